Source: an optimization exercise on an open RTL-to-GDS flow (aim: small area, a short achievable clock period and few clock cycles). Production flows keep margins and buffers that such runs may drop. At most, simulation tests tie the RTL to the original design; equivalence was not proved. Order is by start time. A run may have started before the one above it ended, and the first run may already hold edits. The series may have gaps, and a smaller design here may also do less where the tests do not look. The RTL of runs 3 to 7, 11 and 12 was laid out without a check of its function. Power and IR drop assume default switching activity.

==> flow/run.sh <==
#!/bin/bash
# synth_recipe.tcl (not shown) runs the flow's synth.tcl, then flattens the netlist and writes it again
# the make line also repeats each setting of config.mk as NAME=value (left out here)
make -C /OpenROAD-flow-scripts/flow DESIGN_CONFIG=/design/flow/config.mk WORK_HOME=/design/flow/orfs CLKGATE_MAP_FILE= SYNTH_SCRIPT=/design/flow/synth_recipe.tcl finish
==> flow/config.mk <==
export PLATFORM = sky130hd
export DESIGN_NAME = dz3_tile_scrambler
export DESIGN_NICKNAME = dz3_tile_scrambler
export VERILOG_FILES = /design/flow/design.v
export SDC_FILE = /design/flow/constraint.sdc
export NUM_CORES = 4
export LEC_CHECK = 0
export CAP_MARGIN = 20
export CORE_MARGIN = 2
export CORE_UTILIZATION = 30
export PLACE_DENSITY = 0.5
export SLEW_MARGIN = 20
==> flow/constraint.sdc <==
create_clock -name core_clock -period 10.0 [get_ports {clk}]
set_input_delay 2.0000 -clock core_clock [delete_from_list [all_inputs] [get_ports {clk}]]
set_output_delay 2.0000 -clock core_clock [all_outputs]
set_load 0.01 [all_outputs]
==> flow/design.v <==
module dz3_tile_scrambler (
    input  wire        clk,
    input  wire        rst_n,
    input  wire        cmd_valid,
    output wire        cmd_ready,
    input  wire        cmd_dir,
    input  wire [63:0] cmd_block,
    input  wire [63:0] cmd_page,
    input  wire [63:0] cmd_slot,
    input  wire        in_valid,
    output wire        in_ready,
    input  wire [63:0] in_data,
    output reg         out_valid,
    output reg  [63:0] out_data,
    output reg         res_valid,
    output reg         res_crc_ok
);
    localparam [9:0]  BEATS  = 10'd516;
    localparam [22:0] MODULUS = 23'h7F_FFFF;
    localparam [2:0] S_IDLE   = 3'd0;
    localparam [2:0] S_SUM    = 3'd1;
    localparam [2:0] S_SEED   = 3'd2;
    localparam [2:0] S_STREAM = 3'd3;
    localparam [2:0] S_DONE   = 3'd4;
    reg [2:0]  state;
    reg [63:0] opnd;          
    reg [63:0] opnd_next1;    
    reg [63:0] opnd_next2;
    reg [15:0] coef;          
    reg [1:0]  term;          
    reg [3:0]  bit_cnt;
    reg        dir;
    reg [63:0] dividend;      
    reg [23:0] rem;           
    reg [6:0]  div_cnt;
    reg [22:0] lfsr;
    reg [31:0] crc;
    reg [9:0]  beat;
    reg [31:0] crc_stored;
    assign cmd_ready = (state == S_IDLE);
    assign in_ready  = (state == S_STREAM);
    function [86:0] prbs64;       
        input [22:0] s_in;
        reg   [22:0] s;
        reg   [63:0] ks;
        reg          o;
        integer i;
        begin
            s = s_in;
            for (i = 0; i < 64; i = i + 1) begin
                o = s[22] ^ s[17];
                s = {s[21:0], o};
                ks[i] = o;
            end
            prbs64 = {s, ks};
        end
    endfunction
    function [31:0] crc_bits;
        input [31:0] c_in;
        input [63:0] d;
        input integer nbits;
        reg   [31:0] c;
        integer i;
        begin
            c = c_in;
            for (i = 0; i < nbits; i = i + 1) begin
                c = c ^ {31'd0, d[i]};
                if (c[0])
                    c = (c >> 1) ^ 32'h82F6_3B78;
                else
                    c = c >> 1;
            end
            crc_bits = c;
        end
    endfunction
    wire [86:0] step      = prbs64(lfsr);
    wire [63:0] keystream = step[63:0];
    wire [63:0] result    = in_data ^ keystream;
    wire [63:0] plain     = dir ? result : in_data;
    wire        last      = (beat == BEATS - 10'd1);
    wire [31:0] crc_full  = crc_bits(crc, plain, 64);
    wire [31:0] crc_half  = crc_bits(crc, plain, 32);    
    wire [31:0] crc_next  = last ? crc_half : crc_full;
    wire [23:0] rem_shift = {rem[22:0], dividend[63]};
    wire        rem_ge    = (rem_shift >= {1'b0, MODULUS});
    wire [23:0] rem_next  = rem_ge ? (rem_shift - {1'b0, MODULUS}) : rem_shift;
    always @(posedge clk) begin
        if (!rst_n) begin
            state      <= S_IDLE;
            dir        <= 1'b0;
            dividend   <= 64'd0;
            opnd       <= 64'd0;
            opnd_next1 <= 64'd0;
            opnd_next2 <= 64'd0;
            coef       <= 16'd0;
            term       <= 2'd0;
            bit_cnt    <= 4'd0;
            rem        <= 24'd0;
            div_cnt    <= 7'd0;
            lfsr       <= 23'd1;
            crc        <= 32'hFFFF_FFFF;
            beat       <= 10'd0;
            crc_stored <= 32'd0;
            out_valid  <= 1'b0;
            res_valid  <= 1'b0;
            res_crc_ok <= 1'b0;
        end else begin
            out_valid <= 1'b0;
            res_valid <= 1'b0;
            case (state)
                S_IDLE: begin
                    if (cmd_valid) begin
                        dir        <= cmd_dir;
                        dividend   <= 64'd0;
                        opnd       <= cmd_page;
                        opnd_next1 <= cmd_slot;
                        opnd_next2 <= cmd_block;
                        coef       <= 16'h9E37;
                        term       <= 2'd0;
                        bit_cnt    <= 4'd0;
                        state      <= S_SUM;
                    end
                end
                S_SUM: begin
                    if (coef[0])
                        dividend <= dividend + opnd;
                    bit_cnt <= bit_cnt + 4'd1;
                    if (bit_cnt == 4'd15) begin
                        opnd       <= opnd_next1;
                        opnd_next1 <= opnd_next2;
                        term       <= term + 2'd1;
                        coef       <= (term == 2'd0) ? 16'h01F1 : 16'h002B;
                        if (term == 2'd2) begin
                            rem     <= 24'd0;
                            div_cnt <= 7'd0;
                            state   <= S_SEED;
                        end
                    end else begin
                        opnd <= opnd << 1;
                        coef <= coef >> 1;
                    end
                end
                S_SEED: begin
                    if (div_cnt == 7'd64) begin
                        lfsr  <= rem[22:0] + 23'd1;
                        crc   <= 32'hFFFF_FFFF;
                        beat  <= 10'd0;
                        state <= S_STREAM;
                    end else begin
                        rem      <= rem_next;
                        dividend <= {dividend[62:0], 1'b0};
                        div_cnt  <= div_cnt + 7'd1;
                    end
                end
                S_STREAM: begin
                    if (in_valid) begin
                        out_valid <= 1'b1;
                        lfsr      <= step[86:64];
                        crc       <= crc_next;
                        beat      <= beat + 10'd1;
                        if (last) begin
                            crc_stored <= plain[63:32];
                            state      <= S_DONE;
                        end
                    end
                end
                S_DONE: begin
                    res_valid  <= 1'b1;
                    res_crc_ok <= ((crc ^ 32'hFFFF_FFFF) == crc_stored);
                    state      <= S_IDLE;
                end
                default: state <= S_IDLE;
            endcase
        end
    end
    always @(posedge clk) begin
        if (state == S_STREAM && in_valid)
            out_data <= result;
    end
endmodule
==> flow_summary.toml, run 1 <==
[placed_design]
place.detailed.hpwl_mm = 87.6
place_inst = 5650
globalplace.congestion = 0.918
io_buffers = 329

[global_route]
antenna_found_initial = 10
grt_pass1_wl_mm = 175
gr-total-overflow = 0
grt_usage_pct = 20.2
grt_pass1_vias = 27440
grt_max_degree = 203

[yosys]
muxShareOfSynthArea_pct = 0.334
synth_top_area_share_pct = 25.0
synth_nets = 4035
synth_cell_types = 70
synth_top_area_cell = "dfxtp_1"
synth_comb_area_leader = "XOR/XNOR gates"
synth_compound_area_share_pct = 14.2
yosysMostFrequentCell = "nand2_1"
synth_async_sr_flop_share_pct = 0
synth_fa_ha_area_share_pct = 2.75
seq_area_frac_synth_pct = 30.8
synthCells = 3702
postSynthAreaPerCell_um2 = 8.91
yosys-top-cells-area = "dfxtp_1 (25%), xnor2_1 (15%), nand2_1 (7.4%)"
ys_ff_latch = 476
yosys.area_share.simple_pct = 14.9
synthXorXnorAreaFrac_pct = 33.8
ys_top_cells_by_count = "nand2_1 (653), xnor2_1 (566), dfxtp_1 (412), nor2_1 (316), xor2_1 (250)"
synthesis.area_um2 = 33000
synth-edff-count = 64
yosysWarnings = 1
synth_flop_cell = "dfxtp_1"

[critical_path]
r2r_end = "crc[4]"
crit_path_frequent_cell = "xnor2_4"
cp-start-kind = "input port"
worstRegToRegCells = 36
critPathKind = "input port to register"
crit_required_ns = 10.48
max_stage_delay_ns = 0.52
cp_max_fo = 6
cp_data_arrival_time_ns = 10.22
reg2reg_from = "dir"
crit_slowest_cell = "xor3_2"
endpoint_kind = "register"
r2r_slack_ns = 0.76

[clock_network]
hold_buffers = 0
cts_root_buf = "clkbuf_16"
clock_latency_ns = 0.69
clk_pin_slew_worst_paths_ns = 0.06
cts_inserted_buffers = 58
clk_path_buf_depth = 3
h-tree-depth = 2
cts_tree = "built"
clock-sinks = 476

[worst_hold_path]
min_from = "opnd_next2[43]"
hold_end = "opnd_next2[43]"
hold_path.class = "register to register"
holdPathStages = 2

[routing]
drt-initial-drc-count = 2156
wl_per_cell_um = 20.2
firstDrtPassIters = 5
ant_nets = 0
viasPerCell = 4.87
drc = 0
wl_mm = 117
vias = 28329

[timing]
worst_pin_slew_ns = 1.15
slew_headroom_pct = 23.1
drv_slew = 0
min_period_ns = 9.74
finalSetupViolCount = 0
hold_viol = 0
fmax_mhz = 103
period_share_pct = 97.4
rsz0062_at_grt = "true"
skew_ns = 0.0774
hold_slack_ns = 0.454

[die]
core-area_um2 = 109000
die_w_um = 336
die_h_um = 336
rows = 121
die-area_um2 = 113000
initial_core_util_pct = 30.3
ios = 330

[layout]
n_fill_cell = 10939
fin_nets = 4684
area_growth_pct = 34.4
instances_no_fill = 5816
drive_above_1_share_pct = 19.1

[job]
cap_violations = 0

[status]
status = "complete, no violations"
==> worst max-delay path, delay by kind of cell <==
| family | cells | cell delay (ns) |
|---|---|---|
| buf+inv | 8 | 1.29 |
| compound gates | 1 | 0.08 |
| xor+xnor | 26 | 6.81 |
==> timing repair <==
item	4_1_cts	5_1_grt
pin swaps	5	73
endpoints found under the setup margin	27	30
resized for setup	22	114
hold endpoints to repair	0	0
setup buffers	7	48
==> cells in the final DEF (no fill, tap or decap), types with 36 or more instances in the layout <==
cell	n
buf_4	464
xor2_1	218
xnor3_2	47
xnor2_1	501
nand2_1	652
dfxtp_1	411
clkbuf_16	60
a21oi_1	215
a311oi_1	132
ha_1	71
and3_1	74
o21ai_0	52
a22oi_1	72
xnor3_1	49
a211oi_1	82
clkdlybuf4s50_1	312
xnor2_4	36
xnor2_2	90
edfxtp_1	64
nor2_1	313
==> per-stage QoR <==
step                area [um^2]  util [%]  TNS (ns)  worst slack (ns)
finish                    44400      40.7         0             0.260
detailed placement        41000      37.6    -23.86            -0.898
global route              44400      40.7   -0.0674           -0.0355
floorplan                 33400         -     -5.24            -0.441
CTS                       43300      39.7   -0.0146           -0.0146
global placement          41000      37.6    -23.26            -0.864
==> cell families after synthesis <==
family / Yosys count
buf+inv: 266
simple gates: 1183
mux: 11
fa+ha+maj: 72
compound gates: 690
flops: 476
xor+xnor: 1004
==> state kept, by name, summed over array words and instances, names as in the netlist <==
signal      flops
dividend       64
opnd           64
opnd_next1     64
opnd_next2     64
out_data       64
crc            32
crc_stored     32
lfsr           23
rem            23
coef           16
beat           10
div_cnt         7
bit_cnt         4
state           3
term            2
dir             1
out_valid       1
res_crc_ok      1
res_valid       1
==> worst max path at each step <==
stage	start	cells past startpoint	slack [ns]	to
4_1_cts	in_data[1]	34	-0.01	crc[9]
3_3_place_gp	in_data[1]	31	-0.86	crc[4]
5_1_grt	in_data[3]	36	-0.04	crc[19]
3_5_place_dp	in_data[1]	31	-0.90	crc[19]
2_1_floorplan	in_data[7]	31	-0.44	crc[19]
6_report	in_data[3]	35	0.26	crc[4]
==> final cells by class <==
class	count	area [um^2]	area share (%)
Antenna cell	2	5.00	0.0113
Clock buffer	79	1650	3.73
Clock inverter	30	417	0.939
Inverter	34	135	0.305
Multi-Input combinational cell	2960	22900	51.7
Sequential cell	476	10200	22.9
Tap cell	1414	1770	3.99
Timing Repair Buffer	821	7260	16.4
==> layer usage <==
layer	up-vias	share of wire (%)	routed length, um	GRT usage [%]
met4	16	2.6	3080	4.82
li1	13972	-	-	-
met3	157	6.2	7250	3.48
met1	13429	47	54600	28.0
met5	-	0.092	108	0
met2	755	45	52200	32.5
Testbench counts, summed over its fixed seeds: cycles 80,776.
Power of run 1 is left out: the tool's default activity adds up to more than one toggle a clock period on the data nets, which glitch-free logic cannot reach.
==> inputs of run 2 (changes only) <==
==> flow/design.v (replaced) <==
module dz3_tile_scrambler (
    input  wire        clk,
    input  wire        rst_n,
    input  wire        cmd_valid,
    output reg         cmd_ready,
    input  wire        cmd_dir,
    input  wire [63:0] cmd_block,
    input  wire [63:0] cmd_page,
    input  wire [63:0] cmd_slot,
    input  wire        in_valid,
    output reg         in_ready,
    input  wire [63:0] in_data,
    output reg         out_valid,
    output reg  [63:0] out_data,
    output reg         res_valid,
    output reg         res_crc_ok
);
    localparam [31:0] RESIDUE = 32'hB798_B438;
    localparam [9:0]  BEAT_CMD = 10'd399;
    localparam [9:0]  BEAT_LAST = 10'd515;
    reg [63:0] p_sr, s_sr, b_sr;    
    reg [14:0] p_h;                 
    reg [8:0]  s_h;
    reg [4:0]  b_h;
    reg [3:0]  col_c;               
    reg        fa_c;                
    reg [6:0]  jc;                  
    reg        wrapped;
    reg        eng;                 
    reg        dir_n;               
    wire [4:0] col_sum = p_h[14] + p_h[12] + !p_h[8] + p_h[5] + !p_h[2] + !p_sr[0]
                       + s_h[8] + !s_h[3] + s_sr[0]
                       + b_h[4] + b_h[2] + b_h[1] + !b_sr[0]
                       + col_c;
    wire       s_bit  = col_sum[0] & (jc < 7'd64) & !wrapped;
    wire       a_lsb  = p_sr[41] & (wrapped | (jc >= 7'd23));
    wire       fa_sum = a_lsb ^ s_bit ^ fa_c;
    wire       fa_co  = (a_lsb & s_bit) | (a_lsb & fa_c) | (s_bit & fa_c);
    wire [22:0] seed  = p_sr[63:41];
    wire       seed_ok = eng & wrapped & (jc == 7'd46) & !fa_c;
    reg  [22:0] lfsr;
    reg         dir;
    reg  [9:0]  beat;
    reg  [63:0] plain_r;
    reg  [31:0] crc;
    reg         first1, last1, last2;
    function [86:0] prbs64;       
        input [22:0] s_in;
        reg   [22:0] s;
        reg   [63:0] ks;
        reg          o;
        integer i;
        begin
            s = s_in;
            for (i = 0; i < 64; i = i + 1) begin
                o = s[22] ^ s[17];
                s = {s[21:0], o};
                ks[i] = o;
            end
            prbs64 = {s, ks};
        end
    endfunction
    wire [86:0] step     = prbs64(lfsr);
    wire [63:0] result   = in_data ^ step[63:0];
    wire        adv      = in_valid & in_ready;
    wire        last     = (beat == BEAT_LAST);
    wire        take     = seed_ok & (!in_ready | (adv & last));
    wire        accept   = cmd_valid & cmd_ready;
    wire [31:0] crc_base = first1 ? 32'hFFFF_FFFF : crc;
    wire [63:0] cx = {plain_r[63:32], crc_base ^ plain_r[31:0]};
    wire [31:0] cy;
    wire [411:0] cg;
    assign cg[0] = cx[38] ^ cx[47];
    assign cg[1] = cx[14] ^ cx[18];
    assign cg[2] = cx[32] ^ cx[55];
    assign cg[3] = cx[1] ^ cx[12];
    assign cg[4] = cx[34] ^ cx[57];
    assign cg[5] = cx[33] ^ cx[52];
    assign cg[6] = cx[0] ^ cx[11];
    assign cg[7] = cx[15] ^ cx[27];
    assign cg[8] = cx[13] ^ cx[58];
    assign cg[9] = cx[25] ^ cx[31];
    assign cg[10] = cx[30] ^ cx[35];
    assign cg[11] = cx[23] ^ cx[29];
    assign cg[12] = cx[36] ^ cx[45];
    assign cg[13] = cx[53] ^ cx[54];
    assign cg[14] = cx[26] ^ cg[2];
    assign cg[15] = cx[39] ^ cx[48];
    assign cg[16] = cx[24] ^ cx[43];
    assign cg[17] = cx[28] ^ cg[0];
    assign cg[18] = cx[37] ^ cx[46];
    assign cg[19] = cx[40] ^ cx[49];
    assign cg[20] = cx[61] ^ cg[1];
    assign cg[21] = cx[16] ^ cx[63];
    assign cg[22] = cx[2] ^ cx[60];
    assign cg[23] = cx[41] ^ cx[62];
    assign cg[24] = cx[22] ^ cx[59];
    assign cg[25] = cx[17] ^ cx[42];
    assign cg[26] = cx[10] ^ cx[21];
    assign cg[27] = cx[44] ^ cg[9];
    assign cg[28] = cx[4] ^ cg[7];
    assign cg[29] = cx[5] ^ cx[51];
    assign cg[30] = cx[56] ^ cg[13];
    assign cg[31] = cx[3] ^ cx[50];
    assign cg[32] = cg[5] ^ cg[10];
    assign cg[33] = cx[7] ^ cg[19];
    assign cg[34] = cx[20] ^ cg[12];
    assign cg[35] = cx[8] ^ cg[16];
    assign cg[36] = cg[6] ^ cg[11];
    assign cg[37] = cg[8] ^ cg[22];
    assign cg[38] = cx[19] ^ cg[4];
    assign cg[39] = cx[6] ^ cg[15];
    assign cg[40] = cg[17] ^ cg[24];
    assign cg[41] = cg[18] ^ cg[26];
    assign cg[42] = cg[3] ^ cg[25];
    assign cg[43] = cx[9] ^ cg[28];
    assign cg[44] = cx[57] ^ cx[59];
    assign cg[45] = cg[23] ^ cg[27];
    assign cg[46] = cg[14] ^ cg[21];
    assign cg[47] = cx[3] ^ cg[20];
    assign cg[48] = cx[12] ^ cx[13];
    assign cg[49] = cx[16] ^ cg[29];
    assign cg[50] = cx[21] ^ cg[3];
    assign cg[51] = cx[55] ^ cx[63];
    assign cg[52] = cx[61] ^ cg[37];
    assign cg[53] = cx[31] ^ cx[50];
    assign cg[54] = cx[8] ^ cg[31];
    assign cg[55] = cx[18] ^ cg[34];
    assign cg[56] = cx[53] ^ cg[36];
    assign cg[57] = cx[15] ^ cg[33];
    assign cg[58] = cx[41] ^ cg[40];
    assign cg[59] = cg[13] ^ cg[49];
    assign cg[60] = cx[51] ^ cg[16];
    assign cg[61] = cg[23] ^ cg[44];
    assign cg[62] = cg[9] ^ cg[11];
    assign cg[63] = cg[14] ^ cg[30];
    assign cg[64] = cx[56] ^ cg[56];
    assign cg[65] = cx[40] ^ cg[46];
    assign cg[66] = cx[38] ^ cg[35];
    assign cg[67] = cx[13] ^ cg[32];
    assign cg[68] = cx[28] ^ cg[32];
    assign cg[69] = cx[24] ^ cx[39];
    assign cg[70] = cx[10] ^ cx[11];
    assign cg[71] = cx[37] ^ cx[58];
    assign cg[72] = cx[29] ^ cg[41];
    assign cg[73] = cx[42] ^ cx[60];
    assign cg[74] = cg[38] ^ cg[45];
    assign cg[75] = cx[34] ^ cg[1];
    assign cg[76] = cx[17] ^ cg[4];
    assign cg[77] = cx[44] ^ cg[39];
    assign cg[78] = cx[48] ^ cg[51];
    assign cg[79] = cx[0] ^ cx[4];
    assign cg[80] = cx[62] ^ cg[29];
    assign cg[81] = cx[1] ^ cg[21];
    assign cg[82] = cx[27] ^ cg[5];
    assign cg[83] = cg[62] ^ cg[70];
    assign cg[84] = cx[22] ^ cx[41];
    assign cg[85] = cx[26] ^ cg[0];
    assign cg[86] = cx[33] ^ cg[17];
    assign cg[87] = cx[55] ^ cg[58];
    assign cg[88] = cx[14] ^ cg[54];
    assign cg[89] = cx[10] ^ cg[27];
    assign cg[90] = cx[46] ^ cg[83];
    assign cg[91] = cx[9] ^ cx[60];
    assign cg[92] = cx[49] ^ cg[25];
    assign cg[93] = cx[25] ^ cg[77];
    assign cg[94] = cg[14] ^ cg[48];
    assign cg[95] = cx[19] ^ cg[43];
    assign cg[96] = cx[51] ^ cg[22];
    assign cg[97] = cx[9] ^ cg[74];
    assign cg[98] = cg[20] ^ cg[38];
    assign cg[99] = cx[43] ^ cx[56];
    assign cg[100] = cx[50] ^ cg[91];
    assign cg[101] = cx[16] ^ cg[6];
    assign cg[102] = cx[54] ^ cg[79];
    assign cg[103] = cx[30] ^ cg[18];
    assign cg[104] = cx[62] ^ cg[47];
    assign cg[105] = cg[30] ^ cg[60];
    assign cg[106] = cg[15] ^ cg[72];
    assign cg[107] = cg[45] ^ cg[81];
    assign cg[108] = cg[12] ^ cg[17];
    assign cg[109] = cx[23] ^ cg[41];
    assign cg[110] = cg[43] ^ cg[86];
    assign cg[111] = cx[35] ^ cg[20];
    assign cg[112] = cx[20] ^ cx[36];
    assign cg[113] = cg[42] ^ cg[64];
    assign cg[114] = cg[37] ^ cg[50];
    assign cg[115] = cx[45] ^ cg[10];
    assign cg[116] = cg[71] ^ cg[85];
    assign cg[117] = cg[31] ^ cg[43];
    assign cg[118] = cx[11] ^ cg[33];
    assign cg[119] = cg[35] ^ cg[48];
    assign cg[120] = cx[6] ^ cg[100];
    assign cg[121] = cg[53] ^ cg[59];
    assign cg[122] = cx[7] ^ cx[15];
    assign cg[123] = cx[61] ^ cg[66];
    assign cg[124] = cg[12] ^ cg[67];
    assign cg[125] = cg[18] ^ cg[34];
    assign cg[126] = cx[51] ^ cg[42];
    assign cg[127] = cx[38] ^ cg[15];
    assign cg[128] = cx[59] ^ cg[26];
    assign cg[129] = cx[44] ^ cg[68];
    assign cg[130] = cx[32] ^ cg[84];
    assign cg[131] = cg[69] ^ cg[120];
    assign cg[132] = cg[6] ^ cg[95];
    assign cg[133] = cx[12] ^ cg[8];
    assign cg[134] = cg[52] ^ cg[61];
    assign cg[135] = cg[39] ^ cg[90];
    assign cg[136] = cg[24] ^ cg[123];
    assign cg[137] = cg[8] ^ cg[80];
    assign cg[138] = cg[2] ^ cg[5];
    assign cg[139] = cx[49] ^ cg[129];
    assign cg[140] = cx[43] ^ cg[78];
    assign cg[141] = cg[50] ^ cg[55];
    assign cg[142] = cx[17] ^ cg[101];
    assign cg[143] = cg[89] ^ cg[131];
    assign cg[144] = cx[29] ^ cx[58];
    assign cg[145] = cx[63] ^ cg[96];
    assign cg[146] = cx[18] ^ cg[99];
    assign cg[147] = cg[19] ^ cg[23];
    assign cg[148] = cx[5] ^ cg[35];
    assign cg[149] = cg[36] ^ cg[116];
    assign cg[150] = cx[20] ^ cg[113];
    assign cg[151] = cx[36] ^ cg[106];
    assign cg[152] = cx[35] ^ cx[58];
    assign cg[153] = cg[53] ^ cg[127];
    assign cg[154] = cg[10] ^ cg[57];
    assign cg[155] = cx[5] ^ cg[82];
    assign cg[156] = cg[146] ^ cg[37];
    assign cg[157] = cg[38] ^ cg[142];
    assign cg[158] = cg[155] ^ cg[156];
    assign cg[159] = cg[157] ^ cg[158];
    assign cg[160] = cg[87] ^ cg[151];
    assign cg[161] = cg[159] ^ cg[160];
    assign cg[162] = cx[60] ^ cg[71];
    assign cg[163] = cg[10] ^ cg[19];
    assign cg[164] = cg[38] ^ cg[162];
    assign cg[165] = cg[163] ^ cg[77];
    assign cg[166] = cg[40] ^ cg[47];
    assign cg[167] = cg[164] ^ cg[165];
    assign cg[168] = cg[166] ^ cg[167];
    assign cg[169] = cg[150] ^ cg[168];
    assign cg[170] = cx[19] ^ cg[11];
    assign cg[171] = cg[16] ^ cg[102];
    assign cg[172] = cg[170] ^ cg[153];
    assign cg[173] = cg[171] ^ cg[134];
    assign cg[174] = cg[141] ^ cg[154];
    assign cg[175] = cg[172] ^ cg[173];
    assign cg[176] = cg[174] ^ cg[175];
    assign cg[177] = cx[19] ^ cx[21];
    assign cg[178] = cx[42] ^ cg[69];
    assign cg[179] = cg[112] ^ cg[2];
    assign cg[180] = cg[19] ^ cg[24];
    assign cg[181] = cg[29] ^ cg[177];
    assign cg[182] = cg[103] ^ cg[178];
    assign cg[183] = cg[179] ^ cg[180];
    assign cg[184] = cg[181] ^ cg[88];
    assign cg[185] = cg[52] ^ cg[182];
    assign cg[186] = cg[183] ^ cg[107];
    assign cg[187] = cg[184] ^ cg[185];
    assign cg[188] = cg[186] ^ cg[187];
    assign cg[189] = cx[28] ^ cx[42];
    assign cg[190] = cg[189] ^ cg[34];
    assign cg[191] = cg[98] ^ cg[137];
    assign cg[192] = cg[190] ^ cg[65];
    assign cg[193] = cg[117] ^ cg[191];
    assign cg[194] = cg[135] ^ cg[192];
    assign cg[195] = cg[193] ^ cg[194];
    assign cg[196] = cx[22] ^ cx[24];
    assign cg[197] = cx[38] ^ cx[62];
    assign cg[198] = cg[79] ^ cg[112];
    assign cg[199] = cg[1] ^ cg[4];
    assign cg[200] = cg[196] ^ cg[197];
    assign cg[201] = cg[39] ^ cg[198];
    assign cg[202] = cg[199] ^ cg[200];
    assign cg[203] = cg[94] ^ cg[145];
    assign cg[204] = cg[201] ^ cg[202];
    assign cg[205] = cg[154] ^ cg[203];
    assign cg[206] = cg[204] ^ cg[205];
    assign cg[207] = cx[1] ^ cg[22];
    assign cg[208] = cg[76] ^ cg[54];
    assign cg[209] = cg[207] ^ cg[111];
    assign cg[210] = cg[140] ^ cg[40];
    assign cg[211] = cg[57] ^ cg[208];
    assign cg[212] = cg[90] ^ cg[209];
    assign cg[213] = cg[210] ^ cg[211];
    assign cg[214] = cg[212] ^ cg[213];
    assign cg[215] = cg[76] ^ cg[80];
    assign cg[216] = cg[94] ^ cg[109];
    assign cg[217] = cg[215] ^ cg[117];
    assign cg[218] = cg[216] ^ cg[136];
    assign cg[219] = cg[139] ^ cg[217];
    assign cg[220] = cg[218] ^ cg[219];
    assign cg[221] = cx[4] ^ cx[22];
    assign cg[222] = cx[35] ^ cg[21];
    assign cg[223] = cg[221] ^ cg[75];
    assign cg[224] = cg[82] ^ cg[222];
    assign cg[225] = cg[108] ^ cg[137];
    assign cg[226] = cg[223] ^ cg[224];
    assign cg[227] = cg[64] ^ cg[225];
    assign cg[228] = cg[226] ^ cg[143];
    assign cg[229] = cg[227] ^ cg[228];
    assign cg[230] = cx[6] ^ cx[7];
    assign cg[231] = cx[23] ^ cx[25];
    assign cg[232] = cx[33] ^ cg[84];
    assign cg[233] = cg[0] ^ cg[7];
    assign cg[234] = cg[230] ^ cg[231];
    assign cg[235] = cg[115] ^ cg[20];
    assign cg[236] = cg[232] ^ cg[233];
    assign cg[237] = cg[234] ^ cg[105];
    assign cg[238] = cg[114] ^ cg[235];
    assign cg[239] = cg[236] ^ cg[65];
    assign cg[240] = cg[237] ^ cg[238];
    assign cg[241] = cg[239] ^ cg[240];
    assign cg[242] = cx[54] ^ cg[73];
    assign cg[243] = cg[122] ^ cg[26];
    assign cg[244] = cg[27] ^ cg[242];
    assign cg[245] = cg[243] ^ cg[148];
    assign cg[246] = cg[244] ^ cg[104];
    assign cg[247] = cg[149] ^ cg[245];
    assign cg[248] = cg[246] ^ cg[247];
    assign cg[249] = cx[30] ^ cx[45];
    assign cg[250] = cx[62] ^ cg[3];
    assign cg[251] = cg[249] ^ cg[250];
    assign cg[252] = cg[46] ^ cg[251];
    assign cg[253] = cg[93] ^ cg[252];
    assign cg[254] = cg[132] ^ cg[136];
    assign cg[255] = cg[253] ^ cg[254];
    assign cg[256] = cx[52] ^ cg[24];
    assign cg[257] = cg[33] ^ cg[256];
    assign cg[258] = cg[140] ^ cg[257];
    assign cg[259] = cg[141] ^ cg[149];
    assign cg[260] = cg[258] ^ cg[97];
    assign cg[261] = cg[259] ^ cg[260];
    assign cg[262] = cx[47] ^ cx[50];
    assign cg[263] = cg[4] ^ cg[262];
    assign cg[264] = cg[42] ^ cg[263];
    assign cg[265] = cg[148] ^ cg[46];
    assign cg[266] = cg[55] ^ cg[56];
    assign cg[267] = cg[264] ^ cg[265];
    assign cg[268] = cg[266] ^ cg[139];
    assign cg[269] = cg[267] ^ cg[268];
    assign cg[270] = cx[52] ^ cx[57];
    assign cg[271] = cg[3] ^ cg[6];
    assign cg[272] = cg[270] ^ cg[115];
    assign cg[273] = cg[271] ^ cg[59];
    assign cg[274] = cg[272] ^ cg[273];
    assign cg[275] = cg[87] ^ cg[143];
    assign cg[276] = cg[274] ^ cg[275];
    assign cg[277] = cx[7] ^ cx[40];
    assign cg[278] = cx[52] ^ cg[12];
    assign cg[279] = cg[277] ^ cg[278];
    assign cg[280] = cg[126] ^ cg[52];
    assign cg[281] = cg[63] ^ cg[279];
    assign cg[282] = cg[280] ^ cg[281];
    assign cg[283] = cg[135] ^ cg[282];
    assign cg[284] = cx[2] ^ cx[47];
    assign cg[285] = cg[284] ^ cg[82];
    assign cg[286] = cg[103] ^ cg[61];
    assign cg[287] = cg[118] ^ cg[119];
    assign cg[288] = cg[47] ^ cg[63];
    assign cg[289] = cg[285] ^ cg[286];
    assign cg[290] = cg[287] ^ cg[288];
    assign cg[291] = cg[289] ^ cg[290];
    assign cg[292] = cg[73] ^ cg[78];
    assign cg[293] = cg[133] ^ cg[30];
    assign cg[294] = cg[88] ^ cg[292];
    assign cg[295] = cg[293] ^ cg[74];
    assign cg[296] = cg[110] ^ cg[294];
    assign cg[297] = cg[295] ^ cg[296];
    assign cg[298] = cx[21] ^ cx[54];
    assign cg[299] = cg[5] ^ cg[298];
    assign cg[300] = cg[85] ^ cg[92];
    assign cg[301] = cg[130] ^ cg[299];
    assign cg[302] = cg[111] ^ cg[125];
    assign cg[303] = cg[145] ^ cg[300];
    assign cg[304] = cg[301] ^ cg[302];
    assign cg[305] = cg[303] ^ cg[132];
    assign cg[306] = cg[304] ^ cg[305];
    assign cg[307] = cx[15] ^ cg[31];
    assign cg[308] = cg[307] ^ cg[134];
    assign cg[309] = cg[308] ^ cg[150];
    assign cg[310] = cx[30] ^ cx[42];
    assign cg[311] = cg[21] ^ cg[44];
    assign cg[312] = cg[310] ^ cg[102];
    assign cg[313] = cg[60] ^ cg[311];
    assign cg[314] = cg[114] ^ cg[312];
    assign cg[315] = cg[313] ^ cg[104];
    assign cg[316] = cg[314] ^ cg[315];
    assign cg[317] = cx[56] ^ cg[4];
    assign cg[318] = cg[6] ^ cg[28];
    assign cg[319] = cg[317] ^ cg[86];
    assign cg[320] = cg[47] ^ cg[318];
    assign cg[321] = cg[107] ^ cg[319];
    assign cg[322] = cg[320] ^ cg[151];
    assign cg[323] = cg[321] ^ cg[322];
    assign cg[324] = cx[46] ^ cx[63];
    assign cg[325] = cg[73] ^ cg[3];
    assign cg[326] = cg[324] ^ cg[128];
    assign cg[327] = cg[14] ^ cg[146];
    assign cg[328] = cg[147] ^ cg[28];
    assign cg[329] = cg[325] ^ cg[326];
    assign cg[330] = cg[327] ^ cg[328];
    assign cg[331] = cg[124] ^ cg[329];
    assign cg[332] = cg[330] ^ cg[331];
    assign cg[333] = cx[44] ^ cx[52];
    assign cg[334] = cx[53] ^ cg[144];
    assign cg[335] = cg[25] ^ cg[51];
    assign cg[336] = cg[333] ^ cg[128];
    assign cg[337] = cg[20] ^ cg[334];
    assign cg[338] = cg[335] ^ cg[153];
    assign cg[339] = cg[336] ^ cg[337];
    assign cg[340] = cg[338] ^ cg[339];
    assign cg[341] = cx[0] ^ cx[2];
    assign cg[342] = cx[30] ^ cx[48];
    assign cg[343] = cg[7] ^ cg[8];
    assign cg[344] = cg[341] ^ cg[342];
    assign cg[345] = cg[76] ^ cg[138];
    assign cg[346] = cg[147] ^ cg[343];
    assign cg[347] = cg[344] ^ cg[72];
    assign cg[348] = cg[108] ^ cg[59];
    assign cg[349] = cg[345] ^ cg[346];
    assign cg[350] = cg[347] ^ cg[348];
    assign cg[351] = cg[349] ^ cg[350];
    assign cg[352] = cx[11] ^ cx[31];
    assign cg[353] = cg[144] ^ cg[18];
    assign cg[354] = cg[31] ^ cg[352];
    assign cg[355] = cg[75] ^ cg[81];
    assign cg[356] = cg[92] ^ cg[30];
    assign cg[357] = cg[32] ^ cg[39];
    assign cg[358] = cg[353] ^ cg[354];
    assign cg[359] = cg[355] ^ cg[356];
    assign cg[360] = cg[357] ^ cg[358];
    assign cg[361] = cg[359] ^ cg[360];
    assign cg[362] = cg[87] ^ cg[361];
    assign cg[363] = cx[42] ^ cg[130];
    assign cg[364] = cg[133] ^ cg[28];
    assign cg[365] = cg[68] ^ cg[109];
    assign cg[366] = cg[118] ^ cg[363];
    assign cg[367] = cg[364] ^ cg[121];
    assign cg[368] = cg[365] ^ cg[366];
    assign cg[369] = cg[367] ^ cg[368];
    assign cg[370] = cx[6] ^ cx[14];
    assign cg[371] = cx[34] ^ cx[36];
    assign cg[372] = cg[25] ^ cg[370];
    assign cg[373] = cg[371] ^ cg[138];
    assign cg[374] = cg[36] ^ cg[372];
    assign cg[375] = cg[119] ^ cg[373];
    assign cg[376] = cg[374] ^ cg[121];
    assign cg[377] = cg[58] ^ cg[375];
    assign cg[378] = cg[376] ^ cg[377];
    assign cg[379] = cx[37] ^ cg[91];
    assign cg[380] = cg[122] ^ cg[2];
    assign cg[381] = cg[11] ^ cg[75];
    assign cg[382] = cg[42] ^ cg[379];
    assign cg[383] = cg[380] ^ cg[67];
    assign cg[384] = cg[105] ^ cg[381];
    assign cg[385] = cg[382] ^ cg[93];
    assign cg[386] = cg[383] ^ cg[384];
    assign cg[387] = cg[385] ^ cg[386];
    assign cg[388] = cx[2] ^ cx[16];
    assign cg[389] = cx[26] ^ cx[55];
    assign cg[390] = cg[388] ^ cg[389];
    assign cg[391] = cg[30] ^ cg[390];
    assign cg[392] = cg[66] ^ cg[89];
    assign cg[393] = cg[98] ^ cg[57];
    assign cg[394] = cg[391] ^ cg[124];
    assign cg[395] = cg[392] ^ cg[393];
    assign cg[396] = cg[394] ^ cg[395];
    assign cg[397] = cx[39] ^ cg[7];
    assign cg[398] = cg[152] ^ cg[397];
    assign cg[399] = cg[88] ^ cg[125];
    assign cg[400] = cg[142] ^ cg[63];
    assign cg[401] = cg[398] ^ cg[399];
    assign cg[402] = cg[400] ^ cg[97];
    assign cg[403] = cg[401] ^ cg[402];
    assign cg[404] = cx[54] ^ cx[56];
    assign cg[405] = cg[152] ^ cg[44];
    assign cg[406] = cg[404] ^ cg[41];
    assign cg[407] = cg[405] ^ cg[126];
    assign cg[408] = cg[55] ^ cg[406];
    assign cg[409] = cg[65] ^ cg[110];
    assign cg[410] = cg[407] ^ cg[408];
    assign cg[411] = cg[409] ^ cg[410];
    assign cy[0] = cg[161];
    assign cy[1] = cg[169];
    assign cy[2] = cg[176];
    assign cy[3] = cg[188];
    assign cy[4] = cg[195];
    assign cy[5] = cg[206];
    assign cy[6] = cg[214];
    assign cy[7] = cg[220];
    assign cy[8] = cg[229];
    assign cy[9] = cg[241];
    assign cy[10] = cg[248];
    assign cy[11] = cg[255];
    assign cy[12] = cg[261];
    assign cy[13] = cg[269];
    assign cy[14] = cg[276];
    assign cy[15] = cg[283];
    assign cy[16] = cg[291];
    assign cy[17] = cg[297];
    assign cy[18] = cg[306];
    assign cy[19] = cg[309];
    assign cy[20] = cg[316];
    assign cy[21] = cg[323];
    assign cy[22] = cg[332];
    assign cy[23] = cg[340];
    assign cy[24] = cg[351];
    assign cy[25] = cg[362];
    assign cy[26] = cg[369];
    assign cy[27] = cg[378];
    assign cy[28] = cg[387];
    assign cy[29] = cg[396];
    assign cy[30] = cg[403];
    assign cy[31] = cg[411];
    reg         in_ready_n, eng_n;
    reg  [9:0]  beat_n;
    always @(*) begin
        in_ready_n = in_ready;
        if (take)
            in_ready_n = 1'b1;
        else if (adv & last)
            in_ready_n = 1'b0;
        eng_n = eng;
        if (accept)
            eng_n = 1'b1;
        else if (take)
            eng_n = 1'b0;
        beat_n = beat;
        if (take)
            beat_n = 10'd0;
        else if (adv)
            beat_n = beat + 10'd1;
    end
    always @(posedge clk) begin
        if (!rst_n) begin
            cmd_ready <= 1'b1;
            in_ready  <= 1'b0;
            eng       <= 1'b0;
            out_valid <= 1'b0;
            first1    <= 1'b0;
            last1     <= 1'b0;
            last2     <= 1'b0;
            res_valid <= 1'b0;
        end else begin
            cmd_ready <= !eng_n & (!in_ready_n | (beat_n >= BEAT_CMD));
            in_ready  <= in_ready_n;
            eng       <= eng_n;
            out_valid <= adv;
            first1    <= adv & (beat == 10'd0);
            last1     <= adv & last;
            last2     <= last1;
            res_valid <= last2;
        end
    end
    always @(posedge clk) begin
        if (accept) begin
            p_sr    <= cmd_page;
            s_sr    <= cmd_slot;
            b_sr    <= cmd_block;
            p_h     <= 15'd0;
            s_h     <= 9'd0;
            b_h     <= 5'd0;
            col_c   <= 4'd5;
            fa_c    <= 1'b1;
            jc      <= 7'd0;
            wrapped <= 1'b0;
            dir_n   <= cmd_dir;
        end else begin
            p_sr    <= {fa_sum, p_sr[63:1]};
            s_sr    <= {1'b0, s_sr[63:1]};
            b_sr    <= {1'b0, b_sr[63:1]};
            p_h     <= {p_h[13:0], p_sr[0]};
            s_h     <= {s_h[7:0], s_sr[0]};
            b_h     <= {b_h[3:0], b_sr[0]};
            col_c   <= col_sum[4:1];
            fa_c    <= fa_co;
            if (jc == 7'd68) begin
                jc      <= 7'd46;
                wrapped <= 1'b1;
            end else begin
                jc      <= jc + 7'd1;
            end
        end
        if (take) begin
            lfsr <= seed;
            dir  <= dir_n;
        end else if (adv) begin
            lfsr <= step[86:64];
        end
        beat     <= beat_n;
        out_data <= result;
        plain_r  <= dir ? result : in_data;
        if (out_valid)
            crc <= cy;
        res_crc_ok <= (crc == RESIDUE);
    end
endmodule
==> run 2 against run 1 <==
Still clean. Wire length decreased by 43%. Critical path depth decreased by 30. Register-to-register slack improved by 5.5 ns. Clock-buffer cell count decreased by 2. Area after synthesis decreased by 37%. Die area decreased by 37%. Synthesized cell count decreased by 43%. Global-route usage decreased by 1.4 points. Hold slack got worse by 0.039 ns. Utilization decreased by 1.8 points. Critical path type unchanged. Largest cell class unchanged.
==> flow_summary.toml, run 2 <==
[clock_network]
cts_root_buf = "clkbuf_16"
hold_buffers = 0
post_cts.repair.setup_buffers = 0
cts_tree = "built"
clk_pin_slew_worst_paths_ns = 0.06
h-tree-depth = 2
clock-sinks = 438
cts_resized = 0
clk_path_buf_depth = 3
clock_latency_ns = 0.61
cts_inserted_buffers = 50

[timing]
setup_ws_ns = 5.59
slew_headroom_pct = 26.3
min_period_ns = 4.41
rsz0062_at_grt = "false"
tns_ns = 0
period_share_pct = 44.1
fmax_mhz = 227
hold_viol = 0
drv_slew = 0
hold_slack_ns = 0.416
finalSetupViolCount = 0
worst_pin_slew_ns = 1.10
skew_ns = 0.0396

[die]
die-area_um2 = 71500
die_w_um = 267
die_h_um = 267
initial_core_util_pct = 30.3
rows = 96
core-area_um2 = 68700
ios = 330

[critical_path]
critPathKind = "input port to register"
r2r_end = "col_c[3]"
cp_cell_sequence = "clkdlybuf4s50_1 -> and3_1 -> nand4_1 -> a2111o_1 -> nand2_1"
crit_slowest_cell = "nand2_1"
crit_buf_inv = 1
cp_max_fo = 26
reg2reg_from = "s_sr[0]"
crit_required_ns = 10.22
worstRegToRegCells = 14
critical-path-top-delay-family = "simple AND/OR/NAND/NOR gates"
max_stage_delay_ns = 0.85
r2r_slack_ns = 6.29
endpoint_kind = "register"
cp_data_arrival_time_ns = 4.63
cp-start-kind = "input port"

[global_route]
antenna_found_initial = 7
met1_usage_pct = 22.0
grt_usage_pct = 18.8
met2_usage_pct = 32.4
grt_max_degree = 118
top_usage_layer = "met2"
grt_pass1_wl_mm = 98.1
use_met3_pct = 5.12
grt_pass1_vias = 15180
gr-total-overflow = 0

[power]
ir_worst_vdd_v = 0.000122
power_density_nw_per_um2 = 207
total_leakage_power_nw = 11.4

[routing]
viasPerCell = 4.29
wl_mm = 67.3
ant_nets = 0
firstDrtPassIters = 5
drc = 0
wl_per_cell_um = 19.8
vias = 14611
drt-initial-drc-count = 827

[layout]
layout_commonest_cell = "nand2_1"
n_fill_cell = 6889
design_area_um2 = 26700
drive_above_1_share_pct = 4.98
area_growth_pct = 28.3
post-route-util_pct = 38.9
layout_common_cells = "nand2_1 (649), xnor2_1 (408), dfxtp_1 (381), clkdlybuf4s50_1 (329), nor2_1 (145)"
fin_nets = 2714

[yosys]
synth_cell_types = 53
postSynthAreaPerCell_um2 = 9.79
synth_flop_cell = "dfxtp_1"
synthCells = 2126
synth_top_area_share_pct = 36.6
yosys-top-cells-area = "dfxtp_1 (37%), xnor2_1 (17%), nand2_1 (12%)"
ys_top_cells_by_count = "nand2_1 (650), xnor2_1 (408), dfxtp_1 (381), nor2_1 (145), xor2_1 (144)"
seq_area_frac_synth_pct = 44.9
synth_async_sr_flop_share_pct = 0
yosysWarnings = 1
yosysMostFrequentCell = "nand2_1"
synth_nets = 2410
ys_ff_latch = 438
synth_top_area_cell = "dfxtp_1"
synth-edff-count = 57
synthesis.area_um2 = 20800

[worst_hold_path]
holdPathStages = 2
min_from = "p_sr[4]"
hold_path.class = "register to register"
hold_end = "p_sr[3]"

[placed_design]
place.detailed.hpwl_mm = 53.3
globalplace.congestion = 0.970
place_area_um2 = 25000
pre_cts_slack_ns = 4.94
io_buffers = 329

[job]
cap_violations = 0

[status]
status = "complete, no violations"
## run 2: how the worst max path moves through the flow
stage / start / to / slack [ns] / cells past startpoint
6_report: in_valid / lfsr[4] / 5.59 / 5
2_1_floorplan: in_valid / lfsr[0] / 5.97 / 6
5_1_grt: in_valid / lfsr[3] / 5.40 / 5
3_5_place_dp: in_valid / lfsr[12] / 4.94 / 5
4_1_cts: in_valid / lfsr[13] / 5.59 / 5
3_3_place_gp: in_valid / lfsr[12] / 5.04 / 5
## run 2: layer usage
metal	wire, um	up-vias	share of wire, %
met5	82	-	0.12
met4	2870	12	4.3
met3	4940	127	7.3
met2	32700	426	49
met1	26800	6857	40
li1	-	7189	-
## run 2: layout make-up
type	instances	area, um^2	share of cell area [%]
Clock buffer	77	1480	5.56
Timing Repair Buffer	338	3370	12.6
Inverter	27	106	0.398
Sequential cell	438	9340	35.0
Clock inverter	16	196	0.735
Antenna cell	2	5.00	0.0187
Multi-Input combinational cell	1575	11000	41.4
Tap cell	931	1160	4.36
## run 2: metrics by stage
| stage | cells | power (mW) |
|---|---|---|
| after global placement | 3309 | 3.72 |
| after CTS | 3402 | 5.61 |
| after floorplan | 2126 | 3.26 |
| after global routing | 3402 | 5.81 |
| after detailed placement | 3309 | 3.73 |
| final | 3404 | 5.53 |
## run 2: cells by family (layout without fill, tap and decap cells)
group                      after synthesis  after routing  share of synthesized area [%]
muxes                                    7              7                          0.373
adders and majority gates               23             23                           1.74
xor gates and xnor gates               650            650                           33.3
DFF                                    438            438                           44.9
other                                    0              2                              0
AOI/OAI and AO/OA                       22             22                          0.703
and+or+nand+nor                        873            873                           16.8
buffers and inverters                  113            458                           2.15
## run 2: worst min-delay path, cell delays in order, from the launching register on
cell	delay, ns
dfxtp_1	0.30
nand2_1	0.04
nand2_1	0.05
## run 2: report_power, final
group          switching [mW]  internal [mW]  total (mW)
Combinational           0.726          0.856        1.58
Sequential             0.0911           2.02        2.11
Clock                   0.760           1.08        1.84
Testbench counts for the RTL of run 2, summed over its fixed seeds: cycles 66,640.
==> inputs of run 3 (changes only) <==
==> flow/design.v (replaced) <==
module dz3_tile_scrambler (
    input  wire        clk,
    input  wire        rst_n,
    input  wire        cmd_valid,
    output reg         cmd_ready,
    input  wire        cmd_dir,
    input  wire [63:0] cmd_block,
    input  wire [63:0] cmd_page,
    input  wire [63:0] cmd_slot,
    input  wire        in_valid,
    output reg         in_ready,
    input  wire [63:0] in_data,
    output reg         out_valid,
    output reg  [63:0] out_data,
    output reg         res_valid,
    output reg         res_crc_ok
);
    localparam [31:0] RESIDUE = 32'hB798_B438;
    localparam [9:0]  BEAT_CMD = 10'd398;
    localparam [9:0]  BEAT_LAST = 10'd515;
    reg [63:0] p_sr, s_sr, b_sr;    
    reg [13:0] p_h;                 
    reg [7:0]  s_h;
    reg [3:0]  b_h;
    reg [3:0]  col_n;               
    reg [3:0]  col_c;               
    reg        fa_c;                
    reg [6:0]  jc;                  
    reg        wrapped;
    reg        eng;                 
    reg        dir_n;               
    wire [3:0] col_nx = p_h[13] + p_h[11] + !p_h[7] + p_h[4] + !p_h[1] + !p_sr[1]
                      + s_h[7] + !s_h[2] + s_sr[1]
                      + b_h[3] + b_h[1] + b_h[0] + !b_sr[1];
    wire [3:0] col_n0 = 4'd3 + !cmd_page[0] + cmd_slot[0] + !cmd_block[0];
    wire [4:0] col_sum = col_n + col_c;
    wire       s_bit  = col_sum[0] & (jc < 7'd64) & !wrapped;
    wire       a_lsb  = p_sr[41] & (wrapped | (jc >= 7'd23));
    wire       fa_sum = a_lsb ^ s_bit ^ fa_c;
    wire       fa_co  = (a_lsb & s_bit) | (a_lsb & fa_c) | (s_bit & fa_c);
    wire [22:0] seed  = p_sr[63:41];
    wire       seed_ok = eng & wrapped & (jc == 7'd46) & !fa_c;
    reg  [22:0] lfsr;
    reg         dir;
    reg  [9:0]  beat;
    reg  [63:0] plain_r;
    reg  [31:0] crc;
    reg         first1, last1, last2;
    function [86:0] prbs64;       
        input [22:0] s_in;
        reg   [22:0] s;
        reg   [63:0] ks;
        reg          o;
        integer i;
        begin
            s = s_in;
            for (i = 0; i < 64; i = i + 1) begin
                o = s[22] ^ s[17];
                s = {s[21:0], o};
                ks[i] = o;
            end
            prbs64 = {s, ks};
        end
    endfunction
    wire [86:0] step     = prbs64(lfsr);
    wire [63:0] result   = in_data ^ step[63:0];
    wire        adv      = in_valid & in_ready;
    wire        last     = (beat == BEAT_LAST);
    wire        take     = seed_ok & (!in_ready | (adv & last));
    wire        accept   = cmd_valid & cmd_ready;
    wire [31:0] crc_base = first1 ? 32'hFFFF_FFFF : crc;
    wire [63:0] cx = {plain_r[63:32], crc_base ^ plain_r[31:0]};
    wire [31:0] cy;
    wire [412:0] cg;
    assign cg[0] = cx[32] ^ cx[55];
    assign cg[1] = cx[38] ^ cx[47];
    assign cg[2] = cx[14] ^ cx[18];
    assign cg[3] = cx[34] ^ cx[57];
    assign cg[4] = cx[33] ^ cx[52];
    assign cg[5] = cx[11] ^ cx[29];
    assign cg[6] = cx[1] ^ cx[12];
    assign cg[7] = cx[36] ^ cx[45];
    assign cg[8] = cx[42] ^ cx[58];
    assign cg[9] = cx[53] ^ cx[54];
    assign cg[10] = cx[13] ^ cx[51];
    assign cg[11] = cx[24] ^ cx[30];
    assign cg[12] = cx[15] ^ cx[27];
    assign cg[13] = cx[31] ^ cx[50];
    assign cg[14] = cx[37] ^ cx[46];
    assign cg[15] = cx[40] ^ cx[49];
    assign cg[16] = cx[39] ^ cx[48];
    assign cg[17] = cx[16] ^ cx[28];
    assign cg[18] = cx[26] ^ cg[0];
    assign cg[19] = cx[0] ^ cx[62];
    assign cg[20] = cx[25] ^ cx[44];
    assign cg[21] = cx[61] ^ cg[2];
    assign cg[22] = cx[41] ^ cx[59];
    assign cg[23] = cx[35] ^ cx[60];
    assign cg[24] = cx[22] ^ cg[1];
    assign cg[25] = cx[4] ^ cx[63];
    assign cg[26] = cx[23] ^ cg[5];
    assign cg[27] = cx[10] ^ cx[21];
    assign cg[28] = cx[43] ^ cg[11];
    assign cg[29] = cx[56] ^ cg[9];
    assign cg[30] = cx[17] ^ cg[4];
    assign cg[31] = cx[3] ^ cg[8];
    assign cg[32] = cx[5] ^ cg[17];
    assign cg[33] = cx[7] ^ cg[15];
    assign cg[34] = cx[19] ^ cg[3];
    assign cg[35] = cx[6] ^ cg[16];
    assign cg[36] = cx[20] ^ cg[7];
    assign cg[37] = cg[12] ^ cg[18];
    assign cg[38] = cx[9] ^ cg[20];
    assign cg[39] = cg[6] ^ cg[23];
    assign cg[40] = cx[2] ^ cg[10];
    assign cg[41] = cg[14] ^ cg[27];
    assign cg[42] = cx[2] ^ cx[13];
    assign cg[43] = cx[41] ^ cg[12];
    assign cg[44] = cx[0] ^ cg[24];
    assign cg[45] = cg[19] ^ cg[25];
    assign cg[46] = cx[60] ^ cg[31];
    assign cg[47] = cg[13] ^ cg[22];
    assign cg[48] = cx[8] ^ cg[28];
    assign cg[49] = cx[55] ^ cx[63];
    assign cg[50] = cx[8] ^ cx[14];
    assign cg[51] = cx[17] ^ cx[59];
    assign cg[52] = cx[58] ^ cg[19];
    assign cg[53] = cx[42] ^ cg[30];
    assign cg[54] = cx[18] ^ cg[36];
    assign cg[55] = cx[15] ^ cg[33];
    assign cg[56] = cg[9] ^ cg[32];
    assign cg[57] = cg[6] ^ cg[26];
    assign cg[58] = cg[21] ^ cg[26];
    assign cg[59] = cx[44] ^ cx[53];
    assign cg[60] = cx[35] ^ cx[49];
    assign cg[61] = cx[38] ^ cx[61];
    assign cg[62] = cx[54] ^ cx[57];
    assign cg[63] = cx[12] ^ cx[22];
    assign cg[64] = cx[11] ^ cg[14];
    assign cg[65] = cx[30] ^ cg[15];
    assign cg[66] = cx[43] ^ cg[22];
    assign cg[67] = cx[10] ^ cx[25];
    assign cg[68] = cx[16] ^ cx[21];
    assign cg[69] = cx[3] ^ cg[3];
    assign cg[70] = cx[26] ^ cx[31];
    assign cg[71] = cg[4] ^ cg[7];
    assign cg[72] = cx[4] ^ cx[23];
    assign cg[73] = cx[33] ^ cg[1];
    assign cg[74] = cx[55] ^ cg[34];
    assign cg[75] = cx[7] ^ cg[29];
    assign cg[76] = cg[10] ^ cg[13];
    assign cg[77] = cx[34] ^ cg[2];
    assign cg[78] = cg[24] ^ cg[49];
    assign cg[79] = cx[9] ^ cg[25];
    assign cg[80] = cg[31] ^ cg[35];
    assign cg[81] = cx[46] ^ cg[67];
    assign cg[82] = cx[40] ^ cg[37];
    assign cg[83] = cx[39] ^ cg[38];
    assign cg[84] = cg[40] ^ cg[68];
    assign cg[85] = cg[30] ^ cg[41];
    assign cg[86] = cg[28] ^ cg[39];
    assign cg[87] = cx[53] ^ cx[56];
    assign cg[88] = cx[36] ^ cx[56];
    assign cg[89] = cx[6] ^ cx[58];
    assign cg[90] = cx[17] ^ cx[61];
    assign cg[91] = cx[19] ^ cx[22];
    assign cg[92] = cx[19] ^ cx[21];
    assign cg[93] = cx[35] ^ cg[8];
    assign cg[94] = cx[24] ^ cx[43];
    assign cg[95] = cx[20] ^ cx[36];
    assign cg[96] = cx[28] ^ cx[48];
    assign cg[97] = cx[12] ^ cx[62];
    assign cg[98] = cx[52] ^ cg[8];
    assign cg[99] = cx[11] ^ cx[45];
    assign cg[100] = cx[29] ^ cg[0];
    assign cg[101] = cx[1] ^ cg[14];
    assign cg[102] = cx[16] ^ cx[35];
    assign cg[103] = cg[16] ^ cg[88];
    assign cg[104] = cx[29] ^ cg[16];
    assign cg[105] = cx[5] ^ cx[62];
    assign cg[106] = cx[15] ^ cx[37];
    assign cg[107] = cx[59] ^ cg[61];
    assign cg[108] = cx[2] ^ cg[23];
    assign cg[109] = cx[50] ^ cg[60];
    assign cg[110] = cx[57] ^ cg[22];
    assign cg[111] = cx[10] ^ cg[71];
    assign cg[112] = cg[34] ^ cg[36];
    assign cg[113] = cg[0] ^ cg[50];
    assign cg[114] = cg[13] ^ cg[29];
    assign cg[115] = cg[17] ^ cg[73];
    assign cg[116] = cg[11] ^ cg[95];
    assign cg[117] = cg[51] ^ cg[59];
    assign cg[118] = cx[37] ^ cg[34];
    assign cg[119] = cx[47] ^ cg[18];
    assign cg[120] = cg[5] ^ cg[103];
    assign cg[121] = cx[3] ^ cg[64];
    assign cg[122] = cx[56] ^ cg[65];
    assign cg[123] = cg[6] ^ cg[62];
    assign cg[124] = cg[29] ^ cg[42];
    assign cg[125] = cg[18] ^ cg[35];
    assign cg[126] = cx[1] ^ cg[69];
    assign cg[127] = cg[20] ^ cg[70];
    assign cg[128] = cg[4] ^ cg[33];
    assign cg[129] = cx[18] ^ cg[66];
    assign cg[130] = cg[63] ^ cg[72];
    assign cg[131] = cg[24] ^ cg[89];
    assign cg[132] = cx[13] ^ cg[25];
    assign cg[133] = cg[32] ^ cg[76];
    assign cg[134] = cg[41] ^ cg[115];
    assign cg[135] = cg[21] ^ cg[124];
    assign cg[136] = cx[32] ^ cg[43];
    assign cg[137] = cg[52] ^ cg[54];
    assign cg[138] = cg[23] ^ cg[45];
    assign cg[139] = cg[47] ^ cg[113];
    assign cg[140] = cg[39] ^ cg[122];
    assign cg[141] = cg[50] ^ cg[114];
    assign cg[142] = cg[35] ^ cg[38];
    assign cg[143] = cg[7] ^ cg[40];
    assign cg[144] = cx[6] ^ cg[44];
    assign cg[145] = cx[51] ^ cg[79];
    assign cg[146] = cg[37] ^ cg[107];
    assign cg[147] = cg[10] ^ cg[53];
    assign cg[148] = cg[21] ^ cg[45];
    assign cg[149] = cx[23] ^ cg[75];
    assign cg[150] = cx[38] ^ cg[55];
    assign cg[151] = cg[19] ^ cg[46];
    assign cg[152] = cg[48] ^ cg[119];
    assign cg[153] = cg[56] ^ cg[144];
    assign cg[154] = cg[48] ^ cg[146];
    assign cg[155] = cg[57] ^ cg[90];
    assign cg[156] = cg[58] ^ cg[81];
    assign cg[157] = cx[63] ^ cg[84];
    assign cg[158] = cg[86] ^ cg[149];
    assign cg[159] = cx[58] ^ cx[60];
    assign cg[160] = cx[27] ^ cg[159];
    assign cg[161] = cg[42] ^ cg[160];
    assign cg[162] = cg[74] ^ cg[120];
    assign cg[163] = cg[129] ^ cg[32];
    assign cg[164] = cg[44] ^ cg[161];
    assign cg[165] = cg[85] ^ cg[162];
    assign cg[166] = cg[163] ^ cg[164];
    assign cg[167] = cg[165] ^ cg[166];
    assign cg[168] = cx[20] ^ cx[28];
    assign cg[169] = cg[168] ^ cg[80];
    assign cg[170] = cg[117] ^ cg[118];
    assign cg[171] = cg[44] ^ cg[140];
    assign cg[172] = cg[58] ^ cg[169];
    assign cg[173] = cg[170] ^ cg[171];
    assign cg[174] = cg[172] ^ cg[173];
    assign cg[175] = cg[61] ^ cg[62];
    assign cg[176] = cg[72] ^ cg[92];
    assign cg[177] = cg[104] ^ cg[42];
    assign cg[178] = cg[175] ^ cg[47];
    assign cg[179] = cg[55] ^ cg[176];
    assign cg[180] = cg[177] ^ cg[86];
    assign cg[181] = cg[137] ^ cg[178];
    assign cg[182] = cg[179] ^ cg[180];
    assign cg[183] = cg[181] ^ cg[182];
    assign cg[184] = cx[39] ^ cx[61];
    assign cg[185] = cg[15] ^ cg[184];
    assign cg[186] = cg[91] ^ cg[101];
    assign cg[187] = cg[105] ^ cg[20];
    assign cg[188] = cg[185] ^ cg[116];
    assign cg[189] = cg[46] ^ cg[186];
    assign cg[190] = cg[187] ^ cg[139];
    assign cg[191] = cg[188] ^ cg[189];
    assign cg[192] = cg[157] ^ cg[190];
    assign cg[193] = cg[191] ^ cg[192];
    assign cg[194] = cx[62] ^ cg[79];
    assign cg[195] = cg[80] ^ cg[112];
    assign cg[196] = cg[82] ^ cg[133];
    assign cg[197] = cg[194] ^ cg[195];
    assign cg[198] = cg[156] ^ cg[196];
    assign cg[199] = cg[197] ^ cg[198];
    assign cg[200] = cg[3] ^ cg[2];
    assign cg[201] = cg[63] ^ cg[116];
    assign cg[202] = cg[125] ^ cg[40];
    assign cg[203] = cg[200] ^ cg[138];
    assign cg[204] = cg[150] ^ cg[201];
    assign cg[205] = cg[202] ^ cg[203];
    assign cg[206] = cg[204] ^ cg[205];
    assign cg[207] = cx[43] ^ cx[8];
    assign cg[208] = cg[96] ^ cg[108];
    assign cg[209] = cg[13] ^ cg[51];
    assign cg[210] = cg[207] ^ cg[78];
    assign cg[211] = cg[126] ^ cg[55];
    assign cg[212] = cg[208] ^ cg[209];
    assign cg[213] = cg[210] ^ cg[211];
    assign cg[214] = cg[212] ^ cg[156];
    assign cg[215] = cg[213] ^ cg[214];
    assign cg[216] = cx[44] ^ cx[9];
    assign cg[217] = cx[28] ^ cg[69];
    assign cg[218] = cg[105] ^ cg[109];
    assign cg[219] = cg[10] ^ cg[216];
    assign cg[220] = cg[130] ^ cg[217];
    assign cg[221] = cg[218] ^ cg[219];
    assign cg[222] = cg[85] ^ cg[220];
    assign cg[223] = cg[221] ^ cg[154];
    assign cg[224] = cg[222] ^ cg[223];
    assign cg[225] = cx[24] ^ cg[87];
    assign cg[226] = cx[27] ^ cg[225];
    assign cg[227] = cg[77] ^ cg[111];
    assign cg[228] = cg[131] ^ cg[26];
    assign cg[229] = cg[226] ^ cg[83];
    assign cg[230] = cg[133] ^ cg[138];
    assign cg[231] = cg[227] ^ cg[228];
    assign cg[232] = cg[229] ^ cg[230];
    assign cg[233] = cg[231] ^ cg[232];
    assign cg[234] = cx[33] ^ cx[41];
    assign cg[235] = cx[45] ^ cx[25];
    assign cg[236] = cg[234] ^ cg[235];
    assign cg[237] = cg[131] ^ cg[21];
    assign cg[238] = cg[236] ^ cg[82];
    assign cg[239] = cg[237] ^ cg[157];
    assign cg[240] = cg[158] ^ cg[238];
    assign cg[241] = cg[239] ^ cg[240];
    assign cg[242] = cx[54] ^ cx[5];
    assign cg[243] = cx[7] ^ cx[8];
    assign cg[244] = cg[1] ^ cg[94];
    assign cg[245] = cg[106] ^ cg[27];
    assign cg[246] = cg[242] ^ cg[243];
    assign cg[247] = cg[127] ^ cg[244];
    assign cg[248] = cg[245] ^ cg[246];
    assign cg[249] = cg[151] ^ cg[58];
    assign cg[250] = cg[247] ^ cg[248];
    assign cg[251] = cg[249] ^ cg[250];
    assign cg[252] = cx[16] ^ cg[91];
    assign cg[253] = cg[99] ^ cg[6];
    assign cg[254] = cg[45] ^ cg[252];
    assign cg[255] = cg[253] ^ cg[142];
    assign cg[256] = cg[254] ^ cg[154];
    assign cg[257] = cg[255] ^ cg[256];
    assign cg[258] = cx[48] ^ cx[52];
    assign cg[259] = cx[21] ^ cg[258];
    assign cg[260] = cg[66] ^ cg[70];
    assign cg[261] = cg[33] ^ cg[259];
    assign cg[262] = cg[78] ^ cg[118];
    assign cg[263] = cg[38] ^ cg[260];
    assign cg[264] = cg[261] ^ cg[137];
    assign cg[265] = cg[57] ^ cg[262];
    assign cg[266] = cg[263] ^ cg[264];
    assign cg[267] = cg[265] ^ cg[266];
    assign cg[268] = cx[63] ^ cx[0];
    assign cg[269] = cg[3] ^ cg[59];
    assign cg[270] = cg[109] ^ cg[268];
    assign cg[271] = cg[269] ^ cg[32];
    assign cg[272] = cg[53] ^ cg[54];
    assign cg[273] = cg[270] ^ cg[57];
    assign cg[274] = cg[271] ^ cg[272];
    assign cg[275] = cg[152] ^ cg[273];
    assign cg[276] = cg[274] ^ cg[275];
    assign cg[277] = cx[51] ^ cx[52];
    assign cg[278] = cx[55] ^ cx[57];
    assign cg[279] = cx[10] ^ cg[277];
    assign cg[280] = cg[278] ^ cg[99];
    assign cg[281] = cg[11] ^ cg[279];
    assign cg[282] = cg[39] ^ cg[47];
    assign cg[283] = cg[280] ^ cg[281];
    assign cg[284] = cg[83] ^ cg[282];
    assign cg[285] = cg[283] ^ cg[153];
    assign cg[286] = cg[284] ^ cg[285];
    assign cg[287] = cx[40] ^ cx[60];
    assign cg[288] = cx[31] ^ cg[287];
    assign cg[289] = cg[98] ^ cg[288];
    assign cg[290] = cg[75] ^ cg[81];
    assign cg[291] = cg[125] ^ cg[289];
    assign cg[292] = cg[143] ^ cg[290];
    assign cg[293] = cg[291] ^ cg[155];
    assign cg[294] = cg[292] ^ cg[293];
    assign cg[295] = cx[27] ^ cg[97];
    assign cg[296] = cg[110] ^ cg[121];
    assign cg[297] = cg[128] ^ cg[295];
    assign cg[298] = cg[135] ^ cg[296];
    assign cg[299] = cg[297] ^ cg[152];
    assign cg[300] = cg[298] ^ cg[299];
    assign cg[301] = cg[73] ^ cg[96];
    assign cg[302] = cg[97] ^ cg[74];
    assign cg[303] = cg[132] ^ cg[38];
    assign cg[304] = cg[43] ^ cg[46];
    assign cg[305] = cg[301] ^ cg[141];
    assign cg[306] = cg[302] ^ cg[303];
    assign cg[307] = cg[304] ^ cg[305];
    assign cg[308] = cg[306] ^ cg[307];
    assign cg[309] = cx[49] ^ cx[54];
    assign cg[310] = cx[26] ^ cg[309];
    assign cg[311] = cg[64] ^ cg[92];
    assign cg[312] = cg[108] ^ cg[36];
    assign cg[313] = cg[310] ^ cg[21];
    assign cg[314] = cg[44] ^ cg[53];
    assign cg[315] = cg[311] ^ cg[312];
    assign cg[316] = cg[136] ^ cg[145];
    assign cg[317] = cg[313] ^ cg[314];
    assign cg[318] = cg[315] ^ cg[316];
    assign cg[319] = cg[317] ^ cg[318];
    assign cg[320] = cx[50] ^ cx[15];
    assign cg[321] = cx[20] ^ cg[87];
    assign cg[322] = cg[42] ^ cg[110];
    assign cg[323] = cg[320] ^ cg[321];
    assign cg[324] = cg[322] ^ cg[323];
    assign cg[325] = cg[151] ^ cg[324];
    assign cg[326] = cg[155] ^ cg[325];
    assign cg[327] = cx[59] ^ cg[28];
    assign cg[328] = cg[46] ^ cg[123];
    assign cg[329] = cg[84] ^ cg[148];
    assign cg[330] = cg[327] ^ cg[328];
    assign cg[331] = cg[329] ^ cg[330];
    assign cg[332] = cx[31] ^ cg[20];
    assign cg[333] = cg[120] ^ cg[126];
    assign cg[334] = cg[43] ^ cg[332];
    assign cg[335] = cg[134] ^ cg[148];
    assign cg[336] = cg[333] ^ cg[334];
    assign cg[337] = cg[335] ^ cg[336];
    assign cg[338] = cx[42] ^ cx[46];
    assign cg[339] = cx[62] ^ cg[338];
    assign cg[340] = cg[71] ^ cg[27];
    assign cg[341] = cg[339] ^ cg[129];
    assign cg[342] = cg[132] ^ cg[37];
    assign cg[343] = cg[340] ^ cg[140];
    assign cg[344] = cg[341] ^ cg[342];
    assign cg[345] = cg[343] ^ cg[344];
    assign cg[346] = cx[38] ^ cg[49];
    assign cg[347] = cg[13] ^ cg[27];
    assign cg[348] = cg[98] ^ cg[104];
    assign cg[349] = cg[346] ^ cg[21];
    assign cg[350] = cg[117] ^ cg[347];
    assign cg[351] = cg[348] ^ cg[349];
    assign cg[352] = cg[350] ^ cg[351];
    assign cg[353] = cx[48] ^ cg[1];
    assign cg[354] = cg[3] ^ cg[65];
    assign cg[355] = cg[100] ^ cg[353];
    assign cg[356] = cg[43] ^ cg[52];
    assign cg[357] = cg[354] ^ cg[355];
    assign cg[358] = cg[85] ^ cg[143];
    assign cg[359] = cg[56] ^ cg[356];
    assign cg[360] = cg[357] ^ cg[358];
    assign cg[361] = cg[359] ^ cg[360];
    assign cg[362] = cx[30] ^ cg[60];
    assign cg[363] = cg[101] ^ cg[5];
    assign cg[364] = cg[17] ^ cg[29];
    assign cg[365] = cg[30] ^ cg[362];
    assign cg[366] = cg[77] ^ cg[78];
    assign cg[367] = cg[80] ^ cg[47];
    assign cg[368] = cg[363] ^ cg[364];
    assign cg[369] = cg[365] ^ cg[366];
    assign cg[370] = cg[367] ^ cg[368];
    assign cg[371] = cg[369] ^ cg[370];
    assign cg[372] = cx[11] ^ cx[30];
    assign cg[373] = cg[93] ^ cg[372];
    assign cg[374] = cg[76] ^ cg[128];
    assign cg[375] = cg[130] ^ cg[41];
    assign cg[376] = cg[373] ^ cg[136];
    assign cg[377] = cg[56] ^ cg[374];
    assign cg[378] = cg[375] ^ cg[376];
    assign cg[379] = cg[377] ^ cg[378];
    assign cg[380] = cx[34] ^ cx[36];
    assign cg[381] = cx[12] ^ cg[380];
    assign cg[382] = cg[94] ^ cg[381];
    assign cg[383] = cg[26] ^ cg[382];
    assign cg[384] = cg[139] ^ cg[147];
    assign cg[385] = cg[383] ^ cg[153];
    assign cg[386] = cg[384] ^ cg[385];
    assign cg[387] = cg[100] ^ cg[106];
    assign cg[388] = cg[77] ^ cg[387];
    assign cg[389] = cg[142] ^ cg[147];
    assign cg[390] = cg[388] ^ cg[158];
    assign cg[391] = cg[389] ^ cg[390];
    assign cg[392] = cg[102] ^ cg[74];
    assign cg[393] = cg[111] ^ cg[127];
    assign cg[394] = cg[135] ^ cg[150];
    assign cg[395] = cg[48] ^ cg[392];
    assign cg[396] = cg[393] ^ cg[394];
    assign cg[397] = cg[395] ^ cg[396];
    assign cg[398] = cx[41] ^ cx[17];
    assign cg[399] = cg[102] ^ cg[398];
    assign cg[400] = cg[112] ^ cg[121];
    assign cg[401] = cg[37] ^ cg[52];
    assign cg[402] = cg[399] ^ cg[83];
    assign cg[403] = cg[141] ^ cg[400];
    assign cg[404] = cg[401] ^ cg[402];
    assign cg[405] = cg[403] ^ cg[404];
    assign cg[406] = cx[56] ^ cg[93];
    assign cg[407] = cg[51] ^ cg[123];
    assign cg[408] = cg[54] ^ cg[406];
    assign cg[409] = cg[82] ^ cg[134];
    assign cg[410] = cg[145] ^ cg[407];
    assign cg[411] = cg[408] ^ cg[409];
    assign cg[412] = cg[410] ^ cg[411];
    assign cy[0] = cg[167];
    assign cy[1] = cg[174];
    assign cy[2] = cg[183];
    assign cy[3] = cg[193];
    assign cy[4] = cg[199];
    assign cy[5] = cg[206];
    assign cy[6] = cg[215];
    assign cy[7] = cg[224];
    assign cy[8] = cg[233];
    assign cy[9] = cg[241];
    assign cy[10] = cg[251];
    assign cy[11] = cg[257];
    assign cy[12] = cg[267];
    assign cy[13] = cg[276];
    assign cy[14] = cg[286];
    assign cy[15] = cg[294];
    assign cy[16] = cg[300];
    assign cy[17] = cg[308];
    assign cy[18] = cg[319];
    assign cy[19] = cg[326];
    assign cy[20] = cg[331];
    assign cy[21] = cg[337];
    assign cy[22] = cg[345];
    assign cy[23] = cg[352];
    assign cy[24] = cg[361];
    assign cy[25] = cg[371];
    assign cy[26] = cg[379];
    assign cy[27] = cg[386];
    assign cy[28] = cg[391];
    assign cy[29] = cg[397];
    assign cy[30] = cg[405];
    assign cy[31] = cg[412];
    reg         in_ready_n;
    reg  [9:0]  beat_n;
    always @(*) begin
        in_ready_n = in_ready;
        if (take)
            in_ready_n = 1'b1;
        else if (adv & last)
            in_ready_n = 1'b0;
        beat_n = beat;
        if (take)
            beat_n = 10'd0;
        else if (adv)
            beat_n = beat + 10'd1;
    end
    always @(posedge clk) begin
        if (!rst_n) begin
            cmd_ready <= 1'b1;
            in_ready  <= 1'b0;
            eng       <= 1'b0;
            out_valid <= 1'b0;
            first1    <= 1'b0;
            last1     <= 1'b0;
            last2     <= 1'b0;
            res_valid <= 1'b0;
        end else begin
            cmd_ready <= !eng & !accept & (!in_ready | (beat >= BEAT_CMD));
            in_ready  <= in_ready_n;
            if (accept)
                eng <= 1'b1;
            else if (take)
                eng <= 1'b0;
            out_valid <= adv;
            first1    <= adv & (beat == 10'd0);
            last1     <= adv & last;
            last2     <= last1;
            res_valid <= last2;
        end
    end
    always @(posedge clk) begin
        if (accept) begin
            p_sr    <= cmd_page;
            s_sr    <= cmd_slot;
            b_sr    <= cmd_block;
            p_h     <= 14'd0;
            s_h     <= 8'd0;
            b_h     <= 4'd0;
            col_n   <= col_n0;
            col_c   <= 4'd5;
            fa_c    <= 1'b1;
            jc      <= 7'd0;
            wrapped <= 1'b0;
            dir_n   <= cmd_dir;
        end else begin
            p_sr    <= {fa_sum, p_sr[63:1]};
            s_sr    <= {1'b0, s_sr[63:1]};
            b_sr    <= {1'b0, b_sr[63:1]};
            p_h     <= {p_h[12:0], p_sr[0]};
            s_h     <= {s_h[6:0], s_sr[0]};
            b_h     <= {b_h[2:0], b_sr[0]};
            col_n   <= col_nx;
            col_c   <= col_sum[4:1];
            fa_c    <= fa_co;
            if (jc == 7'd68) begin
                jc      <= 7'd46;
                wrapped <= 1'b1;
            end else begin
                jc      <= jc + 7'd1;
            end
        end
        if (take) begin
            lfsr <= seed;
            dir  <= dir_n;
        end else if (adv) begin
            lfsr <= step[86:64];
        end
        beat     <= beat_n;
        out_data <= result;
        plain_r  <= dir ? result : in_data;
        if (out_valid)
            crc <= cy;
        res_crc_ok <= (crc == RESIDUE);
    end
endmodule
==> flow/flow/run.sh (new file) <==
#!/bin/bash
# Standard layout, with plain buf_1 cells as the port buffers and a larger setup margin for
# timing repair.
set -euo pipefail
bash standard.sh BUFFER_PORTS_ARGS="-buffer_cell sky130_fd_sc_hd__buf_1" SETUP_SLACK_MARGIN=6.9 finish > standard.log 2>&1
==> flow/standard.sh (new file) <==
#!/bin/bash
# synth_recipe.tcl (not shown) runs the flow's synth.tcl, then flattens the netlist and writes it again
# the make line also repeats each setting of config.mk as NAME=value (left out here)
make -C /OpenROAD-flow-scripts/flow DESIGN_CONFIG=/design/flow/config.mk WORK_HOME=/design/flow/orfs CLKGATE_MAP_FILE= SYNTH_SCRIPT=/design/flow/synth_recipe.tcl "${@:-finish}"
--- a/flow/config.mk
+++ b/flow/config.mk
@@ -7,6 +7,7 @@
 export LEC_CHECK = 0
 export CAP_MARGIN = 20
 export CORE_MARGIN = 2
-export CORE_UTILIZATION = 30
-export PLACE_DENSITY = 0.5
+export CORE_UTILIZATION = 50
+export CTS_BUF_LIST = sky130_fd_sc_hd__clkbuf_4 sky130_fd_sc_hd__clkbuf_8
+export PLACE_DENSITY = 0.6
 export SLEW_MARGIN = 20
removed: flow/run.sh
==> run 3 against run 2 <==
Largest cell class unchanged. Cell count down 10%. Still clean on timing, DRC and antenna. Register-to-register slack better by 0.26 ns. Largest power group unchanged. Sequential power about the same. Critical path depth up 6. Die area down 40%.
==> flow_summary.toml, run 3 <==
[status]
status = "complete, no violations"

[yosys]
synth-edff-count = 57
synth_top_area_share_pct = 36.8
synthesis.area_um2 = 20800
synth_fa_ha_area_share_pct = 1.92
synth_top_area_cell = "dfxtp_1"
seq_area_frac_synth_pct = 45.0
synth_flop_cell = "dfxtp_1"
yosysMostFrequentCell = "nand2_1"
synth_nets = 2427
yosys.area_share.simple_pct = 16.5
yosys-top-cells-area = "dfxtp_1 (37%), xnor2_1 (18%), nand2_1 (12%)"
synth_async_sr_flop_share_pct = 0
ys_top_cells_by_count = "nand2_1 (648), xnor2_1 (417), dfxtp_1 (382), nor2_1 (145), xor2_1 (142)"
synth_compound_area_share_pct = 0.668
yosysWarnings = 1
postSynthAreaPerCell_um2 = 9.72
synthCells = 2140
synth_comb_area_leader = "XOR/XNOR gates"
muxShareOfSynthArea_pct = 0.427
synthXorXnorAreaFrac_pct = 33.1
synth_cell_types = 44
ys_ff_latch = 439

[layout]
layout_common_cells = "nand2_1 (645), xnor2_1 (411), dfxtp_1 (343), buf_1 (260), nor2_1 (145)"
register_area_um2 = 9420
multiInputGateArea_um2 = 11100
n_fill_cell = 3657
area_growth_pct = 18.2
fin_nets = 2755
layout_commonest_cell = "nand2_1"
drive_above_1_share_pct = 11.5

[critical_path]
cp_max_fo = 2
reg2reg_from = "p_h[1]"
critPathKind = "register to register"
r2r_end = "col_n[1]"
crit_required_ns = 10.55
endpoint_kind = "register"
cp-start-kind = "register"
r2r_slack_ns = 6.55
worstRegToRegCells = 11
cp_data_arrival_time_ns = 4.00

[worst_hold_path]
hold_path.class = "register to register"
hold_end = "b_sr[34]"
min_from = "b_sr[35]"
holdPathStages = 2

[timing]
worst_pin_slew_ns = 1.02
period_share_pct = 34.5
min_period_ns = 3.45
finalSetupViolCount = 0
drv_slew = 0
fmax_mhz = 290
slew_headroom_pct = 31.6
rsz0062_at_grt = "true"
tns_ns = 0
skew_ns = 0.0251
hold_viol = 0
hold_slack_ns = 0.401

[routing]
drt-initial-drc-count = 976
wl_mm = 61.4
wl_met1_mm = 25.2
highest_layer = "met5"
viasPerCell = 4.89
firstDrtPassIters = 5
drc = 0
wl_per_cell_um = 20.1
ant_nets = 0
route.met3.wl_mm = 4.78
wl_met2_mm = 29.0
vias = 14980

[clock_network]
h-tree-depth = 3
clk_pin_slew_worst_paths_ns = 0.06
hold_buffers = 0
cts_root_buf = "clkbuf_8"
cts_tree = "built"
clock-sinks = 439
clock_latency_ns = 0.63
clk_path_buf_depth = 3
cts_inserted_buffers = 73

[die]
die_h_um = 208
initial_core_util_pct = 50.8
ios = 330
rows = 74
die_w_um = 208
core-area_um2 = 40900
die-area_um2 = 43300

[global_route]
grt_max_degree = 134
grt_pass1_vias = 15229
gr-total-overflow = 0
grt_pass1_wl_mm = 91.7
grt_usage_pct = 28.4
antenna_found_initial = 8

[placed_design]
place.detailed.hpwl_mm = 47.4
globalplace.congestion = 0.991
io_buffers = 329

[power]
power_density_nw_per_um2 = 214
total_leakage_power_nw = 10.9
ir_worst_vdd_v = 0.000120

[job]
cap_violations = 0
## run 3: changes by cell type in the layout (fill, tap and decap cells not counted), sizes merged, moves of 5 or more
| cell | delta |
|---|---|
| xor2 | -5 |
| clkdlybuf4s50 | -329 |
| clkbuf | +39 |
| o21ai | +5 |
| buf | +332 |
| inv | +15 |
## run 3: what timing repair did
item / 4_1_cts / 5_1_grt
endpoints found under the setup margin: 175 / 281
gates cloned: 1 / 0
setup buffers: 6 / 1
pin swaps: 3 / 4
resized for setup: 147 / 30
## run 3: kinds of logic after synthesis
kind of cell	count (synthesis)
compound gates	24
xor+xnor	647
fa+ha+maj	26
buf+inv	132
flops	439
mux	8
simple gates	864
## run 3: through the flow
step                cells  instance area [um^2]  worst slack (ns)  util (%)  total power, mW
floorplan            2140                 20900              6.69         -             3.21
global route         3059                 24600              6.43      60.1             5.52
detailed placement   2917                 22500              5.60      54.9             3.59
global placement     2917                 22500              5.63      54.9             3.59
finish               3061                 24600              6.55      60.1             5.27
CTS                  3055                 24500              6.51      59.8             5.30
## run 3: worst max-delay path by stage
stage | slack, ns | from | endpoint
finish | 6.55 | p_h[1] | col_n[1]
global route | 6.43 | p_h[1] | col_n[1]
CTS | 6.51 | p_h[1] | col_n[1]
detailed placement | 5.60 | cmd_valid | p_sr[2]
global placement | 5.63 | cmd_valid | cmd_ready
floorplan | 6.69 | p_h[1] | col_n[1]
## run 3: per-layer routing
| layer | vias up | GRT usage, % |
|---|---|---|
| li1 | 7274 | - |
| met1 | 7088 | 35.1 |
| met2 | 482 | 46.8 |
| met3 | 130 | 8.03 |
| met4 | 6 | 11.4 |
| met5 | - | 0 |
## run 3: critical path: stages (launching register included)
cell	delay [ns]
dfxtp_2	0.32
inv_2	0.04
fa_1	0.52
inv_1	0.05
fa_1	0.50
fa_1	0.43
fa_1	0.51
inv_2	0.04
fa_2	0.35
inv_2	0.07
fa_2	0.41
mux2i_1	0.12
## run 3: layout make-up
| class | count | area share [%] |
|---|---|---|
| Clock inverter | 17 | 0.636 |
| Tap cell | 532 | 2.71 |
| Sequential cell | 439 | 38.3 |
| Timing Repair Buffer | 344 | 6.98 |
| Antenna cell | 5 | 0.0509 |
| Inverter | 41 | 0.692 |
| Multi-Input combinational cell | 1569 | 44.9 |
| Clock buffer | 114 | 5.69 |
## run 3: where the power goes
group,leakage [nW],internal [mW],switching [mW]
logic,6.31,0.757,0.713
registers,3.72,2.03,0.0969
clock network,0.825,0.947,0.725
==> inputs of run 4 (changes only) <==
==> flow/flow/run.sh (replaced) <==
#!/bin/bash
# Standard layout, with plain buf_1 cells as the port buffers.
set -euo pipefail
bash standard.sh BUFFER_PORTS_ARGS="-buffer_cell sky130_fd_sc_hd__buf_1" finish > standard.log 2>&1
--- a/flow/config.mk
+++ b/flow/config.mk
@@ -8,6 +8,5 @@
 export CAP_MARGIN = 20
 export CORE_MARGIN = 2
 export CORE_UTILIZATION = 50
-export CTS_BUF_LIST = sky130_fd_sc_hd__clkbuf_4 sky130_fd_sc_hd__clkbuf_8
 export PLACE_DENSITY = 0.6
 export SLEW_MARGIN = 20
==> run 4 against run 3 <==
Critical endpoint is now lfsr[2]. Largest cell class unchanged. Global-route usage decreased by 0.53 points. Sequential cell count unchanged. Sequential share of layout area increased by 0.68 points. Sequential power about the same.
==> flow_summary.toml, run 4 <==
[clock_network]
h-tree-depth = 2
cts_resized = 0
clk_path_buf_depth = 3
cts_inserted_buffers = 47
cts_tree = "built"
clock_latency_ns = 0.60
clk_pin_slew_worst_paths_ns = 0.06
hold_buffers = 0
cts_root_buf = "clkbuf_16"
clock-sinks = 439
post_cts.repair.setup_buffers = 0

[layout]
layout_commonest_cell = "nand2_1"
area_growth_pct = 15.4
n_fill_cell = 3679
fin_nets = 2724
layout_common_cells = "nand2_1 (647), xnor2_1 (417), dfxtp_1 (381), buf_1 (329), nor2_1 (145)"
drive_above_1_share_pct = 3.88

[yosys]
seq_area_frac_synth_pct = 45.0
synthesis.area_um2 = 20800
synth_flop_cell = "dfxtp_1"
synth_nets = 2427
postSynthAreaPerCell_um2 = 9.72
synth_cell_types = 44
yosys-top-cells-area = "dfxtp_1 (37%), xnor2_1 (18%), nand2_1 (12%)"
synthCells = 2140
synth_top_area_cell = "dfxtp_1"
ys_ff_latch = 439
yosysMostFrequentCell = "nand2_1"
ys_top_cells_by_count = "nand2_1 (648), xnor2_1 (417), dfxtp_1 (382), nor2_1 (145), xor2_1 (142)"
synth_top_area_share_pct = 36.8
synth_async_sr_flop_share_pct = 0
yosysWarnings = 1
synth-edff-count = 57

[critical_path]
critPathKind = "input port to register"
cp_data_arrival_time_ns = 4.22
crit_required_ns = 10.29
cp_max_fo = 25
endpoint_kind = "register"
cp-start-kind = "input port"

[timing]
period_share_pct = 39.3
rsz0062_at_grt = "false"
finalSetupViolCount = 0
fmax_mhz = 254
skew_ns = 0.0362
tns_ns = 0
slew_headroom_pct = 25.4
hold_viol = 0
drv_slew = 0
min_period_ns = 3.93
worst_pin_slew_ns = 1.11

[routing]
drt-initial-drc-count = 1165
drc = 0
ant_nets = 0
firstDrtPassIters = 5
viasPerCell = 4.96
wl_mm = 60.8
wl_per_cell_um = 20.2
vias = 14922

[placed_design]
globalplace.congestion = 0.986
io_buffers = 329
place.detailed.hpwl_mm = 47.4

[power]
power_density_nw_per_um2 = 220
switching_share_pct = 28.5
power.share.clock_pct = 33.0
cellInternalPower_mw = 3.79
power_frac_comb_pct = 26.9
total_leakage_power_nw = 10.4
p_seq_share_pct = 40.2
ir_worst_vdd_v = 0.000132
power_mw = 5.29
p_sw_mw = 1.51

[job]
cap_violations = 0

[global_route]
grt_max_degree = 118
grt_usage_pct = 27.8
grt_pass1_vias = 14830
grt_pass1_wl_mm = 90.0
gr-total-overflow = 0
antenna_found_initial = 13

[die]
rows = 74
core-area_um2 = 40900
ios = 330
initial_core_util_pct = 50.8
die_w_um = 208
die-area_um2 = 43300
die_h_um = 208

[status]
status = "complete, no violations"

[worst_hold_path]
hold_path.class = "register to register"
## run 4: cell counts after synthesis
Identical to the previous run, type by type.
## run 4: area by class of cell
class	instances	area, um^2	area share, %
multi-input cells	1569	10900	45.6
well taps	532	666	2.77
clock inverters	10	150	0.625
repair buffers	339	1320	5.49
clock buffers	74	1410	5.87
diodes	3	7.51	0.0313
inverters	41	159	0.662
flip-flops and latches	439	9360	39.0
## run 4: critical path, cell delays in order
cell and delay [ns]:
buf_1 0.09, and2_1 0.26, nand3_1 0.12, o21ai_0 0.31, nand2_1 0.61, nand2_1 0.58, buf_8 0.24
## run 4: power by group through the flow
stage                     combinational (mW)  clock [mW]  sequential, mW
after floorplan                         1.08           0            2.12
after global placement                  1.40           0            2.16
after detailed placement                1.41           0            2.16
after CTS                               1.42        1.78            2.13
after global routing                    1.54        1.85            2.14
final                                   1.42        1.75            2.13
## run 4: cell families (layout without fill, tap and decap cells)
family,Yosys count,in the layout,share of synthesized area (%)
flops,439,439,45.0
mux,8,8,0.427
buf+inv,132,464,2.44
compound gates,24,24,0.668
xor+xnor,647,647,33.1
other cells,0,3,0
simple gates,864,864,16.5
fa+ha+maj,26,26,1.92
## run 4: layer usage
| layer | vias up | global-route usage (%) | wire length, um |
|---|---|---|---|
| li1 | 7202 | - | - |
| met1 | 7090 | 34.6 | 24600 |
| met2 | 477 | 46.5 | 29100 |
| met3 | 133 | 7.22 | 4620 |
| met4 | 20 | 10.8 | 2430 |
| met5 | - | 0 | 139 |
## run 4: worst paths after layout
path,from,end,slack [ns],cells after the start
setup / recovery,in_valid,lfsr[2],6.07,7
hold / removal,b_sr[42],b_sr[41],0.40,2
setup reg to reg,p_h[1],col_n[2],6.42,13
hold reg to reg,b_sr[42],b_sr[41],0.40,2
## run 4: stage by stage
step | cells | setup WS (ns) | hold slack [ns] | utilization (%) | area, um^2
2_1_floorplan | 2140 | 6.01 | 0.399 | - | 20800
3_3_place_gp | 2919 | 5.28 | 0.402 | 54.8 | 22400
3_5_place_dp | 2919 | 5.12 | 0.406 | 54.8 | 22400
4_1_cts | 3003 | 5.73 | 0.393 | 58.6 | 24000
5_1_grt | 3004 | 5.87 | 0.422 | 58.7 | 24000
6_report | 3007 | 6.07 | 0.399 | 58.7 | 24000
==> inputs of run 5 (changes only) <==
--- a/flow/design.v
+++ b/flow/design.v
@@ -22,19 +22,45 @@
     reg [13:0] p_h;                 
     reg [7:0]  s_h;
     reg [3:0]  b_h;
-    reg [3:0]  col_n;               
-    reg [3:0]  col_c;               
+    reg [2:0]  pcol_n, qcol_n;      
+    reg [2:0]  pcol_c, qcol_c;      
+    reg        pq_c;                
     reg        fa_c;                
     reg [6:0]  jc;                  
     reg        wrapped;
     reg        eng;                 
     reg        dir_n;               
-    wire [3:0] col_nx = p_h[13] + p_h[11] + !p_h[7] + p_h[4] + !p_h[1] + !p_sr[1]
-                      + s_h[7] + !s_h[2] + s_sr[1]
-                      + b_h[3] + b_h[1] + b_h[0] + !b_sr[1];
-    wire [3:0] col_n0 = 4'd3 + !cmd_page[0] + cmd_slot[0] + !cmd_block[0];
-    wire [4:0] col_sum = col_n + col_c;
-    wire       s_bit  = col_sum[0] & (jc < 7'd64) & !wrapped;
+    function [2:0] popc6;
+        input [5:0] x;
+        reg s1, c1, s2, c2, h, hc, b1, b2;
+        begin
+            {c1, s1} = x[0] + x[1] + x[2];
+            {c2, s2} = x[3] + x[4] + x[5];
+            {hc, h}  = s1 + s2;
+            {b2, b1} = c1 + c2 + hc;
+            popc6 = {b2, b1, h};
+        end
+    endfunction
+    function [2:0] popc7;
+        input [6:0] x;
+        reg s1, c1, s2, c2, s3, c3, b1, b2;
+        begin
+            {c1, s1} = x[0] + x[1] + x[2];
+            {c2, s2} = x[3] + x[4] + x[5];
+            {c3, s3} = s1 + s2 + x[6];
+            {b2, b1} = c1 + c2 + c3;
+            popc7 = {b2, b1, s3};
+        end
+    endfunction
+    wire [2:0] pcol_nx = popc6({p_h[13], p_h[11], !p_h[7], p_h[4], !p_h[1], !p_sr[1]});
+    wire [2:0] qcol_nx = popc7({s_h[7], !s_h[2], s_sr[1], b_h[3], b_h[1], b_h[0], !b_sr[1]});
+    wire [2:0] pcol_n0 = 3'd2 + !cmd_page[0];
+    wire [2:0] qcol_n0 = 3'd1 + cmd_slot[0] + !cmd_block[0];
+    wire [3:0] pcol_sum = pcol_n + pcol_c;
+    wire [3:0] qcol_sum = qcol_n + qcol_c;
+    wire       sum_bit  = pcol_sum[0] ^ qcol_sum[0] ^ pq_c;
+    wire       pq_co    = (pcol_sum[0] & qcol_sum[0]) | (pq_c & (pcol_sum[0] | qcol_sum[0]));
+    wire       s_bit  = sum_bit & (jc < 7'd64) & !wrapped;
     wire       a_lsb  = p_sr[41] & (wrapped | (jc >= 7'd23));
     wire       fa_sum = a_lsb ^ s_bit ^ fa_c;
     wire       fa_co  = (a_lsb & s_bit) | (a_lsb & fa_c) | (s_bit & fa_c);
@@ -556,15 +582,18 @@
         end
     end
     always @(posedge clk) begin
-        if (accept) begin
+        if (cmd_ready) begin
             p_sr    <= cmd_page;
             s_sr    <= cmd_slot;
             b_sr    <= cmd_block;
             p_h     <= 14'd0;
             s_h     <= 8'd0;
             b_h     <= 4'd0;
-            col_n   <= col_n0;
-            col_c   <= 4'd5;
+            pcol_n  <= pcol_n0;
+            qcol_n  <= qcol_n0;
+            pcol_c  <= 3'd3;
+            qcol_c  <= 3'd2;
+            pq_c    <= 1'b0;
             fa_c    <= 1'b1;
             jc      <= 7'd0;
             wrapped <= 1'b0;
@@ -576,8 +605,11 @@
             p_h     <= {p_h[12:0], p_sr[0]};
             s_h     <= {s_h[6:0], s_sr[0]};
             b_h     <= {b_h[2:0], b_sr[0]};
-            col_n   <= col_nx;
-            col_c   <= col_sum[4:1];
+            pcol_n  <= pcol_nx;
+            qcol_n  <= qcol_nx;
+            pcol_c  <= pcol_sum[3:1];
+            qcol_c  <= qcol_sum[3:1];
+            pq_c    <= pq_co;
             fa_c    <= fa_co;
             if (jc == 7'd68) begin
                 jc      <= 7'd46;
==> flow/flow/run.sh (replaced) <==
#!/bin/bash
# The standard layout (standard.sh), with:
#  - plain buf_1 cells as the port buffers,
#  - a larger setup margin for timing repair,
#  - clock tree: larger sink clusters and no dummy loads.
set -euo pipefail
bash standard.sh \
  BUFFER_PORTS_ARGS="-buffer_cell sky130_fd_sc_hd__buf_1" \
  SETUP_SLACK_MARGIN=6.9 \
  CTS_ARGS="-sink_clustering_enable -repair_clock_nets -dont_use_dummy_load -buf_list sky130_fd_sc_hd__clkbuf_8 -sink_clustering_size 20 -sink_clustering_max_diameter 60" \
  finish > standard.log 2>&1
==> run 5 against run 4 <==
Still clean. Worst setup slack gained 0.71 ns. Sequential cell count up 5. Non-clock buffer count increased by 5. Clock-buffer cell count fell by 39. Sequential share of layout area is 1.4 points higher. Hold slack improved by 0.038 ns. Register-to-register slack gained 0.56 ns. Design area shrank 2.0%. Critical path depth shrank 5. First-iteration DRC count is 31% lower. Utilization is 1.3 points lower. Largest cell class unchanged.
==> flow_summary.toml, run 5 <==
[placed_design]
io_buffers = 329
globalplace.congestion = 1.01
pre_cts_slack_ns = 5.92
place.detailed.hpwl_mm = 44.7

[clock_network]
clk_path_buf_depth = 3
cts_tree = "built"
cts_inserted_buffers = 35
h-tree-depth = 2
cts_root_buf = "clkbuf_8"
clk_pin_slew_worst_paths_ns = 0.11
hold_buffers = 0
clock_latency_ns = 0.64
clock-sinks = 444

[die]
core-area_um2 = 41000
rows = 74
die_h_um = 208
die-area_um2 = 43400
die_w_um = 208
initial_core_util_pct = 50.9
ios = 330

[timing]
min_period_ns = 3.22
tns_ns = 0
setup_ws_ns = 6.78
drv_slew = 0
slew_headroom_pct = 30.9
rsz0062_at_grt = "true"
worst_pin_slew_ns = 1.04
fmax_mhz = 311
period_share_pct = 32.2
finalSetupViolCount = 0
skew_ns = 0.101
hold_viol = 0

[status]
status = "complete, no violations"

[layout]
layout_common_cells = "xnor2_1 (419), dfxtp_1 (355), buf_1 (270), mux2_2 (194), xor2_1 (148)"
drive_above_1_share_pct = 17.4
area_growth_pct = 12.7
n_fill_cell = 3613
layout_commonest_cell = "xnor2_1"
diodes = 0
fin_nets = 2349

[yosys]
ys_ff_latch = 444
synth_top_area_cell = "dfxtp_1"
yosys-top-cells-area = "dfxtp_1 (37%), xnor2_1 (18%), mux2_2 (10%)"
yosysWarnings = 1
seq_area_frac_synth_pct = 45.3
yosysMostFrequentCell = "xnor2_1"
synthesis.area_um2 = 20900
ys_top_cells_by_count = "xnor2_1 (422), dfxtp_1 (387), mux2_2 (194), xor2_1 (149), nor2_1 (145)"
postSynthAreaPerCell_um2 = 11.9
synthCells = 1753
synth_nets = 2039
synth-edff-count = 57
synth_cell_types = 45
synth_top_area_share_pct = 37.1
synth_async_sr_flop_share_pct = 0
synth_flop_cell = "dfxtp_1"

[power]
p_sw_mw = 1.23
total_leakage_power_nw = 9.36
power_density_nw_per_um2 = 181
switching_share_pct = 28.8
power.share.clock_pct = 20.6
ir_worst_vdd_v = 0.000120
p_seq_share_pct = 48.5
power_frac_comb_pct = 31.0
cellInternalPower_mw = 3.04

[routing]
drt-initial-drc-count = 805
vias = 13094
ant_nets = 0
wl_mm = 57.1
firstDrtPassIters = 5
drc = 0
viasPerCell = 5.05
wl_per_cell_um = 22.0

[critical_path]
crit_required_ns = 8.00
r2r_slack_ns = 6.98
max_stage_delay_ns = 0.36
cp_max_fo = 2
crit_slowest_cell = "dfxtp_4"
worstRegToRegCells = 6
cp-start-kind = "register"
cp_cell_sequence = "buf_12 -> buf_6"
endpoint_kind = "primary output"
critical-path-top-delay-family = "flip-flops"
crit_buf_inv = 2
critPathKind = "register to primary output"
cp_data_arrival_time_ns = 1.22
reg2reg_from = "plain_r[39]"
r2r_end = "crc[1]"

[global_route]
grt_pass1_vias = 13264
grt_usage_pct = 26.2
grt_pass1_wl_mm = 83.4
antenna_found_initial = 2
grt_max_degree = 86
gr-total-overflow = 0

[worst_hold_path]
holdPathStages = 1
min_from = "p_sr[9]"
hold_path.class = "register to register"
hold_end = "p_sr[8]"

[job]
cap_violations = 0
## run 5: how the worst max path moves through the flow
stage,startpoint,to,slack [ns],depth (start not counted)
finish,out_valid,out_valid,6.78,2
CTS,out_valid,out_valid,6.71,2
global placement,in_valid,lfsr[15],5.34,8
global route,out_valid,out_valid,6.73,2
detailed placement,in_valid,lfsr[2],5.92,8
floorplan,in_valid,lfsr[0],6.71,8
## run 5: final cells by class
cell class / instances / area [um^2] / share of cell area [%]
tap: 532 / 666 / 2.83
clock buffer: 35 / 482 / 2.05
timing repair buffer: 344 / 1680 / 7.13
multi-input combinational: 1207 / 11100 / 47.1
inverter: 31 / 121 / 0.516
sequential: 444 / 9510 / 40.4
## run 5: through the flow
step	instance area, um^2	util [%]	hold WS, ns	std cells	power [mW]
finish	23500	57.4	0.437	2593	4.27
floorplan	21000	-	0.400	1753	3.08
global placement	22600	55.1	0.417	2551	3.40
global route	23500	57.4	0.453	2593	4.46
detailed placement	22600	55.1	0.426	2551	3.41
CTS	23400	57.1	0.429	2593	4.30
## run 5: timing repair
action / CTS / global route
cloned: 1 / 0
endpoints found under the setup margin: 105 / 36
setup buffers: 6 / 0
gates resized for setup: 108 / 29
## run 5: cell families (layout without fill, tap and decap cells)
family / Yosys count / after routing / share of synthesized area, %
mux: 196 / 196 / 10.6
fa+ha+maj: 25 / 25 / 1.89
simple gates: 309 / 309 / 6.59
xor+xnor: 657 / 657 / 33.1
buf+inv: 102 / 410 / 1.94
flops: 444 / 444 / 45.3
compound gates: 20 / 20 / 0.557
## run 5: metal layers
metal / global-route usage (%) / wire [um] / up-vias
met5: 0 / 33 / -
met4: 11.0 / 2340 / 4
met3: 4.18 / 3180 / 114
met2: 44.1 / 27300 / 418
met1: 33.6 / 24300 / 6337
li1: - / - / 6221
## run 5: power by group through the flow
stage | clock network [mW] | logic [mW] | registers (mW)
2_1_floorplan | 0 | 0.997 | 2.08
3_3_place_gp | 0 | 1.28 | 2.11
6_report | 0.877 | 1.32 | 2.07
5_1_grt | 0.966 | 1.41 | 2.08
3_5_place_dp | 0 | 1.29 | 2.11
4_1_cts | 0.911 | 1.32 | 2.07
==> inputs of run 6 (changes only) <==
--- a/flow/config.mk
+++ b/flow/config.mk
@@ -7,6 +7,6 @@
 export LEC_CHECK = 0
 export CAP_MARGIN = 20
 export CORE_MARGIN = 2
-export CORE_UTILIZATION = 50
-export PLACE_DENSITY = 0.6
+export CORE_UTILIZATION = 65
+export PLACE_DENSITY = 0.75
 export SLEW_MARGIN = 20
==> run 6 against run 5 <==
Die area decreased by 23%. Still clean. Worst setup slack gained 0.013 ns. Wire length shrank 4.8%.
==> flow_summary.toml, run 6 <==
[timing]
rsz0062_at_grt = "true"
worst_pin_slew_ns = 1.10
min_period_ns = 3.20
fmax_mhz = 312
period_share_pct = 32.0
finalSetupViolCount = 0
drv_slew = 0
skew_ns = 0.113
setup_ws_ns = 6.80
slew_headroom_pct = 26.8
tns_ns = 0
hold_viol = 0

[routing]
firstDrtPassIters = 5
ant_nets = 0
drt-initial-drc-count = 1202
wl_met2_mm = 26.2
route.met3.wl_mm = 4.24
vias = 13392
drc = 0
wl_met1_mm = 20.9
viasPerCell = 5.44
wl_per_cell_um = 22.1
wl_mm = 54.4
highest_layer = "met4"

[layout]
design_area_um2 = 23200
instances_no_fill = 2464
drive_above_1_share_pct = 14.4
area_growth_pct = 11.0
layout_common_cells = "xnor2_1 (418), dfxtp_1 (379), buf_1 (309), mux2_2 (194), xor2_1 (146)"
fin_nets = 2348
n_fill_cell = 2284
layout_commonest_cell = "xnor2_1"

[yosys]
synth_top_area_share_pct = 37.1
synth_async_sr_flop_share_pct = 0
ys_top_cells_by_count = "xnor2_1 (422), dfxtp_1 (387), mux2_2 (194), xor2_1 (149), nor2_1 (145)"
synthesis.area_um2 = 20900
seq_area_frac_synth_pct = 45.3
synth_top_area_cell = "dfxtp_1"
synth_cell_types = 45
postSynthAreaPerCell_um2 = 11.9
yosysMostFrequentCell = "xnor2_1"
synth_nets = 2039
yosys-top-cells-area = "dfxtp_1 (37%), xnor2_1 (18%), mux2_2 (10%)"
synth_flop_cell = "dfxtp_1"
ys_ff_latch = 444
yosysWarnings = 1
synth-edff-count = 57
synthCells = 1753

[clock_network]
clock_latency_ns = 0.59
hold_buffers = 0
clk_path_buf_depth = 3
cts_inserted_buffers = 36
clk_pin_slew_worst_paths_ns = 0.12
cts_tree = "built"
clock-sinks = 444
h-tree-depth = 2
cts_root_buf = "clkbuf_8"

[die]
core-area_um2 = 31600
die_w_um = 183
die-area_um2 = 33600
ios = 330
initial_core_util_pct = 66.2
rows = 65
die_h_um = 183

[critical_path]
crit_slowest_cell = "dfxtp_4"
cp_cell_sequence = "buf_12 -> buf_6"
crit_buf_inv = 2
critical-path-top-delay-family = "flip-flops"
crit_required_ns = 8.00
worstRegToRegCells = 6
cp-start-kind = "register"
cp_data_arrival_time_ns = 1.20
max_stage_delay_ns = 0.36
cp_max_fo = 2
endpoint_kind = "primary output"
cp_num_cells = 2
critPathKind = "register to primary output"

[power]
total_leakage_power_nw = 9.21
power_density_nw_per_um2 = 183
ir_worst_vdd_v = 0.000137
power_mw = 4.25

[status]
status = "complete, no violations"

[placed_design]
place_inst = 2418
pre_cts_slack_ns = 5.34
io_buffers = 329
globalplace.congestion = 1.01
place_area_um2 = 22400
place.detailed.hpwl_mm = 42.3

[global_route]
grt_max_degree = 101
gr-total-overflow = 0
grt_pass1_vias = 13712
antenna_found_initial = 2
grt_usage_pct = 32.3
grt_pass1_wl_mm = 80.2

[worst_hold_path]
hold_path.class = "register to register"
holdPathStages = 1

[job]
cap_violations = 0
[run 6: cell count changes in the layout (fill, tap and decap cells not counted), moves of 17 or more]
| cell | previous run | this run |
|---|---|---|
| dfxtp_2 | 29 | 5 |
| dfxtp_1 | 355 | 379 |
| buf_6 | 31 | 6 |
| buf_1 | 270 | 309 |
| buf_2 | 29 | 12 |
[run 6: cells by family (layout without fill, tap and decap cells)]
family / Yosys count / count (layout) / share of synthesized area (%)
compound gates: 20 / 20 / 0.557
mux: 196 / 196 / 10.6
fa+ha+maj: 25 / 25 / 1.89
simple gates: 309 / 309 / 6.59
other cells: 0 / 2 / 0
flops: 444 / 444 / 45.3
buf+inv: 102 / 409 / 1.94
xor+xnor: 657 / 657 / 33.1
[run 6: routing by layer]
metal	global-route usage (%)	vias to the layer above
met2	54.7	615
met4	16.4	0
li1	-	6232
met3	5.80	142
met5	0	-
met1	39.7	6403
[run 6: through the flow]
step	hold slack [ns]	util, %
finish	0.390	73.4
global route	0.375	73.4
CTS	0.381	73.2
detailed placement	0.420	71.0
global placement	0.415	71.0
floorplan	0.400	-
[run 6: worst reg2reg max path, delay by kind of cell (launching register included)]
| kind | cells | cell delay [ns] |
|---|---|---|
| xor+xnor | 6 | 2.35 |
| flops | 1 | 0.38 |
[run 6: cell type report]
type / count / area [um^2] / share of cell area, %
Antenna cell: 2 / 5.00 / 0.0216
Clock buffer: 36 / 495 / 2.14
Inverter: 31 / 124 / 0.534
Multi-Input combinational cell: 1207 / 11100 / 47.9
Sequential cell: 444 / 9480 / 40.9
Tap cell: 402 / 503 / 2.17
Timing Repair Buffer: 342 / 1470 / 6.35
[run 6: worst paths after layout]
check               from  slack [ns]   endpoint
max            out_valid        6.80  out_valid
min             b_sr[35]        0.39   b_sr[34]
max reg2reg  plain_r[43]        6.93    crc[20]
min reg2reg     b_sr[35]        0.39   b_sr[34]
[run 6: timing repair]
item                       CTS  global route
gates cloned                 1             0
setup endpoints to repair   92            17
setup buffers                6             0
resized for setup           42            10
[run 6: power by group]
part	total [mW]	internal [mW]	leakage (nW)	switching, mW
combinational	1.31	0.717	5.20	0.589
clock	0.871	0.324	0.259	0.547
sequential	2.07	2.00	3.76	0.0712
total	4.25	3.04	9.21	1.21
==> inputs of run 7 (changes only) <==
--- a/flow/design.v
+++ b/flow/design.v
@@ -72,6 +72,7 @@
     reg  [63:0] plain_r;
     reg  [31:0] crc;
     reg         first1, last1, last2;
+    reg         beat1;              
     function [86:0] prbs64;       
         input [22:0] s_in;
         reg   [22:0] s;
@@ -627,7 +628,8 @@
         beat     <= beat_n;
         out_data <= result;
         plain_r  <= dir ? result : in_data;
-        if (out_valid)
+        beat1 <= adv;
+        if (beat1)
             crc <= cy;
         res_crc_ok <= (crc == RESIDUE);
     end
==> flow/flow/run.sh (replaced) <==
#!/bin/bash
# The standard layout (standard.sh), with:
#  - plain buf_1 cells as the port buffers,
#  - a larger setup margin for timing repair,
#  - clock tree: clkbuf_16 root, larger sink clusters, no dummy loads.
set -euo pipefail
bash standard.sh \
  BUFFER_PORTS_ARGS="-buffer_cell sky130_fd_sc_hd__buf_1" \
  SETUP_SLACK_MARGIN=7.0 \
  CTS_ARGS="-sink_clustering_enable -repair_clock_nets -dont_use_dummy_load -root_buf sky130_fd_sc_hd__clkbuf_16 -buf_list {sky130_fd_sc_hd__clkbuf_8 sky130_fd_sc_hd__clkbuf_16} -sink_clustering_size 14 -sink_clustering_max_diameter 50" \
  finish > standard.log 2>&1
==> run 7 against run 6 <==
Via count rose by 0.81%. Hold slack better by 0.046 ns. Utilization up 2.7 points. Maximum frequency is 5.3% higher. Wire length rose by 1.9%. Non-clock buffer count fell by 1. Clock skew shrank 0.055 ns. Sequential power hardly changed. Clock-buffer cell count is 7 higher. Sequential cell count grew 1. First-iteration DRC count down 25%. Highest routed layer unchanged.
==> flow_summary.toml, run 7 <==
[status]
status = "complete, no violations"

[routing]
drt-initial-drc-count = 900
wl_mm = 55.4
drc = 0
ant_nets = 0
wl_per_cell_um = 22.5
viasPerCell = 5.49
vias = 13500
firstDrtPassIters = 6

[die]
ios = 330
die_w_um = 184
initial_core_util_pct = 66.3
die_h_um = 184
core-area_um2 = 31600
die-area_um2 = 33700
rows = 65

[timing]
worst_pin_slew_ns = 1.03
drv_slew = 0
slew_headroom_pct = 30.5
fmax_mhz = 329
setup_ws_ns = 6.96
period_share_pct = 30.4
finalSetupViolCount = 0
hold_viol = 0
min_period_ns = 3.04
tns_ns = 0
rsz0062_at_grt = "true"
skew_ns = 0.0588

[yosys]
synth_flop_cell = "dfxtp_1"
yosysMostFrequentCell = "xnor2_1"
postSynthAreaPerCell_um2 = 12.0
synthesis.area_um2 = 21000
synth_top_area_share_pct = 37.0
synth_async_sr_flop_share_pct = 0
yosysWarnings = 1
synth-edff-count = 57
seq_area_frac_synth_pct = 45.2
ys_ff_latch = 445
synth_nets = 2028
synthCells = 1742
synth_top_area_cell = "dfxtp_1"
synth_cell_types = 49
yosys-top-cells-area = "dfxtp_1 (37%), xnor2_1 (16%), mux2_2 (10%)"
ys_top_cells_by_count = "xnor2_1 (394), dfxtp_1 (388), mux2_2 (194), xor2_1 (152), nor2_1 (144)"

[clock_network]
clock-sinks = 445
h-tree-depth = 2
clock_latency_ns = 0.54
hold_buffers = 0
clk_pin_slew_worst_paths_ns = 0.06
clk_path_buf_depth = 3
cts_inserted_buffers = 43
cts_tree = "built"
cts_root_buf = "clkbuf_16"

[job]
cap_violations = 0

[worst_hold_path]
hold_path.class = "register to register"
holdPathStages = 1

[layout]
drive_above_1_share_pct = 18.7
n_fill_cell = 2233
layout_commonest_cell = "xnor2_1"
area_growth_pct = 14.8
layout_common_cells = "xnor2_1 (387), dfxtp_1 (361), buf_1 (264), mux2_2 (194), xor2_1 (149)"
instances_no_fill = 2460
fin_nets = 2344

[placed_design]
place_inst = 2404
globalplace.congestion = 1.02
place.detailed.hpwl_mm = 42.0
pre_cts_slack_ns = 5.45
io_buffers = 329

[global_route]
gr-total-overflow = 0
grt_pass1_wl_mm = 81.7
antenna_found_initial = 2
grt_max_degree = 87
grt_usage_pct = 32.8
grt_pass1_vias = 13890

[critical_path]
cp_data_arrival_time_ns = 3.34
cp-start-kind = "register"
worstRegToRegCells = 5
crit_required_ns = 10.30
endpoint_kind = "register"
cp_max_fo = 3
critPathKind = "register to register"

[power]
power_density_nw_per_um2 = 199
ir_worst_vdd_v = 0.000153
power_mw = 4.80
total_leakage_power_nw = 9.79
==> run 7: changes by cell type after synthesis, sizes merged, moves of 2 or more <==
| cell | delta |
|---|---|
| xnor3 | +5 |
| nor2 | -2 |
| xor3 | +2 |
| xnor2 | -21 |
| xor2 | +4 |
==> run 7: cell type report <==
class,instances,area (um^2),share of cell area [%]
repair inverters,1,8.76,0.0364
diodes,2,5.00,0.0208
flip-flops and latches,445,9520,39.5
clock buffers,43,1080,4.47
repair buffers,341,1570,6.51
multi-input cells,1195,11300,46.8
well taps,402,503,2.09
inverters,31,141,0.587
==> run 7: worst paths after layout <==
kind	slack, ns	startpoint	endpoint
max	6.96	plain_r[37]	crc[31]
min reg2reg	0.44	b_h[2]	b_h[3]
max reg2reg	6.96	plain_r[37]	crc[31]
min	0.44	b_h[2]	b_h[3]
==> run 7: cells by family after synthesis <==
group                      synth area share (%)
AOI/OAI and AO/OA                         0.525
xor gates and xnor gates                   33.4
adders and majority gates                  1.89
buffers and inverters                      1.97
DFF                                        45.2
muxes                                      10.5
and+or+nand+nor                            6.52
==> run 7: power by group <==
| part | switching, mW | total (mW) | internal, mW | leakage [nW] |
|---|---|---|---|---|
| logic | 0.592 | 1.34 | 0.753 | 5.49 |
| registers | 0.0772 | 2.08 | 2.01 | 3.77 |
| clock network | 0.617 | 1.37 | 0.752 | 0.530 |
| total | 1.29 | 4.80 | 3.51 | 9.79 |
==> run 7: metrics by stage <==
stage	util (%)	instance area, um^2	hold slack [ns]
after global routing	76.1	24100	0.450
after CTS	75.4	23900	0.441
after global placement	71.1	22500	0.418
after detailed placement	71.1	22500	0.428
after floorplan	-	21100	0.400
final	76.1	24100	0.436
==> run 7: timing repair <==
item | CTS | global route
endpoints found under the setup margin | 123 | 94
pin swaps | 0 | 2
cloned | 0 | 3
gates resized for setup | 85 | 52
setup buffers | 5 | 3
==> run 7: layer usage <==
metal	track usage [%]	vias to the layer above	part of all wire, %
li1	-	6231	-
met1	39.6	6488	38
met2	55.5	627	47
met3	7.27	154	8.9
met4	16.4	0	5.5
met5	0	-	0
==> run 7: worst max-delay path, cell delays in order, from the launching register on <==
cell     delay, ns
dfxtp_1       0.54
xor2_2        0.38
xnor3_1       0.62
xnor3_1       0.52
xnor3_1       0.46
xnor2_1       0.28
==> inputs of run 8 (changes only) <==
--- a/flow/design.v
+++ b/flow/design.v
@@ -18,10 +18,8 @@
     localparam [31:0] RESIDUE = 32'hB798_B438;
     localparam [9:0]  BEAT_CMD = 10'd398;
     localparam [9:0]  BEAT_LAST = 10'd515;
-    reg [63:0] p_sr, s_sr, b_sr;    
-    reg [13:0] p_h;                 
-    reg [7:0]  s_h;
-    reg [3:0]  b_h;
+    reg [63:0] p_sr, s_sr, b_sr;
+    reg [3:0]  b_h;                 
     reg [2:0]  pcol_n, qcol_n;      
     reg [2:0]  pcol_c, qcol_c;      
     reg        pq_c;                
@@ -52,6 +50,14 @@
             popc7 = {b2, b1, s3};
         end
     endfunction
+    wire [13:0] p_h, s_h;
+    genvar gk;
+    generate
+        for (gk = 0; gk < 14; gk = gk + 1) begin : g_hist
+            assign p_h[gk] = s_sr[63-gk] & (jc > gk);
+            assign s_h[gk] = b_sr[63-gk] & (jc > gk);
+        end
+    endgenerate
     wire [2:0] pcol_nx = popc6({p_h[13], p_h[11], !p_h[7], p_h[4], !p_h[1], !p_sr[1]});
     wire [2:0] qcol_nx = popc7({s_h[7], !s_h[2], s_sr[1], b_h[3], b_h[1], b_h[0], !b_sr[1]});
     wire [2:0] pcol_n0 = 3'd2 + !cmd_page[0];
@@ -587,8 +593,6 @@
             p_sr    <= cmd_page;
             s_sr    <= cmd_slot;
             b_sr    <= cmd_block;
-            p_h     <= 14'd0;
-            s_h     <= 8'd0;
             b_h     <= 4'd0;
             pcol_n  <= pcol_n0;
             qcol_n  <= qcol_n0;
@@ -601,10 +605,8 @@
             dir_n   <= cmd_dir;
         end else begin
             p_sr    <= {fa_sum, p_sr[63:1]};
-            s_sr    <= {1'b0, s_sr[63:1]};
-            b_sr    <= {1'b0, b_sr[63:1]};
-            p_h     <= {p_h[12:0], p_sr[0]};
-            s_h     <= {s_h[6:0], s_sr[0]};
+            s_sr    <= {p_sr[0], s_sr[63:1]};
+            b_sr    <= {s_sr[0], b_sr[63:1]};
             b_h     <= {b_h[2:0], b_sr[0]};
             pcol_n  <= pcol_nx;
             qcol_n  <= qcol_nx;
==> flow/flow/run.sh (replaced) <==
#!/bin/bash
# The standard layout (standard.sh), with:
#  - plain buf_1 cells as the port buffers,
#  - a larger setup margin for timing repair,
#  - clock tree: clkbuf_16 root, clkbuf_8 below it, larger sink clusters, no dummy loads.
set -euo pipefail
bash standard.sh \
  BUFFER_PORTS_ARGS="-buffer_cell sky130_fd_sc_hd__buf_1" \
  SETUP_SLACK_MARGIN=7.0 \
  CTS_ARGS="-sink_clustering_enable -repair_clock_nets -dont_use_dummy_load -root_buf sky130_fd_sc_hd__clkbuf_16 -buf_list sky130_fd_sc_hd__clkbuf_8 -sink_clustering_size 16 -sink_clustering_max_diameter 50" \
  finish > standard.log 2>&1
==> run 8 against run 7 <==
Still clean on timing, DRC and antenna. Worst setup slack got worse by 0.0075 ns. Via count increased by 0.76%. Sequential share of layout area decreased by 0.16 points. Design area decreased by 4.3%. Register-to-register slack improved by 0.02 ns. Hold slack got worse by 0.011 ns. Clock power decreased by 31%. Maximum frequency decreased by 0.25%. Critical path type is now input port to register.
==> flow_summary.toml, run 8 <==
[status]
status = "complete, no violations"

[power]
p_seq_share_pct = 46.5
p_sw_mw = 1.23
power_density_nw_per_um2 = 186
total_leakage_power_nw = 9.24
ir_worst_vdd_v = 0.000133
power_frac_comb_pct = 31.3
power.share.clock_pct = 22.2
switching_share_pct = 28.7
cellInternalPower_mw = 3.06
power_mw = 4.29

[die]
die-area_um2 = 32900
core-area_um2 = 30800
die_h_um = 181
initial_core_util_pct = 66.4
die_w_um = 181
ios = 330
rows = 64

[layout]
instances_no_fill = 2454
post-route-util_pct = 74.7
diodes = 0
layout_common_cells = "xnor2_1 (429), dfxtp_1 (347), buf_1 (283), mux2_2 (194), nor2_1 (146)"
layout_commonest_cell = "xnor2_1"
multiInputGateArea_um2 = 11200
register_area_um2 = 9070
area_growth_pct = 12.6
fin_nets = 2347
drive_above_1_share_pct = 17.2
n_fill_cell = 2117

[routing]
wl_met1_mm = 22.0
route.met3.wl_mm = 5.12
ant_nets = 0
firstDrtPassIters = 5
wl_per_cell_um = 23.2
vias = 13602
highest_layer = "met5"
drt-initial-drc-count = 1156
viasPerCell = 5.54
wl_met2_mm = 27.3
wl_mm = 57.0
drc = 0

[timing]
tns_ns = 0
fmax_mhz = 328
min_period_ns = 3.05
period_share_pct = 30.5
rsz0062_at_grt = "true"
drv_slew = 0
skew_ns = 0.0715
worst_pin_slew_ns = 1.02
hold_slack_ns = 0.426
slew_headroom_pct = 31.8
hold_viol = 0
finalSetupViolCount = 0

[yosys]
ys_top_cells_by_count = "xnor2_1 (435), dfxtp_1 (366), mux2_2 (194), xor2_1 (151), nor2_1 (147)"
ys_ff_latch = 423
synth-edff-count = 57
synth_top_area_cell = "dfxtp_1"
yosysWarnings = 1
postSynthAreaPerCell_um2 = 11.8
synth_flop_cell = "dfxtp_1"
yosysMostFrequentCell = "xnor2_1"
synth_cell_types = 44
synthCells = 1741
synth_nets = 2028
yosys-top-cells-area = "dfxtp_1 (36%), xnor2_1 (19%), mux2_2 (11%)"
seq_area_frac_synth_pct = 44.2
synth_top_area_share_pct = 35.8
synth_async_sr_flop_share_pct = 0
synthesis.area_um2 = 20500

[global_route]
grt_pass1_vias = 13866
grt_usage_pct = 34.3
gr-total-overflow = 0
grt_max_degree = 80
grt_pass1_wl_mm = 83.7
antenna_found_initial = 1

[clock_network]
hold_buffers = 0
clock-sinks = 423
cts_tree = "built"
h-tree-depth = 2
cts_root_buf = "clkbuf_16"
clk_path_buf_depth = 3
clock_latency_ns = 0.52
cts_inserted_buffers = 40
clk_pin_slew_worst_paths_ns = 0.10

[critical_path]
crit_slowest_cell = "o21ai_4"
cp_data_arrival_time_ns = 3.25
max_stage_delay_ns = 0.28
cp-start-kind = "input port"
r2r_slack_ns = 6.98
reg2reg_from = "plain_r[55]"
crit_required_ns = 10.20
endpoint_kind = "register"
cp_max_fo = 11
worstRegToRegCells = 6
cp_cell_sequence = "buf_2 -> nand2_8 -> inv_6 -> nand3_2 -> o21ai_4 -> nand2b_4 -> nand2_4"
r2r_end = "crc[4]"
critPathKind = "input port to register"

[worst_hold_path]
hold_end = "last2"
min_from = "last1"
holdPathStages = 1
hold_path.class = "register to register"

[placed_design]
place_inst = 2400
io_buffers = 329
globalplace.congestion = 0.961
place.detailed.hpwl_mm = 43.7

[job]
cap_violations = 0
## run 8: metrics by stage
step | setup WS, ns | cell area [um^2]
2_1_floorplan | 6.83 | 20600
3_3_place_gp | 5.19 | 22000
6_report | 6.95 | 23000
3_5_place_dp | 5.75 | 22000
5_1_grt | 6.95 | 23000
4_1_cts | 6.95 | 22800
## run 8: final cells by class
cell class	instances	share of cell area [%]
multi-input combinational	1217	48.7
sequential	423	39.4
timing repair buffer	345	6.50
clock buffer	40	2.63
tap	396	2.15
inverter	32	0.598
timing repair inverter	1	0.0380
## run 8: per-layer routing
layer | vias to the layer above | GRT usage, %
met1 | 6578 | 42.8
met4 | 2 | 14.1
li1 | 6235 | -
met5 | - | 0
met3 | 142 | 6.92
met2 | 645 | 58.4
## run 8: worst max-delay path by stage
stage,from,endpoint,cells past startpoint
after global routing,in_valid,lfsr[14],7
after CTS,cmd_ready,cmd_ready,1
after detailed placement,in_valid,lfsr[3],9
after floorplan,in_valid,lfsr[0],8
after global placement,in_valid,lfsr[16],9
final,in_valid,lfsr[22],7
## run 8: power by group through the flow
stage / clock [mW] / combinational, mW / sequential [mW]
floorplan: 0 / 1.01 / 2.00
global placement: 0 / 1.27 / 2.03
detailed placement: 0 / 1.29 / 2.04
CTS: 0.960 / 1.32 / 1.99
global route: 1.02 / 1.42 / 2.00
finish: 0.951 / 1.34 / 1.99
## run 8: what timing repair did
action / CTS / global route
pin swaps: 1 / 1
resized for setup: 42 / 56
setup buffers: 5 / 5
setup endpoints to repair: 96 / 75
gates cloned: 2 / 2
## run 8: kinds of logic (layout without fill, tap and decap cells)
logic type	after synthesis	after routing	synth area share [%]
buffers and inverters	104	418	1.98
adder cells (fa/ha/maj)	26	26	1.99
XOR/XNOR	667	667	34.0
flip-flops	423	423	44.2
AND/OR/NAND/NOR	295	298	6.25
AO/OA/AOI/OAI	30	30	0.862
multiplexers	196	196	10.8
## run 8: critical path, delay by kind of cell
family | cells | cell delay [ns]
buffers and inverters | 2 | 0.25
AO/OA/AOI/OAI | 1 | 0.28
AND/OR/NAND/NOR | 4 | 0.71
Testbench counts for the RTL of run 8, summed over its fixed seeds: cycles 66,640.
==> inputs of run 9 (changes only) <==
==> flow/flow/run.sh (replaced) <==
#!/bin/bash
# The standard layout (standard.sh), with:
#  - plain buf_1 cells as the port buffers,
#  - a larger setup margin for timing repair,
#  - clock tree: clkbuf_8 buffers, larger sink clusters, no dummy loads.
set -euo pipefail
bash standard.sh \
  BUFFER_PORTS_ARGS="-buffer_cell sky130_fd_sc_hd__buf_1" \
  SETUP_SLACK_MARGIN=7.0 \
  CTS_ARGS="-sink_clustering_enable -repair_clock_nets -dont_use_dummy_load -buf_list sky130_fd_sc_hd__clkbuf_8 -sink_clustering_size 16 -sink_clustering_max_diameter 50" \
  finish > standard.log 2>&1
==> run 9 against run 8 <==
Power down 0.78%. Area after synthesis is the same. Synthesized cell count stayed put. Wire length up 0.94%. Utilization rose by 0.70 points. Global-route usage rose by 0.29 points. Register-to-register slack improved by 0.06 ns. Still clean. Design area increased by 0.94%. Largest cell class unchanged. Hold slack improved by 0.00063 ns. Largest power group unchanged. Critical endpoint is now cmd_ready. Clock skew shrank 0.0017 ns.
==> flow_summary.toml, run 9 <==
[critical_path]
cp_cell_sequence = "buf_6"
worstRegToRegCells = 6
max_stage_delay_ns = 0.37
critPathKind = "register to primary output"
cp-start-kind = "register"
crit_required_ns = 8.00
crit_buf_inv = 1
critical-path-top-delay-family = "flip-flops"
r2r_end = "crc[10]"
r2r_slack_ns = 7.04
crit_slowest_cell = "dfxtp_4"
cp_data_arrival_time_ns = 1.07
cp_max_fo = 2
endpoint_kind = "primary output"
reg2reg_from = "plain_r[42]"

[layout]
instances_no_fill = 2452
drive_above_1_share_pct = 19.6
area_growth_pct = 13.6
diodes = 0
layout_commonest_cell = "xnor2_1"
fin_nets = 2345
layout_common_cells = "xnor2_1 (428), dfxtp_1 (321), buf_1 (260), mux2_2 (194), nor2_1 (146)"

[yosys]
synth_top_area_cell = "dfxtp_1"
synth_cell_types = 44
yosys-top-cells-area = "dfxtp_1 (36%), xnor2_1 (19%), mux2_2 (11%)"
synthCells = 1741
ys_ff_latch = 423
yosys.area_share.simple_pct = 6.25
yosysWarnings = 1
synth_async_sr_flop_share_pct = 0
synth_nets = 2028
muxShareOfSynthArea_pct = 10.8
synthXorXnorAreaFrac_pct = 34.0
ys_top_cells_by_count = "xnor2_1 (435), dfxtp_1 (366), mux2_2 (194), xor2_1 (151), nor2_1 (147)"
synth_top_area_share_pct = 35.8
synthesis.area_um2 = 20500
synth_comb_area_leader = "XOR/XNOR gates"
postSynthAreaPerCell_um2 = 11.8
synth_compound_area_share_pct = 0.862
synth_fa_ha_area_share_pct = 1.99
yosysMostFrequentCell = "xnor2_1"
synth_flop_cell = "dfxtp_1"
seq_area_frac_synth_pct = 44.2
synth-edff-count = 57

[worst_hold_path]
holdPathStages = 1
hold_path.class = "register to register"
hold_end = "s_sr[44]"
min_from = "s_sr[45]"

[routing]
drc = 0
firstDrtPassIters = 5
vias = 13570
wl_per_cell_um = 23.5
ant_nets = 0
wl_mm = 57.5
drt-initial-drc-count = 1079
viasPerCell = 5.53

[placed_design]
place_inst = 2400
place.detailed.hpwl_mm = 43.7
globalplace.congestion = 0.961
io_buffers = 329

[timing]
rsz0062_at_grt = "true"
finalSetupViolCount = 0
period_share_pct = 30.7
hold_viol = 0
min_period_ns = 3.07
slew_headroom_pct = 29.5
skew_ns = 0.0698
tns_ns = 0
worst_pin_slew_ns = 1.05
fmax_mhz = 326
drv_slew = 0

[clock_network]
cts_root_buf = "clkbuf_8"
cts_inserted_buffers = 40
clock_latency_ns = 0.58
clk_pin_slew_worst_paths_ns = 0.10
clk_path_buf_depth = 3
clock-sinks = 423
h-tree-depth = 2
cts_tree = "built"
hold_buffers = 0

[global_route]
grt_pass1_vias = 13911
grt_usage_pct = 34.6
grt_pass1_wl_mm = 84.4
grt_max_degree = 80
gr-total-overflow = 0
antenna_found_initial = 1

[die]
die_h_um = 181
die_w_um = 181
initial_core_util_pct = 66.4
rows = 64
die-area_um2 = 32900
ios = 330
core-area_um2 = 30800

[status]
status = "complete, no violations"

[power]
total_leakage_power_nw = 9.33
ir_worst_vdd_v = 0.000133
power_density_nw_per_um2 = 183

[job]
cap_violations = 0
## run 9: worst reg2reg max path, delay by kind of cell (launching register included)
| family | cells | cell delay [ns] |
|---|---|---|
| flip-flops | 1 | 0.54 |
| XOR/XNOR | 6 | 2.16 |
## run 9: metrics by stage
stage	cell area (um^2)	hold slack [ns]	utilization [%]	power (mW)	setup WS, ns
4_1_cts	23000	0.423	74.5	4.23	6.91
2_1_floorplan	20600	0.400	-	3.01	6.83
5_1_grt	23200	0.430	75.4	4.41	6.89
3_3_place_gp	22000	0.419	71.4	3.30	5.19
6_report	23200	0.426	75.4	4.25	6.93
3_5_place_dp	22000	0.417	71.4	3.33	5.75
## run 9: cell families after synthesis
logic type	after synthesis
muxes	196
DFF	423
xor gates and xnor gates	667
and+or+nand+nor	295
buffers and inverters	104
AOI/OAI and AO/OA	30
adders and majority gates	26
## run 9: power breakdown
group | total [mW] | internal [mW] | leakage (nW) | switching, mW
combinational | 1.36 | 0.748 | 5.45 | 0.608
clock | 0.900 | 0.358 | 0.288 | 0.542
sequential | 2.00 | 1.92 | 3.59 | 0.0793
total | 4.25 | 3.02 | 9.33 | 1.23
## run 9: cell type report
cell class / instances / area [um^2]
repair buffers: 345 / 1730
flip-flops and latches: 423 / 9100
fillers: 2064 / 7580
clock buffers: 40 / 551
inverters: 32 / 138
well taps: 396 / 495
multi-input cells: 1216 / 11200
## run 9: layer usage
layer | vias up | GRT usage, % | wire length [um]
met5 | - | 0 | 13
met3 | 132 | 6.66 | 4780
met2 | 625 | 59.7 | 28100
met1 | 6587 | 43.4 | 22400
li1 | 6224 | - | -
met4 | 2 | 12.4 | 2270
## run 9: what timing repair did
action                                  4_1_cts  5_1_grt
gates cloned                                  2        0
endpoints found under the setup margin      144       80
pin swaps                                     1        2
setup buffers                                 5        5
hold endpoints to repair                      0        0
resized for setup                           129       53
## run 9: how the worst max path moves through the flow
stage / from / end / slack (ns) / depth (start not counted)
floorplan: in_valid / lfsr[0] / 6.83 / 8
global placement: in_valid / lfsr[16] / 5.19 / 9
detailed placement: in_valid / lfsr[3] / 5.75 / 9
CTS: in_ready / in_ready / 6.91 / 1
global route: in_ready / in_ready / 6.89 / 1
finish: cmd_ready / cmd_ready / 6.93 / 1
==> inputs of run 10 (changes only) <==
==> flow/flow/run.sh (replaced) <==
#!/bin/bash
# The standard layout (standard.sh), with:
#  - plain buf_1 cells as the port buffers,
#  - a larger setup margin for timing repair,
#  - clock tree: clkbuf_16 buffers, large sink clusters (a shallow tree), no dummy loads.
set -euo pipefail
bash standard.sh \
  BUFFER_PORTS_ARGS="-buffer_cell sky130_fd_sc_hd__buf_1" \
  SETUP_SLACK_MARGIN=7.0 \
  CTS_ARGS="-sink_clustering_enable -repair_clock_nets -dont_use_dummy_load -buf_list sky130_fd_sc_hd__clkbuf_16 -sink_clustering_size 30 -sink_clustering_max_diameter 80" \
  finish > standard.log 2>&1
==> run 10 against run 9 <==
Worst setup slack better by 0.021 ns. Maximum frequency is 0.70% higher. Global-route usage is 0.16 points lower. Synthesized cell count stayed put. Die area stayed put. Sequential share of layout area is 0.11 points higher. Critical path depth stayed put. Via count is 0.85% lower. Utilization is 0.24 points lower. Critical path type unchanged. Critical endpoint is now in_ready.
==> flow_summary.toml, run 10 <==
[layout]
area_growth_pct = 13.3
drive_above_1_share_pct = 18.9
fin_nets = 2325
layout_commonest_cell = "xnor2_1"
layout_common_cells = "xnor2_1 (427), dfxtp_1 (324), buf_1 (260), mux2_2 (194), nor2_1 (147)"
n_fill_cell = 2061
diodes = 0

[yosys]
yosys-top-cells-area = "dfxtp_1 (36%), xnor2_1 (19%), mux2_2 (11%)"
seq_area_frac_synth_pct = 44.2
ys_ff_latch = 423
synth_cell_types = 44
synth_nets = 2028
yosysWarnings = 1
synth_top_area_cell = "dfxtp_1"
synth_async_sr_flop_share_pct = 0
yosysMostFrequentCell = "xnor2_1"
postSynthAreaPerCell_um2 = 11.8
synth_flop_cell = "dfxtp_1"
ys_top_cells_by_count = "xnor2_1 (435), dfxtp_1 (366), mux2_2 (194), xor2_1 (151), nor2_1 (147)"
synthesis.area_um2 = 20500
synthCells = 1741
synth_top_area_share_pct = 35.8
synth-edff-count = 57

[clock_network]
h-tree-depth = 1
clock-sinks = 423
hold_buffers = 0
cts_tree = "built"
clk_pin_slew_worst_paths_ns = 0.11
cts_root_buf = "clkbuf_16"
clock_latency_ns = 0.56
clk_path_buf_depth = 3
cts_inserted_buffers = 20

[die]
die_h_um = 181
rows = 64
initial_core_util_pct = 66.4
die-area_um2 = 32900
die_w_um = 181
ios = 330
core-area_um2 = 30800

[job]
cap_violations = 0

[power]
ir_worst_vdd_v = 0.000170
power_density_nw_per_um2 = 183
total_leakage_power_nw = 9.29

[critical_path]
critical-path-top-delay-family = "flip-flops"
cp_cell_sequence = "buf_6"
cp-start-kind = "register"
reg2reg_from = "plain_r[38]"
startpoint = "in_ready"
max_stage_delay_ns = 0.38
critPathKind = "register to primary output"
crit_required_ns = 8.00
crit_slowest_cell = "dfxtp_4"
crit_buf_inv = 1
cp_data_arrival_time_ns = 1.05
cp_max_fo = 2
endpoint_kind = "primary output"

[routing]
wl_per_cell_um = 23.6
viasPerCell = 5.53
vias = 13455
drt-initial-drc-count = 1094
wl_mm = 57.4
firstDrtPassIters = 5
drc = 0
ant_nets = 0

[global_route]
antenna_found_initial = 1
gr-total-overflow = 0
grt_pass1_wl_mm = 84.1
grt_usage_pct = 34.4
grt_max_degree = 80
grt_pass1_vias = 13861

[timing]
slew_headroom_pct = 30.4
period_share_pct = 30.5
hold_viol = 0
hold_slack_ns = 0.432
min_period_ns = 3.05
finalSetupViolCount = 0
drv_slew = 0
skew_ns = 0.0819
tns_ns = 0
rsz0062_at_grt = "true"
setup_ws_ns = 6.95
fmax_mhz = 328
worst_pin_slew_ns = 1.04

[status]
status = "complete, no violations"

[placed_design]
place.detailed.hpwl_mm = 43.7
globalplace.congestion = 0.961
io_buffers = 329
pre_cts_slack_ns = 5.75

[worst_hold_path]
min_from = "last1"
hold_path.class = "register to register"
==> run 10: metal layers <==
layer	global-route usage (%)	part of all wire, %	wire, um
met5	0	0.021	12
met4	14.1	4.7	2690
met3	6.80	8.4	4820
met2	59.1	48	27800
met1	42.6	38	22100
==> run 10: layout make-up <==
| cell class | count | area [um^2] | area share, % |
|---|---|---|---|
| inverters | 32 | 138 | 0.594 |
| repair inverters | 1 | 8.76 | 0.0378 |
| multi-input cells | 1216 | 11200 | 48.5 |
| repair buffers | 344 | 1690 | 7.31 |
| flip-flops and latches | 423 | 9100 | 39.3 |
| clock buffers | 20 | 500 | 2.16 |
| well taps | 396 | 495 | 2.14 |
==> run 10: final timing paths <==
path                    to  slack [ns]  depth (start not counted)
setup / recovery  in_ready        6.95                          1
hold / removal       last2        0.43                          1
setup reg to reg    crc[0]        7.04                          5
hold reg to reg      last2        0.43                          1
==> run 10: cell families (layout without fill, tap and decap cells) <==
group | Yosys count | count (layout) | synth area share, %
and+or+nand+nor | 295 | 297 | 6.25
adders and majority gates | 26 | 26 | 1.99
xor gates and xnor gates | 667 | 667 | 34.0
buffers and inverters | 104 | 397 | 1.98
muxes | 196 | 196 | 10.8
DFF | 423 | 423 | 44.2
AOI/OAI and AO/OA | 30 | 30 | 0.862
==> run 10: repair_timing <==
item	CTS	global route
endpoints found under the setup margin	144	62
endpoints found under the hold margin	0	0
resized for setup	121	57
setup buffers	5	4
gates cloned	2	1
pin swaps	1	2
==> run 10: where the power goes <==
| group | switching [mW] | internal [mW] |
|---|---|---|
| clock | 0.523 | 0.360 |
| sequential | 0.0787 | 1.92 |
| combinational | 0.608 | 0.746 |
==> run 10: stage by stage <==
stage          instances  instance area (um^2)  power (mW)  util, %
3_5_place_dp        2400                 22000        3.33     71.4
6_report            2432                 23200        4.23     75.2
5_1_grt             2432                 23200        4.38     75.2
3_3_place_gp        2400                 22000        3.30     71.4
2_1_floorplan       1741                 20600        3.01        -
4_1_cts             2427                 22900        4.21     74.2
==> inputs of run 11 (changes only) <==
--- a/flow/design.v
+++ b/flow/design.v
@@ -99,7 +99,11 @@
     wire [63:0] result   = in_data ^ step[63:0];
     wire        adv      = in_valid & in_ready;
     wire        last     = (beat == BEAT_LAST);
-    wire        take     = seed_ok & (!in_ready | (adv & last));
+    wire        take_idle = seed_ok & !in_ready;
+    wire        take_last = seed_ok & in_ready & last;
+    wire        take      = take_idle | (in_valid & take_last);
+    wire        take_sel  = take_idle | take_last;
+    wire        step_en   = adv | take_idle;
     wire        accept   = cmd_valid & cmd_ready;
     wire [31:0] crc_base = first1 ? 32'hFFFF_FFFF : crc;
     wire [63:0] cx = {plain_r[63:32], crc_base ^ plain_r[31:0]};
@@ -559,10 +563,8 @@
         else if (adv & last)
             in_ready_n = 1'b0;
         beat_n = beat;
-        if (take)
-            beat_n = 10'd0;
-        else if (adv)
-            beat_n = beat + 10'd1;
+        if (step_en)
+            beat_n = take_sel ? 10'd0 : beat + 10'd1;
     end
     always @(posedge clk) begin
         if (!rst_n) begin
@@ -621,12 +623,10 @@
                 jc      <= jc + 7'd1;
             end
         end
-        if (take) begin
-            lfsr <= seed;
+        if (step_en)
+            lfsr <= take_sel ? seed : step[86:64];
+        if (take)
             dir  <= dir_n;
-        end else if (adv) begin
-            lfsr <= step[86:64];
-        end
         beat     <= beat_n;
         out_data <= result;
         plain_r  <= dir ? result : in_data;
==> flow/flow/run.sh (replaced) <==
#!/bin/bash
# The standard layout (standard.sh), with:
#  - plain buf_1 cells as the port buffers,
#  - a larger setup margin for timing repair,
#  - clock tree: clkbuf_16 buffers, large sink clusters (a shallow tree), no dummy loads.
set -euo pipefail
bash standard.sh \
  BUFFER_PORTS_ARGS="-buffer_cell sky130_fd_sc_hd__buf_1" \
  SETUP_SLACK_MARGIN=6.95 \
  CTS_ARGS="-sink_clustering_enable -repair_clock_nets -dont_use_dummy_load -buf_list sky130_fd_sc_hd__clkbuf_16 -sink_clustering_size 24 -sink_clustering_max_diameter 70" \
  finish > standard.log 2>&1
==> run 11 against run 10 <==
Power up 3.2%. Worst setup slack got worse by 0.022 ns. Critical path type is now register to register. Critical endpoint is now crc[24]. Wire length up 2.0%. Sequential cell count is the same. Hold slack lost 0.00059 ns. Design area is 1.1% higher.
==> flow_summary.toml, run 11 <==
[timing]
finalSetupViolCount = 0
fmax_mhz = 325
drv_slew = 0
slew_headroom_pct = 28.8
min_period_ns = 3.07
hold_slack_ns = 0.432
tns_ns = 0
worst_pin_slew_ns = 1.07
hold_viol = 0
rsz0062_at_grt = "true"
period_share_pct = 30.7
skew_ns = 0.0911

[routing]
drc = 0
firstDrtPassIters = 7
wl_per_cell_um = 24.0
vias = 13604
ant_nets = 0
wl_mm = 58.5
drt-initial-drc-count = 1306
viasPerCell = 5.58

[yosys]
synth_nets = 2017
synthesis.area_um2 = 20600
synth_async_sr_flop_share_pct = 0
yosysMostFrequentCell = "xnor2_1"
synthCells = 1730
postSynthAreaPerCell_um2 = 11.9
synth_top_area_cell = "dfxtp_1"
seq_area_frac_synth_pct = 44.4
synth_top_area_share_pct = 34.6
synth_flop_cell = "dfxtp_1"
yosysWarnings = 1
ys_top_cells_by_count = "xnor2_1 (404), dfxtp_1 (356), mux2_2 (193), xor2_1 (155), nor2_1 (150)"
ys_ff_latch = 423
yosys-top-cells-area = "dfxtp_1 (35%), xnor2_1 (17%), mux2_2 (11%)"
synth_cell_types = 46
synth-edff-count = 67

[clock_network]
hold_buffers = 0
clk_pin_slew_worst_paths_ns = 0.09
clk_path_buf_depth = 3
clock_latency_ns = 0.59
cts_tree = "built"
cts_root_buf = "clkbuf_16"
h-tree-depth = 1
cts_inserted_buffers = 27
clock-sinks = 423

[die]
core-area_um2 = 31400
rows = 65
die-area_um2 = 33100
die_h_um = 182
ios = 330
die_w_um = 182
initial_core_util_pct = 65.6

[critical_path]
crit_path_frequent_cell = "xnor3_1"
critPathKind = "register to register"
r2r_end = "crc[24]"
crit_required_ns = 10.25
max_stage_delay_ns = 0.60
cp-start-kind = "register"
startpoint = "plain_r[52]"
reg2reg_from = "plain_r[52]"
cp_data_arrival_time_ns = 3.33
cp_cell_sequence = "xnor2_2 -> xnor3_1 -> xnor3_1 -> xnor2_1 -> xnor3_1 -> xnor2_1"
worstRegToRegCells = 6
r2r_slack_ns = 6.93
critical_path.endpoint = "crc[24]"
cp_max_fo = 4
endpoint_kind = "register"
crit_slowest_cell = "dfxtp_1"

[placed_design]
globalplace.congestion = 1.05
io_buffers = 329
place.detailed.hpwl_mm = 45.2

[global_route]
gr-total-overflow = 0
grt_max_degree = 101
antenna_found_initial = 2
grt_pass1_wl_mm = 84.3
grt_usage_pct = 34.6
grt_pass1_vias = 13697

[layout]
fin_nets = 2323
area_growth_pct = 13.7
layout_commonest_cell = "xnor2_1"
diodes = 0
layout_common_cells = "xnor2_1 (400), dfxtp_1 (310), buf_1 (264), mux2_2 (193), xor2_1 (154)"
post-route-util_pct = 74.6
drive_above_1_share_pct = 18.7

[power]
power_density_nw_per_um2 = 187
p_sw_mw = 1.23
p_seq_share_pct = 45.7
switching_share_pct = 28.1
power.share.clock_pct = 23.2
ir_worst_vdd_v = 0.000161
cellInternalPower_mw = 3.14
total_leakage_power_nw = 9.43
power_frac_comb_pct = 31.0

[job]
cap_violations = 0

[worst_hold_path]
hold_path.class = "register to register"

[status]
status = "complete, no violations"
[run 11: cell count changes in the layout (fill, tap and decap cells not counted), moves of 5 or more]
cell / previous run / this run
dfxtp_1: 324 / 310
buf_4: 11 / 16
xnor3_2: 11 / 6
xor2_1: 145 / 154
clkbuf_16: 20 / 28
edfxtp_1: 57 / 67
buf_2: 33 / 20
xnor3_1: 58 / 67
xnor2_1: 427 / 400
[run 11: repair_timing]
item                                    CTS  global route
cloned                                    1             1
endpoints found under the setup margin   76            63
gates resized for setup                 110            59
setup buffers                             5             7
pin swaps                                 1             1
[run 11: how the worst min path moves through the flow]
stage,startpoint,to,slack (ns),cells past startpoint
3_3_place_gp,last1,last2,0.41,1
3_5_place_dp,last1,last2,0.42,1
4_1_cts,p_sr[18],p_sr[17],0.44,1
6_report,p_sr[18],p_sr[17],0.43,1
2_1_floorplan,dir_n,dir,0.40,0
5_1_grt,p_sr[18],p_sr[17],0.45,1
[run 11: metal layers]
metal / vias up / global-route usage, % / routed length (um)
met5: - / 0 / 24
met4: 4 / 13.5 / 2840
met3: 150 / 6.72 / 5350
met2: 685 / 57.8 / 27700
met1: 6585 / 44.7 / 22600
li1: 6180 / - / -
[run 11: critical path: cells and delay by family (launching register included)]
family      cells  cell delay, ns
flip-flops      1            0.60
XOR/XNOR        6            2.14
[run 11: cell families (layout without fill, tap and decap cells)]
kind of cell               after synthesis  in the layout  synth area share, %
DFF                                    423            423                 44.4
AOI/OAI and AO/OA                       35             35                 1.02
buffers and inverters                  106            410                 2.02
muxes                                  194            194                 10.6
xor gates and xnor gates               652            652                 33.8
adders and majority gates               26             26                 1.98
and+or+nand+nor                        294            294                 6.17
[run 11: through the flow]
stage | total power [mW] | setup slack, ns | cells | instance area [um^2]
2_1_floorplan | 3.00 | 6.98 | 1730 | 20600
6_report | 4.37 | 6.93 | 2436 | 23400
4_1_cts | 4.35 | 6.91 | 2428 | 23100
3_3_place_gp | 3.31 | 6.75 | 2395 | 22100
5_1_grt | 4.51 | 6.91 | 2436 | 23400
3_5_place_dp | 3.33 | 6.77 | 2395 | 22100
[run 11: power by group through the flow]
stage | sequential [mW] | clock (mW) | combinational (mW)
CTS | 1.99 | 1.03 | 1.32
global route | 2.01 | 1.09 | 1.42
floorplan | 2.00 | 0 | 0.998
detailed placement | 2.04 | 0 | 1.30
global placement | 2.03 | 0 | 1.28
finish | 2.00 | 1.02 | 1.36
[run 11: layout make-up]
type | count | area (um^2)
multi-input cells | 1201 | 11100
flip-flops and latches | 423 | 9200
fillers | 2107 | 7970
repair buffers | 350 | 1800
clock buffers | 27 | 676
well taps | 402 | 503
inverters | 33 | 124
==> inputs of run 12 (changes only) <==
==> flow/flow/run.sh (replaced) <==
#!/bin/bash
# The standard layout (standard.sh), with:
#  - plain buf_1 cells as the port buffers,
#  - a larger setup margin for timing repair,
#  - clock tree: clkbuf_16 root, clkbuf_8 below it, larger sink clusters, no dummy loads.
set -euo pipefail
bash standard.sh \
  BUFFER_PORTS_ARGS="-buffer_cell sky130_fd_sc_hd__buf_1" \
  SETUP_SLACK_MARGIN=6.95 \
  CTS_ARGS="-sink_clustering_enable -repair_clock_nets -dont_use_dummy_load -root_buf sky130_fd_sc_hd__clkbuf_16 -buf_list sky130_fd_sc_hd__clkbuf_8 -sink_clustering_size 16 -sink_clustering_max_diameter 50" \
  finish > standard.log 2>&1
--- a/flow/config.mk
+++ b/flow/config.mk
@@ -7,6 +7,6 @@
 export LEC_CHECK = 0
 export CAP_MARGIN = 20
 export CORE_MARGIN = 2
-export CORE_UTILIZATION = 65
-export PLACE_DENSITY = 0.75
+export CORE_UTILIZATION = 70
+export PLACE_DENSITY = 0.8
 export SLEW_MARGIN = 20
==> run 12 against run 11 <==
Still clean. First-iteration DRC count rose by 27%. Worst setup slack improved by 0.0037 ns. Die area fell by 7.0%. Sequential cell count did not move. Synthesized cell count did not move. Wire length rose by 8.8%. Sequential power barely moved. Maximum frequency rose by 0.12%. Utilization rose by 4.5 points. Clock power fell by 8%. Critical endpoint is now crc[14].
==> flow_summary.toml, run 12 <==
[critical_path]
cp_max_fo = 5
worstRegToRegCells = 6
max_stage_delay_ns = 0.63
reg2reg_from = "crc[1]"
crit_slowest_cell = "edfxtp_1"
r2r_slack_ns = 6.93
cp_data_arrival_time_ns = 3.29
cp-start-kind = "register"
endpoint_kind = "register"
cp_cell_sequence = "xnor2_1 -> nor2_1 -> xor3_1 -> xor2_1 -> xnor3_1 -> xnor2_1"
crit_path_frequent_cell = "xnor2_1"
r2r_end = "crc[14]"
crit_required_ns = 10.22
critPathKind = "register to register"
crit_buf_inv = 0
critical-path-top-delay-family = "XOR/XNOR gates"

[status]
status = "complete, no violations"

[routing]
drt-initial-drc-count = 1665
vias = 14269
viasPerCell = 5.89
drc = 0
wl_per_cell_um = 26.3
ant_nets = 0
wl_mm = 63.7
firstDrtPassIters = 5

[die]
core-area_um2 = 28900
rows = 62
die_h_um = 176
ios = 330
die-area_um2 = 30800
initial_core_util_pct = 71.4
die_w_um = 176

[timing]
skew_ns = 0.0755
slew_headroom_pct = 29.7
min_period_ns = 3.07
fmax_mhz = 326
tns_ns = 0
period_share_pct = 30.7
drv_slew = 0
hold_viol = 0
hold_slack_ns = 0.448
rsz0062_at_grt = "true"
worst_pin_slew_ns = 1.05
finalSetupViolCount = 0

[yosys]
synth_cell_types = 46
yosysMostFrequentCell = "xnor2_1"
synth_comb_area_leader = "XOR/XNOR gates"
synth_top_area_share_pct = 34.6
yosysWarnings = 1
ys_top_cells_by_count = "xnor2_1 (404), dfxtp_1 (356), mux2_2 (193), xor2_1 (155), nor2_1 (150)"
synth_fa_ha_area_share_pct = 1.98
synthesis.area_um2 = 20600
synthXorXnorAreaFrac_pct = 33.8
yosys-top-cells-area = "dfxtp_1 (35%), xnor2_1 (17%), mux2_2 (11%)"
yosys.area_share.simple_pct = 6.17
seq_area_frac_synth_pct = 44.4
synth_compound_area_share_pct = 1.02
synthCells = 1730
ys_ff_latch = 423
synth-edff-count = 67
synth_flop_cell = "dfxtp_1"
synth_async_sr_flop_share_pct = 0
muxShareOfSynthArea_pct = 10.6
synth_top_area_cell = "dfxtp_1"
synth_nets = 2017
postSynthAreaPerCell_um2 = 11.9

[clock_network]
cts_root_buf = "clkbuf_16"
cts_inserted_buffers = 38
clk_pin_slew_worst_paths_ns = 0.10
clock-sinks = 423
cts_tree = "built"
hold_buffers = 0
clk_path_buf_depth = 3
clock_latency_ns = 0.52
h-tree-depth = 2

[global_route]
gr-total-overflow = 0
grt_pass1_vias = 14831
grt_usage_pct = 40.5
grt_max_degree = 72
antenna_found_initial = 3
grt_pass1_wl_mm = 91.1

[power]
total_leakage_power_nw = 9.14
ir_worst_vdd_v = 0.000167
power_mw = 4.27
power_density_nw_per_um2 = 187

[job]
cap_violations = 0

[placed_design]
place_inst = 2378
globalplace.congestion = 1.10
io_buffers = 329
place.detailed.hpwl_mm = 47.0

[worst_hold_path]
min_from = "p_sr[14]"
holdPathStages = 1
hold_end = "p_sr[13]"
hold_path.class = "register to register"

[layout]
area_growth_pct = 10.8
drive_above_1_share_pct = 14.6
n_fill_cell = 1679
layout_commonest_cell = "xnor2_1"
instances_no_fill = 2423
layout_common_cells = "xnor2_1 (401), dfxtp_1 (350), buf_1 (305), mux2_2 (193), xor2_1 (155)"
fin_nets = 2326
==> run 12: layer usage <==
metal	vias to the layer above	global-route usage [%]	wire length, um
li1	6181	-	-
met1	6831	49.8	23200
met2	1001	68.0	30300
met3	252	7.27	6060
met4	4	21.8	4150
met5	-	0	27
==> run 12: final cells by class <==
| class | count | area, um^2 | share of cell area [%] |
|---|---|---|---|
| diodes | 2 | 5.00 | 0.0219 |
| flip-flops and latches | 423 | 9150 | 40.1 |
| clock buffers | 38 | 579 | 2.54 |
| well taps | 384 | 480 | 2.10 |
| multi-input cells | 1201 | 11100 | 48.5 |
| repair buffers | 342 | 1410 | 6.18 |
| inverters | 33 | 124 | 0.543 |
==> run 12: cell families after synthesis <==
| logic type | Yosys count |
|---|---|
| mux | 194 |
| buf+inv | 106 |
| simple gates | 294 |
| compound gates | 35 |
| xor+xnor | 652 |
| flops | 423 |
| fa+ha+maj | 26 |
==> run 12: worst max path at each step <==
stage	from	to	slack, ns	cells past startpoint
2_1_floorplan	in_valid	beat[0]	6.98	3
3_3_place_gp	cmd_ready	cmd_ready	6.76	1
3_5_place_dp	in_valid	lfsr[22]	6.72	5
4_1_cts	cmd_ready	cmd_ready	6.95	1
5_1_grt	first1	crc[27]	6.84	7
6_report	crc[1]	crc[14]	6.93	6
==> run 12: worst register-to-register path: stages (launching register included) <==
cell and delay [ns]:
edfxtp_1 0.63, xnor2_1 0.23, nor2_1 0.33, xor3_1 0.43
xor2_1 0.49, xnor3_1 0.56, xnor2_1 0.16
==> run 12: report_power, final <==
part | internal, mW | switching [mW]
Combinational | 0.729 | 0.599
Clock | 0.387 | 0.553
Sequential | 1.92 | 0.0857
Total | 3.04 | 1.24
==> run 12: through the flow <==
| step | worst slack, ns | cell area, um^2 | util [%] |
|---|---|---|---|
| after CTS | 6.95 | 22800 | 78.9 |
| after detailed placement | 6.72 | 22100 | 76.6 |
| final | 6.93 | 22800 | 79.1 |
| after floorplan | 6.98 | 20600 | - |
| after global routing | 6.84 | 22800 | 79.1 |
| after global placement | 6.76 | 22100 | 76.6 |
==> run 12: repair_timing <==
item | 4_1_cts | 5_1_grt
setup buffers | 5 | 0
setup endpoints to repair | 16 | 27
resized for setup | 14 | 22
hold endpoints to repair | 0 | 0
==> inputs of run 13 (changes only) <==
--- a/flow/design.v
+++ b/flow/design.v
@@ -568,7 +568,7 @@
     end
     always @(posedge clk) begin
         if (!rst_n) begin
-            cmd_ready <= 1'b1;
+            cmd_ready <= 1'b0;
             in_ready  <= 1'b0;
             eng       <= 1'b0;
             out_valid <= 1'b0;
@@ -577,7 +577,7 @@
             last2     <= 1'b0;
             res_valid <= 1'b0;
         end else begin
-            cmd_ready <= !eng & !accept & (!in_ready | (beat >= BEAT_CMD));
+            cmd_ready <= !eng & !accept & jc[6] & (!in_ready | (beat >= BEAT_CMD));
             in_ready  <= in_ready_n;
             if (accept)
                 eng <= 1'b1;
@@ -591,10 +591,10 @@
         end
     end
     always @(posedge clk) begin
-        if (cmd_ready) begin
-            p_sr    <= cmd_page;
-            s_sr    <= cmd_slot;
-            b_sr    <= cmd_block;
+        p_sr <= {fa_sum & eng, p_sr[63:1]}  | ({64{accept}} & cmd_page);
+        s_sr <= {p_sr[0] & eng, s_sr[63:1]} | ({64{accept}} & cmd_slot);
+        b_sr <= {s_sr[0] & eng, b_sr[63:1]} | ({64{accept}} & cmd_block);
+        if (accept) begin
             b_h     <= 4'd0;
             pcol_n  <= pcol_n0;
             qcol_n  <= qcol_n0;
@@ -606,9 +606,6 @@
             wrapped <= 1'b0;
             dir_n   <= cmd_dir;
         end else begin
-            p_sr    <= {fa_sum, p_sr[63:1]};
-            s_sr    <= {p_sr[0], s_sr[63:1]};
-            b_sr    <= {s_sr[0], b_sr[63:1]};
             b_h     <= {b_h[2:0], b_sr[0]};
             pcol_n  <= pcol_nx;
             qcol_n  <= qcol_nx;
@@ -616,10 +613,16 @@
             qcol_c  <= qcol_sum[3:1];
             pq_c    <= pq_co;
             fa_c    <= fa_co;
-            if (jc == 7'd68) begin
-                jc      <= 7'd46;
-                wrapped <= 1'b1;
-            end else begin
+            if (!rst_n || take) begin
+                jc      <= 7'd0;
+            end else if (eng) begin
+                if (jc == 7'd68) begin
+                    jc      <= 7'd46;
+                    wrapped <= 1'b1;
+                end else begin
+                    jc      <= jc + 7'd1;
+                end
+            end else if (!jc[6]) begin
                 jc      <= jc + 7'd1;
             end
         end
--- a/flow/flow/run.sh
+++ b/flow/flow/run.sh
@@ -6,6 +6,6 @@
 set -euo pipefail
 bash standard.sh \
   BUFFER_PORTS_ARGS="-buffer_cell sky130_fd_sc_hd__buf_1" \
-  SETUP_SLACK_MARGIN=6.95 \
+  SETUP_SLACK_MARGIN=6.9 \
   CTS_ARGS="-sink_clustering_enable -repair_clock_nets -dont_use_dummy_load -root_buf sky130_fd_sc_hd__clkbuf_16 -buf_list sky130_fd_sc_hd__clkbuf_8 -sink_clustering_size 16 -sink_clustering_max_diameter 50" \
   finish > standard.log 2>&1
--- a/flow/config.mk
+++ b/flow/config.mk
@@ -7,6 +7,6 @@
 export LEC_CHECK = 0
 export CAP_MARGIN = 20
 export CORE_MARGIN = 2
-export CORE_UTILIZATION = 70
-export PLACE_DENSITY = 0.8
+export CORE_UTILIZATION = 72
+export PLACE_DENSITY = 0.82
 export SLEW_MARGIN = 20
==> run 13 against run 12 <==
Utilization up 1.7 points. Sequential share of layout area rose by 1.0 points. Sequential cell count stayed put. Synthesized cell count is 1.7% higher. Critical endpoint unchanged. Hold slack worse by 0.091 ns. Worst setup slack got worse by 0.022 ns. Maximum frequency shrank 0.71%. Wire length down 12%.
==> flow_summary.toml, run 13 <==
[status]
status = "complete, no violations"

[routing]
drt-initial-drc-count = 1233
ant_nets = 0
wl_mm = 56.3
firstDrtPassIters = 5
drc = 0
vias = 13932
wl_per_cell_um = 23.0
viasPerCell = 5.70

[global_route]
antenna_found_initial = 2
gr-total-overflow = 0
grt_usage_pct = 38.6
grt_max_degree = 102
grt_pass1_vias = 14100
grt_pass1_wl_mm = 82.4

[timing]
worst_pin_slew_ns = 1.02
rsz0062_at_grt = "false"
finalSetupViolCount = 0
period_share_pct = 30.9
drv_slew = 0
hold_slack_ns = 0.357
hold_viol = 0
fmax_mhz = 324
tns_ns = 0
min_period_ns = 3.09
skew_ns = 0.0961
slew_headroom_pct = 31.3

[clock_network]
cts_tree = "built"
cts_root_buf = "clkbuf_16"
clk_path_buf_depth = 3
clock_latency_ns = 0.53
h-tree-depth = 2
clock-sinks = 423
post_cts.repair.setup_buffers = 0
cts_inserted_buffers = 40
clk_pin_slew_worst_paths_ns = 0.10

[critical_path]
crit_path_frequent_cell = "xnor2_1"
cp-start-kind = "register"
cp_max_fo = 60
max_stage_delay_ns = 0.50
cp_data_arrival_time_ns = 3.31
reg2reg_from = "first1"
critical-path-top-delay-family = "XOR/XNOR gates"
cp_cell_sequence = "clkbuf_8 -> nor2_1 -> xnor3_2 -> xnor2_2 -> xnor2_1 -> xnor2_1 -> xnor3_1"
crit_required_ns = 10.22
endpoint_kind = "register"
crit_slowest_cell = "xnor3_1"
startpoint = "first1"
critPathKind = "register to register"
crit_buf_inv = 1

[die]
core-area_um2 = 27600
rows = 61
die_h_um = 171
ios = 330
die_w_um = 171
initial_core_util_pct = 72.6
die-area_um2 = 29100

[layout]
drive_above_1_share_pct = 4.65
n_fill_cell = 1650
layout_common_cells = "xnor2_1 (415), dfxtp_1 (349), buf_1 (327), a21o_1 (188), xor2_1 (151)"
layout_commonest_cell = "xnor2_1"
fin_nets = 2354
area_growth_pct = 11.3

[yosys]
seq_area_frac_synth_pct = 45.7
ys_ff_latch = 423
yosysWarnings = 1
yosysMostFrequentCell = "xnor2_1"
synth_flop_cell = "dfxtp_1"
synth_nets = 2047
yosys-top-cells-area = "dfxtp_1 (36%), xnor2_1 (18%), edfxtp_1 (10%)"
synth_top_area_share_pct = 35.6
synth-edff-count = 67
ys_top_cells_by_count = "xnor2_1 (421), dfxtp_1 (356), a21o_1 (188), xor2_1 (151), nor2_1 (149)"
synthesis.area_um2 = 20000
synth_cell_types = 45
synth_top_area_cell = "dfxtp_1"
synthCells = 1759
postSynthAreaPerCell_um2 = 11.4
synth_async_sr_flop_share_pct = 0

[placed_design]
io_buffers = 329
place.detailed.hpwl_mm = 42.7
globalplace.congestion = 0.988

[worst_hold_path]
hold_path.class = "register to register"
min_from = "b_sr[14]"

[job]
cap_violations = 0

[power]
ir_worst_vdd_v = 0.000151
total_leakage_power_nw = 10.3
power_density_nw_per_um2 = 185
==> run 13: cell count changes in the layout (fill, tap and decap cells not counted), sizes merged, moves of 4 or more <==
cell and change:
xnor2 +21, xor2 -5, clkbuf -12, nor3 -4, nand2 +19, a21o +185
and2 +7, mux2 -186, nor2b -4, buf +8, nand4 +5
==> run 13: power breakdown <==
part / internal [mW] / switching, mW / leakage, nW / total (mW)
Sequential: 1.85 / 0.0541 / 3.53 / 1.90
Combinational: 0.683 / 0.580 / 6.47 / 1.26
Clock: 0.404 / 0.547 / 0.313 / 0.951
Total: 2.94 / 1.18 / 10.3 / 4.12
==> run 13: cells by family (layout without fill, tap and decap cells) <==
family	count (synthesis)	after routing	synth area share [%]
simple gates	310	310	6.64
fa+ha+maj	27	27	2.10
xor+xnor	663	663	35.0
flops	423	423	45.7
other cells	0	1	0
compound gates	225	225	8.12
mux	7	7	0.394
buf+inv	104	409	2.06
==> run 13: path summary, 6_finish.rpt <==
path | end | slack (ns) | depth (start not counted)
worst max-delay path | crc[14] | 6.91 | 7
worst min-delay path | b_sr[13] | 0.36 | 1
worst max register to register | crc[14] | 6.91 | 7
worst min register to register | b_sr[13] | 0.36 | 1
==> run 13: cell type report <==
type                    instances  area (um^2)  area share, %
repair buffers                336         1330           5.99
inverters                      32          146          0.658
multi-input cells            1232        10500           47.3
repair inverters                1         8.76         0.0394
flip-flops and latches        423         9150           41.1
well taps                     378          473           2.13
diodes                          1         2.50         0.0112
clock buffers                  40          607           2.73
==> run 13: worst reg2reg max path: stages (launching register included) <==
cell and delay, ns:
dfxtp_2 0.33, clkbuf_8 0.27, nor2_1 0.34, xnor3_2 0.47, xnor2_2 0.32, xnor2_1 0.12, xnor2_1 0.44, xnor3_1 0.50
==> run 13: layer usage <==
layer  up-vias  track usage [%]  wire length, um
met4         2             19.5             3180
met5         -                0               12
met2       758             64.7            26800
li1       6271                -                -
met3       190             7.61             5120
met1      6711             47.6            21200
==> run 13: stage by stage <==
stage / total power [mW] / instances / instance area (um^2) / utilization (%) / worst slack (ns)
floorplan: 2.86 / 1759 / 20000 / - / 6.98
global placement: 3.15 / 2400 / 21500 / 78.0 / 5.51
detailed placement: 3.17 / 2400 / 21500 / 78.0 / 5.47
CTS: 4.10 / 2441 / 22200 / 80.5 / 6.91
global route: 4.26 / 2442 / 22300 / 80.8 / 6.89
finish: 4.12 / 2443 / 22300 / 80.8 / 6.91
==> run 13: timing repair <==
action	CTS	global route
setup endpoints to repair	121	73
hold buffers	0	0
gates cloned	1	1
pin swaps	0	0
gates resized for setup	19	11
Testbench counts for the RTL of run 13, summed over its fixed seeds: cycles 67,152.
==> inputs of run 14 (changes only) <==
--- a/flow/flow/run.sh
+++ b/flow/flow/run.sh
@@ -6,6 +6,6 @@
 set -euo pipefail
 bash standard.sh \
   BUFFER_PORTS_ARGS="-buffer_cell sky130_fd_sc_hd__buf_1" \
-  SETUP_SLACK_MARGIN=6.9 \
+  SETUP_SLACK_MARGIN=6.95 \
   CTS_ARGS="-sink_clustering_enable -repair_clock_nets -dont_use_dummy_load -root_buf sky130_fd_sc_hd__clkbuf_16 -buf_list sky130_fd_sc_hd__clkbuf_8 -sink_clustering_size 16 -sink_clustering_max_diameter 50" \
   finish > standard.log 2>&1
--- a/flow/config.mk
+++ b/flow/config.mk
@@ -7,6 +7,6 @@
 export LEC_CHECK = 0
 export CAP_MARGIN = 20
 export CORE_MARGIN = 2
-export CORE_UTILIZATION = 72
-export PLACE_DENSITY = 0.82
+export CORE_UTILIZATION = 70
+export PLACE_DENSITY = 0.8
 export SLEW_MARGIN = 20
==> run 14 against run 13 <==
Worst setup slack better by 0.042 ns. Clock-buffer cell count down 4. Sequential cell count unchanged. Register-to-register slack improved by 0.04 ns. Clock skew increased by 0.0014 ns. Design area stayed put. Cell count decreased by 0.12%. Clock power decreased by 5.5%. Area after synthesis is the same. Non-clock buffer count grew 1. Via count fell by 2.4%. Combinational power about the same. Largest cell class unchanged. Largest power group unchanged.
==> flow_summary.toml, run 14 <==
[status]
status = "complete, no violations"

[timing]
fmax_mhz = 328
slew_headroom_pct = 36.6
tns_ns = 0
rsz0062_at_grt = "false"
worst_pin_slew_ns = 0.951
hold_viol = 0
min_period_ns = 3.05
setup_ws_ns = 6.95
skew_ns = 0.0975
finalSetupViolCount = 0
drv_slew = 0
period_share_pct = 30.5
hold_slack_ns = 0.356

[yosys]
seq_area_frac_synth_pct = 45.7
synth_top_area_share_pct = 35.6
synthCells = 1759
synth-edff-count = 67
synth_top_area_cell = "dfxtp_1"
synth_flop_cell = "dfxtp_1"
synth_cell_types = 45
ys_ff_latch = 423
yosysMostFrequentCell = "xnor2_1"
postSynthAreaPerCell_um2 = 11.4
yosys-top-cells-area = "dfxtp_1 (36%), xnor2_1 (18%), edfxtp_1 (10%)"
ys_top_cells_by_count = "xnor2_1 (421), dfxtp_1 (356), a21o_1 (188), xor2_1 (151), nor2_1 (149)"
synth_nets = 2047
synth_async_sr_flop_share_pct = 0
synthesis.area_um2 = 20000
yosysWarnings = 1

[routing]
ant_nets = 0
wl_mm = 54.5
drc = 0
firstDrtPassIters = 5
drt-initial-drc-count = 1282
vias = 13595
viasPerCell = 5.57
wl_per_cell_um = 22.4

[layout]
fin_nets = 2351
instances_no_fill = 2440
area_growth_pct = 11.3
layout_commonest_cell = "xnor2_1"
drive_above_1_share_pct = 5.14
n_fill_cell = 1768
layout_common_cells = "xnor2_1 (415), dfxtp_1 (347), buf_1 (317), a21o_1 (188), xor2_1 (151)"

[power]
ir_worst_vdd_v = 0.000147
power_density_nw_per_um2 = 183
total_leakage_power_nw = 10.3
power_mw = 4.07

[clock_network]
clock-sinks = 423
clk_pin_slew_worst_paths_ns = 0.10
cts_inserted_buffers = 36
hold_buffers = 0
clk_path_buf_depth = 3
h-tree-depth = 2
cts_tree = "built"
cts_root_buf = "clkbuf_16"
clock_latency_ns = 0.53

[critical_path]
worstRegToRegCells = 5
cp-start-kind = "register"
crit_buf_inv = 0
endpoint_kind = "register"
max_stage_delay_ns = 0.60
crit_slowest_cell = "dfxtp_1"
crit_required_ns = 10.20
crit_path_frequent_cell = "xnor3_1"
cp_data_arrival_time_ns = 3.25
cp_cell_sequence = "xnor2_4 -> xnor3_2 -> xnor3_1 -> xnor2_2 -> xnor3_1"
cp_max_fo = 5
critPathKind = "register to register"
critical-path-top-delay-family = "XOR/XNOR gates"
cp_num_cells = 5

[placed_design]
pre_cts_slack_ns = 5.54
place_inst = 2400
io_buffers = 329
globalplace.congestion = 1.00
place.detailed.hpwl_mm = 41.8

[worst_hold_path]
holdPathStages = 1
hold_path.class = "register to register"

[die]
die-area_um2 = 29900
die_h_um = 173
core-area_um2 = 27900
ios = 330
initial_core_util_pct = 71.6
die_w_um = 173
rows = 61

[global_route]
grt_pass1_wl_mm = 80.5
grt_max_degree = 117
antenna_found_initial = 5
gr-total-overflow = 0
grt_pass1_vias = 13874
grt_usage_pct = 35.9

[job]
cap_violations = 0
[run 14: cell families (layout without fill, tap and decap cells)]
kind of cell               count (synthesis)  count (layout)  synth area share, %
xor gates and xnor gates                 663             663                 35.0
DFF                                      423             423                 45.7
and+or+nand+nor                          310             310                 6.64
AOI/OAI and AO/OA                        225             225                 8.12
buffers and inverters                    104             406                 2.06
adders and majority gates                 27              27                 2.10
muxes                                      7               7                0.394
other                                      0               1                    0
[run 14: per-stage QoR]
step           cell area (um^2)  util (%)
6_report                  22300      79.7
5_1_grt                   22300      79.7
4_1_cts                   22200      79.3
3_5_place_dp              21500      76.9
3_3_place_gp              21500      76.9
2_1_floorplan             20000         -
[run 14: worst paths after layout]
kind                from       end  slack, ns
max          plain_r[55]   crc[11]       6.95
min             b_sr[13]  b_sr[12]       0.36
max reg2reg  plain_r[55]   crc[11]       6.95
min reg2reg     b_sr[13]  b_sr[12]       0.36
[run 14: power breakdown]
group          leakage (nW)  switching [mW]  internal, mW
registers              3.53          0.0512          1.85
logic                  6.51           0.582         0.687
clock network         0.285           0.530         0.369
total                  10.3            1.16          2.91
[run 14: cell type report]
type                            instances  area (um^2)  share of cell area (%)
Timing Repair inverter                  1         8.76                  0.0394
Tap cell                              378          473                    2.13
Multi-Input combinational cell       1232        10600                    47.5
Clock buffer                           36          552                    2.48
Antenna cell                            1         2.50                  0.0112
Timing Repair Buffer                  337         1360                    6.11
Inverter                               32          146                   0.658
Sequential cell                       423         9150                    41.1
[run 14: timing repair]
action                                  in CTS  in global routing
gates resized for setup                     26                 19
gates cloned                                 1                  1
endpoints found under the setup margin     141                 91
setup buffers                                1                  0
[run 14: worst register-to-register path: stages, from the launching register on]
cell     delay (ns)
dfxtp_1        0.60
xnor2_4        0.22
xnor3_2        0.53
xnor3_1        0.58
xnor2_2        0.36
xnor3_1        0.46
[run 14: routing by layer]
| layer | vias up | track usage [%] | wire [um] |
|---|---|---|---|
| li1 | 6260 | - | - |
| met1 | 6464 | 44.0 | 20700 |
| met2 | 708 | 61.5 | 26600 |
| met3 | 157 | 7.04 | 4680 |
| met4 | 6 | 16.2 | 2520 |
| met5 | - | 0 | 39 |
==> inputs of run 15 (changes only) <==
--- a/flow/config.mk
+++ b/flow/config.mk
@@ -5,8 +5,8 @@
 export SDC_FILE = /design/flow/constraint.sdc
 export NUM_CORES = 4
 export LEC_CHECK = 0
-export CAP_MARGIN = 20
+export CAP_MARGIN = 5
 export CORE_MARGIN = 2
 export CORE_UTILIZATION = 70
 export PLACE_DENSITY = 0.8
-export SLEW_MARGIN = 20
+export SLEW_MARGIN = 5
==> run 15 against run 14 <==
Clock-buffer cell count unchanged. Register-to-register slack hardly changed. Worst setup slack stayed put. Design area unchanged. Area after synthesis is the same. Via count unchanged. Still clean on timing, DRC and antenna. Largest power group unchanged. Power did not move. Clock power hardly changed.
==> flow_summary.toml, run 15 <==
[status]
status = "complete, no violations"

[critical_path]
worstRegToRegCells = 5
endpoint_kind = "register"
cp_data_arrival_time_ns = 3.25
critical-path-top-delay-family = "XOR/XNOR gates"
cp_max_fo = 5
crit_buf_inv = 0
crit_required_ns = 10.20
critPathKind = "register to register"
max_stage_delay_ns = 0.60
crit_path_frequent_cell = "xnor3_1"
cp-start-kind = "register"
crit_slowest_cell = "dfxtp_1"
cp_num_cells = 5
cp_cell_sequence = "xnor2_4 -> xnor3_2 -> xnor3_1 -> xnor2_2 -> xnor3_1"

[layout]
design_area_um2 = 22300
layout_common_cells = "xnor2_1 (415), dfxtp_1 (347), buf_1 (317), a21o_1 (188), xor2_1 (151)"
layout_commonest_cell = "xnor2_1"
drive_above_1_share_pct = 5.14
area_growth_pct = 11.3
fin_nets = 2351

[yosys]
synth_top_area_cell = "dfxtp_1"
synth_async_sr_flop_share_pct = 0
synthCells = 1759
yosysWarnings = 1
postSynthAreaPerCell_um2 = 11.4
muxShareOfSynthArea_pct = 0.394
synth_comb_area_leader = "XOR/XNOR gates"
synthXorXnorAreaFrac_pct = 35.0
synthesis.area_um2 = 20000
synth_fa_ha_area_share_pct = 2.10
yosys.area_share.simple_pct = 6.64
seq_area_frac_synth_pct = 45.7
synth_nets = 2047
yosysMostFrequentCell = "xnor2_1"
synth_compound_area_share_pct = 8.12
synth_top_area_share_pct = 35.6
synth-edff-count = 67
ys_ff_latch = 423
ys_top_cells_by_count = "xnor2_1 (421), dfxtp_1 (356), a21o_1 (188), xor2_1 (151), nor2_1 (149)"
synth_cell_types = 45
yosys-top-cells-area = "dfxtp_1 (36%), xnor2_1 (18%), edfxtp_1 (10%)"
synth_flop_cell = "dfxtp_1"

[job]
cap_violations = 0

[power]
power_density_nw_per_um2 = 183
p_seq_share_pct = 46.7
power_mw = 4.07
total_leakage_power_nw = 10.3
power_frac_comb_pct = 31.2
p_sw_mw = 1.16
ir_worst_vdd_v = 0.000147
switching_share_pct = 28.6
power.share.clock_pct = 22.1
cellInternalPower_mw = 2.91

[timing]
worst_pin_slew_ns = 0.951
min_period_ns = 3.05
rsz0062_at_grt = "false"
slew_headroom_pct = 36.6
period_share_pct = 30.5
fmax_mhz = 328
hold_viol = 0
skew_ns = 0.0975
drv_slew = 0
finalSetupViolCount = 0
tns_ns = 0

[die]
die-area_um2 = 29900
core-area_um2 = 27900
die_w_um = 173
initial_core_util_pct = 71.6
ios = 330
die_h_um = 173
rows = 61

[routing]
viasPerCell = 5.57
vias = 13595
firstDrtPassIters = 5
drt-initial-drc-count = 1282
wl_mm = 54.5
ant_nets = 0
wl_per_cell_um = 22.4
drc = 0

[clock_network]
hold_buffers = 0
h-tree-depth = 2
clk_path_buf_depth = 3
clk_pin_slew_worst_paths_ns = 0.10
cts_root_buf = "clkbuf_16"
clock_latency_ns = 0.53
cts_inserted_buffers = 36
cts_tree = "built"
clock-sinks = 423

[global_route]
grt_pass1_vias = 13874
grt_max_degree = 117
gr-total-overflow = 0
antenna_found_initial = 5
grt_pass1_wl_mm = 80.5
grt_usage_pct = 35.9

[placed_design]
place_area_um2 = 21500
io_buffers = 329
place.detailed.hpwl_mm = 41.8
globalplace.congestion = 1.00

[worst_hold_path]
holdPathStages = 1
hold_path.class = "register to register"
[run 15: cell type report]
cell class              count  area, um^2
flip-flops and latches    423        9150
multi-input cells        1232       10600
inverters                  32         146
repair inverters            1        8.76
well taps                 378         473
clock buffers              36         552
diodes                      1        2.50
repair buffers            337        1360
fillers                  1768        5680
[run 15: repair_timing]
| action | 4_1_cts | 5_1_grt |
|---|---|---|
| cloned | 1 | 1 |
| endpoints found under the setup margin | 141 | 91 |
| hold endpoints to repair | 0 | 0 |
| setup buffers | 1 | 0 |
| resized for setup | 26 | 19 |
[run 15: path summary, 6_finish.rpt]
kind                                   from        to  slack (ns)
worst max-delay path            plain_r[55]   crc[11]        6.95
worst min-delay path               b_sr[13]  b_sr[12]        0.36
worst max register to register  plain_r[55]   crc[11]        6.95
worst min register to register     b_sr[13]  b_sr[12]        0.36
[run 15: power groups by stage]
| stage | sequential, mW | combinational, mW | clock [mW] |
|---|---|---|---|
| after floorplan | 1.92 | 0.943 | 0 |
| after global placement | 1.94 | 1.21 | 0 |
| after detailed placement | 1.94 | 1.23 | 0 |
| after CTS | 1.90 | 1.25 | 0.905 |
| after global routing | 1.90 | 1.34 | 0.972 |
| final | 1.90 | 1.27 | 0.899 |
[run 15: cell families (layout without fill, tap and decap cells)]
kind of cell / Yosys count / count (layout)
xor+xnor: 663 / 663
flops: 423 / 423
simple gates: 310 / 310
compound gates: 225 / 225
buf+inv: 104 / 406
fa+ha+maj: 27 / 27
mux: 7 / 7
other cells: 0 / 1
[run 15: per-layer routing]
layer  routed length, um  track usage, %  vias up  part of all wire, %
met3                4680            7.04      157                  8.6
met1               20700            44.0     6464                   38
li1                    -               -     6260                    -
met5                  39               0        -                0.072
met2               26600            61.5      708                   49
met4                2520            16.2        6                  4.6
[run 15: per-stage QoR]
stage	std cells	hold WS [ns]	worst slack [ns]	utilization [%]
detailed placement	2400	0.388	5.54	76.9
global route	2440	0.363	6.94	79.7
global placement	2400	0.382	5.64	76.9
floorplan	1759	0.382	6.98	-
CTS	2438	0.357	6.95	79.3
finish	2440	0.356	6.95	79.7
==> inputs of run 16 (changes only) <==
--- a/flow/design.v
+++ b/flow/design.v
@@ -18,7 +18,11 @@
     localparam [31:0] RESIDUE = 32'hB798_B438;
     localparam [9:0]  BEAT_CMD = 10'd398;
     localparam [9:0]  BEAT_LAST = 10'd515;
-    reg [63:0] p_sr, s_sr, b_sr;
+    localparam [63:0] SR_INV = 64'hAAAA_AAAA_AAAA_AAAA;
+    reg  [63:0] p_r, s_r, b_r;
+    wire [63:0] p_sr = p_r ^ SR_INV;
+    wire [63:0] s_sr = s_r ^ SR_INV;
+    wire [63:0] b_sr = b_r ^ SR_INV;
     reg [3:0]  b_h;                 
     reg [2:0]  pcol_n, qcol_n;      
     reg [2:0]  pcol_c, qcol_c;      
@@ -591,9 +595,9 @@
         end
     end
     always @(posedge clk) begin
-        p_sr <= {fa_sum & eng, p_sr[63:1]}  | ({64{accept}} & cmd_page);
-        s_sr <= {p_sr[0] & eng, s_sr[63:1]} | ({64{accept}} & cmd_slot);
-        b_sr <= {s_sr[0] & eng, b_sr[63:1]} | ({64{accept}} & cmd_block);
+        p_r <= ({fa_sum & eng, p_sr[63:1]}  | ({64{accept}} & cmd_page)) ^ SR_INV;
+        s_r <= ({p_sr[0] & eng, s_sr[63:1]} | ({64{accept}} & cmd_slot)) ^ SR_INV;
+        b_r <= ({s_sr[0] & eng, b_sr[63:1]} | ({64{accept}} & cmd_block)) ^ SR_INV;
         if (accept) begin
             b_h     <= 4'd0;
             pcol_n  <= pcol_n0;
--- a/flow/config.mk
+++ b/flow/config.mk
@@ -5,8 +5,8 @@
 export SDC_FILE = /design/flow/constraint.sdc
 export NUM_CORES = 4
 export LEC_CHECK = 0
-export CAP_MARGIN = 5
+export CAP_MARGIN = 20
 export CORE_MARGIN = 2
 export CORE_UTILIZATION = 70
 export PLACE_DENSITY = 0.8
-export SLEW_MARGIN = 5
+export SLEW_MARGIN = 20
==> run 16 against run 15 <==
Wire length is 0.24% higher. Cell count increased by 1.6%. Design area down 1.7%. Combinational power down 6%.
==> flow_summary.toml, run 16 <==
[critical_path]
crit_slowest_cell = "dfxtp_1"
cp_cell_sequence = "xnor2_2 -> xnor3_1 -> xor2_1 -> xnor2_1 -> xnor2_1 -> xnor3_1"
startpoint = "plain_r[39]"
cp_max_fo = 4
critical-path-top-delay-family = "XOR/XNOR gates"
max_stage_delay_ns = 0.72
endpoint_kind = "register"
crit_buf_inv = 0
critPathKind = "register to register"
crit_required_ns = 10.22
reg2reg_from = "plain_r[39]"
cp-start-kind = "register"
cp_data_arrival_time_ns = 3.26

[yosys]
yosys-top-cells-area = "dfxtp_1 (37%), xnor2_1 (18%), edfxtp_1 (10%)"
muxShareOfSynthArea_pct = 0.964
synth_compound_area_share_pct = 3.52
postSynthAreaPerCell_um2 = 10.9
yosysWarnings = 1
ys_ff_latch = 423
synth_nets = 2069
synth_top_area_share_pct = 36.6
ys_top_cells_by_count = "xnor2_1 (392), dfxtp_1 (356), nand2_1 (250), xor2_1 (161), nor2_1 (142)"
synth_cell_types = 41
synth_async_sr_flop_share_pct = 0
yosysMostFrequentCell = "xnor2_1"
synth_flop_cell = "dfxtp_1"
synthesis.area_um2 = 19500
synth-edff-count = 67
seq_area_frac_synth_pct = 47.0
yosys.area_share.simple_pct = 9.38
synthCells = 1781
synth_comb_area_leader = "XOR/XNOR gates"
synth_top_area_cell = "dfxtp_1"
synthXorXnorAreaFrac_pct = 35.2
synth_fa_ha_area_share_pct = 2.16

[global_route]
gr-total-overflow = 0
grt_max_degree = 100
grt_usage_pct = 37.5
antenna_found_initial = 7
grt_pass1_wl_mm = 79.1
grt_pass1_vias = 13559

[placed_design]
place.detailed.hpwl_mm = 42.7
pre_cts_slack_ns = 5.64
io_buffers = 329
globalplace.congestion = 1.04

[power]
p_seq_share_pct = 46.9
ir_worst_vdd_v = 0.000149
switching_share_pct = 27.8
cellInternalPower_mw = 2.88
power_frac_comb_pct = 30.0
total_leakage_power_nw = 9.05
p_sw_mw = 1.11
power.share.clock_pct = 23.0
power_density_nw_per_um2 = 182

[routing]
wl_mm = 54.7
wl_per_cell_um = 22.1
firstDrtPassIters = 6
viasPerCell = 5.50
drc = 0
vias = 13626
drt-initial-drc-count = 1119
ant_nets = 0

[layout]
post-route-util_pct = 79.4
layout_common_cells = "xnor2_1 (382), dfxtp_1 (345), buf_1 (312), nand2_1 (249), xor2_1 (158)"
fin_nets = 2388
drive_above_1_share_pct = 5.48
area_growth_pct = 12.4
layout_commonest_cell = "xnor2_1"

[timing]
skew_ns = 0.0673
worst_pin_slew_ns = 1.13
rsz0062_at_grt = "true"
period_share_pct = 30.4
hold_viol = 0
drv_slew = 0
tns_ns = 0
fmax_mhz = 329
slew_headroom_pct = 24.5
setup_ws_ns = 6.96
min_period_ns = 3.04
finalSetupViolCount = 0

[clock_network]
clock-sinks = 423
cts_tree = "built"
hold_buffers = 0
cts_inserted_buffers = 38
clock_latency_ns = 0.51
cts_root_buf = "clkbuf_16"
clk_path_buf_depth = 3
clk_pin_slew_worst_paths_ns = 0.09
h-tree-depth = 2

[die]
die_h_um = 171
initial_core_util_pct = 70.6
rows = 61
die_w_um = 171
die-area_um2 = 29200
ios = 330
core-area_um2 = 27600

[worst_hold_path]
min_from = "s_r[19]"
hold_path.class = "register to register"

[job]
cap_violations = 0

[status]
status = "complete, no violations"
## run 16: worst register-to-register path, delay by kind of cell, from the launching register on
kind        cells  cell delay [ns]
XOR/XNOR        6             2.04
flip-flops      1             0.72
## run 16: final cells by class
cell class | count | area [um^2]
timing repair inverter | 1 | 8.76
tap | 378 | 473
clock buffer | 38 | 579
timing repair buffer | 339 | 1360
antenna | 3 | 7.51
inverter | 32 | 146
multi-input combinational | 1265 | 10100
sequential | 423 | 9160
fill | 1741 | 5690
## run 16: kinds of logic after synthesis
family	Yosys count
buf+inv	93
compound gates	130
mux	18
flops	423
fa+ha+maj	27
simple gates	447
xor+xnor	643
## run 16: power groups by stage
stage | clock [mW] | combinational [mW] | sequential, mW
2_1_floorplan | 0 | 0.895 | 1.89
3_3_place_gp | 0 | 1.15 | 1.91
3_5_place_dp | 0 | 1.16 | 1.91
4_1_cts | 0.927 | 1.18 | 1.87
5_1_grt | 0.990 | 1.26 | 1.87
6_report | 0.918 | 1.20 | 1.87
## run 16: timing repair
item | CTS | global route
pin swaps | 1 | 1
setup buffers | 2 | 0
resized for setup | 38 | 26
setup endpoints to repair | 128 | 26
cloned | 1 | 0
## run 16: through the flow
| stage | std cells | cell area, um^2 | hold WS [ns] | power (mW) |
|---|---|---|---|---|
| 3_5_place_dp | 2435 | 21000 | 0.347 | 3.07 |
| 2_1_floorplan | 1781 | 19500 | 0.343 | 2.79 |
| 4_1_cts | 2476 | 21700 | 0.341 | 3.97 |
| 6_report | 2479 | 21900 | 0.343 | 3.98 |
| 5_1_grt | 2478 | 21900 | 0.337 | 4.13 |
| 3_3_place_gp | 2435 | 21000 | 0.346 | 3.05 |
## run 16: final timing paths
| kind | endpoint | slack, ns | cells past startpoint |
|---|---|---|---|
| max | crc[4] | 6.96 | 6 |
| min | s_r[18] | 0.34 | 1 |
| max reg2reg | crc[4] | 6.96 | 6 |
| min reg2reg | s_r[18] | 0.34 | 1 |
## run 16: metal layers
layer,track usage [%],routed length [um],vias to the layer above
li1,-,-,6291
met1,43.4,19800,6461
met2,64.4,26500,693
met3,9.35,5050,173
met4,19.7,3290,8
met5,0,54,-
Testbench counts for the RTL of run 16, summed over its fixed seeds: cycles 67,152.
==> inputs of run 17 (changes only) <==
--- a/flow/config.mk
+++ b/flow/config.mk
@@ -7,6 +7,6 @@
 export LEC_CHECK = 0
 export CAP_MARGIN = 20
 export CORE_MARGIN = 2
-export CORE_UTILIZATION = 70
-export PLACE_DENSITY = 0.8
+export CORE_UTILIZATION = 75
+export PLACE_DENSITY = 0.85
 export SLEW_MARGIN = 20
==> run 17 against run 16 <==
Worst setup slack worse by 0.13 ns. Non-clock buffer count increased by 2. Still clean. Maximum frequency down 4.1%. Sequential cell count stayed put. Area after synthesis stayed put. Clock power grew 2.9%. Sequential share of layout area hardly changed. Register-to-register slack lost 0.13 ns. First-iteration DRC count grew 120%. Power grew 1.7%. Largest power group unchanged.
==> flow_summary.toml, run 17 <==
[status]
status = "complete, no violations"

[critical_path]
crit_required_ns = 10.39
endpoint_kind = "register"
crit_path_frequent_cell = "fa_1"
max_stage_delay_ns = 0.57
critPathKind = "register to register"
cp_data_arrival_time_ns = 3.56
cp-start-kind = "register"
cp_max_fo = 10
cp_cell_sequence = "nor4_4 -> nor2b_1 -> a21oi_1 -> fa_1 -> inv_1 -> fa_1 -> fa_1 -> nand2_1 -> o21ai_0"
crit_slowest_cell = "fa_1"

[yosys]
yosysMostFrequentCell = "xnor2_1"
yosysWarnings = 1
synth_top_area_cell = "dfxtp_1"
ys_ff_latch = 423
seq_area_frac_synth_pct = 47.0
synth-edff-count = 67
postSynthAreaPerCell_um2 = 10.9
yosys-top-cells-area = "dfxtp_1 (37%), xnor2_1 (18%), edfxtp_1 (10%)"
synthesis.area_um2 = 19500
synthCells = 1781
synth_top_area_share_pct = 36.6
synth_async_sr_flop_share_pct = 0
ys_top_cells_by_count = "xnor2_1 (392), dfxtp_1 (356), nand2_1 (250), xor2_1 (161), nor2_1 (142)"
synth_flop_cell = "dfxtp_1"
synth_nets = 2069
synth_cell_types = 41

[placed_design]
place.detailed.hpwl_mm = 45.4
globalplace.congestion = 1.10
io_buffers = 329

[power]
power_frac_comb_pct = 30.5
switching_share_pct = 29.1
cellInternalPower_mw = 2.87
ir_worst_vdd_v = 0.000189
power.share.clock_pct = 23.3
total_leakage_power_nw = 9.06
p_sw_mw = 1.18
p_seq_share_pct = 46.2
power_density_nw_per_um2 = 186

[worst_hold_path]
hold_path.class = "register to register"

[timing]
finalSetupViolCount = 0
skew_ns = 0.0661
hold_viol = 0
tns_ns = 0
period_share_pct = 31.7
fmax_mhz = 315
slew_headroom_pct = 33.9
worst_pin_slew_ns = 0.984
rsz0062_at_grt = "true"
min_period_ns = 3.17
drv_slew = 0

[die]
ios = 330
die-area_um2 = 27300
rows = 58
initial_core_util_pct = 76.8
die_h_um = 165
core-area_um2 = 25300
die_w_um = 165

[global_route]
grt_usage_pct = 48.2
grt_max_degree = 109
grt_pass1_wl_mm = 94.1
grt_pass1_vias = 15623
gr-total-overflow = 0
antenna_found_initial = 5

[routing]
drc = 0
wl_per_cell_um = 28.0
drt-initial-drc-count = 2467
vias = 15510
firstDrtPassIters = 8
viasPerCell = 6.38
wl_mm = 67.9
ant_nets = 0

[layout]
area_growth_pct = 12.2
drive_above_1_share_pct = 5.00
layout_common_cells = "xnor2_1 (378), dfxtp_1 (350), buf_1 (323), nand2_1 (249), xor2_1 (159)"
layout_commonest_cell = "xnor2_1"
fin_nets = 2389
post-route-util_pct = 86.2

[clock_network]
cts_tree = "built"
clk_pin_slew_worst_paths_ns = 0.11
clock-sinks = 423
h-tree-depth = 2
clock_latency_ns = 0.52
cts_inserted_buffers = 37
cts_root_buf = "clkbuf_16"
clk_path_buf_depth = 3

[job]
cap_violations = 0
[run 17: cell counts after synthesis]
No cell type changed its count.
[run 17: final timing paths]
check	to	cells after the start	slack, ns	start
worst min-delay path	s_r[19]	1	0.33	s_r[20]
worst max-delay path	qcol_n[1]	9	6.83	jc[6]
worst min register to register	s_r[19]	1	0.33	s_r[20]
worst max register to register	qcol_n[1]	9	6.83	jc[6]
[run 17: layout make-up]
class | count | area, um^2
inverters | 32 | 146
repair inverters | 1 | 8.76
fillers | 1184 | 3480
well taps | 330 | 413
diodes | 2 | 5.00
flip-flops and latches | 423 | 9150
multi-input cells | 1265 | 10200
clock buffers | 37 | 566
repair buffers | 341 | 1390
[run 17: per-layer routing]
metal  track usage (%)  up-vias  part of all wire (%)
met2              78.0     1511                    45
met1              53.5     7111                    32
met5                 0        -                 0.034
li1                  -     6286                     -
met4              39.1        4                    11
met3              13.2      598                    12
[run 17: what timing repair did]
action,CTS,global route
cloned,1,1
gates resized for setup,35,20
hold buffers,0,0
pin swaps,1,2
setup buffers,1,2
endpoints found under the setup margin,134,129
endpoints found under the hold margin,0,0
[run 17: worst max-delay path, delay by kind of cell (launching register included)]
kind,cells,cell delay (ns)
adders and majority gates,3,1.48
and+or+nand+nor,3,0.80
buffers and inverters,1,0.09
DFF,1,0.41
AOI/OAI and AO/OA,2,0.27
[run 17: cell families after synthesis]
| group | after synthesis | synth area share, % |
|---|---|---|
| buf+inv | 93 | 1.86 |
| flops | 423 | 47.0 |
| simple gates | 447 | 9.38 |
| fa+ha+maj | 27 | 2.16 |
| compound gates | 130 | 3.52 |
| mux | 18 | 0.964 |
| xor+xnor | 643 | 35.2 |
[run 17: per-stage QoR]
stage                     area (um^2)  total power [mW]  instances  worst slack [ns]  hold WS (ns)
final                           21800              4.05       2431              6.83         0.335
after global routing            21800              4.14       2429              6.79         0.351
after CTS                       21700              3.98       2426              6.96         0.338
after detailed placement        20900              3.07       2387              5.57         0.350
after global placement          20900              3.04       2387              5.74         0.346
after floorplan                 19500              2.79       1781              6.96         0.343
[run 17: power by group through the flow]
stage / Sequential (mW) / Clock, mW / Combinational, mW
after floorplan: 1.89 / 0 / 0.895
after global placement: 1.90 / 0 / 1.14
after detailed placement: 1.91 / 0 / 1.17
after CTS: 1.87 / 0.920 / 1.19
after global routing: 1.87 / 0.988 / 1.28
final: 1.87 / 0.945 / 1.24
==> inputs of run 18 (changes only) <==
==> flow/flow/run.sh (replaced) <==
#!/bin/bash
# The standard layout (standard.sh), with:
#  - plain buf_1 cells as the port buffers,
#  - a larger setup margin for timing repair,
#  - clock tree: clkbuf_16 root, clkbuf_8 below it, larger sink clusters, no dummy loads.
set -euo pipefail
bash standard.sh \
  BUFFER_PORTS_ARGS="-buffer_cell sky130_fd_sc_hd__buf_1" \
  SETUP_SLACK_MARGIN=6.95 \
  CTS_ARGS="-sink_clustering_enable -repair_clock_nets -dont_use_dummy_load -root_buf sky130_fd_sc_hd__clkbuf_16 -buf_list sky130_fd_sc_hd__clkbuf_8 -sink_clustering_size 20 -sink_clustering_max_diameter 60" \
  finish > standard.log 2>&1
--- a/flow/config.mk
+++ b/flow/config.mk
@@ -7,6 +7,6 @@
 export LEC_CHECK = 0
 export CAP_MARGIN = 20
 export CORE_MARGIN = 2
-export CORE_UTILIZATION = 75
-export PLACE_DENSITY = 0.85
+export CORE_UTILIZATION = 70
+export PLACE_DENSITY = 0.8
 export SLEW_MARGIN = 20
==> run 18 against run 17 <==
Still clean. Non-clock buffer count is 1 lower. Worst setup slack improved by 0.069 ns. Global-route usage shrank 11 points. Largest cell class unchanged.
==> flow_summary.toml, run 18 <==
[status]
status = "complete, no violations"

[worst_hold_path]
hold_path.class = "register to register"
holdPathStages = 1
hold_end = "s_r[18]"
min_from = "s_r[19]"

[critical_path]
endpoint_kind = "register"
cp_data_arrival_time_ns = 3.40
crit_required_ns = 10.29
r2r_end = "crc[14]"
cp_max_fo = 4
worstRegToRegCells = 6
critPathKind = "register to register"
r2r_slack_ns = 6.90
reg2reg_from = "plain_r[38]"
cp-start-kind = "register"

[layout]
drive_above_1_share_pct = 7.13
layout_commonest_cell = "xnor2_1"
instances_no_fill = 2471
layout_common_cells = "xnor2_1 (383), dfxtp_1 (337), buf_1 (278), nand2_1 (249), xor2_1 (158)"
post-route-util_pct = 79.2
area_growth_pct = 12.2
fin_nets = 2381
design_area_um2 = 21800
n_fill_cell = 1754

[die]
core-area_um2 = 27600
ios = 330
rows = 61
die_h_um = 171
die-area_um2 = 29200
initial_core_util_pct = 70.6
die_w_um = 171

[power]
power_density_nw_per_um2 = 178
ir_worst_vdd_v = 0.000154
p_sw_mw = 1.09
power_mw = 3.88
p_seq_share_pct = 48.2
total_leakage_power_nw = 9.11
switching_share_pct = 28.0
power_frac_comb_pct = 31.0
power.share.clock_pct = 20.8
cellInternalPower_mw = 2.79

[yosys]
yosys-top-cells-area = "dfxtp_1 (37%), xnor2_1 (18%), edfxtp_1 (10%)"
yosysWarnings = 1
synthesis.area_um2 = 19500
synth-edff-count = 67
postSynthAreaPerCell_um2 = 10.9
synth_async_sr_flop_share_pct = 0
synthCells = 1781
seq_area_frac_synth_pct = 47.0
ys_ff_latch = 423
synth_nets = 2069
synth_top_area_share_pct = 36.6
yosysMostFrequentCell = "xnor2_1"
synth_top_area_cell = "dfxtp_1"
synth_flop_cell = "dfxtp_1"
synth_cell_types = 41
ys_top_cells_by_count = "xnor2_1 (392), dfxtp_1 (356), nand2_1 (250), xor2_1 (161), nor2_1 (142)"

[routing]
viasPerCell = 5.51
wl_per_cell_um = 22.1
drc = 0
firstDrtPassIters = 7
drt-initial-drc-count = 1096
ant_nets = 0
wl_mm = 54.5
vias = 13615

[placed_design]
place_inst = 2435
globalplace.congestion = 1.04
io_buffers = 329
place_area_um2 = 21000
place.detailed.hpwl_mm = 42.7

[clock_network]
clk_pin_slew_worst_paths_ns = 0.11
clock_latency_ns = 0.55
cts_tree = "built"
clk_path_buf_depth = 3
cts_inserted_buffers = 30
h-tree-depth = 1
cts_root_buf = "clkbuf_16"
clock-sinks = 423

[timing]
rsz0062_at_grt = "true"
hold_viol = 0
drv_slew = 0
min_period_ns = 3.10
slew_headroom_pct = 24.7
skew_ns = 0.0757
fmax_mhz = 322
worst_pin_slew_ns = 1.12
period_share_pct = 31.0
tns_ns = 0
finalSetupViolCount = 0

[global_route]
grt_pass1_vias = 13466
gr-total-overflow = 0
antenna_found_initial = 5
grt_usage_pct = 37.2
grt_pass1_wl_mm = 79.2
grt_max_degree = 100

[job]
cap_violations = 0
## run 18: cell types whose count changed in the layout (fill, tap and decap cells not counted), moves of 3 or more
cell	change
buf_1	-45
buf_2	+10
buf_6	+7
clkbuf_16	-3
clkbuf_2	+26
clkbuf_8	-5
dfxtp_1	-13
dfxtp_2	+13
xnor2_1	+5
xnor2_2	-5
## run 18: per-stage QoR
| step | setup WS, ns | hold slack, ns |
|---|---|---|
| 6_report | 6.90 | 0.360 |
| 5_1_grt | 6.86 | 0.355 |
| 4_1_cts | 6.95 | 0.357 |
| 3_5_place_dp | 5.64 | 0.347 |
| 3_3_place_gp | 5.77 | 0.346 |
| 2_1_floorplan | 6.96 | 0.343 |
## run 18: layout make-up
| type | count | area, um^2 | share of cell area, % |
|---|---|---|---|
| antenna | 2 | 5.00 | 0.0229 |
| clock buffer | 30 | 447 | 2.05 |
| timing repair inverter | 1 | 8.76 | 0.0401 |
| multi-input combinational | 1265 | 10100 | 46.4 |
| inverter | 32 | 146 | 0.671 |
| sequential | 423 | 9170 | 42.0 |
| timing repair buffer | 340 | 1460 | 6.68 |
| tap | 378 | 473 | 2.17 |
## run 18: power groups by stage
stage	Combinational, mW	Clock, mW	Sequential [mW]
global placement	1.15	0	1.91
finish	1.20	0.807	1.87
floorplan	0.895	0	1.89
global route	1.27	0.875	1.87
CTS	1.18	0.815	1.87
detailed placement	1.16	0	1.91
## run 18: routing by layer
| layer | vias up | part of all wire, % | global-route usage, % |
|---|---|---|---|
| met4 | 6 | 6.1 | 19.0 |
| met1 | 6477 | 36 | 44.4 |
| met2 | 695 | 48 | 63.9 |
| li1 | 6275 | - | - |
| met3 | 162 | 9.6 | 7.45 |
| met5 | - | 0.070 | 0 |
## run 18: cells by family (layout without fill, tap and decap cells)
kind of cell             Yosys count  in the layout  share of synthesized area, %
XOR/XNOR                         643            643                          35.2
buffers and inverters             93            403                          1.86
AND/OR/NAND/NOR                  447            447                          9.38
AO/OA/AOI/OAI                    130            130                          3.52
other                              0              2                             0
flip-flops                       423            423                          47.0
multiplexers                      18             18                         0.964
adder cells (fa/ha/maj)           27             27                          2.16
## run 18: how the worst max path moves through the flow
stage / from / endpoint / slack (ns) / cells past startpoint
floorplan: cmd_valid / b_r[1] / 6.96 / 6
global placement: cmd_valid / s_r[21] / 5.77 / 5
detailed placement: cmd_valid / b_r[3] / 5.64 / 5
CTS: in_ready / in_ready / 6.95 / 1
global route: plain_r[38] / crc[14] / 6.86 / 6
finish: plain_r[38] / crc[14] / 6.90 / 6
## run 18: critical path, stage by stage, from the launching register on
cell and delay [ns]:
dfxtp_1 0.43, xnor2_2 0.40, xnor3_2 0.55, xnor2_4 0.32, xnor3_1 0.51, xnor3_1 0.36, xnor2_1 0.28
## run 18: what timing repair did
action,in CTS,in global routing
setup buffers,2,1
endpoints found under the setup margin,143,51
pin swaps,1,1
hold endpoints to repair,0,0
gates cloned,1,0
hold buffers,0,0
resized for setup,66,49
==> inputs of run 19 (changes only) <==
==> flow/flow/run.sh (replaced) <==
#!/bin/bash
# The standard layout (standard.sh), with:
#  - plain buf_1 cells as the port buffers,
#  - a larger setup margin for timing repair,
#  - clock tree: clkbuf_16 root, clkbuf_8 below it, larger sink clusters, no dummy loads.
set -euo pipefail
bash standard.sh \
  BUFFER_PORTS_ARGS="-buffer_cell sky130_fd_sc_hd__buf_1" \
  SETUP_SLACK_MARGIN=6.95 \
  CTS_ARGS="-sink_clustering_enable -repair_clock_nets -dont_use_dummy_load -root_buf sky130_fd_sc_hd__clkbuf_16 -buf_list sky130_fd_sc_hd__clkbuf_8 -sink_clustering_size 16 -sink_clustering_max_diameter 50" \
  finish > standard.log 2>&1
--- a/flow/config.mk
+++ b/flow/config.mk
@@ -10,3 +10,4 @@
 export CORE_UTILIZATION = 70
 export PLACE_DENSITY = 0.8
 export SLEW_MARGIN = 20
+export TNS_END_PERCENT = 0
==> run 19 against run 18 <==
Clock skew is 0.00097 ns lower. Wire length is 3.7% higher. Worst setup slack worse by 0.11 ns. Die area stayed put. Cell count is 0.28% higher. Utilization is 0.34 points lower. Synthesized cell count stayed put. Critical endpoint is now crc[29]. Highest routed layer unchanged.
==> flow_summary.toml, run 19 <==
[status]
status = "complete, no violations"

[yosys]
synth_nets = 2069
synth_cell_types = 41
synth_flop_cell = "dfxtp_1"
synth-edff-count = 67
seq_area_frac_synth_pct = 47.0
yosysMostFrequentCell = "xnor2_1"
postSynthAreaPerCell_um2 = 10.9
synthesis.area_um2 = 19500
synth_top_area_share_pct = 36.6
synth_async_sr_flop_share_pct = 0
yosysWarnings = 1
yosys-top-cells-area = "dfxtp_1 (37%), xnor2_1 (18%), edfxtp_1 (10%)"
ys_top_cells_by_count = "xnor2_1 (392), dfxtp_1 (356), nand2_1 (250), xor2_1 (161), nor2_1 (142)"
synth_top_area_cell = "dfxtp_1"
synthCells = 1781
ys_ff_latch = 423

[placed_design]
globalplace.congestion = 1.01
place_inst = 2434
pre_cts_slack_ns = 5.62
place.detailed.hpwl_mm = 44.3
io_buffers = 329

[power]
power_density_nw_per_um2 = 184
power_mw = 4.00
total_leakage_power_nw = 8.96
ir_worst_vdd_v = 0.000145

[layout]
fin_nets = 2386
n_fill_cell = 1736
area_growth_pct = 11.7
layout_common_cells = "xnor2_1 (387), dfxtp_1 (355), buf_1 (329), nand2_1 (249), xor2_1 (159)"
layout_commonest_cell = "xnor2_1"
instances_no_fill = 2478
drive_above_1_share_pct = 3.77

[job]
cap_violations = 0

[clock_network]
clock_latency_ns = 0.52
hold_buffers = 0
clock-sinks = 423
cts_tree = "built"
h-tree-depth = 2
post_cts.repair.setup_buffers = 0
clk_path_buf_depth = 3
clk_pin_slew_worst_paths_ns = 0.10
cts_root_buf = "clkbuf_16"
cts_inserted_buffers = 39

[critical_path]
critPathKind = "register to register"
max_stage_delay_ns = 0.57
cp_data_arrival_time_ns = 3.43
cp_cell_sequence = "xnor2_1 -> xnor3_1 -> xnor2_2 -> xor2_1 -> xor2_1 -> xnor3_1"
crit_required_ns = 10.22
cp-start-kind = "register"
cp_max_fo = 4
crit_slowest_cell = "xnor3_1"
critical-path-top-delay-family = "XOR/XNOR gates"
crit_buf_inv = 0
endpoint_kind = "register"

[global_route]
antenna_found_initial = 8
grt_pass1_wl_mm = 82.5
grt_usage_pct = 38.9
grt_pass1_vias = 14102
gr-total-overflow = 0
grt_max_degree = 93

[die]
die-area_um2 = 29200
die_w_um = 171
initial_core_util_pct = 70.6
core-area_um2 = 27600
rows = 61
ios = 330
die_h_um = 171

[timing]
finalSetupViolCount = 0
slew_headroom_pct = 23.8
period_share_pct = 32.1
drv_slew = 0
setup_ws_ns = 6.79
tns_ns = 0
min_period_ns = 3.21
skew_ns = 0.0748
hold_viol = 0
rsz0062_at_grt = "true"
fmax_mhz = 311
worst_pin_slew_ns = 1.13

[routing]
wl_mm = 56.5
firstDrtPassIters = 5
drc = 0
vias = 13874
drt-initial-drc-count = 1286
wl_per_cell_um = 22.8
viasPerCell = 5.60
ant_nets = 0

[worst_hold_path]
hold_path.class = "register to register"
run 19: changes by cell type in the layout (fill, tap and decap cells not counted), moves of 4 or more:
cell      delta
buf_6        -8
buf_4        -5
clkbuf_8     +7
buf_2       -13
dfxtp_2     -17
dfxtp_1     +18
xnor2_1      +4
clkbuf_2    -29
buf_1       +51
run 19: layout make-up:
| class | count | area [um^2] | area share [%] |
|---|---|---|---|
| Antenna cell | 4 | 10.0 | 0.0461 |
| Clock buffer | 39 | 593 | 2.73 |
| Inverter | 32 | 146 | 0.674 |
| Multi-Input combinational cell | 1265 | 10100 | 46.3 |
| Sequential cell | 423 | 9140 | 42.1 |
| Tap cell | 378 | 473 | 2.18 |
| Timing Repair Buffer | 336 | 1300 | 5.99 |
| Timing Repair inverter | 1 | 8.76 | 0.0403 |
run 19: path summary, 6_finish.rpt:
path,startpoint,to,slack [ns],cells past startpoint
max,plain_r[49],crc[29],6.79,6
max reg2reg,plain_r[49],crc[29],6.79,6
min reg2reg,s_r[26],s_r[25],0.33,1
min,s_r[26],s_r[25],0.33,1
run 19: cell families after synthesis:
logic type,count (synthesis),share of synthesized area [%]
muxes,18,0.964
xor gates and xnor gates,643,35.2
AOI/OAI and AO/OA,130,3.52
buffers and inverters,93,1.86
and+or+nand+nor,447,9.38
adders and majority gates,27,2.16
DFF,423,47.0
run 19: repair_timing:
item                       in CTS  in global routing
setup endpoints to repair     124                125
resized for setup              15                 11
cloned                          1                  0
run 19: routing by layer:
layer  track usage [%]  vias to the layer above  wire (um)
met3              8.81                      188       5570
met1              45.5                     6611      20100
met4              19.7                        8       3450
met5                 0                        -         57
met2              67.2                      776      27300
li1                  -                     6291          -
run 19: where the power goes:
part | total (mW) | internal (mW) | switching, mW
registers | 1.87 | 1.83 | 0.0414
logic | 1.20 | 0.658 | 0.538
clock network | 0.934 | 0.395 | 0.539
run 19: worst register-to-register path, stage by stage, from the launching register on:
cell	delay, ns
dfxtp_1	0.44
xnor2_1	0.55
xnor3_1	0.57
xnor2_2	0.38
xor2_1	0.55
xor2_1	0.22
xnor3_1	0.22
run 19: per-stage QoR:
stage          utilization (%)  hold WS, ns  area, um^2
6_report                  78.9        0.332       21700
5_1_grt                   78.9        0.332       21700
4_1_cts                   78.7        0.334       21700
3_3_place_gp              76.2        0.347       21000
2_1_floorplan                -        0.343       19500
3_5_place_dp              76.2        0.351       21000
==> inputs of run 20 (changes only) <==
--- a/flow/config.mk
+++ b/flow/config.mk
@@ -8,6 +8,5 @@
 export CAP_MARGIN = 20
 export CORE_MARGIN = 2
 export CORE_UTILIZATION = 70
-export PLACE_DENSITY = 0.8
+export PLACE_DENSITY = 0.7
 export SLEW_MARGIN = 20
-export TNS_END_PERCENT = 0
==> run 20 against run 19 <==
Still clean. Die area is the same. Wire length shrank 3.8%. Synthesized cell count is the same. Critical path type is now register to primary output.
==> flow_summary.toml, run 20 <==
[status]
status = "complete, no violations"

[die]
die-area_um2 = 29200
core-area_um2 = 27600
die_w_um = 171
ios = 330
initial_core_util_pct = 70.6
die_h_um = 171
rows = 61

[power]
power_density_nw_per_um2 = 182
ir_worst_vdd_v = 0.000150
total_leakage_power_nw = 9.06

[layout]
layout_common_cells = "xnor2_1 (384), dfxtp_1 (348), buf_1 (314), nand2_1 (249), xor2_1 (158)"
area_growth_pct = 12.3
n_fill_cell = 1789
post-route-util_pct = 79.3
fin_nets = 2393
drive_above_1_share_pct = 5.23
layout_commonest_cell = "xnor2_1"
instances_no_fill = 2482

[clock_network]
clk_path_buf_depth = 3
clk_pin_slew_worst_paths_ns = 0.10
clock-sinks = 423
clock_latency_ns = 0.52
cts_tree = "built"
cts_inserted_buffers = 37
cts_root_buf = "clkbuf_16"
h-tree-depth = 2

[job]
cap_violations = 0

[timing]
slew_headroom_pct = 19.6
period_share_pct = 30.4
min_period_ns = 3.04
rsz0062_at_grt = "true"
fmax_mhz = 329
skew_ns = 0.0639
worst_pin_slew_ns = 1.20
hold_viol = 0
drv_slew = 0
tns_ns = 0
finalSetupViolCount = 0

[yosys]
synthesis.area_um2 = 19500
synth_async_sr_flop_share_pct = 0
synth_nets = 2069
ys_top_cells_by_count = "xnor2_1 (392), dfxtp_1 (356), nand2_1 (250), xor2_1 (161), nor2_1 (142)"
synthCells = 1781
ys_ff_latch = 423
yosysMostFrequentCell = "xnor2_1"
yosys-top-cells-area = "dfxtp_1 (37%), xnor2_1 (18%), edfxtp_1 (10%)"
synth_flop_cell = "dfxtp_1"
synth_top_area_cell = "dfxtp_1"
postSynthAreaPerCell_um2 = 10.9
synth_top_area_share_pct = 36.6
synth_cell_types = 41
seq_area_frac_synth_pct = 47.0
synth-edff-count = 67
yosysWarnings = 1

[placed_design]
globalplace.congestion = 1.04
place_inst = 2438
io_buffers = 329
place.detailed.hpwl_mm = 41.9

[critical_path]
cp_max_fo = 1
max_stage_delay_ns = 0.38
r2r_end = "crc[8]"
reg2reg_from = "first1"
crit_slowest_cell = "dfxtp_1"
cp-start-kind = "register"
endpoint_kind = "primary output"
cp_cell_sequence = "buf_2"
startpoint = "out_data[30]"
crit_required_ns = 8.00
cp_data_arrival_time_ns = 1.04
worstRegToRegCells = 7
critPathKind = "register to primary output"
critical_path.endpoint = "out_data[30]"
critical-path-top-delay-family = "flip-flops"
r2r_slack_ns = 6.97
crit_buf_inv = 1
cp_num_cells = 1

[routing]
firstDrtPassIters = 5
viasPerCell = 5.53
drc = 0
wl_met1_mm = 20.1
drt-initial-drc-count = 1287
wl_per_cell_um = 21.9
wl_met2_mm = 25.6
ant_nets = 0
wl_mm = 54.4
vias = 13723
highest_layer = "met5"
route.met3.wl_mm = 5.40

[global_route]
grt_pass1_vias = 13502
antenna_found_initial = 2
grt_pass1_wl_mm = 79.2
grt_max_degree = 116
gr-total-overflow = 0
grt_usage_pct = 37.2

[worst_hold_path]
hold_path.class = "register to register"
run 20: cell types whose count changed in the layout (fill, tap and decap cells not counted), moves of 6 or more:
cell      change
buf_2         +7
buf_4         +8
dfxtp_1       -7
clkbuf_2      +8
dfxtp_2       +6
buf_1        -15
run 20: layer usage:
layer	GRT usage [%]	up-vias
li1	-	6300
met1	45.2	6489
met2	61.5	755
met3	8.33	177
met4	20.7	2
met5	0	-
run 20: final cells by class:
class / instances / area, um^2 / share of cell area [%]
repair inverters: 1 / 8.76 / 0.0401
well taps: 378 / 473 / 2.16
flip-flops and latches: 423 / 9150 / 41.9
diodes: 1 / 2.50 / 0.0114
multi-input cells: 1265 / 10100 / 46.2
inverters: 32 / 146 / 0.670
clock buffers: 37 / 566 / 2.59
repair buffers: 345 / 1420 / 6.51
run 20: power by group:
part	switching, mW	internal [mW]	total, mW	leakage, nW
sequential	0.0424	1.83	1.87	3.58
clock	0.536	0.378	0.914	0.292
combinational	0.537	0.666	1.20	5.19
total	1.12	2.87	3.99	9.06
run 20: cell families after synthesis:
| family | Yosys count | synth area share, % |
|---|---|---|
| adder cells (fa/ha/maj) | 27 | 2.16 |
| AND/OR/NAND/NOR | 447 | 9.38 |
| buffers and inverters | 93 | 1.86 |
| AO/OA/AOI/OAI | 130 | 3.52 |
| flip-flops | 423 | 47.0 |
| multiplexers | 18 | 0.964 |
| XOR/XNOR | 643 | 35.2 |
run 20: what timing repair did:
item	in CTS	in global routing
endpoints found under the hold margin	0	0
resized for setup	30	23
hold buffers	0	0
endpoints found under the setup margin	143	26
pin swaps	2	1
gates cloned	1	1
setup buffers	1	3
run 20: worst min path at each step:
stage	to	from	cells after the start
after floorplan	b_r[10]	b_r[11]	1
after global placement	s_r[54]	s_r[55]	1
after detailed placement	b_r[6]	b_r[7]	1
after CTS	s_r[21]	s_r[22]	1
after global routing	s_r[21]	s_r[22]	1
final	b_r[58]	b_r[59]	1
run 20: per-stage QoR:
step	setup slack (ns)	area (um^2)	power [mW]	hold WS [ns]
after floorplan	6.96	19500	2.79	0.343
after global placement	5.70	21000	3.05	0.346
after detailed placement	5.60	21000	3.07	0.350
after CTS	6.93	21700	3.96	0.363
after global routing	6.90	21900	4.11	0.359
final	6.96	21900	3.99	0.370
==> inputs of run 21 (changes only) <==
--- a/flow/flow/run.sh
+++ b/flow/flow/run.sh
@@ -6,6 +6,6 @@
 set -euo pipefail
 bash standard.sh \
   BUFFER_PORTS_ARGS="-buffer_cell sky130_fd_sc_hd__buf_1" \
-  SETUP_SLACK_MARGIN=6.95 \
+  SETUP_SLACK_MARGIN=7.15 \
   CTS_ARGS="-sink_clustering_enable -repair_clock_nets -dont_use_dummy_load -root_buf sky130_fd_sc_hd__clkbuf_16 -buf_list sky130_fd_sc_hd__clkbuf_8 -sink_clustering_size 16 -sink_clustering_max_diameter 50" \
   finish > standard.log 2>&1
--- a/flow/config.mk
+++ b/flow/config.mk
@@ -8,5 +8,5 @@
 export CAP_MARGIN = 20
 export CORE_MARGIN = 2
 export CORE_UTILIZATION = 70
-export PLACE_DENSITY = 0.7
+export PLACE_DENSITY = 0.8
 export SLEW_MARGIN = 20
==> run 21 against run 20 <==
Synthesized cell count unchanged. Register-to-register slack better by 0.19 ns. Sequential power about the same. Area after synthesis unchanged. Critical endpoint is now out_data[48]. First-iteration DRC count up 6.8%. Largest cell class unchanged. Wire length up 9.4%. Critical path depth unchanged. Combinational power up 3%. Power up 1.0%. Non-clock buffer count up 10. Utilization up 2.4 points. Clock-buffer cell count unchanged.
==> flow_summary.toml, run 21 <==
[status]
status = "complete, no violations"

[yosys]
yosysWarnings = 1
synth_cell_types = 41
synth_top_area_cell = "dfxtp_1"
synth_async_sr_flop_share_pct = 0
yosys-top-cells-area = "dfxtp_1 (37%), xnor2_1 (18%), edfxtp_1 (10%)"
ys_ff_latch = 423
postSynthAreaPerCell_um2 = 10.9
seq_area_frac_synth_pct = 47.0
synth_flop_cell = "dfxtp_1"
synth_top_area_share_pct = 36.6
ys_top_cells_by_count = "xnor2_1 (392), dfxtp_1 (356), nand2_1 (250), xor2_1 (161), nor2_1 (142)"
synthesis.area_um2 = 19500
synth_nets = 2069
synthCells = 1781
yosysMostFrequentCell = "xnor2_1"
synth-edff-count = 67

[critical_path]
critical-path-top-delay-family = "flip-flops"
cp_max_fo = 1
crit_buf_inv = 1
worstRegToRegCells = 6
startpoint = "out_data[48]"
max_stage_delay_ns = 0.38
r2r_slack_ns = 7.16
cp_num_cells = 1
cp-start-kind = "register"
reg2reg_from = "plain_r[40]"
endpoint_kind = "primary output"
critical_path.endpoint = "out_data[48]"
r2r_end = "crc[6]"
crit_required_ns = 8.00
cp_cell_sequence = "buf_6"
critPathKind = "register to primary output"
cp_data_arrival_time_ns = 1.01
crit_slowest_cell = "dfxtp_2"

[timing]
period_share_pct = 30.1
drv_slew = 0
min_period_ns = 3.01
rsz0062_at_grt = "true"
worst_pin_slew_ns = 1.15
fmax_mhz = 332
finalSetupViolCount = 0
hold_viol = 0
tns_ns = 0
skew_ns = 0.0712
slew_headroom_pct = 22.5

[placed_design]
io_buffers = 329
place_area_um2 = 21000
globalplace.congestion = 1.03
place.detailed.hpwl_mm = 43.8

[layout]
n_fill_cell = 1504
fin_nets = 2403
design_area_um2 = 22500
layout_commonest_cell = "xnor2_1"
area_growth_pct = 15.7
drive_above_1_share_pct = 11.5
post-route-util_pct = 81.7
layout_common_cells = "xnor2_1 (374), dfxtp_1 (306), buf_1 (260), nand2_1 (249), xor2_1 (156)"

[routing]
wl_per_cell_um = 23.9
firstDrtPassIters = 5
ant_nets = 0
vias = 14313
drt-initial-drc-count = 1375
wl_mm = 59.5
drc = 0
viasPerCell = 5.74

[clock_network]
clk_pin_slew_worst_paths_ns = 0.09
clock-sinks = 423
clock_latency_ns = 0.52
cts_root_buf = "clkbuf_16"
h-tree-depth = 2
cts_inserted_buffers = 37
cts_tree = "built"
clk_path_buf_depth = 3

[die]
rows = 61
die-area_um2 = 29200
die_h_um = 171
initial_core_util_pct = 70.6
die_w_um = 171
ios = 330
core-area_um2 = 27600

[worst_hold_path]
hold_path.class = "register to register"

[global_route]
antenna_found_initial = 5
grt_max_degree = 70
grt_pass1_wl_mm = 84.1
gr-total-overflow = 0
grt_usage_pct = 39.6
grt_pass1_vias = 14533

[power]
total_leakage_power_nw = 9.42
ir_worst_vdd_v = 0.000154
power_density_nw_per_um2 = 179

[job]
cap_violations = 0
## run 21: cell counts after synthesis
Identical to the previous run, type by type.
## run 21: per-layer routing
metal | wire (um) | vias up | part of all wire (%) | track usage, %
li1 | - | 6329 | - | -
met1 | 20900 | 6851 | 35 | 46.6
met2 | 28800 | 889 | 48 | 67.5
met3 | 5830 | 240 | 9.8 | 7.84
met4 | 3970 | 4 | 6.7 | 23.3
met5 | 27 | - | 0.045 | 0
## run 21: worst min path at each step
stage | start | endpoint | slack (ns) | depth (start not counted)
after floorplan | b_r[11] | b_r[10] | 0.34 | 1
final | s_r[9] | s_r[8] | 0.37 | 1
after global placement | s_r[31] | s_r[30] | 0.35 | 1
after CTS | s_r[18] | s_r[17] | 0.37 | 1
after detailed placement | s_r[27] | s_r[26] | 0.35 | 1
after global routing | b_r[11] | b_r[10] | 0.37 | 1
## run 21: layout make-up
| cell class | count | area (um^2) | area share [%] |
|---|---|---|---|
| tap | 378 | 473 | 2.10 |
| timing repair buffer | 355 | 1820 | 8.09 |
| multi-input combinational | 1265 | 10300 | 45.7 |
| inverter | 32 | 146 | 0.650 |
| clock buffer | 37 | 566 | 2.51 |
| timing repair inverter | 1 | 8.76 | 0.0389 |
| sequential | 423 | 9210 | 40.9 |
| antenna | 4 | 10.0 | 0.0444 |
## run 21: cells by family after synthesis
logic type,Yosys count,share of synthesized area [%]
fa+ha+maj,27,2.16
buf+inv,93,1.86
xor+xnor,643,35.2
simple gates,447,9.38
compound gates,130,3.52
mux,18,0.964
flops,423,47.0
## run 21: where the power goes
part	switching, mW	internal, mW	total, mW
sequential	0.0470	1.83	1.88
combinational	0.543	0.694	1.24
clock	0.536	0.378	0.914
## run 21: metrics by stage
step                      setup WS (ns)  hold slack, ns  std cells  power [mW]
after floorplan                    7.16           0.343       1781        2.79
after global placement             6.00           0.345       2434        3.05
after detailed placement           5.99           0.348       2434        3.07
after CTS                          6.99           0.365       2477        3.98
after global routing               6.98           0.371       2491        4.16
final                              6.99           0.366       2495        4.03
## run 21: what timing repair did
| item | CTS | global route |
|---|---|---|
| setup buffers | 5 | 13 |
| gates resized for setup | 166 | 61 |
| pin swaps | 4 | 4 |
| cloned | 1 | 1 |
| hold buffers | 0 | 0 |
| setup endpoints to repair | 172 | 140 |
==> inputs of run 22 (changes only) <==
--- a/flow/flow/run.sh
+++ b/flow/flow/run.sh
@@ -6,6 +6,6 @@
 set -euo pipefail
 bash standard.sh \
   BUFFER_PORTS_ARGS="-buffer_cell sky130_fd_sc_hd__buf_1" \
-  SETUP_SLACK_MARGIN=7.15 \
+  SETUP_SLACK_MARGIN=7.3 \
   CTS_ARGS="-sink_clustering_enable -repair_clock_nets -dont_use_dummy_load -root_buf sky130_fd_sc_hd__clkbuf_16 -buf_list sky130_fd_sc_hd__clkbuf_8 -sink_clustering_size 16 -sink_clustering_max_diameter 50" \
   finish > standard.log 2>&1
==> run 22 against run 21 <==
Still clean on timing, DRC and antenna. Combinational power is 8% higher. Sequential share of layout area is 1.4 points lower. Worst setup slack worse by 0.0050 ns. Critical path depth stayed put. Wire length is 2.3% lower. Area after synthesis stayed put. Via count is 0.55% higher. Clock skew is 0.0069 ns higher. Design area is 3.9% higher. Critical endpoint unchanged.
==> flow_summary.toml, run 22 <==
[yosys]
synth_top_area_cell = "dfxtp_1"
ys_ff_latch = 423
yosysMostFrequentCell = "xnor2_1"
synth-edff-count = 67
synth_top_area_share_pct = 36.6
yosysWarnings = 1
synth_async_sr_flop_share_pct = 0
yosys-top-cells-area = "dfxtp_1 (37%), xnor2_1 (18%), edfxtp_1 (10%)"
ys_top_cells_by_count = "xnor2_1 (392), dfxtp_1 (356), nand2_1 (250), xor2_1 (161), nor2_1 (142)"
postSynthAreaPerCell_um2 = 10.9
synthesis.area_um2 = 19500
synthCells = 1781
synth_flop_cell = "dfxtp_1"
synth_cell_types = 41
seq_area_frac_synth_pct = 47.0
synth_nets = 2069

[layout]
drive_above_1_share_pct = 15.8
area_growth_pct = 20.2
design_area_um2 = 23400
fin_nets = 2449
layout_common_cells = "xnor2_1 (351), dfxtp_1 (298), buf_1 (260), nand2_1 (249), xor2_1 (150)"
layout_commonest_cell = "xnor2_1"
n_fill_cell = 1544

[global_route]
grt_max_degree = 55
grt_pass1_vias = 13916
grt_usage_pct = 38.6
gr-total-overflow = 0
grt_pass1_wl_mm = 81.8
antenna_found_initial = 4

[timing]
tns_ns = 0
skew_ns = 0.0781
rsz0062_at_grt = "true"
drv_slew = 0
fmax_mhz = 332
hold_viol = 0
slew_headroom_pct = 25.1
worst_pin_slew_ns = 1.12
finalSetupViolCount = 0
period_share_pct = 30.1
min_period_ns = 3.01

[placed_design]
place_area_um2 = 21000
place.detailed.hpwl_mm = 41.9
io_buffers = 329
globalplace.congestion = 1.01

[die]
die_h_um = 171
die-area_um2 = 29200
core-area_um2 = 27600
initial_core_util_pct = 70.6
ios = 330
rows = 61
die_w_um = 171

[critical_path]
critPathKind = "register to primary output"
critical-path-top-delay-family = "flip-flops"
max_stage_delay_ns = 0.37
cp_data_arrival_time_ns = 1.01
cp_cell_sequence = "buf_6"
cp_max_fo = 1
crit_slowest_cell = "dfxtp_2"
crit_buf_inv = 1
cp-start-kind = "register"
r2r_slack_ns = 7.24
crit_required_ns = 8.00
endpoint_kind = "primary output"

[clock_network]
clock-sinks = 423
h-tree-depth = 2
cts_tree = "built"
clk_pin_slew_worst_paths_ns = 0.10
cts_root_buf = "clkbuf_16"
cts_inserted_buffers = 38
clock_latency_ns = 0.52
hold_buffers = 0
clk_path_buf_depth = 3

[worst_hold_path]
hold_path.class = "register to register"

[routing]
wl_mm = 58.2
drc = 0
drt-initial-drc-count = 1379
vias = 14392
firstDrtPassIters = 8
ant_nets = 0
wl_per_cell_um = 22.9
viasPerCell = 5.67

[power]
total_leakage_power_nw = 9.85
power_density_nw_per_um2 = 177
ir_worst_vdd_v = 0.000139

[job]
cap_violations = 0

[status]
status = "complete, no violations"
-- run 22: cell type report --
class | instances | area (um^2) | share of cell area (%)
inverters | 32 | 136 | 0.583
repair inverters | 1 | 8.76 | 0.0374
repair buffers | 399 | 2220 | 9.51
clock buffers | 38 | 579 | 2.48
multi-input cells | 1266 | 10700 | 45.9
diodes | 3 | 7.51 | 0.0321
flip-flops and latches | 423 | 9240 | 39.5
well taps | 378 | 473 | 2.02
-- run 22: final timing paths --
path                      from      endpoint  cells after the start
setup / recovery  out_data[48]  out_data[48]                      1
setup reg to reg       crc[12]       crc[14]                      6
hold / removal         b_r[62]       b_r[61]                      1
hold reg to reg        b_r[62]       b_r[61]                      1
-- run 22: logic make-up (layout without fill, tap and decap cells) --
kind of cell	count (synthesis)	after routing	share of synthesized area, %
adders and majority gates	27	27	2.16
DFF	423	423	47.0
xor gates and xnor gates	643	643	35.2
muxes	18	18	0.964
AOI/OAI and AO/OA	130	131	3.52
other	0	3	0
and+or+nand+nor	447	447	9.38
buffers and inverters	93	470	1.86
-- run 22: per-layer routing --
layer | GRT usage [%] | wire (um)
met2 | 64.5 | 27500
met4 | 22.9 | 4120
met3 | 8.77 | 5650
met1 | 45.7 | 20900
met5 | 0 | 18
-- run 22: repair_timing --
| item | 4_1_cts | 5_1_grt |
|---|---|---|
| setup buffers | 24 | 32 |
| pin swaps | 18 | 34 |
| endpoints found under the setup margin | 209 | 125 |
| resized for setup | 213 | 84 |
| cloned | 5 | 2 |
-- run 22: metrics by stage --
stage | hold WS [ns] | std cells | setup WS, ns | total power, mW | utilization [%]
floorplan | 0.343 | 1781 | 7.17 | 2.79 | -
global placement | 0.345 | 2435 | 5.88 | 3.05 | 76.3
detailed placement | 0.349 | 2436 | 5.81 | 3.07 | 76.3
CTS | 0.323 | 2503 | 6.99 | 4.03 | 82.4
global route | 0.322 | 2537 | 6.97 | 4.26 | 84.9
finish | 0.322 | 2540 | 6.99 | 4.14 | 84.9
-- run 22: report_power, final --
group / total, mW / leakage, nW / switching (mW) / internal (mW)
registers: 1.87 / 3.58 / 0.0456 / 1.83
logic: 1.34 / 5.96 / 0.594 / 0.749
clock network: 0.920 / 0.299 / 0.533 / 0.387
total: 4.14 / 9.85 / 1.17 / 2.96
==> inputs of run 23 (changes only) <==
--- a/flow/flow/run.sh
+++ b/flow/flow/run.sh
@@ -6,6 +6,6 @@
 set -euo pipefail
 bash standard.sh \
   BUFFER_PORTS_ARGS="-buffer_cell sky130_fd_sc_hd__buf_1" \
-  SETUP_SLACK_MARGIN=7.3 \
+  SETUP_SLACK_MARGIN=7.05 \
   CTS_ARGS="-sink_clustering_enable -repair_clock_nets -dont_use_dummy_load -root_buf sky130_fd_sc_hd__clkbuf_16 -buf_list sky130_fd_sc_hd__clkbuf_8 -sink_clustering_size 16 -sink_clustering_max_diameter 50" \
   finish > standard.log 2>&1
==> run 23 against run 22 <==
Cell count fell by 2.0%. Maximum frequency rose by 0.87%. Die area did not move. Utilization fell by 3.8 points. Worst setup slack improved by 0.026 ns. Clock power fell by 0.5%. Power fell by 3.1%.
==> flow_summary.toml, run 23 <==
[die]
initial_core_util_pct = 70.6
rows = 61
ios = 330
die-area_um2 = 29200
die_h_um = 171
core-area_um2 = 27600
die_w_um = 171

[placed_design]
globalplace.congestion = 1.06
io_buffers = 329
place_area_um2 = 21000
place.detailed.hpwl_mm = 41.9

[clock_network]
clock-sinks = 423
clk_pin_slew_worst_paths_ns = 0.09
hold_buffers = 0
cts_inserted_buffers = 38
clock_latency_ns = 0.51
h-tree-depth = 2
clk_path_buf_depth = 3
cts_root_buf = "clkbuf_16"
cts_tree = "built"

[layout]
area_growth_pct = 14.9
drive_above_1_share_pct = 10.1
design_area_um2 = 22400
post-route-util_pct = 81.1
layout_commonest_cell = "xnor2_1"
n_fill_cell = 1701
fin_nets = 2397
layout_common_cells = "xnor2_1 (380), dfxtp_1 (311), buf_1 (261), nand2_1 (249), xor2_1 (158)"

[yosys]
yosysMostFrequentCell = "xnor2_1"
synth_top_area_share_pct = 36.6
synth_flop_cell = "dfxtp_1"
ys_ff_latch = 423
synth_cell_types = 41
synthesis.area_um2 = 19500
ys_top_cells_by_count = "xnor2_1 (392), dfxtp_1 (356), nand2_1 (250), xor2_1 (161), nor2_1 (142)"
synth_nets = 2069
synth-edff-count = 67
synth_async_sr_flop_share_pct = 0
yosys-top-cells-area = "dfxtp_1 (37%), xnor2_1 (18%), edfxtp_1 (10%)"
yosysWarnings = 1
synth_top_area_cell = "dfxtp_1"
seq_area_frac_synth_pct = 47.0
synthCells = 1781
postSynthAreaPerCell_um2 = 10.9

[global_route]
grt_pass1_vias = 14014
grt_pass1_wl_mm = 79.6
antenna_found_initial = 4
grt_max_degree = 70
grt_usage_pct = 37.5
gr-total-overflow = 0

[routing]
vias = 13806
wl_per_cell_um = 22.1
wl_mm = 55.0
drc = 0
ant_nets = 0
firstDrtPassIters = 8
viasPerCell = 5.55
drt-initial-drc-count = 1212

[critical_path]
cp_max_fo = 1
cp-start-kind = "register"
crit_required_ns = 8.00
cp_data_arrival_time_ns = 0.99
reg2reg_from = "first1"
cp_cell_sequence = "buf_6"
r2r_end = "crc[12]"
r2r_slack_ns = 7.06
max_stage_delay_ns = 0.37
critical-path-top-delay-family = "flip-flops"
crit_buf_inv = 1
worstRegToRegCells = 7
crit_slowest_cell = "dfxtp_2"
critPathKind = "register to primary output"
endpoint_kind = "primary output"

[timing]
min_period_ns = 2.99
finalSetupViolCount = 0
rsz0062_at_grt = "true"
drv_slew = 0
skew_ns = 0.0532
fmax_mhz = 335
hold_viol = 0
worst_pin_slew_ns = 1.16
period_share_pct = 29.9
slew_headroom_pct = 22.0
tns_ns = 0

[power]
power_density_nw_per_um2 = 179
power_mw = 4.01
total_leakage_power_nw = 9.35
ir_worst_vdd_v = 0.000137

[worst_hold_path]
min_from = "s_r[45]"
hold_path.class = "register to register"
hold_end = "s_r[44]"
holdPathStages = 1

[status]
status = "complete, no violations"

[job]
cap_violations = 0
-- run 23: cell counts after synthesis --
Identical to the previous run, type by type.
-- run 23: what timing repair did --
| action | 4_1_cts | 5_1_grt |
|---|---|---|
| pin swaps | 1 | 2 |
| setup endpoints to repair | 157 | 143 |
| gates cloned | 1 | 1 |
| setup buffers | 1 | 10 |
| gates resized for setup | 152 | 43 |
-- run 23: worst max-delay path by stage --
stage,cells after the start,start,slack [ns],endpoint
2_1_floorplan,5,cmd_valid,7.06,dir_n
3_3_place_gp,4,cmd_valid,5.93,dir_n
3_5_place_dp,4,cmd_valid,5.91,dir_n
4_1_cts,1,out_data[45],7.01,out_data[45]
5_1_grt,7,first1,6.99,crc[8]
6_report,1,out_data[7],7.01,out_data[7]
-- run 23: metal layers --
layer / global-route usage, % / vias up / part of all wire [%]
met5: 0 / - / 0.024
met3: 8.81 / 220 / 9.4
met1: 42.9 / 6498 / 35
met4: 23.9 / 2 / 7.1
met2: 63.4 / 778 / 48
li1: - / 6308 / -
-- run 23: layout make-up --
class / count / area (um^2) / area share [%]
antenna: 3 / 7.51 / 0.0336
sequential: 423 / 9200 / 41.1
multi-input combinational: 1265 / 10200 / 45.6
inverter: 32 / 146 / 0.655
tap: 378 / 473 / 2.12
timing repair buffer: 348 / 1760 / 7.86
timing repair inverter: 1 / 8.76 / 0.0392
clock buffer: 38 / 579 / 2.59
-- run 23: cell families after synthesis --
group                      share of synthesized area (%)
xor gates and xnor gates                            35.2
and+or+nand+nor                                     9.38
DFF                                                 47.0
AOI/OAI and AO/OA                                   3.52
buffers and inverters                               1.86
adders and majority gates                           2.16
muxes                                              0.964
-- run 23: stage by stage --
stage / cells / hold slack (ns) / setup WS, ns
2_1_floorplan: 1781 / 0.343 / 7.06
3_3_place_gp: 2433 / 0.346 / 5.93
3_5_place_dp: 2433 / 0.349 / 5.91
4_1_cts: 2473 / 0.361 / 7.01
5_1_grt: 2485 / 0.376 / 6.99
6_report: 2488 / 0.362 / 7.01
-- run 23: report_power, final --
group	leakage [nW]	internal [mW]	switching, mW	total, mW
logic	5.47	0.685	0.536	1.22
registers	3.58	1.83	0.0436	1.87
clock network	0.299	0.387	0.528	0.915

==> port drivers added, routing unchanged <==
The flow's constraints put no driver on any port. The routed layouts listed below were extracted and timed again, unchanged, in two steps.
Step 1: set_driving_cell puts a clkbuf_16 on clk and a buf_2 on each other input, an assumption about the parent block.
Step 2 also shifts input and output timing later by t, the mid clock arrival at the registers, as if the neighbouring blocks saw the same clock.
Slacks: ideal / step 1 / step 2; pairs: ideal / step 1.
| run | t, ns | setup WS [ns] | worst setup path at the end |
|---|---|---|---|
| run 1 | 0.717 | 0.260 / 0.296 / -0.421 | input to register |
| run 2 | 0.651 | 5.588 / 5.613 / 4.962 | input to register |
| run 3 | 0.669 | 6.547 / 6.547 / 6.165 | input to register |
| run 4 | 0.638 | 6.070 / 6.101 / 5.463 | input to register |
| run 5 | 0.644 | 6.785 / 6.731 / 6.440 | input to register |
| run 6 | 0.588 | 6.797 / 6.749 / 6.481 | input to register |
| run 7 | 0.563 | 6.958 / 6.940 / 6.541 | input to register |
| run 8 | 0.538 | 6.951 / 6.935 / 6.440 | input to register |
| run 9 | 0.593 | 6.928 / 6.878 / 6.485 | input to register |
| run 10 | 0.565 | 6.949 / 6.900 / 6.471 | input to register |
| run 11 | 0.608 | 6.928 / 6.874 / 6.789 | input to register |
| run 12 | 0.539 | 6.931 / 6.902 / 6.578 | input to register |
| run 13 | 0.536 | 6.909 / 6.872 / 6.544 | input to register |
| run 14 | 0.535 | 6.951 / 6.912 / 6.600 | input to register |
| run 15 | 0.535 | 6.951 / 6.912 / 6.600 | input to register |
| run 16 | 0.536 | 6.960 / 6.919 / 6.554 | input to register |
| run 17 | 0.548 | 6.828 / 6.828 / 6.397 | input to register |
| run 18 | 0.557 | 6.897 / 6.897 / 6.518 | input to register |
| run 19 | 0.536 | 6.789 / 6.789 / 6.441 | input to register |
| run 20 | 0.540 | 6.956 / 6.903 / 6.580 | input to register |
| run 21 | 0.535 | 6.991 / 6.938 / 6.716 | input to register |
| run 22 | 0.532 | 6.986 / 6.939 / 6.879 | input to register |
| run 23 | 0.540 | 7.012 / 6.958 / 6.714 | input to register |
With both steps, setup timing fails in run 1, where it was met with ideal ports. For run 1, which loses most, drivers alone change the setup slack by +0.036 ns; drivers and shift together by -0.681 ns.
